Context: an optimization exercise on an open-source flow, tuned for small area. The choices shown serve that exercise and are no tape-out recipe. Only simulation tests tie the RTL to the original design; equivalence was not proved. The runs stand in the order in which they began. Some may have run side by side, so a run need not build on the results above it, and the first need not be the original design. Some runs may be left out. An edit can pass the tests and still lose a function that they never use. No activity file was given, so power comes from the tool's default toggle rates.

<file path="config.mk">
export PLATFORM = sky130hd
export DESIGN_NAME = cu_mac
export DESIGN_NICKNAME = cu_mac
export VERILOG_FILES = /design/flow/design.v
export SDC_FILE = /design/flow/constraint.sdc
export NUM_CORES = 4
export LEC_CHECK = 0
export CAP_MARGIN = 20
export CORE_MARGIN = 2
export CORE_UTILIZATION = 40
export PLACE_DENSITY = 0.6
export SLEW_MARGIN = 20
</file>
<file path="constraint.sdc">
create_clock -name core_clock -period 12.0 [get_ports {clk}]
set_input_delay 2.4000 -clock core_clock [delete_from_list [all_inputs] [get_ports {clk}]]
set_output_delay 2.4000 -clock core_clock [all_outputs]
set_load 0.01 [all_outputs]
</file>
<file path="design.v">
module cu_mac #(
    parameter NL = 4                       
) (
    input  wire             clk,
    input  wire             rst,           
    input  wire [31:0]      slotb,         
    input  wire [18*NL-1:0] va,            
    input  wire [18*NL-1:0] vb,            
    input  wire [4*NL-1:0]  lstat_clr,     
    input  wire             nsat_clr,      
    input  wire             bx_rst,        
    output reg              illegal,       
    output reg              vd_we,         
    output reg  [3:0]       vd_idx,
    output reg  [18*NL-1:0] vd_data,
    output reg              xd_we,         
    output reg  [3:0]       xd_idx,
    output reg  [31:0]      xd_data,
    output reg  [4*NL-1:0]  lstat,         
    output reg              nsat,          
    output reg  [4:0]       bx,            
    output reg              accsat_ev      
);
    localparam [5:0] OP_VMAC = 6'h10, OP_VMSU = 6'h11, OP_VMUL = 6'h12, OP_VCMAC = 6'h13,
                     OP_VCMACJ = 6'h14, OP_VSQ = 6'h15, OP_ACLR = 6'h18, OP_VNAR = 6'h19,
                     OP_ARED = 6'h1A, OP_AXH = 6'h1B, OP_AXL = 6'h1C;
    localparam signed [49:0] ACC_MAX = 50'sh0_7FFF_FFFF_FFFF;    
    localparam signed [49:0] ACC_MIN = -50'sh0_8000_0000_0000;   
    reg [47:0] acc [0:4*NL-1];             
    reg        sat [0:4*NL-1];
    wire [5:0] op   = slotb[31:26];
    wire [1:0] f_ac = slotb[25:24];
    wire [1:0] f_acn = slotb[21:20];
    wire [3:0] f_va = slotb[21:18];
    wire [3:0] f_vb = slotb[17:14];
    wire       f_mode = slotb[0];
    wire a_res_ok = (slotb[23:22] == 2'b0) && (slotb[13:1] == 13'b0);
    wire mul_class = (op >= OP_VMAC) && (op <= OP_VSQ);
    reg  prev_cplx;                        
    reg legal, handled;
    always @* begin
        handled = 1'b1;
        legal   = 1'b1;
        case (op)
            OP_VMAC, OP_VMSU, OP_VMUL, OP_VCMAC, OP_VCMACJ:
                legal = a_res_ok && !f_mode;
            OP_VSQ:  legal = a_res_ok && !f_mode && (f_vb == 4'b0);
            OP_ACLR: legal = a_res_ok && !f_mode && (f_va == 4'b0) && (f_vb == 4'b0);
            OP_ARED: legal = a_res_ok;
            OP_VNAR: legal = (slotb[19:14] == 6'b0) && (slotb[8:0] == 9'b0);
            OP_AXH, OP_AXL:
                legal = (slotb[19:18] == 2'b0) && (slotb[17:15] < NL) && (slotb[14:0] == 15'b0);
            6'h00, 6'h01, 6'h02, 6'h03, 6'h04, 6'h05, 6'h06, 6'h07, 6'h08, 6'h1F:
                handled = 1'b0;            
            default: legal = 1'b0;         
        endcase
        if (mul_class && prev_cplx)
            legal = 1'b0;                  
        if (!handled)
            legal = 1'b1;
    end
    wire go = handled && legal;
    wire [1:0] rd_ac = (op == OP_ARED) ? f_ac : f_acn;
    reg              s1_v;
    reg [5:0]        s1_op;
    reg [1:0]        s1_ac;
    reg              s1_mode;
    reg [3:0]        s1_d;
    reg [4:0]        s1_sh;
    reg [2:0]        s1_lane;
    reg [18*NL-1:0]  s1_a, s1_b;
    reg [48*NL-1:0]  s1_acv;               
    reg [NL-1:0]     s1_acs;
    integer i;
    always @(posedge clk) begin
        if (rst) begin
            s1_v <= 1'b0;
            prev_cplx <= 1'b0;
            illegal <= 1'b0;
        end else begin
            s1_v <= go;
            prev_cplx <= go && (op == OP_VCMAC || op == OP_VCMACJ);
            illegal <= !legal;
        end
        s1_op   <= op;
        s1_ac   <= f_ac;
        s1_mode <= f_mode;
        s1_d    <= slotb[25:22];
        s1_sh   <= slotb[13:9];
        s1_lane <= slotb[17:15];
        s1_a    <= va;
        s1_b    <= vb;
        for (i = 0; i < NL; i = i + 1) begin
            s1_acv[48*i +: 48] <= acc[NL*rd_ac + i];
            s1_acs[i]          <= sat[NL*rd_ac + i];
        end
    end
    reg signed [17:0] ea [0:NL-1];
    reg signed [17:0] eb [0:NL-1];
    reg signed [35:0] m0 [0:NL-1];
    reg signed [35:0] m1 [0:NL-1];
    reg signed [37:0] term [0:NL-1];       
    always @* begin
        for (i = 0; i < NL; i = i + 1) begin
            ea[i] = s1_a[18*i +: 18];
            eb[i] = s1_b[18*i +: 18];
        end
        for (i = 0; i < NL; i = i + 1) begin
            if (i % 2 == 0) begin
                m0[i] = ea[i] * ((s1_op == OP_VSQ) ? ea[i] : eb[i]);
                m1[i] = ea[i+1] * eb[i+1];
            end else begin
                m0[i] = ((s1_op == OP_VCMAC || s1_op == OP_VCMACJ) ? ea[i-1] : ea[i])
                      * ((s1_op == OP_VSQ) ? ea[i] : eb[i]);
                m1[i] = ea[i] * eb[i-1];
            end
            case (s1_op)
                OP_VMSU:   term[i] = -{{2{m0[i][35]}}, m0[i]};
                OP_VCMAC:  term[i] = (i % 2 == 0) ? {{2{m0[i][35]}}, m0[i]} - {{2{m1[i][35]}}, m1[i]}
                                                  : {{2{m1[i][35]}}, m1[i]} + {{2{m0[i][35]}}, m0[i]};
                OP_VCMACJ: term[i] = (i % 2 == 0) ? {{2{m0[i][35]}}, m0[i]} + {{2{m1[i][35]}}, m1[i]}
                                                  : {{2{m1[i][35]}}, m1[i]} - {{2{m0[i][35]}}, m0[i]};
                default:   term[i] = {{2{m0[i][35]}}, m0[i]};
            endcase
        end
    end
    reg signed [47:0] shv [0:NL-1];
    reg [18*NL-1:0]   vn;
    reg               vn_sat;
    reg [4:0]         vn_h;
    reg [17:0]        el;
    reg [17:0]        mag;
    integer           j;
    always @* begin
        vn_sat = 1'b0;
        vn_h   = 5'd17;
        for (i = 0; i < NL; i = i + 1) begin
            shv[i] = $signed(s1_acv[48*i +: 48]) >>> s1_sh;
            if (shv[i] > 48'sd131071) begin
                el = 18'h1FFFF;
                vn_sat = 1'b1;
            end else if (shv[i] < -48'sd131072) begin
                el = 18'h20000;
                vn_sat = 1'b1;
            end else begin
                el = shv[i][17:0];
            end
            vn[18*i +: 18] = el;
            mag = el[17] ? (~el + 18'd1) : el;
            for (j = 0; j < 17; j = j + 1)
                if (mag[j] && (5'd16 - j[4:0]) < vn_h)
                    vn_h = 5'd16 - j[4:0];
            if (mag[17])
                vn_h = 5'd0;
        end
    end
    wire [47:0] ax_lane = s1_acv[48*s1_lane +: 48];
    reg signed [49:0] red_all, red_even, red_odd;
    reg               sat_all, sat_even, sat_odd;
    reg               sgn_all, sgn_even, sgn_odd;
    always @* begin
        red_all = 50'sd0; red_even = 50'sd0; red_odd = 50'sd0;
        sat_all = 1'b0;   sat_even = 1'b0;   sat_odd = 1'b0;
        sgn_all = 1'b0;   sgn_even = 1'b0;   sgn_odd = 1'b0;
        for (i = NL - 1; i >= 0; i = i - 1) begin
            red_all = red_all + {{2{s1_acv[48*i+47]}}, s1_acv[48*i +: 48]};
            if (s1_acs[i]) begin
                sat_all = 1'b1;
                sgn_all = s1_acv[48*i+47];
            end
            if (i % 2 == 0) begin
                red_even = red_even + {{2{s1_acv[48*i+47]}}, s1_acv[48*i +: 48]};
                if (s1_acs[i]) begin
                    sat_even = 1'b1;
                    sgn_even = s1_acv[48*i+47];
                end
            end else begin
                red_odd = red_odd + {{2{s1_acv[48*i+47]}}, s1_acv[48*i +: 48]};
                if (s1_acs[i]) begin
                    sat_odd = 1'b1;
                    sgn_odd = s1_acv[48*i+47];
                end
            end
        end
    end
    reg              s2_v;
    reg [5:0]        s2_op;
    reg [1:0]        s2_ac;
    reg              s2_mode;
    reg [38*NL-1:0]  s2_term;
    reg [49:0]       s2_r0, s2_r1;         
    reg              s2_s0, s2_s1;         
    reg              s2_g0, s2_g1;         
    reg              s2_vnar;
    reg              s2_vsat;
    reg [4:0]        s2_h;
    always @(posedge clk) begin
        if (rst) begin
            s2_v    <= 1'b0;
            vd_we   <= 1'b0;
            xd_we   <= 1'b0;
            s2_vnar <= 1'b0;
        end else begin
            s2_v    <= s1_v && (s1_op != OP_VNAR) && (s1_op != OP_AXH) && (s1_op != OP_AXL);
            vd_we   <= s1_v && (s1_op == OP_VNAR);
            xd_we   <= s1_v && (s1_op == OP_AXH || s1_op == OP_AXL);
            s2_vnar <= s1_v && (s1_op == OP_VNAR);
        end
        s2_op   <= s1_op;
        s2_ac   <= s1_ac;
        s2_mode <= s1_mode;
        for (i = 0; i < NL; i = i + 1)
            s2_term[38*i +: 38] <= term[i];
        if (s1_mode) begin
            s2_r0 <= red_even; s2_s0 <= sat_even; s2_g0 <= sgn_even;
            s2_r1 <= red_odd;  s2_s1 <= sat_odd;  s2_g1 <= sgn_odd;
        end else begin
            s2_r0 <= red_all;  s2_s0 <= sat_all;  s2_g0 <= sgn_all;
            s2_r1 <= 50'd0;    s2_s1 <= 1'b0;     s2_g1 <= 1'b0;
        end
        vd_idx  <= s1_d;
        vd_data <= vn;
        s2_vsat <= vn_sat;
        s2_h    <= vn_h;
        xd_idx  <= s1_d;
        xd_data <= (s1_op == OP_AXH) ? ax_lane[47:16] : {16'b0, ax_lane[15:0]};
    end
    reg              s3_v;
    reg [5:0]        s3_op;
    reg [1:0]        s3_ac;
    reg              s3_mode;
    reg [38*NL-1:0]  s3_term;
    reg [49:0]       s3_r0, s3_r1;
    reg              s3_s0, s3_s1, s3_g0, s3_g1;
    always @(posedge clk) begin
        if (rst)
            s3_v <= 1'b0;
        else
            s3_v <= s2_v;
        s3_op   <= s2_op;
        s3_ac   <= s2_ac;
        s3_mode <= s2_mode;
        s3_term <= s2_term;
        s3_r0   <= s2_r0;  s3_r1 <= s2_r1;
        s3_s0   <= s2_s0;  s3_s1 <= s2_s1;
        s3_g0   <= s2_g0;  s3_g1 <= s2_g1;
    end
    reg signed [49:0] sum   [0:NL-1];
    reg [47:0]        nacc  [0:NL-1];
    reg               nsat_l [0:NL-1];
    reg [NL-1:0]      enter;
    reg signed [49:0] rv;
    reg               rs, rg;
    always @* begin
        for (i = 0; i < NL; i = i + 1) begin
            nacc[i]   = acc[NL*s3_ac + i];
            nsat_l[i] = sat[NL*s3_ac + i];
            sum[i]    = $signed({{2{nacc[i][47]}}, nacc[i]})
                      + $signed({{12{s3_term[38*i+37]}}, s3_term[38*i +: 38]});
            case (s3_op)
                OP_VMAC, OP_VMSU, OP_VCMAC, OP_VCMACJ, OP_VSQ: begin
                    if (!nsat_l[i]) begin
                        if (sum[i] > ACC_MAX) begin
                            nacc[i] = ACC_MAX[47:0];
                            nsat_l[i] = 1'b1;
                        end else if (sum[i] < ACC_MIN) begin
                            nacc[i] = ACC_MIN[47:0];
                            nsat_l[i] = 1'b1;
                        end else begin
                            nacc[i] = sum[i][47:0];
                        end
                    end
                end
                OP_VMUL: begin
                    nacc[i]   = {{10{s3_term[38*i+37]}}, s3_term[38*i +: 38]};
                    nsat_l[i] = 1'b0;
                end
                OP_ACLR: begin
                    nacc[i]   = 48'd0;
                    nsat_l[i] = 1'b0;
                end
                OP_ARED: begin
                    if (i == 0 || (i == 1 && s3_mode)) begin
                        rv = (i == 0) ? s3_r0 : s3_r1;
                        rs = (i == 0) ? s3_s0 : s3_s1;
                        rg = (i == 0) ? s3_g0 : s3_g1;
                        if (rs) begin
                            nacc[i]   = rg ? ACC_MIN[47:0] : ACC_MAX[47:0];
                            nsat_l[i] = 1'b1;
                        end else if (rv > ACC_MAX) begin
                            nacc[i]   = ACC_MAX[47:0];
                            nsat_l[i] = 1'b1;
                        end else if (rv < ACC_MIN) begin
                            nacc[i]   = ACC_MIN[47:0];
                            nsat_l[i] = 1'b1;
                        end else begin
                            nacc[i]   = rv[47:0];
                            nsat_l[i] = 1'b0;
                        end
                    end else begin
                        nacc[i]   = 48'd0;
                        nsat_l[i] = 1'b0;
                    end
                end
                default: ;
            endcase
            enter[i] = s3_v && nsat_l[i] && !sat[NL*s3_ac + i];
        end
    end
    reg [4*NL-1:0] lset;
    always @* begin
        lset = {4*NL{1'b0}};
        for (i = 0; i < NL; i = i + 1)
            lset[NL*s3_ac + i] = enter[i];
    end
    always @(posedge clk) begin
        if (rst) begin
            for (i = 0; i < 4 * NL; i = i + 1) begin
                acc[i] <= 48'd0;
                sat[i] <= 1'b0;
            end
            lstat     <= {4*NL{1'b0}};
            accsat_ev <= 1'b0;
            nsat      <= 1'b0;
            bx        <= 5'd17;
        end else begin
            if (s3_v) begin
                for (i = 0; i < NL; i = i + 1) begin
                    acc[NL*s3_ac + i] <= nacc[i];
                    sat[NL*s3_ac + i] <= nsat_l[i];
                end
            end
            lstat     <= (lstat & ~lstat_clr) | lset;
            accsat_ev <= |enter;
            if (s2_vnar && s2_vsat)
                nsat <= 1'b1;
            else if (nsat_clr)
                nsat <= 1'b0;
            if (s2_vnar)
                bx <= ((bx_rst ? 5'd17 : bx) < s2_h) ? (bx_rst ? 5'd17 : bx) : s2_h;
            else if (bx_rst)
                bx <= 5'd17;
        end
    end
endmodule
</file>
<file path="run.sh">
#!/bin/bash
# synth_recipe.tcl (not shown) runs the flow's synth.tcl, then flattens the netlist and writes it again
# the make line also repeats each setting of config.mk as NAME=value (left out here)
make -C /OpenROAD-flow-scripts/flow DESIGN_CONFIG=/design/flow/config.mk WORK_HOME=/design/flow/orfs CLKGATE_MAP_FILE= SYNTH_SCRIPT=/design/flow/synth_recipe.tcl finish
</file>
==> results.yml, run 1 <==
critical_path:
  required_ns: 12.93
  crit_buf_inv: 2
  cp-end-kind: "flip-flop"
  ff2ff_path_depth: 38
  crit_fanout: 10
  path_delay_family: "compound AO/OA/AOI/OAI gates"
  r2r-start: "s1_acv[23]$_DFF_P_"
  critPathArrivalTime_ns: 12.45
  critPathLaunchType: "flip-flop"
  reg2reg_slack_ns: 0.48
  cp-endpoint: "s2_h[3]$_SDFF_PP0_"
  path_class: "flip-flop to flip-flop"
  startpoint: "s1_acv[23]$_DFF_P_"
  slowest_delay_ns: 1.02
  crit_cells: 38
  cpMostUsedCell: "a31oi_1"
  timing.rr.end: "s2_h[3]$_SDFF_PP0_"
  slowest_stage: "dfxtp_1"
yosys:
  ys_seq_area_frac: 0.211
  yosysWarnings: 10
  ys_types: 128
  syn_inst: 21900
  syn_nets: 26200
  synth_flop_cell: "dfxtp_1"
  ys_seq_elements: 1813
  syn-cell-area_um2: 209000
  async_flop_share: 0
  synth_area_per_cell_um2: 9.57
  synth_edf_count: 784
timing:
  worst-slew-pin-transition_ns: 1.20
  finalHoldViolations: 0
  finalCritPeriodShare: 0.960
  max_slew_margin: 0.195
  period_needed_ns: 11.52
  max_freq_mhz: 86.8
  setup_viol: 0
  timing_max_transition_violations_final: 0
  clock_skew_ns: 0.110
global_routing:
  grt_first_pass_wirelength_mm: 1080
  grt_overflow: 0
  grt_pass1_vias: 167000
  grt_max_degree: 144
  grt.total_usage: 0.270
  antenna_found_initial: 60
place:
  numPortBuffers: 333
  dp.cells: 28700
  place_congestion: 0.981
  detailedPlacementHpwl_mm: 556
routing:
  vias: 166000
  wire_per_inst_um: 25.0
  antenna_left: 0
  drt_pass1_iterations: 9
  via_per_inst: 5.70
  drt_iter0_markers: 16700
  route.detailed.drc: 0
  routed_wl_mm: 727
final_layout:
  area_growth_pct: 9.85
  final_cells: 29100
  fillers: 49900
  nets: 26300
  drive_gt1_frac: 0.0950
clock_network:
  cts_buffers: 205
  insertion_delay_ns: 0.98
  cts_sinks: 1813
  ctsHoldBuffers: 0
  clockBufferDepth: 4
  clk_pin_slew_ns: 0.07
  cts_root_buffer: "clkbuf_16"
  ctsHtreeMaxLevel: 4
  cts_tree: "built"
outcome:
  status: "complete, no violations"
worst_hold_path:
  hold_class: "flip-flop to flip-flop"
floorplan:
  dieWidth_um: 728
  coreArea_um2: 521000
  initial_utilization: 0.402
  rows: 265
  dieHeight_um: 728
  die_area_um2: 529000
  ios: 334
flow_run:
  cap_violations: 0
[cells in the mapped netlist (all sizes together), types with 184 or more instances]
cell type  instances  area share
inv             3320       0.060
fa              2745        0.26
nand2           2529       0.045
nor2            1537       0.028
ha              1383       0.083
a21oi           1052       0.025
dfxtp           1029       0.098
clkbuf           970       0.017
o21ai            796       0.019
edfxtp           784        0.11
mux4             630       0.068
and2             616       0.018
xnor2            485       0.020
o21bai           455       0.016
nor2b            309      0.0092
mux2i            272       0.013
nand2b           227      0.0068
nor3             196      0.0048
buf              187      0.0047
nand3            184      0.0044
[how the worst min path moves through the flow]
stage	startpoint	endpoint	slack, ns	depth (start not counted)
floorplan	s1_d[2]$_DFF_P_	s2_ac[0]$_DFF_P_	0.31	0
CTS	s2_term[42]$_DFF_P_	s3_term[42]$_DFF_P_	0.26	0
global placement	s2_term[101]$_DFF_P_	s3_term[101]$_DFF_P_	0.31	0
global route	s2_term[40]$_DFF_P_	s3_term[40]$_DFF_P_	0.28	0
finish	s2_term[96]$_DFF_P_	s3_term[96]$_DFF_P_	0.29	0
detailed placement	s2_r1[31]$_SDFF_PN0_	s3_r1[31]$_DFF_P_	0.31	0
[cells by family (layout without fill, tap and decap cells)]
group	after synthesis	after routing	share of synthesized area
xor+xnor	620	620	0.0259
simple gates	6085	6086	0.133
buf+inv	4477	4736	0.0816
fa+ha+maj	4129	4129	0.345
other cells	0	39	0
flops	1813	1813	0.211
mux	1006	1006	0.0864
compound gates	3746	3746	0.118
[cell usage in the layout, fill, tap and decap left out, types with 76 or more instances in the layout]
cell	n
ha_1	1382
a31oi_1	76
a21o_1	90
a21oi_1	1042
nand3_1	180
mux4_2	629
buf_4	672
o22ai_1	147
inv_1	3313
nor3_1	184
mux2_2	95
a221oi_1	158
dfxtp_1	996
nor2b_1	308
clkbuf_16	212
nand2_1	2518
clkdlybuf4s50_1	332
edfxtp_1	784
a221o_1	90
o21ai_0	768
or2_2	95
xnor2_1	469
and2_1	614
nor2_1	1525
o21bai_1	454
fa_1	2744
xor2_1	133
o221ai_1	87
mux2i_1	268
nand2b_1	221
or3_1	112
[flip-flops by register name (all words and copies together) (netlist names), 16 cells and up]
signal	cells
s3_term	152
s2_r0	50
s3_r0	50
s3_r1	49
s1_acv	192
s2_r1	49
acc	768
s1_b	72
lstat	16
vd_data	72
xd_data	32
sat	16
s2_term	152
s1_a	72
[per-stage QoR]
stage / hold slack [ns] / instance area, um2 / setup TNS [ns] / util / worst slack, ns
after detailed placement: 0.312 / 223000 / 0 / 0.427 / 0.249
after CTS: 0.265 / 230000 / 0 / 0.441 / 0.159
after floorplan: 0.310 / 209000 / 0 / - / 0.549
after global placement: 0.310 / 223000 / 0 / 0.427 / 0.336
final: 0.287 / 230000 / 0 / 0.441 / 0.479
after global routing: 0.275 / 230000 / -0.0371 / 0.441 / -0.0367
[layout make-up]
type / instances / area [um2] / share of cell area
Antenna cell: 39 / 97.6 / 0.000424
Clock buffer: 271 / 5820 / 0.0253
Clock inverter: 114 / 1160 / 0.00505
Inverter: 3320 / 12500 / 0.0542
Multi-Input combinational cell: 15600 / 149000 / 0.647
Sequential cell: 1813 / 44200 / 0.192
Tap cell: 6942 / 8690 / 0.0378
Timing Repair Buffer: 1031 / 8840 / 0.0384
[metal layers]
layer  vias to the layer above  part of all wire  GRT usage  wire length [um]
met4                        26             0.044      0.100             32300
met3                      1321              0.11     0.0763             81900
met1                     83800              0.41      0.367            300000
li1                      72800                 -          -                 -
met2                      8153              0.43      0.411            313000
met5                         -           0.00025          0               183
[what timing repair did]
item | 4_1_cts | 5_1_grt
setup buffers | 0 | 4
gates resized for setup | 0 | 65
setup endpoints to repair | 0 | 29
Power of run 1 is not shown: default switching activity piles up to over one toggle a cycle in this logic, so the estimate is an artifact.
==> run 2, diff against run 1 <==
==> design.v (replaced) <==
module cu_mac (
    input  wire        clk,
    input  wire        rst,
    input  wire [31:0] slotb,
    input  wire [71:0] va,
    input  wire [71:0] vb,
    input  wire [15:0] lstat_clr,
    input  wire        nsat_clr,
    input  wire        bx_rst,
    output reg         illegal,
    output reg         vd_we,
    output wire [3:0]  vd_idx,
    output wire [71:0] vd_data,
    output reg         xd_we,
    output wire [3:0]  xd_idx,
    output wire [31:0] xd_data,
    output reg  [15:0] lstat,
    output reg         nsat,
    output reg  [4:0]  bx,
    output reg         accsat_ev
);
    localparam [5:0] OP_VMAC = 6'h10, OP_VMSU = 6'h11, OP_VMUL = 6'h12, OP_VCMAC = 6'h13,
                     OP_VCMACJ = 6'h14, OP_VSQ = 6'h15, OP_ACLR = 6'h18, OP_VNAR = 6'h19,
                     OP_ARED = 6'h1A, OP_AXH = 6'h1B, OP_AXL = 6'h1C;
    reg [47:0] acc [0:15];                 
    reg [15:0] sat;
    reg [15:0] zr;                         
    wire [5:0] op    = slotb[31:26];
    wire [1:0] f_ac  = slotb[25:24];
    wire [1:0] f_acn = slotb[21:20];
    wire [3:0] f_va  = slotb[21:18];
    wire [3:0] f_vb  = slotb[17:14];
    wire       f_mode = slotb[0];
    wire a_res_ok  = (slotb[23:22] == 2'b0) && (slotb[13:1] == 13'b0);
    wire mul_class = (op >= OP_VMAC) && (op <= OP_VSQ);
    reg  s1_cplx;                          
    reg legal, handled;
    always @* begin
        handled = 1'b1;
        legal   = 1'b1;
        case (op)
            OP_VMAC, OP_VMSU, OP_VMUL, OP_VCMAC, OP_VCMACJ:
                legal = a_res_ok && !f_mode;
            OP_VSQ:  legal = a_res_ok && !f_mode && (f_vb == 4'b0);
            OP_ACLR: legal = a_res_ok && !f_mode && (f_va == 4'b0) && (f_vb == 4'b0);
            OP_ARED: legal = a_res_ok;
            OP_VNAR: legal = (slotb[19:14] == 6'b0) && (slotb[8:0] == 9'b0);
            OP_AXH, OP_AXL:
                legal = (slotb[19:18] == 2'b0) && !slotb[17] && (slotb[14:0] == 15'b0);
            6'h00, 6'h01, 6'h02, 6'h03, 6'h04, 6'h05, 6'h06, 6'h07, 6'h08, 6'h1F:
                handled = 1'b0;
            default: legal = 1'b0;
        endcase
        if (mul_class && s1_cplx)
            legal = 1'b0;
        if (!handled)
            legal = 1'b1;
    end
    wire go = handled && legal;
    wire i_vnar = (op == OP_VNAR);
    wire i_ax   = (op == OP_AXH) || (op == OP_AXL);
    wire i_ared = (op == OP_ARED);
    wire i_cplx = (op == OP_VCMAC) || (op == OP_VCMACJ);
    wire i_wr   = mul_class || (op == OP_ACLR) || i_ared;
    wire [1:0] rd_ac = i_ared ? f_ac : f_acn;
    reg  [47:0] rl [0:3];
    reg  [3:0]  rs;
    integer i, l, n;
    always @* begin
        for (l = 0; l < 4; l = l + 1) begin
            rl[l] = 48'd0;
            rs[l] = 1'b0;
            for (n = 0; n < 4; n = n + 1)
                if (rd_ac == n && !zr[4*n+l]) begin
                    rl[l] = rl[l] | acc[4*n+l];
                    rs[l] = rs[l] | sat[4*n+l];
                end
        end
    end
    wire [4:0] sh = slotb[13:9];
    reg  [71:0] vn;
    reg         vn_sat;
    reg  [48:0] e49;
    reg  [32:0] t16;
    reg  [24:0] t8;
    reg  [20:0] t4;
    reg  [18:0] t2;
    reg  [17:0] t1;
    reg  [48:0] dif;                       
    reg  [31:0] ovv;
    reg         ov;
    always @* begin
        vn_sat = 1'b0;
        for (l = 0; l < 4; l = l + 1) begin
            e49 = {rl[l][47], rl[l]};
            t16 = sh[4] ? e49[48:16] : e49[32:0];
            t8  = sh[3] ? t16[32:8]  : t16[24:0];
            t4  = sh[2] ? t8[24:4]   : t8[20:0];
            t2  = sh[1] ? t4[20:2]   : t4[18:0];
            t1  = sh[0] ? t2[18:1]   : t2[17:0];
            dif[48] = 1'b0;
            for (i = 47; i >= 0; i = i - 1)
                dif[i] = dif[i+1] | (rl[l][i] ^ rl[l][47]);
            ovv = dif[48:17];
            ov  = ovv[sh];
            vn[18*l +: 18] = ov ? {rl[l][47], {17{!rl[l][47]}}} : t1;
            vn_sat = vn_sat | ov;
        end
    end
    wire [1:0]  ax_l  = slotb[16:15];
    wire [47:0] ax_v  = rl[ax_l];
    wire [31:0] ax_d  = (op == OP_AXH) ? ax_v[47:16] : {16'b0, ax_v[15:0]};
    wire [48:0] s02, s13;
    cm_add49 u_s02 (.a({rl[0][47], rl[0]}), .b({rl[2][47], rl[2]}), .s(s02));
    cm_add49 u_s13 (.a({rl[1][47], rl[1]}), .b({rl[3][47], rl[3]}), .s(s13));
    reg rs0, rg0, rs1, rg1;
    always @* begin
        if (f_mode) begin
            rs0 = rs[0] | rs[2];  rg0 = rs[0] ? rl[0][47] : rl[2][47];
            rs1 = rs[1] | rs[3];  rg1 = rs[1] ? rl[1][47] : rl[3][47];
        end else begin
            rs0 = |rs;
            rg0 = rs[0] ? rl[0][47] : rs[1] ? rl[1][47] : rs[2] ? rl[2][47] : rl[3][47];
            rs1 = 1'b0;           rg1 = 1'b0;
        end
    end
    wire [101:0] ared_d = {rg1, rs1, rg0, rs0, s02[48:37], s13[48:37], s13[36:0], s02[36:0]};
    wire [76:0]  rd_d   = {vn_sat, slotb[25:22], i_vnar ? vn : {40'b0, ax_d}};
    wire [71:0] bsel = (op == OP_VSQ) ? va : vb;
    reg         s1_w, s1_vnar, s1_ax;
    reg         s1_neg, s1_conj, s1_mul, s1_acc, s1_red, s1_mode;
    reg  [1:0]  s1_ac;
    reg  [71:0] r1_p0;                     
    reg  [29:0] r1_x;                      
    reg  [71:0] r1_p1;                     
    always @(posedge clk) begin
        if (rst) begin
            s1_w <= 1'b0; s1_vnar <= 1'b0; s1_ax <= 1'b0; s1_cplx <= 1'b0;
            illegal <= 1'b0;
        end else begin
            s1_w    <= go && i_wr;
            s1_vnar <= go && i_vnar;
            s1_ax   <= go && i_ax;
            s1_cplx <= go && i_cplx;
            illegal <= !legal;
        end
        s1_neg  <= (op == OP_VMSU);
        s1_conj <= (op == OP_VCMACJ);
        s1_mul  <= (op == OP_VMUL);
        s1_acc  <= mul_class && (op != OP_VMUL);
        s1_red  <= i_ared;
        s1_mode <= f_mode;
        s1_ac   <= f_ac;
        if (i_ared) begin
            r1_p0 <= ared_d[71:0];
            r1_x  <= ared_d[101:72];
        end else if (i_vnar || i_ax) begin
            r1_p0 <= rd_d[71:0];
            r1_x  <= {25'b0, rd_d[76:72]};
        end else begin
            r1_p0 <= {bsel[35:18], bsel[17:0], va[35:18], va[17:0]};
            r1_x  <= 30'b0;
        end
        if (!s1_cplx)
            r1_p1 <= {bsel[71:54], bsel[53:36], va[71:54], va[53:36]};
    end
    reg         s2_cplx, s2_conj;
    wire        cA = s1_cplx;
    wire        cB = s2_cplx;
    wire [17:0] a0 = r1_p0[17:0],  a1 = r1_p0[35:18], b0 = r1_p0[53:36], b1 = r1_p0[71:54];
    wire [17:0] a2 = r1_p1[17:0],  a3 = r1_p1[35:18], b2 = r1_p1[53:36], b3 = r1_p1[71:54];
    wire [35:0] m0, m1, m2, m3;
    cm_mul18 u_m0 (.x(cB ? a2 : a0), .y(cB ? b3 : b0), .neg(cB ? s2_conj  : s1_neg), .p(m0));
    cm_mul18 u_m1 (.x(cB ? a3 : a1), .y(cB ? b2 : b1), .neg(!cB && (s1_neg || (cA && !s1_conj))), .p(m1));
    cm_mul18 u_m2 (.x(cA ? a0 : a2), .y(cA ? b1 : b2), .neg(!cB && (s1_neg || (cA &&  s1_conj))), .p(m2));
    cm_mul18 u_m3 (.x(cA ? a1 : a3), .y(cA ? b0 : b3), .neg(cB ? !s2_conj : s1_neg), .p(m3));
    wire [36:0] ce, co;
    cm_add37 u_ce (.a({m0[35], m0}), .b({m1[35], m1}), .s(ce));
    cm_add37 u_co (.a({m2[35], m2}), .b({m3[35], m3}), .s(co));
    reg         s2_w, s2_vnar_q;
    reg         s2_mul, s2_acc, s2_red, s2_mode;
    reg  [1:0]  s2_ac;
    reg  [147:0] r2;
    always @(posedge clk) begin
        if (rst) begin
            s2_w <= 1'b0; s2_cplx <= 1'b0; vd_we <= 1'b0; xd_we <= 1'b0;
        end else begin
            s2_w    <= s1_w;
            s2_cplx <= s1_cplx;
            vd_we   <= s1_vnar;
            xd_we   <= s1_ax;
        end
        s2_conj <= s1_conj;
        s2_mul  <= s1_mul;
        s2_acc  <= s1_acc;
        s2_red  <= s1_red;
        s2_mode <= s1_mode;
        s2_ac   <= s1_ac;
        if (s1_cplx)
            r2[73:0] <= {co, ce};
        else if (s1_red || s1_vnar || s1_ax || !s1_w)
            r2[101:0] <= {r1_x, r1_p0};
        else
            r2 <= {m3[35], m3, m2[35], m2, m1[35], m1, m0[35], m0};
    end
    assign vd_data = r2[71:0];
    assign vd_idx  = r2[75:72];
    assign xd_data = r2[31:0];
    assign xd_idx  = r2[75:72];
    reg [17:0] mg;
    reg [17:0] mor;
    reg [4:0]  hh;
    always @* begin
        mor = 18'd0;
        for (l = 0; l < 4; l = l + 1) begin
            mg  = r2[18*l+17] ? (~r2[18*l +: 18] + 18'd1) : r2[18*l +: 18];
            mor = mor | mg;
        end
        hh = 5'd17;
        for (i = 0; i < 18; i = i + 1)
            if (mor[i]) hh = 5'd17 - i[4:0] - 5'd1;
        if (mor[17]) hh = 5'd0;
    end
    wire [4:0] bx_base = bx_rst ? 5'd17 : bx;
    reg         s3_w, s3_mul, s3_acc, s3_red, s3_mode;
    reg  [1:0]  s3_ac;
    reg  [147:0] r3;
    always @(posedge clk) begin
        if (rst)
            s3_w <= 1'b0;
        else
            s3_w <= s2_w;
        s3_mul  <= s2_mul;
        s3_acc  <= s2_acc;
        s3_red  <= s2_red;
        s3_mode <= s2_mode;
        s3_ac   <= s2_ac;
        r3[73:0] <= r2[73:0];
        if (s2_cplx)
            r3[147:74] <= {ce, co};
        else
            r3[147:74] <= r2[147:74];
    end
    reg  [47:0] cur [0:3];
    reg  [3:0]  cs;
    always @* begin
        for (l = 0; l < 4; l = l + 1) begin
            cur[l] = 48'd0;
            cs[l]  = 1'b0;
            for (n = 0; n < 4; n = n + 1)
                if (s3_ac == n && !zr[4*n+l]) begin
                    cur[l] = cur[l] | acc[4*n+l];
                    cs[l]  = cs[l]  | sat[4*n+l];
                end
        end
    end
    wire        r3_rs0 = r3[98], r3_rg0 = r3[99], r3_rs1 = r3[100], r3_rg1 = r3[101];
    wire [48:0] r3_s02 = {r3[97:86], r3[36:0]};
    wire [48:0] r3_s13 = {r3[85:74], r3[73:37]};
    reg  [49:0] opa [0:3];
    reg  [49:0] opb [0:3];
    wire [49:0] sum [0:3];
    always @* begin
        for (l = 0; l < 4; l = l + 1) begin
            opa[l] = s3_acc ? {{2{cur[l][47]}}, cur[l]} : 50'd0;
            opb[l] = {{13{r3[37*l+36]}}, r3[37*l +: 37]};
        end
        if (s3_red) begin
            opa[0] = s3_mode ? 50'd0 : {r3_s13[48], r3_s13};
            opb[0] = {r3_s02[48], r3_s02};
            opb[1] = {r3_s13[48], r3_s13};
        end
    end
    genvar g;
    generate for (g = 0; g < 4; g = g + 1) begin : lane
        cm_add50 u_add (.a(opa[g]), .b(opb[g]), .s(sum[g]));
    end endgenerate
    reg  [47:0] nv [0:3];
    reg  [3:0]  ns, wd, wz, enter;
    reg         frc, sgn;
    always @* begin
        for (l = 0; l < 4; l = l + 1) begin
            frc = !((sum[l][49] == sum[l][48]) && (sum[l][48] == sum[l][47]));
            sgn = sum[l][49];
            if (s3_red && l == 0 && r3_rs0) begin frc = 1'b1; sgn = r3_rg0; end
            if (s3_red && l == 1 && r3_rs1) begin frc = 1'b1; sgn = r3_rg1; end
            nv[l] = frc ? {sgn, {47{!sgn}}} : sum[l][47:0];
            ns[l] = frc;
            wd[l] = s3_w && ((s3_acc && !cs[l]) || s3_mul || (s3_red && (l == 0 || (l == 1 && s3_mode))));
            wz[l] = s3_w && !s3_acc && !s3_mul && !(s3_red && (l == 0 || (l == 1 && s3_mode)));
            enter[l] = wd[l] && frc && !cs[l];
        end
    end
    reg [15:0] lset;
    always @* begin
        lset = 16'd0;
        for (l = 0; l < 4; l = l + 1)
            lset[4*s3_ac + l] = enter[l];
    end
    always @(posedge clk) begin
        for (n = 0; n < 4; n = n + 1)
            for (l = 0; l < 4; l = l + 1)
                if (wd[l] && s3_ac == n) begin
                    acc[4*n+l] <= nv[l];
                    sat[4*n+l] <= ns[l];
                end
        if (rst) begin
            zr        <= 16'hFFFF;
            lstat     <= 16'd0;
            accsat_ev <= 1'b0;
            nsat      <= 1'b0;
            bx        <= 5'd17;
        end else begin
            for (n = 0; n < 4; n = n + 1)
                for (l = 0; l < 4; l = l + 1)
                    if (s3_ac == n && (wd[l] || wz[l]))
                        zr[4*n+l] <= wz[l];
            lstat     <= (lstat & ~lstat_clr) | lset;
            accsat_ev <= |enter;
            if (vd_we && r2[76])
                nsat <= 1'b1;
            else if (nsat_clr)
                nsat <= 1'b0;
            if (vd_we)
                bx <= (bx_base < hh) ? bx_base : hh;
            else if (bx_rst)
                bx <= 5'd17;
        end
    end
endmodule
module cm_mul18 (input [17:0] x, input [17:0] y, input neg, output [35:0] p);
  wire n1;
  wire n2;
  wire n3;
  wire n4;
  wire n5;
  wire n6;
  wire n7;
  wire n8;
  wire n9;
  wire n10;
  wire n11;
  wire n12;
  wire n13;
  wire n14;
  wire n15;
  wire n16;
  wire n17;
  wire n18;
  wire n19;
  wire n20;
  wire n21;
  wire n22;
  wire n23;
  wire n24;
  wire n25;
  wire n26;
  wire n27;
  wire n28;
  wire n29;
  wire n30;
  wire n31;
  wire n32;
  wire n33;
  wire n34;
  wire n35;
  wire n36;
  wire n37;
  wire n38;
  wire n39;
  wire n40;
  wire n41;
  wire n42;
  wire n43;
  wire n44;
  wire n45;
  wire n46;
  wire n47;
  wire n48;
  wire n49;
  wire n50;
  wire n51;
  wire n52;
  wire n53;
  wire n54;
  wire n55;
  wire n56;
  wire n57;
  wire n58;
  wire n59;
  wire n60;
  wire n61;
  wire n62;
  wire n63;
  wire n64;
  wire n65;
  wire n66;
  wire n67;
  wire n68;
  wire n69;
  wire n70;
  wire n71;
  wire n72;
  wire n73;
  wire n74;
  wire n75;
  wire n76;
  wire n77;
  wire n78;
  wire n79;
  wire n80;
  wire n81;
  wire n82;
  wire n83;
  wire n84;
  wire n85;
  wire n86;
  wire n87;
  wire n88;
  wire n89;
  wire n90;
  wire n91;
  wire n92;
  wire n93;
  wire n94;
  wire n95;
  wire n96;
  wire n97;
  wire n98;
  wire n99;
  wire n100;
  wire n101;
  wire n102;
  wire n103;
  wire n104;
  wire n105;
  wire n106;
  wire n107;
  wire n108;
  wire n109;
  wire n110;
  wire n111;
  wire n112;
  wire n113;
  wire n114;
  wire n115;
  wire n116;
  wire n117;
  wire n118;
  wire n119;
  wire n120;
  wire n121;
  wire n122;
  wire n123;
  wire n124;
  wire n125;
  wire n126;
  wire n127;
  wire n128;
  wire n129;
  wire n130;
  wire n131;
  wire n132;
  wire n133;
  wire n134;
  wire n135;
  wire n136;
  wire n137;
  wire n138;
  wire n139;
  wire n140;
  wire n141;
  wire n142;
  wire n143;
  wire n144;
  wire n145;
  wire n146;
  wire n147;
  wire n148;
  wire n149;
  wire n150;
  wire n151;
  wire n152;
  wire n153;
  wire n154;
  wire n155;
  wire n156;
  wire n157;
  wire n158;
  wire n159;
  wire n160;
  wire n161;
  wire n162;
  wire n163;
  wire n164;
  wire n165;
  wire n166;
  wire n167;
  wire n168;
  wire n169;
  wire n170;
  wire n171;
  wire n172;
  wire n173;
  wire n174;
  wire n175;
  wire n176;
  wire n177;
  wire n178;
  wire n179;
  wire n180;
  wire n181;
  wire n182;
  wire n183;
  wire n184;
  wire n185;
  wire n186;
  wire n187;
  wire n188;
  wire n189;
  wire n190;
  wire n191;
  wire n192;
  wire n193;
  wire n194;
  wire n195;
  wire n196;
  wire n197;
  wire n198;
  wire n199;
  wire n200;
  wire n201;
  wire n202;
  wire n203;
  wire n204;
  wire n205;
  wire n206;
  wire n207;
  wire n208;
  wire n209;
  wire n210;
  wire n211;
  wire n212;
  wire n213;
  wire n214;
  wire n215;
  wire n216;
  wire n217;
  wire n218;
  wire n219;
  wire n220;
  wire n221;
  wire n222;
  wire n223;
  wire n224;
  wire n225;
  wire n226;
  wire n227;
  wire n228;
  wire n229;
  wire n230;
  wire n231;
  wire n232;
  wire n233;
  wire n234;
  wire n235;
  wire n236;
  wire n237;
  wire n238;
  wire n239;
  wire n240;
  wire n241;
  wire n242;
  wire n243;
  wire n244;
  wire n245;
  wire n246;
  wire n247;
  wire n248;
  wire n249;
  wire n250;
  wire n251;
  wire n252;
  wire n253;
  wire n254;
  wire n255;
  wire n256;
  wire n257;
  wire n258;
  wire n259;
  wire n260;
  wire n261;
  wire n262;
  wire n263;
  wire n264;
  wire n265;
  wire n266;
  wire n267;
  wire n268;
  wire n269;
  wire n270;
  wire n271;
  wire n272;
  wire n273;
  wire n274;
  wire n275;
  wire n276;
  wire n277;
  wire n278;
  wire n279;
  wire n280;
  wire n281;
  wire n282;
  wire n283;
  wire n284;
  wire n285;
  wire n286;
  wire n287;
  wire n288;
  wire n289;
  wire n290;
  wire n291;
  wire n292;
  wire n293;
  wire n294;
  wire n295;
  wire n296;
  wire n297;
  wire n298;
  wire n299;
  wire n300;
  wire n301;
  wire n302;
  wire n303;
  wire n304;
  wire n305;
  wire n306;
  wire n307;
  wire n308;
  wire n309;
  wire n310;
  wire n311;
  wire n312;
  wire n313;
  wire n314;
  wire n315;
  wire n316;
  wire n317;
  wire n318;
  wire n319;
  wire n320;
  wire n321;
  wire n322;
  wire n323;
  wire n324;
  wire n325;
  wire n326;
  wire n327;
  wire n328;
  wire n329;
  wire n330;
  wire n331;
  wire n332;
  wire n333;
  wire n334;
  wire n335;
  wire n336;
  wire n337;
  wire n338;
  wire n339;
  wire n340;
  wire n341;
  wire n342;
  wire n343;
  wire n344;
  wire n345;
  wire n346;
  wire n347;
  wire n348;
  wire n349;
  wire n350;
  wire n351;
  wire n352;
  wire n353;
  wire n354;
  wire n355;
  wire n356;
  wire n357;
  wire n358;
  wire n359;
  wire n360;
  wire n361;
  wire n362;
  wire n363;
  wire n364;
  wire n365;
  wire n366;
  wire n367;
  wire n368;
  wire n369;
  wire n370;
  wire n371;
  wire n372;
  wire n373;
  wire n374;
  wire n375;
  wire n376;
  wire n377;
  wire n378;
  wire n379;
  wire n380;
  wire n381;
  wire n382;
  wire n383;
  wire n384;
  wire n385;
  wire n386;
  wire n387;
  wire n388;
  wire n389;
  wire n390;
  wire n391;
  wire n392;
  wire n393;
  wire n394;
  wire n395;
  wire n396;
  wire n397;
  wire n398;
  wire n399;
  wire n400;
  wire n401;
  wire n402;
  wire n403;
  wire n404;
  wire n405;
  wire n406;
  wire n407;
  wire n408;
  wire n409;
  wire n410;
  wire n411;
  wire n412;
  wire n413;
  wire n414;
  wire n415;
  wire n416;
  wire n417;
  wire n418;
  wire n419;
  wire n420;
  wire n421;
  wire n422;
  wire n423;
  wire n424;
  wire n425;
  wire n426;
  wire n427;
  wire n428;
  wire n429;
  wire n430;
  wire n431;
  wire n432;
  wire n433;
  wire n434;
  wire n435;
  wire n436;
  wire n437;
  wire n438;
  wire n439;
  wire n440;
  wire n441;
  wire n442;
  wire n443;
  wire n444;
  wire n445;
  wire n446;
  wire n447;
  wire n448;
  wire n449;
  wire n450;
  wire n451;
  wire n452;
  wire n453;
  wire n454;
  wire n455;
  wire n456;
  wire n457;
  wire n458;
  wire n459;
  wire n460;
  wire n461;
  wire n462;
  wire n463;
  wire n464;
  wire n465;
  wire n466;
  wire n467;
  wire n468;
  wire n469;
  wire n470;
  wire n471;
  wire n472;
  wire n473;
  wire n474;
  wire n475;
  wire n476;
  wire n477;
  wire n478;
  wire n479;
  wire n480;
  wire n481;
  wire n482;
  wire n483;
  wire n484;
  wire n485;
  wire n486;
  wire n487;
  wire n488;
  wire n489;
  wire n490;
  wire n491;
  wire n492;
  wire n493;
  wire n494;
  wire n495;
  wire n496;
  wire n497;
  wire n498;
  wire n499;
  wire n500;
  wire n501;
  wire n502;
  wire n503;
  wire n504;
  wire n505;
  wire n506;
  wire n507;
  wire n508;
  wire n509;
  wire n510;
  wire n511;
  wire n512;
  wire n513;
  wire n514;
  wire n515;
  wire n516;
  wire n517;
  wire n518;
  wire n519;
  wire n520;
  wire n521;
  wire n522;
  wire n523;
  wire n524;
  wire n525;
  wire n526;
  wire n527;
  wire n528;
  wire n529;
  wire n530;
  wire n531;
  wire n532;
  wire n533;
  wire n534;
  wire n535;
  wire n536;
  wire n537;
  wire n538;
  wire n539;
  wire n540;
  wire n541;
  wire n542;
  wire n543;
  wire n544;
  wire n545;
  wire n546;
  wire n547;
  wire n548;
  wire n549;
  wire n550;
  wire n551;
  wire n552;
  wire n553;
  wire n554;
  wire n555;
  wire n556;
  wire n557;
  wire n558;
  wire n559;
  wire n560;
  wire n561;
  wire n562;
  wire n563;
  wire n564;
  wire n565;
  wire n566;
  wire n567;
  wire n568;
  wire n569;
  wire n570;
  wire n571;
  wire n572;
  wire n573;
  wire n574;
  wire n575;
  wire n576;
  wire n577;
  wire n578;
  wire n579;
  wire n580;
  wire n581;
  wire n582;
  wire n583;
  wire n584;
  wire n585;
  wire n586;
  wire n587;
  wire n588;
  wire n589;
  wire n590;
  wire n591;
  wire n592;
  wire n593;
  wire n594;
  wire n595;
  wire n596;
  wire n597;
  wire n598;
  wire n599;
  wire n600;
  wire n601;
  wire n602;
  wire n603;
  wire n604;
  wire n605;
  wire n606;
  wire n607;
  wire n608;
  wire n609;
  wire n610;
  wire n611;
  wire n612;
  wire n613;
  wire n614;
  wire n615;
  wire n616;
  wire n617;
  wire n618;
  wire n619;
  wire n620;
  wire n621;
  wire n622;
  wire n623;
  wire n624;
  wire n625;
  wire n626;
  wire n627;
  wire n628;
  wire n629;
  wire n630;
  wire n631;
  wire n632;
  wire n633;
  wire n634;
  wire n635;
  wire n636;
  wire n637;
  wire n638;
  wire n639;
  wire n640;
  wire n641;
  wire n642;
  wire n643;
  wire n644;
  wire n645;
  wire n646;
  wire n647;
  wire n648;
  wire n649;
  wire n650;
  wire n651;
  wire n652;
  wire n653;
  wire n654;
  wire n655;
  wire n656;
  wire n657;
  wire n658;
  wire n659;
  wire n660;
  wire n661;
  wire n662;
  wire n663;
  wire n664;
  wire n665;
  wire n666;
  wire n667;
  wire n668;
  wire n669;
  wire n670;
  wire n671;
  wire n672;
  wire n673;
  wire n674;
  wire n675;
  wire n676;
  wire n677;
  wire n678;
  wire n679;
  wire n680;
  wire n681;
  wire n682;
  wire n683;
  wire n684;
  wire n685;
  wire n686;
  wire n687;
  wire n688;
  wire n689;
  wire n690;
  wire n691;
  wire n692;
  wire n693;
  wire n694;
  wire n695;
  wire n696;
  wire n697;
  wire n698;
  wire n699;
  wire n700;
  wire n701;
  wire n702;
  wire n703;
  wire n704;
  wire n705;
  wire n706;
  wire n707;
  wire n708;
  wire n709;
  wire n710;
  wire n711;
  wire n712;
  wire n713;
  wire n714;
  wire n715;
  wire n716;
  wire n717;
  wire n718;
  wire n719;
  wire n720;
  wire n721;
  wire n722;
  wire n723;
  wire n724;
  wire n725;
  wire n726;
  wire n727;
  wire n728;
  wire n729;
  wire n730;
  wire n731;
  wire n732;
  wire n733;
  wire n734;
  wire n735;
  wire n736;
  wire n737;
  wire n738;
  wire n739;
  wire n740;
  wire n741;
  wire n742;
  wire n743;
  wire n744;
  wire n745;
  wire n746;
  wire n747;
  wire n748;
  wire n749;
  wire n750;
  wire n751;
  wire n752;
  wire n753;
  wire n754;
  wire n755;
  wire n756;
  wire n757;
  wire n758;
  wire n759;
  wire n760;
  wire n761;
  wire n762;
  wire n763;
  wire n764;
  wire n765;
  wire n766;
  wire n767;
  wire n768;
  wire n769;
  wire n770;
  wire n771;
  wire n772;
  wire n773;
  wire n774;
  wire n775;
  wire n776;
  wire n777;
  wire n778;
  wire n779;
  wire n780;
  wire n781;
  wire n782;
  wire n783;
  wire n784;
  wire n785;
  wire n786;
  wire n787;
  wire n788;
  wire n789;
  wire n790;
  wire n791;
  wire n792;
  wire n793;
  wire n794;
  wire n795;
  wire n796;
  wire n797;
  wire n798;
  wire n799;
  wire n800;
  wire n801;
  wire n802;
  wire n803;
  wire n804;
  wire n805;
  wire n806;
  wire n807;
  wire n808;
  wire n809;
  assign n1 = y[1] & ~y[0];
  assign n2 = y[1] ^ neg;
  assign n3 = y[0] & x[0];
  assign n4 = n3 ^ n2;
  assign n5 = (y[0] & x[1]) | (n1 & x[0]);
  assign n6 = n5 ^ n2;
  assign n7 = (y[0] & x[2]) | (n1 & x[1]);
  assign n8 = n7 ^ n2;
  assign n9 = (y[0] & x[3]) | (n1 & x[2]);
  assign n10 = n9 ^ n2;
  assign n11 = (y[0] & x[4]) | (n1 & x[3]);
  assign n12 = n11 ^ n2;
  assign n13 = (y[0] & x[5]) | (n1 & x[4]);
  assign n14 = n13 ^ n2;
  assign n15 = (y[0] & x[6]) | (n1 & x[5]);
  assign n16 = n15 ^ n2;
  assign n17 = (y[0] & x[7]) | (n1 & x[6]);
  assign n18 = n17 ^ n2;
  assign n19 = (y[0] & x[8]) | (n1 & x[7]);
  assign n20 = n19 ^ n2;
  assign n21 = (y[0] & x[9]) | (n1 & x[8]);
  assign n22 = n21 ^ n2;
  assign n23 = (y[0] & x[10]) | (n1 & x[9]);
  assign n24 = n23 ^ n2;
  assign n25 = (y[0] & x[11]) | (n1 & x[10]);
  assign n26 = n25 ^ n2;
  assign n27 = (y[0] & x[12]) | (n1 & x[11]);
  assign n28 = n27 ^ n2;
  assign n29 = (y[0] & x[13]) | (n1 & x[12]);
  assign n30 = n29 ^ n2;
  assign n31 = (y[0] & x[14]) | (n1 & x[13]);
  assign n32 = n31 ^ n2;
  assign n33 = (y[0] & x[15]) | (n1 & x[14]);
  assign n34 = n33 ^ n2;
  assign n35 = (y[0] & x[16]) | (n1 & x[15]);
  assign n36 = n35 ^ n2;
  assign n37 = (y[0] & x[17]) | (n1 & x[16]);
  assign n38 = n37 ^ n2;
  assign n39 = (y[0] & x[17]) | (n1 & x[17]);
  assign n40 = n39 ^ n2;
  assign n41 = ~n40;
  assign n42 = y[2] ^ y[1];
  assign n43 = (y[3] & ~y[2] & ~y[1]) | (~y[3] & y[2] & y[1]);
  assign n44 = y[3] ^ neg;
  assign n45 = n42 & x[0];
  assign n46 = n45 ^ n44;
  assign n47 = (n42 & x[1]) | (n43 & x[0]);
  assign n48 = n47 ^ n44;
  assign n49 = (n42 & x[2]) | (n43 & x[1]);
  assign n50 = n49 ^ n44;
  assign n51 = (n42 & x[3]) | (n43 & x[2]);
  assign n52 = n51 ^ n44;
  assign n53 = (n42 & x[4]) | (n43 & x[3]);
  assign n54 = n53 ^ n44;
  assign n55 = (n42 & x[5]) | (n43 & x[4]);
  assign n56 = n55 ^ n44;
  assign n57 = (n42 & x[6]) | (n43 & x[5]);
  assign n58 = n57 ^ n44;
  assign n59 = (n42 & x[7]) | (n43 & x[6]);
  assign n60 = n59 ^ n44;
  assign n61 = (n42 & x[8]) | (n43 & x[7]);
  assign n62 = n61 ^ n44;
  assign n63 = (n42 & x[9]) | (n43 & x[8]);
  assign n64 = n63 ^ n44;
  assign n65 = (n42 & x[10]) | (n43 & x[9]);
  assign n66 = n65 ^ n44;
  assign n67 = (n42 & x[11]) | (n43 & x[10]);
  assign n68 = n67 ^ n44;
  assign n69 = (n42 & x[12]) | (n43 & x[11]);
  assign n70 = n69 ^ n44;
  assign n71 = (n42 & x[13]) | (n43 & x[12]);
  assign n72 = n71 ^ n44;
  assign n73 = (n42 & x[14]) | (n43 & x[13]);
  assign n74 = n73 ^ n44;
  assign n75 = (n42 & x[15]) | (n43 & x[14]);
  assign n76 = n75 ^ n44;
  assign n77 = (n42 & x[16]) | (n43 & x[15]);
  assign n78 = n77 ^ n44;
  assign n79 = (n42 & x[17]) | (n43 & x[16]);
  assign n80 = n79 ^ n44;
  assign n81 = (n42 & x[17]) | (n43 & x[17]);
  assign n82 = n81 ^ n44;
  assign n83 = ~n82;
  assign n84 = y[4] ^ y[3];
  assign n85 = (y[5] & ~y[4] & ~y[3]) | (~y[5] & y[4] & y[3]);
  assign n86 = y[5] ^ neg;
  assign n87 = n84 & x[0];
  assign n88 = n87 ^ n86;
  assign n89 = (n84 & x[1]) | (n85 & x[0]);
  assign n90 = n89 ^ n86;
  assign n91 = (n84 & x[2]) | (n85 & x[1]);
  assign n92 = n91 ^ n86;
  assign n93 = (n84 & x[3]) | (n85 & x[2]);
  assign n94 = n93 ^ n86;
  assign n95 = (n84 & x[4]) | (n85 & x[3]);
  assign n96 = n95 ^ n86;
  assign n97 = (n84 & x[5]) | (n85 & x[4]);
  assign n98 = n97 ^ n86;
  assign n99 = (n84 & x[6]) | (n85 & x[5]);
  assign n100 = n99 ^ n86;
  assign n101 = (n84 & x[7]) | (n85 & x[6]);
  assign n102 = n101 ^ n86;
  assign n103 = (n84 & x[8]) | (n85 & x[7]);
  assign n104 = n103 ^ n86;
  assign n105 = (n84 & x[9]) | (n85 & x[8]);
  assign n106 = n105 ^ n86;
  assign n107 = (n84 & x[10]) | (n85 & x[9]);
  assign n108 = n107 ^ n86;
  assign n109 = (n84 & x[11]) | (n85 & x[10]);
  assign n110 = n109 ^ n86;
  assign n111 = (n84 & x[12]) | (n85 & x[11]);
  assign n112 = n111 ^ n86;
  assign n113 = (n84 & x[13]) | (n85 & x[12]);
  assign n114 = n113 ^ n86;
  assign n115 = (n84 & x[14]) | (n85 & x[13]);
  assign n116 = n115 ^ n86;
  assign n117 = (n84 & x[15]) | (n85 & x[14]);
  assign n118 = n117 ^ n86;
  assign n119 = (n84 & x[16]) | (n85 & x[15]);
  assign n120 = n119 ^ n86;
  assign n121 = (n84 & x[17]) | (n85 & x[16]);
  assign n122 = n121 ^ n86;
  assign n123 = (n84 & x[17]) | (n85 & x[17]);
  assign n124 = n123 ^ n86;
  assign n125 = ~n124;
  assign n126 = y[6] ^ y[5];
  assign n127 = (y[7] & ~y[6] & ~y[5]) | (~y[7] & y[6] & y[5]);
  assign n128 = y[7] ^ neg;
  assign n129 = n126 & x[0];
  assign n130 = n129 ^ n128;
  assign n131 = (n126 & x[1]) | (n127 & x[0]);
  assign n132 = n131 ^ n128;
  assign n133 = (n126 & x[2]) | (n127 & x[1]);
  assign n134 = n133 ^ n128;
  assign n135 = (n126 & x[3]) | (n127 & x[2]);
  assign n136 = n135 ^ n128;
  assign n137 = (n126 & x[4]) | (n127 & x[3]);
  assign n138 = n137 ^ n128;
  assign n139 = (n126 & x[5]) | (n127 & x[4]);
  assign n140 = n139 ^ n128;
  assign n141 = (n126 & x[6]) | (n127 & x[5]);
  assign n142 = n141 ^ n128;
  assign n143 = (n126 & x[7]) | (n127 & x[6]);
  assign n144 = n143 ^ n128;
  assign n145 = (n126 & x[8]) | (n127 & x[7]);
  assign n146 = n145 ^ n128;
  assign n147 = (n126 & x[9]) | (n127 & x[8]);
  assign n148 = n147 ^ n128;
  assign n149 = (n126 & x[10]) | (n127 & x[9]);
  assign n150 = n149 ^ n128;
  assign n151 = (n126 & x[11]) | (n127 & x[10]);
  assign n152 = n151 ^ n128;
  assign n153 = (n126 & x[12]) | (n127 & x[11]);
  assign n154 = n153 ^ n128;
  assign n155 = (n126 & x[13]) | (n127 & x[12]);
  assign n156 = n155 ^ n128;
  assign n157 = (n126 & x[14]) | (n127 & x[13]);
  assign n158 = n157 ^ n128;
  assign n159 = (n126 & x[15]) | (n127 & x[14]);
  assign n160 = n159 ^ n128;
  assign n161 = (n126 & x[16]) | (n127 & x[15]);
  assign n162 = n161 ^ n128;
  assign n163 = (n126 & x[17]) | (n127 & x[16]);
  assign n164 = n163 ^ n128;
  assign n165 = (n126 & x[17]) | (n127 & x[17]);
  assign n166 = n165 ^ n128;
  assign n167 = ~n166;
  assign n168 = y[8] ^ y[7];
  assign n169 = (y[9] & ~y[8] & ~y[7]) | (~y[9] & y[8] & y[7]);
  assign n170 = y[9] ^ neg;
  assign n171 = n168 & x[0];
  assign n172 = n171 ^ n170;
  assign n173 = (n168 & x[1]) | (n169 & x[0]);
  assign n174 = n173 ^ n170;
  assign n175 = (n168 & x[2]) | (n169 & x[1]);
  assign n176 = n175 ^ n170;
  assign n177 = (n168 & x[3]) | (n169 & x[2]);
  assign n178 = n177 ^ n170;
  assign n179 = (n168 & x[4]) | (n169 & x[3]);
  assign n180 = n179 ^ n170;
  assign n181 = (n168 & x[5]) | (n169 & x[4]);
  assign n182 = n181 ^ n170;
  assign n183 = (n168 & x[6]) | (n169 & x[5]);
  assign n184 = n183 ^ n170;
  assign n185 = (n168 & x[7]) | (n169 & x[6]);
  assign n186 = n185 ^ n170;
  assign n187 = (n168 & x[8]) | (n169 & x[7]);
  assign n188 = n187 ^ n170;
  assign n189 = (n168 & x[9]) | (n169 & x[8]);
  assign n190 = n189 ^ n170;
  assign n191 = (n168 & x[10]) | (n169 & x[9]);
  assign n192 = n191 ^ n170;
  assign n193 = (n168 & x[11]) | (n169 & x[10]);
  assign n194 = n193 ^ n170;
  assign n195 = (n168 & x[12]) | (n169 & x[11]);
  assign n196 = n195 ^ n170;
  assign n197 = (n168 & x[13]) | (n169 & x[12]);
  assign n198 = n197 ^ n170;
  assign n199 = (n168 & x[14]) | (n169 & x[13]);
  assign n200 = n199 ^ n170;
  assign n201 = (n168 & x[15]) | (n169 & x[14]);
  assign n202 = n201 ^ n170;
  assign n203 = (n168 & x[16]) | (n169 & x[15]);
  assign n204 = n203 ^ n170;
  assign n205 = (n168 & x[17]) | (n169 & x[16]);
  assign n206 = n205 ^ n170;
  assign n207 = (n168 & x[17]) | (n169 & x[17]);
  assign n208 = n207 ^ n170;
  assign n209 = ~n208;
  assign n210 = y[10] ^ y[9];
  assign n211 = (y[11] & ~y[10] & ~y[9]) | (~y[11] & y[10] & y[9]);
  assign n212 = y[11] ^ neg;
  assign n213 = n210 & x[0];
  assign n214 = n213 ^ n212;
  assign n215 = (n210 & x[1]) | (n211 & x[0]);
  assign n216 = n215 ^ n212;
  assign n217 = (n210 & x[2]) | (n211 & x[1]);
  assign n218 = n217 ^ n212;
  assign n219 = (n210 & x[3]) | (n211 & x[2]);
  assign n220 = n219 ^ n212;
  assign n221 = (n210 & x[4]) | (n211 & x[3]);
  assign n222 = n221 ^ n212;
  assign n223 = (n210 & x[5]) | (n211 & x[4]);
  assign n224 = n223 ^ n212;
  assign n225 = (n210 & x[6]) | (n211 & x[5]);
  assign n226 = n225 ^ n212;
  assign n227 = (n210 & x[7]) | (n211 & x[6]);
  assign n228 = n227 ^ n212;
  assign n229 = (n210 & x[8]) | (n211 & x[7]);
  assign n230 = n229 ^ n212;
  assign n231 = (n210 & x[9]) | (n211 & x[8]);
  assign n232 = n231 ^ n212;
  assign n233 = (n210 & x[10]) | (n211 & x[9]);
  assign n234 = n233 ^ n212;
  assign n235 = (n210 & x[11]) | (n211 & x[10]);
  assign n236 = n235 ^ n212;
  assign n237 = (n210 & x[12]) | (n211 & x[11]);
  assign n238 = n237 ^ n212;
  assign n239 = (n210 & x[13]) | (n211 & x[12]);
  assign n240 = n239 ^ n212;
  assign n241 = (n210 & x[14]) | (n211 & x[13]);
  assign n242 = n241 ^ n212;
  assign n243 = (n210 & x[15]) | (n211 & x[14]);
  assign n244 = n243 ^ n212;
  assign n245 = (n210 & x[16]) | (n211 & x[15]);
  assign n246 = n245 ^ n212;
  assign n247 = (n210 & x[17]) | (n211 & x[16]);
  assign n248 = n247 ^ n212;
  assign n249 = (n210 & x[17]) | (n211 & x[17]);
  assign n250 = n249 ^ n212;
  assign n251 = ~n250;
  assign n252 = y[12] ^ y[11];
  assign n253 = (y[13] & ~y[12] & ~y[11]) | (~y[13] & y[12] & y[11]);
  assign n254 = y[13] ^ neg;
  assign n255 = n252 & x[0];
  assign n256 = n255 ^ n254;
  assign n257 = (n252 & x[1]) | (n253 & x[0]);
  assign n258 = n257 ^ n254;
  assign n259 = (n252 & x[2]) | (n253 & x[1]);
  assign n260 = n259 ^ n254;
  assign n261 = (n252 & x[3]) | (n253 & x[2]);
  assign n262 = n261 ^ n254;
  assign n263 = (n252 & x[4]) | (n253 & x[3]);
  assign n264 = n263 ^ n254;
  assign n265 = (n252 & x[5]) | (n253 & x[4]);
  assign n266 = n265 ^ n254;
  assign n267 = (n252 & x[6]) | (n253 & x[5]);
  assign n268 = n267 ^ n254;
  assign n269 = (n252 & x[7]) | (n253 & x[6]);
  assign n270 = n269 ^ n254;
  assign n271 = (n252 & x[8]) | (n253 & x[7]);
  assign n272 = n271 ^ n254;
  assign n273 = (n252 & x[9]) | (n253 & x[8]);
  assign n274 = n273 ^ n254;
  assign n275 = (n252 & x[10]) | (n253 & x[9]);
  assign n276 = n275 ^ n254;
  assign n277 = (n252 & x[11]) | (n253 & x[10]);
  assign n278 = n277 ^ n254;
  assign n279 = (n252 & x[12]) | (n253 & x[11]);
  assign n280 = n279 ^ n254;
  assign n281 = (n252 & x[13]) | (n253 & x[12]);
  assign n282 = n281 ^ n254;
  assign n283 = (n252 & x[14]) | (n253 & x[13]);
  assign n284 = n283 ^ n254;
  assign n285 = (n252 & x[15]) | (n253 & x[14]);
  assign n286 = n285 ^ n254;
  assign n287 = (n252 & x[16]) | (n253 & x[15]);
  assign n288 = n287 ^ n254;
  assign n289 = (n252 & x[17]) | (n253 & x[16]);
  assign n290 = n289 ^ n254;
  assign n291 = (n252 & x[17]) | (n253 & x[17]);
  assign n292 = n291 ^ n254;
  assign n293 = ~n292;
  assign n294 = y[14] ^ y[13];
  assign n295 = (y[15] & ~y[14] & ~y[13]) | (~y[15] & y[14] & y[13]);
  assign n296 = y[15] ^ neg;
  assign n297 = n294 & x[0];
  assign n298 = n297 ^ n296;
  assign n299 = (n294 & x[1]) | (n295 & x[0]);
  assign n300 = n299 ^ n296;
  assign n301 = (n294 & x[2]) | (n295 & x[1]);
  assign n302 = n301 ^ n296;
  assign n303 = (n294 & x[3]) | (n295 & x[2]);
  assign n304 = n303 ^ n296;
  assign n305 = (n294 & x[4]) | (n295 & x[3]);
  assign n306 = n305 ^ n296;
  assign n307 = (n294 & x[5]) | (n295 & x[4]);
  assign n308 = n307 ^ n296;
  assign n309 = (n294 & x[6]) | (n295 & x[5]);
  assign n310 = n309 ^ n296;
  assign n311 = (n294 & x[7]) | (n295 & x[6]);
  assign n312 = n311 ^ n296;
  assign n313 = (n294 & x[8]) | (n295 & x[7]);
  assign n314 = n313 ^ n296;
  assign n315 = (n294 & x[9]) | (n295 & x[8]);
  assign n316 = n315 ^ n296;
  assign n317 = (n294 & x[10]) | (n295 & x[9]);
  assign n318 = n317 ^ n296;
  assign n319 = (n294 & x[11]) | (n295 & x[10]);
  assign n320 = n319 ^ n296;
  assign n321 = (n294 & x[12]) | (n295 & x[11]);
  assign n322 = n321 ^ n296;
  assign n323 = (n294 & x[13]) | (n295 & x[12]);
  assign n324 = n323 ^ n296;
  assign n325 = (n294 & x[14]) | (n295 & x[13]);
  assign n326 = n325 ^ n296;
  assign n327 = (n294 & x[15]) | (n295 & x[14]);
  assign n328 = n327 ^ n296;
  assign n329 = (n294 & x[16]) | (n295 & x[15]);
  assign n330 = n329 ^ n296;
  assign n331 = (n294 & x[17]) | (n295 & x[16]);
  assign n332 = n331 ^ n296;
  assign n333 = (n294 & x[17]) | (n295 & x[17]);
  assign n334 = n333 ^ n296;
  assign n335 = ~n334;
  assign n336 = y[16] ^ y[15];
  assign n337 = (y[17] & ~y[16] & ~y[15]) | (~y[17] & y[16] & y[15]);
  assign n338 = y[17] ^ neg;
  assign n339 = n336 & x[0];
  assign n340 = n339 ^ n338;
  assign n341 = (n336 & x[1]) | (n337 & x[0]);
  assign n342 = n341 ^ n338;
  assign n343 = (n336 & x[2]) | (n337 & x[1]);
  assign n344 = n343 ^ n338;
  assign n345 = (n336 & x[3]) | (n337 & x[2]);
  assign n346 = n345 ^ n338;
  assign n347 = (n336 & x[4]) | (n337 & x[3]);
  assign n348 = n347 ^ n338;
  assign n349 = (n336 & x[5]) | (n337 & x[4]);
  assign n350 = n349 ^ n338;
  assign n351 = (n336 & x[6]) | (n337 & x[5]);
  assign n352 = n351 ^ n338;
  assign n353 = (n336 & x[7]) | (n337 & x[6]);
  assign n354 = n353 ^ n338;
  assign n355 = (n336 & x[8]) | (n337 & x[7]);
  assign n356 = n355 ^ n338;
  assign n357 = (n336 & x[9]) | (n337 & x[8]);
  assign n358 = n357 ^ n338;
  assign n359 = (n336 & x[10]) | (n337 & x[9]);
  assign n360 = n359 ^ n338;
  assign n361 = (n336 & x[11]) | (n337 & x[10]);
  assign n362 = n361 ^ n338;
  assign n363 = (n336 & x[12]) | (n337 & x[11]);
  assign n364 = n363 ^ n338;
  assign n365 = (n336 & x[13]) | (n337 & x[12]);
  assign n366 = n365 ^ n338;
  assign n367 = (n336 & x[14]) | (n337 & x[13]);
  assign n368 = n367 ^ n338;
  assign n369 = (n336 & x[15]) | (n337 & x[14]);
  assign n370 = n369 ^ n338;
  assign n371 = (n336 & x[16]) | (n337 & x[15]);
  assign n372 = n371 ^ n338;
  assign n373 = (n336 & x[17]) | (n337 & x[16]);
  assign n374 = n373 ^ n338;
  assign n375 = (n336 & x[17]) | (n337 & x[17]);
  assign n376 = n375 ^ n338;
  assign n377 = ~n376;
  assign n378 = n36 ^ n74;
  assign n379 = n36 & n74;
  assign n380 = n38 ^ n76;
  assign n381 = n38 & n76;
  assign n382 = n41 ^ n78 ^ n116;
  assign n383 = (n41 & n78) | (n41 & n116) | (n78 & n116);
  assign n384 = n80 ^ n118;
  assign n385 = n80 & n118;
  assign n386 = n24 ^ n62;
  assign n387 = n24 & n62;
  assign n388 = n26 ^ n64;
  assign n389 = n26 & n64;
  assign n390 = n28 ^ n66 ^ n104;
  assign n391 = (n28 & n66) | (n28 & n104) | (n66 & n104);
  assign n392 = n142 ^ n180;
  assign n393 = n142 & n180;
  assign n394 = n30 ^ n68 ^ n106;
  assign n395 = (n30 & n68) | (n30 & n106) | (n68 & n106);
  assign n396 = n144 ^ n182;
  assign n397 = n144 & n182;
  assign n398 = n32 ^ n70 ^ n108;
  assign n399 = (n32 & n70) | (n32 & n108) | (n70 & n108);
  assign n400 = n146 ^ n184 ^ n222;
  assign n401 = (n146 & n184) | (n146 & n222) | (n184 & n222);
  assign n402 = n260 ^ n298;
  assign n403 = n260 & n298;
  assign n404 = n34 ^ n72 ^ n110;
  assign n405 = (n34 & n72) | (n34 & n110) | (n72 & n110);
  assign n406 = n148 ^ n186 ^ n224;
  assign n407 = (n148 & n186) | (n148 & n224) | (n186 & n224);
  assign n408 = n262 ^ n300;
  assign n409 = n262 & n300;
  assign n410 = n378 ^ n112 ^ n150;
  assign n411 = (n378 & n112) | (n378 & n150) | (n112 & n150);
  assign n412 = n188 ^ n226 ^ n264;
  assign n413 = (n188 & n226) | (n188 & n264) | (n226 & n264);
  assign n414 = n302 ^ n340 ^ n338;
  assign n415 = (n302 & n340) | (n302 & n338) | (n340 & n338);
  assign n416 = n379 ^ n380 ^ n114;
  assign n417 = (n379 & n380) | (n379 & n114) | (n380 & n114);
  assign n418 = n152 ^ n190 ^ n228;
  assign n419 = (n152 & n190) | (n152 & n228) | (n190 & n228);
  assign n420 = n266 ^ n304 ^ n342;
  assign n421 = (n266 & n304) | (n266 & n342) | (n304 & n342);
  assign n422 = n381 ^ n382 ^ n154;
  assign n423 = (n381 & n382) | (n381 & n154) | (n382 & n154);
  assign n424 = n192 ^ n230 ^ n268;
  assign n425 = (n192 & n230) | (n192 & n268) | (n230 & n268);
  assign n426 = n306 ^ n344;
  assign n427 = ~n426;
  assign n428 = n306 | n344;
  assign n429 = n383 ^ n384 ^ n156;
  assign n430 = (n383 & n384) | (n383 & n156) | (n384 & n156);
  assign n431 = n194 ^ n232 ^ n270;
  assign n432 = (n194 & n232) | (n194 & n270) | (n232 & n270);
  assign n433 = n308 ^ n346;
  assign n434 = ~n433;
  assign n435 = n308 | n346;
  assign n436 = n385 ^ n83 ^ n120;
  assign n437 = (n385 & n83) | (n385 & n120) | (n83 & n120);
  assign n438 = n158 ^ n196 ^ n234;
  assign n439 = (n158 & n196) | (n158 & n234) | (n196 & n234);
  assign n440 = n272 ^ n310 ^ n348;
  assign n441 = (n272 & n310) | (n272 & n348) | (n310 & n348);
  assign n442 = n122 ^ n160 ^ n198;
  assign n443 = (n122 & n160) | (n122 & n198) | (n160 & n198);
  assign n444 = n236 ^ n274 ^ n312;
  assign n445 = (n236 & n274) | (n236 & n312) | (n274 & n312);
  assign n446 = n350 ^ 1;
  assign n447 = n350 & 1;
  assign n448 = n125 ^ n162 ^ n200;
  assign n449 = (n125 & n162) | (n125 & n200) | (n162 & n200);
  assign n450 = n238 ^ n276 ^ n314;
  assign n451 = (n238 & n276) | (n238 & n314) | (n276 & n314);
  assign n452 = n164 ^ n202 ^ n240;
  assign n453 = (n164 & n202) | (n164 & n240) | (n202 & n240);
  assign n454 = n278 ^ n316;
  assign n455 = n278 & n316;
  assign n456 = n167 ^ n204 ^ n242;
  assign n457 = (n167 & n204) | (n167 & n242) | (n204 & n242);
  assign n458 = n206 ^ n244;
  assign n459 = n206 & n244;
  assign n460 = n16 ^ n54;
  assign n461 = n16 & n54;
  assign n462 = n18 ^ n56;
  assign n463 = n18 & n56;
  assign n464 = n20 ^ n58 ^ n96;
  assign n465 = (n20 & n58) | (n20 & n96) | (n58 & n96);
  assign n466 = n134 ^ n172;
  assign n467 = n134 & n172;
  assign n468 = n22 ^ n60 ^ n98;
  assign n469 = (n22 & n60) | (n22 & n98) | (n60 & n98);
  assign n470 = n136 ^ n174;
  assign n471 = n136 & n174;
  assign n472 = n386 ^ n100 ^ n138;
  assign n473 = (n386 & n100) | (n386 & n138) | (n100 & n138);
  assign n474 = n176 ^ n214 ^ n212;
  assign n475 = (n176 & n214) | (n176 & n212) | (n214 & n212);
  assign n476 = n387 ^ n388 ^ n102;
  assign n477 = (n387 & n388) | (n387 & n102) | (n388 & n102);
  assign n478 = n140 ^ n178 ^ n216;
  assign n479 = (n140 & n178) | (n140 & n216) | (n178 & n216);
  assign n480 = n389 ^ n390 ^ n392;
  assign n481 = (n389 & n390) | (n389 & n392) | (n390 & n392);
  assign n482 = n218 ^ n256 ^ n254;
  assign n483 = (n218 & n256) | (n218 & n254) | (n256 & n254);
  assign n484 = n391 ^ n393 ^ n394;
  assign n485 = (n391 & n393) | (n391 & n394) | (n393 & n394);
  assign n486 = n396 ^ n220 ^ n258;
  assign n487 = (n396 & n220) | (n396 & n258) | (n220 & n258);
  assign n488 = n395 ^ n397 ^ n398;
  assign n489 = (n395 & n397) | (n395 & n398) | (n397 & n398);
  assign n490 = n400 ^ n402 ^ n296;
  assign n491 = (n400 & n402) | (n400 & n296) | (n402 & n296);
  assign n492 = n399 ^ n401 ^ n403;
  assign n493 = (n399 & n401) | (n399 & n403) | (n401 & n403);
  assign n494 = n404 ^ n406 ^ n408;
  assign n495 = (n404 & n406) | (n404 & n408) | (n406 & n408);
  assign n496 = n405 ^ n407 ^ n409;
  assign n497 = (n405 & n407) | (n405 & n409) | (n407 & n409);
  assign n498 = n410 ^ n412 ^ n414;
  assign n499 = (n410 & n412) | (n410 & n414) | (n412 & n414);
  assign n500 = n411 ^ n413 ^ n415;
  assign n501 = (n411 & n413) | (n411 & n415) | (n413 & n415);
  assign n502 = n416 ^ n418 ^ n420;
  assign n503 = (n416 & n418) | (n416 & n420) | (n418 & n420);
  assign n504 = n417 ^ n419 ^ n421;
  assign n505 = (n417 & n419) | (n417 & n421) | (n419 & n421);
  assign n506 = n422 ^ n424 ^ n427;
  assign n507 = (n422 & n424) | (n422 & n427) | (n424 & n427);
  assign n508 = n423 ^ n425 ^ n428;
  assign n509 = (n423 & n425) | (n423 & n428) | (n425 & n428);
  assign n510 = n429 ^ n431 ^ n434;
  assign n511 = (n429 & n431) | (n429 & n434) | (n431 & n434);
  assign n512 = n430 ^ n432 ^ n435;
  assign n513 = (n430 & n432) | (n430 & n435) | (n432 & n435);
  assign n514 = n436 ^ n438 ^ n440;
  assign n515 = (n436 & n438) | (n436 & n440) | (n438 & n440);
  assign n516 = n437 ^ n439 ^ n441;
  assign n517 = (n437 & n439) | (n437 & n441) | (n439 & n441);
  assign n518 = n442 ^ n444 ^ n446;
  assign n519 = (n442 & n444) | (n442 & n446) | (n444 & n446);
  assign n520 = n443 ^ n445 ^ n447;
  assign n521 = (n443 & n445) | (n443 & n447) | (n445 & n447);
  assign n522 = n448 ^ n450 ^ n352;
  assign n523 = (n448 & n450) | (n448 & n352) | (n450 & n352);
  assign n524 = n449 ^ n451 ^ n452;
  assign n525 = (n449 & n451) | (n449 & n452) | (n451 & n452);
  assign n526 = n454 ^ n354;
  assign n527 = ~n526;
  assign n528 = n454 | n354;
  assign n529 = n453 ^ n455 ^ n456;
  assign n530 = (n453 & n455) | (n453 & n456) | (n455 & n456);
  assign n531 = n280 ^ n318 ^ n356;
  assign n532 = (n280 & n318) | (n280 & n356) | (n318 & n356);
  assign n533 = n457 ^ n458 ^ n282;
  assign n534 = (n457 & n458) | (n457 & n282) | (n458 & n282);
  assign n535 = n320 ^ n358;
  assign n536 = ~n535;
  assign n537 = n320 | n358;
  assign n538 = n459 ^ n209 ^ n246;
  assign n539 = (n459 & n209) | (n459 & n246) | (n209 & n246);
  assign n540 = n284 ^ n322 ^ n360;
  assign n541 = (n284 & n322) | (n284 & n360) | (n322 & n360);
  assign n542 = n248 ^ n286 ^ n324;
  assign n543 = (n248 & n286) | (n248 & n324) | (n286 & n324);
  assign n544 = n362 ^ 1;
  assign n545 = n362 & 1;
  assign n546 = n251 ^ n288 ^ n326;
  assign n547 = (n251 & n288) | (n251 & n326) | (n288 & n326);
  assign n548 = n290 ^ n328;
  assign n549 = n290 & n328;
  assign n550 = n12 ^ n50;
  assign n551 = n12 & n50;
  assign n552 = n14 ^ n52;
  assign n553 = n14 & n52;
  assign n554 = n460 ^ n92 ^ n130;
  assign n555 = (n460 & n92) | (n460 & n130) | (n92 & n130);
  assign n556 = n461 ^ n462 ^ n94;
  assign n557 = (n461 & n462) | (n461 & n94) | (n462 & n94);
  assign n558 = n463 ^ n464 ^ n466;
  assign n559 = (n463 & n464) | (n463 & n466) | (n464 & n466);
  assign n560 = n465 ^ n467 ^ n468;
  assign n561 = (n465 & n467) | (n465 & n468) | (n467 & n468);
  assign n562 = n469 ^ n471 ^ n472;
  assign n563 = (n469 & n471) | (n469 & n472) | (n471 & n472);
  assign n564 = n473 ^ n475 ^ n476;
  assign n565 = (n473 & n475) | (n473 & n476) | (n475 & n476);
  assign n566 = n477 ^ n479 ^ n480;
  assign n567 = (n477 & n479) | (n477 & n480) | (n479 & n480);
  assign n568 = n481 ^ n483 ^ n484;
  assign n569 = (n481 & n483) | (n481 & n484) | (n483 & n484);
  assign n570 = n485 ^ n487 ^ n488;
  assign n571 = (n485 & n487) | (n485 & n488) | (n487 & n488);
  assign n572 = n489 ^ n491 ^ n492;
  assign n573 = (n489 & n491) | (n489 & n492) | (n491 & n492);
  assign n574 = n493 ^ n495 ^ n496;
  assign n575 = (n493 & n495) | (n493 & n496) | (n495 & n496);
  assign n576 = n497 ^ n499 ^ n500;
  assign n577 = (n497 & n499) | (n497 & n500) | (n499 & n500);
  assign n578 = n501 ^ n503 ^ n504;
  assign n579 = (n501 & n503) | (n501 & n504) | (n503 & n504);
  assign n580 = n505 ^ n507 ^ n508;
  assign n581 = (n505 & n507) | (n505 & n508) | (n507 & n508);
  assign n582 = n509 ^ n511 ^ n512;
  assign n583 = (n509 & n511) | (n509 & n512) | (n511 & n512);
  assign n584 = n513 ^ n515 ^ n516;
  assign n585 = (n513 & n515) | (n513 & n516) | (n515 & n516);
  assign n586 = n517 ^ n519 ^ n520;
  assign n587 = (n517 & n519) | (n517 & n520) | (n519 & n520);
  assign n588 = n521 ^ n523 ^ n524;
  assign n589 = (n521 & n523) | (n521 & n524) | (n523 & n524);
  assign n590 = n525 ^ n528 ^ n529;
  assign n591 = (n525 & n528) | (n525 & n529) | (n528 & n529);
  assign n592 = n530 ^ n532 ^ n533;
  assign n593 = (n530 & n532) | (n530 & n533) | (n532 & n533);
  assign n594 = n534 ^ n537 ^ n538;
  assign n595 = (n534 & n537) | (n534 & n538) | (n537 & n538);
  assign n596 = n539 ^ n541 ^ n542;
  assign n597 = (n539 & n541) | (n539 & n542) | (n541 & n542);
  assign n598 = n543 ^ n545 ^ n546;
  assign n599 = (n543 & n545) | (n543 & n546) | (n545 & n546);
  assign n600 = n547 ^ n548 ^ n366;
  assign n601 = (n547 & n548) | (n547 & n366) | (n548 & n366);
  assign n602 = n549 ^ n293 ^ n330;
  assign n603 = (n549 & n293) | (n549 & n330) | (n293 & n330);
  assign n604 = n332 ^ n370;
  assign n605 = n332 & n370;
  assign n606 = n8 ^ n46;
  assign n607 = n8 & n46;
  assign n608 = n10 ^ n48;
  assign n609 = n10 & n48;
  assign n610 = n550 ^ n88 ^ n86;
  assign n611 = (n550 & n88) | (n550 & n86) | (n88 & n86);
  assign n612 = n551 ^ n552 ^ n90;
  assign n613 = (n551 & n552) | (n551 & n90) | (n552 & n90);
  assign n614 = n553 ^ n554 ^ n128;
  assign n615 = (n553 & n554) | (n553 & n128) | (n554 & n128);
  assign n616 = n555 ^ n556 ^ n132;
  assign n617 = (n555 & n556) | (n555 & n132) | (n556 & n132);
  assign n618 = n557 ^ n558 ^ n170;
  assign n619 = (n557 & n558) | (n557 & n170) | (n558 & n170);
  assign n620 = n559 ^ n560 ^ n470;
  assign n621 = (n559 & n560) | (n559 & n470) | (n560 & n470);
  assign n622 = n561 ^ n562 ^ n474;
  assign n623 = (n561 & n562) | (n561 & n474) | (n562 & n474);
  assign n624 = n563 ^ n564 ^ n478;
  assign n625 = (n563 & n564) | (n563 & n478) | (n564 & n478);
  assign n626 = n565 ^ n566 ^ n482;
  assign n627 = (n565 & n566) | (n565 & n482) | (n566 & n482);
  assign n628 = n567 ^ n568 ^ n486;
  assign n629 = (n567 & n568) | (n567 & n486) | (n568 & n486);
  assign n630 = n569 ^ n570 ^ n490;
  assign n631 = (n569 & n570) | (n569 & n490) | (n570 & n490);
  assign n632 = n571 ^ n572 ^ n494;
  assign n633 = (n571 & n572) | (n571 & n494) | (n572 & n494);
  assign n634 = n573 ^ n574 ^ n498;
  assign n635 = (n573 & n574) | (n573 & n498) | (n574 & n498);
  assign n636 = n575 ^ n576 ^ n502;
  assign n637 = (n575 & n576) | (n575 & n502) | (n576 & n502);
  assign n638 = n577 ^ n578 ^ n506;
  assign n639 = (n577 & n578) | (n577 & n506) | (n578 & n506);
  assign n640 = n579 ^ n580 ^ n510;
  assign n641 = (n579 & n580) | (n579 & n510) | (n580 & n510);
  assign n642 = n581 ^ n582 ^ n514;
  assign n643 = (n581 & n582) | (n581 & n514) | (n582 & n514);
  assign n644 = n583 ^ n584 ^ n518;
  assign n645 = (n583 & n584) | (n583 & n518) | (n584 & n518);
  assign n646 = n585 ^ n586 ^ n522;
  assign n647 = (n585 & n586) | (n585 & n522) | (n586 & n522);
  assign n648 = n587 ^ n588 ^ n527;
  assign n649 = (n587 & n588) | (n587 & n527) | (n588 & n527);
  assign n650 = n589 ^ n590 ^ n531;
  assign n651 = (n589 & n590) | (n589 & n531) | (n590 & n531);
  assign n652 = n591 ^ n592 ^ n536;
  assign n653 = (n591 & n592) | (n591 & n536) | (n592 & n536);
  assign n654 = n593 ^ n594 ^ n540;
  assign n655 = (n593 & n594) | (n593 & n540) | (n594 & n540);
  assign n656 = n595 ^ n596 ^ n544;
  assign n657 = (n595 & n596) | (n595 & n544) | (n596 & n544);
  assign n658 = n597 ^ n598 ^ n364;
  assign n659 = (n597 & n598) | (n597 & n364) | (n598 & n364);
  assign n660 = n599 ^ n600;
  assign n661 = ~n660;
  assign n662 = n599 | n600;
  assign n663 = n601 ^ n602 ^ n368;
  assign n664 = (n601 & n602) | (n601 & n368) | (n602 & n368);
  assign n665 = n603 ^ n604;
  assign n666 = ~n665;
  assign n667 = n603 | n604;
  assign n668 = n605 ^ n335 ^ n372;
  assign n669 = (n605 & n335) | (n605 & n372) | (n335 & n372);
  assign n670 = n374 ^ 1;
  assign n671 = n374 & 1;
  assign n672 = n4 ^ n2;
  assign n673 = n4 & n2;
  assign n674 = n6 ^ n673;
  assign n675 = 0 | (n6 & n673);
  assign n676 = n606 ^ n44;
  assign n677 = n606 & n44;
  assign n678 = n607 ^ n608;
  assign n679 = n607 & n608;
  assign n680 = n677 | (n676 & n675);
  assign n681 = n676 ^ n675;
  assign n682 = n678 ^ n680;
  assign n683 = n679 | (n678 & n677) | (n678 & n676 & n675);
  assign n684 = n609 ^ n610;
  assign n685 = n609 & n610;
  assign n686 = n611 ^ n612;
  assign n687 = n611 & n612;
  assign n688 = n685 | (n684 & n683);
  assign n689 = n684 ^ n683;
  assign n690 = n686 ^ n688;
  assign n691 = n687 | (n686 & n685) | (n686 & n684 & n683);
  assign n692 = n613 ^ n614;
  assign n693 = n613 & n614;
  assign n694 = n615 ^ n616;
  assign n695 = n615 & n616;
  assign n696 = n693 | (n692 & n691);
  assign n697 = n692 ^ n691;
  assign n698 = n694 ^ n696;
  assign n699 = n695 | (n694 & n693) | (n694 & n692 & n691);
  assign n700 = n617 ^ n618;
  assign n701 = n617 & n618;
  assign n702 = n619 ^ n620;
  assign n703 = n619 & n620;
  assign n704 = n701 | (n700 & n699);
  assign n705 = n700 ^ n699;
  assign n706 = n702 ^ n704;
  assign n707 = n703 | (n702 & n701) | (n702 & n700 & n699);
  assign n708 = n621 ^ n622;
  assign n709 = n621 & n622;
  assign n710 = n623 ^ n624;
  assign n711 = n623 & n624;
  assign n712 = n709 | (n708 & n707);
  assign n713 = n708 ^ n707;
  assign n714 = n710 ^ n712;
  assign n715 = n711 | (n710 & n709) | (n710 & n708 & n707);
  assign n716 = n625 ^ n626;
  assign n717 = n625 & n626;
  assign n718 = n627 ^ n628;
  assign n719 = n627 & n628;
  assign n720 = n717 | (n716 & n715);
  assign n721 = n716 ^ n715;
  assign n722 = n718 ^ n720;
  assign n723 = n719 | (n718 & n717) | (n718 & n716 & n715);
  assign n724 = n629 ^ n630;
  assign n725 = n629 & n630;
  assign n726 = n631 ^ n632;
  assign n727 = n631 & n632;
  assign n728 = n725 | (n724 & n723);
  assign n729 = n724 ^ n723;
  assign n730 = n726 ^ n728;
  assign n731 = n727 | (n726 & n725) | (n726 & n724 & n723);
  assign n732 = n633 ^ n634;
  assign n733 = n633 & n634;
  assign n734 = n635 ^ n636;
  assign n735 = n635 & n636;
  assign n736 = n733 | (n732 & n731);
  assign n737 = n732 ^ n731;
  assign n738 = n734 ^ n736;
  assign n739 = n735 | (n734 & n733) | (n734 & n732 & n731);
  assign n740 = n637 ^ n638;
  assign n741 = n637 & n638;
  assign n742 = n639 ^ n640;
  assign n743 = n639 & n640;
  assign n744 = n741 | (n740 & n739);
  assign n745 = n740 ^ n739;
  assign n746 = n742 ^ n744;
  assign n747 = n743 | (n742 & n741) | (n742 & n740 & n739);
  assign n748 = n641 ^ n642;
  assign n749 = n641 & n642;
  assign n750 = n643 ^ n644;
  assign n751 = n643 & n644;
  assign n752 = n749 | (n748 & n747);
  assign n753 = n748 ^ n747;
  assign n754 = n750 ^ n752;
  assign n755 = n751 | (n750 & n749) | (n750 & n748 & n747);
  assign n756 = n645 ^ n646;
  assign n757 = n645 & n646;
  assign n758 = n647 ^ n648;
  assign n759 = n647 & n648;
  assign n760 = n757 | (n756 & n755);
  assign n761 = n756 ^ n755;
  assign n762 = n758 ^ n760;
  assign n763 = n759 | (n758 & n757) | (n758 & n756 & n755);
  assign n764 = n649 ^ n650;
  assign n765 = n649 & n650;
  assign n766 = n651 ^ n652;
  assign n767 = n651 & n652;
  assign n768 = n765 | (n764 & n763);
  assign n769 = n764 ^ n763;
  assign n770 = n766 ^ n768;
  assign n771 = n767 | (n766 & n765) | (n766 & n764 & n763);
  assign n772 = n653 ^ n654;
  assign n773 = n653 & n654;
  assign n774 = n655 ^ n656;
  assign n775 = n655 & n656;
  assign n776 = n773 | (n772 & n771);
  assign n777 = n772 ^ n771;
  assign n778 = n774 ^ n776;
  assign n779 = n775 | (n774 & n773) | (n774 & n772 & n771);
  assign n780 = n657 ^ n658;
  assign n781 = n657 & n658;
  assign n782 = n659 ^ n661;
  assign n783 = n659 & n661;
  assign n784 = n781 | (n780 & n779);
  assign n785 = n780 ^ n779;
  assign n786 = n782 ^ n784;
  assign n787 = n783 | (n782 & n781) | (n782 & n780 & n779);
  assign n788 = n662 ^ n663;
  assign n789 = n662 & n663;
  assign n790 = n664 ^ n666;
  assign n791 = n664 & n666;
  assign n792 = n789 | (n788 & n787);
  assign n793 = n788 ^ n787;
  assign n794 = n790 ^ n792;
  assign n795 = n791 | (n790 & n789) | (n790 & n788 & n787);
  assign n796 = n667 ^ n668;
  assign n797 = n667 & n668;
  assign n798 = n669 ^ n670;
  assign n799 = n669 & n670;
  assign n800 = n797 | (n796 & n795);
  assign n801 = n796 ^ n795;
  assign n802 = n798 ^ n800;
  assign n803 = n799 | (n798 & n797) | (n798 & n796 & n795);
  assign n804 = n671 ^ n377;
  assign n805 = n671 & n377;
  assign n806 = n805 | (n804 & n803);
  assign n807 = n804 ^ n803;
  assign n808 = ~n806;
  assign n809 = 0 | (1 & n805) | (1 & n804 & n803);
  assign p[0] = n672;
  assign p[1] = n674;
  assign p[2] = n681;
  assign p[3] = n682;
  assign p[4] = n689;
  assign p[5] = n690;
  assign p[6] = n697;
  assign p[7] = n698;
  assign p[8] = n705;
  assign p[9] = n706;
  assign p[10] = n713;
  assign p[11] = n714;
  assign p[12] = n721;
  assign p[13] = n722;
  assign p[14] = n729;
  assign p[15] = n730;
  assign p[16] = n737;
  assign p[17] = n738;
  assign p[18] = n745;
  assign p[19] = n746;
  assign p[20] = n753;
  assign p[21] = n754;
  assign p[22] = n761;
  assign p[23] = n762;
  assign p[24] = n769;
  assign p[25] = n770;
  assign p[26] = n777;
  assign p[27] = n778;
  assign p[28] = n785;
  assign p[29] = n786;
  assign p[30] = n793;
  assign p[31] = n794;
  assign p[32] = n801;
  assign p[33] = n802;
  assign p[34] = n807;
  assign p[35] = n808;
endmodule
module cm_add37 (input [36:0] a, input [36:0] b, output [36:0] s);
  wire n1;
  wire n2;
  wire n3;
  wire n4;
  wire n5;
  wire n6;
  wire n7;
  wire n8;
  wire n9;
  wire n10;
  wire n11;
  wire n12;
  wire n13;
  wire n14;
  wire n15;
  wire n16;
  wire n17;
  wire n18;
  wire n19;
  wire n20;
  wire n21;
  wire n22;
  wire n23;
  wire n24;
  wire n25;
  wire n26;
  wire n27;
  wire n28;
  wire n29;
  wire n30;
  wire n31;
  wire n32;
  wire n33;
  wire n34;
  wire n35;
  wire n36;
  wire n37;
  wire n38;
  wire n39;
  wire n40;
  wire n41;
  wire n42;
  wire n43;
  wire n44;
  wire n45;
  wire n46;
  wire n47;
  wire n48;
  wire n49;
  wire n50;
  wire n51;
  wire n52;
  wire n53;
  wire n54;
  wire n55;
  wire n56;
  wire n57;
  wire n58;
  wire n59;
  wire n60;
  wire n61;
  wire n62;
  wire n63;
  wire n64;
  wire n65;
  wire n66;
  wire n67;
  wire n68;
  wire n69;
  wire n70;
  wire n71;
  wire n72;
  wire n73;
  wire n74;
  wire n75;
  wire n76;
  wire n77;
  wire n78;
  wire n79;
  wire n80;
  wire n81;
  wire n82;
  wire n83;
  wire n84;
  wire n85;
  wire n86;
  wire n87;
  wire n88;
  wire n89;
  wire n90;
  wire n91;
  wire n92;
  wire n93;
  wire n94;
  wire n95;
  wire n96;
  wire n97;
  wire n98;
  wire n99;
  wire n100;
  wire n101;
  wire n102;
  wire n103;
  wire n104;
  wire n105;
  wire n106;
  wire n107;
  wire n108;
  wire n109;
  wire n110;
  wire n111;
  wire n112;
  wire n113;
  wire n114;
  wire n115;
  wire n116;
  wire n117;
  wire n118;
  wire n119;
  wire n120;
  wire n121;
  wire n122;
  wire n123;
  wire n124;
  wire n125;
  wire n126;
  wire n127;
  wire n128;
  wire n129;
  wire n130;
  wire n131;
  wire n132;
  wire n133;
  wire n134;
  wire n135;
  wire n136;
  wire n137;
  wire n138;
  wire n139;
  wire n140;
  wire n141;
  wire n142;
  wire n143;
  wire n144;
  assign n1 = a[0] ^ b[0];
  assign n2 = a[0] & b[0];
  assign n3 = a[1] ^ b[1];
  assign n4 = a[1] & b[1];
  assign n5 = n3 ^ n2;
  assign n6 = n4 | (n3 & n2);
  assign n7 = a[2] ^ b[2];
  assign n8 = a[2] & b[2];
  assign n9 = a[3] ^ b[3];
  assign n10 = a[3] & b[3];
  assign n11 = n8 | (n7 & n6);
  assign n12 = n7 ^ n6;
  assign n13 = n9 ^ n11;
  assign n14 = n10 | (n9 & n8) | (n9 & n7 & n6);
  assign n15 = a[4] ^ b[4];
  assign n16 = a[4] & b[4];
  assign n17 = a[5] ^ b[5];
  assign n18 = a[5] & b[5];
  assign n19 = n16 | (n15 & n14);
  assign n20 = n15 ^ n14;
  assign n21 = n17 ^ n19;
  assign n22 = n18 | (n17 & n16) | (n17 & n15 & n14);
  assign n23 = a[6] ^ b[6];
  assign n24 = a[6] & b[6];
  assign n25 = a[7] ^ b[7];
  assign n26 = a[7] & b[7];
  assign n27 = n24 | (n23 & n22);
  assign n28 = n23 ^ n22;
  assign n29 = n25 ^ n27;
  assign n30 = n26 | (n25 & n24) | (n25 & n23 & n22);
  assign n31 = a[8] ^ b[8];
  assign n32 = a[8] & b[8];
  assign n33 = a[9] ^ b[9];
  assign n34 = a[9] & b[9];
  assign n35 = n32 | (n31 & n30);
  assign n36 = n31 ^ n30;
  assign n37 = n33 ^ n35;
  assign n38 = n34 | (n33 & n32) | (n33 & n31 & n30);
  assign n39 = a[10] ^ b[10];
  assign n40 = a[10] & b[10];
  assign n41 = a[11] ^ b[11];
  assign n42 = a[11] & b[11];
  assign n43 = n40 | (n39 & n38);
  assign n44 = n39 ^ n38;
  assign n45 = n41 ^ n43;
  assign n46 = n42 | (n41 & n40) | (n41 & n39 & n38);
  assign n47 = a[12] ^ b[12];
  assign n48 = a[12] & b[12];
  assign n49 = a[13] ^ b[13];
  assign n50 = a[13] & b[13];
  assign n51 = n48 | (n47 & n46);
  assign n52 = n47 ^ n46;
  assign n53 = n49 ^ n51;
  assign n54 = n50 | (n49 & n48) | (n49 & n47 & n46);
  assign n55 = a[14] ^ b[14];
  assign n56 = a[14] & b[14];
  assign n57 = a[15] ^ b[15];
  assign n58 = a[15] & b[15];
  assign n59 = n56 | (n55 & n54);
  assign n60 = n55 ^ n54;
  assign n61 = n57 ^ n59;
  assign n62 = n58 | (n57 & n56) | (n57 & n55 & n54);
  assign n63 = a[16] ^ b[16];
  assign n64 = a[16] & b[16];
  assign n65 = a[17] ^ b[17];
  assign n66 = a[17] & b[17];
  assign n67 = n64 | (n63 & n62);
  assign n68 = n63 ^ n62;
  assign n69 = n65 ^ n67;
  assign n70 = n66 | (n65 & n64) | (n65 & n63 & n62);
  assign n71 = a[18] ^ b[18];
  assign n72 = a[18] & b[18];
  assign n73 = a[19] ^ b[19];
  assign n74 = a[19] & b[19];
  assign n75 = n72 | (n71 & n70);
  assign n76 = n71 ^ n70;
  assign n77 = n73 ^ n75;
  assign n78 = n74 | (n73 & n72) | (n73 & n71 & n70);
  assign n79 = a[20] ^ b[20];
  assign n80 = a[20] & b[20];
  assign n81 = a[21] ^ b[21];
  assign n82 = a[21] & b[21];
  assign n83 = n80 | (n79 & n78);
  assign n84 = n79 ^ n78;
  assign n85 = n81 ^ n83;
  assign n86 = n82 | (n81 & n80) | (n81 & n79 & n78);
  assign n87 = a[22] ^ b[22];
  assign n88 = a[22] & b[22];
  assign n89 = a[23] ^ b[23];
  assign n90 = a[23] & b[23];
  assign n91 = n88 | (n87 & n86);
  assign n92 = n87 ^ n86;
  assign n93 = n89 ^ n91;
  assign n94 = n90 | (n89 & n88) | (n89 & n87 & n86);
  assign n95 = a[24] ^ b[24];
  assign n96 = a[24] & b[24];
  assign n97 = a[25] ^ b[25];
  assign n98 = a[25] & b[25];
  assign n99 = n96 | (n95 & n94);
  assign n100 = n95 ^ n94;
  assign n101 = n97 ^ n99;
  assign n102 = n98 | (n97 & n96) | (n97 & n95 & n94);
  assign n103 = a[26] ^ b[26];
  assign n104 = a[26] & b[26];
  assign n105 = a[27] ^ b[27];
  assign n106 = a[27] & b[27];
  assign n107 = n104 | (n103 & n102);
  assign n108 = n103 ^ n102;
  assign n109 = n105 ^ n107;
  assign n110 = n106 | (n105 & n104) | (n105 & n103 & n102);
  assign n111 = a[28] ^ b[28];
  assign n112 = a[28] & b[28];
  assign n113 = a[29] ^ b[29];
  assign n114 = a[29] & b[29];
  assign n115 = n112 | (n111 & n110);
  assign n116 = n111 ^ n110;
  assign n117 = n113 ^ n115;
  assign n118 = n114 | (n113 & n112) | (n113 & n111 & n110);
  assign n119 = a[30] ^ b[30];
  assign n120 = a[30] & b[30];
  assign n121 = a[31] ^ b[31];
  assign n122 = a[31] & b[31];
  assign n123 = n120 | (n119 & n118);
  assign n124 = n119 ^ n118;
  assign n125 = n121 ^ n123;
  assign n126 = n122 | (n121 & n120) | (n121 & n119 & n118);
  assign n127 = a[32] ^ b[32];
  assign n128 = a[32] & b[32];
  assign n129 = a[33] ^ b[33];
  assign n130 = a[33] & b[33];
  assign n131 = n128 | (n127 & n126);
  assign n132 = n127 ^ n126;
  assign n133 = n129 ^ n131;
  assign n134 = n130 | (n129 & n128) | (n129 & n127 & n126);
  assign n135 = a[34] ^ b[34];
  assign n136 = a[34] & b[34];
  assign n137 = a[35] ^ b[35];
  assign n138 = a[35] & b[35];
  assign n139 = n136 | (n135 & n134);
  assign n140 = n135 ^ n134;
  assign n141 = n137 ^ n139;
  assign n142 = n138 | (n137 & n136) | (n137 & n135 & n134);
  assign n143 = a[36] ^ b[36] ^ n142;
  assign n144 = (a[36] & b[36]) | (a[36] & n142) | (b[36] & n142);
  assign s[0] = n1;
  assign s[1] = n5;
  assign s[2] = n12;
  assign s[3] = n13;
  assign s[4] = n20;
  assign s[5] = n21;
  assign s[6] = n28;
  assign s[7] = n29;
  assign s[8] = n36;
  assign s[9] = n37;
  assign s[10] = n44;
  assign s[11] = n45;
  assign s[12] = n52;
  assign s[13] = n53;
  assign s[14] = n60;
  assign s[15] = n61;
  assign s[16] = n68;
  assign s[17] = n69;
  assign s[18] = n76;
  assign s[19] = n77;
  assign s[20] = n84;
  assign s[21] = n85;
  assign s[22] = n92;
  assign s[23] = n93;
  assign s[24] = n100;
  assign s[25] = n101;
  assign s[26] = n108;
  assign s[27] = n109;
  assign s[28] = n116;
  assign s[29] = n117;
  assign s[30] = n124;
  assign s[31] = n125;
  assign s[32] = n132;
  assign s[33] = n133;
  assign s[34] = n140;
  assign s[35] = n141;
  assign s[36] = n143;
endmodule
module cm_add49 (input [48:0] a, input [48:0] b, output [48:0] s);
  wire n1;
  wire n2;
  wire n3;
  wire n4;
  wire n5;
  wire n6;
  wire n7;
  wire n8;
  wire n9;
  wire n10;
  wire n11;
  wire n12;
  wire n13;
  wire n14;
  wire n15;
  wire n16;
  wire n17;
  wire n18;
  wire n19;
  wire n20;
  wire n21;
  wire n22;
  wire n23;
  wire n24;
  wire n25;
  wire n26;
  wire n27;
  wire n28;
  wire n29;
  wire n30;
  wire n31;
  wire n32;
  wire n33;
  wire n34;
  wire n35;
  wire n36;
  wire n37;
  wire n38;
  wire n39;
  wire n40;
  wire n41;
  wire n42;
  wire n43;
  wire n44;
  wire n45;
  wire n46;
  wire n47;
  wire n48;
  wire n49;
  wire n50;
  wire n51;
  wire n52;
  wire n53;
  wire n54;
  wire n55;
  wire n56;
  wire n57;
  wire n58;
  wire n59;
  wire n60;
  wire n61;
  wire n62;
  wire n63;
  wire n64;
  wire n65;
  wire n66;
  wire n67;
  wire n68;
  wire n69;
  wire n70;
  wire n71;
  wire n72;
  wire n73;
  wire n74;
  wire n75;
  wire n76;
  wire n77;
  wire n78;
  wire n79;
  wire n80;
  wire n81;
  wire n82;
  wire n83;
  wire n84;
  wire n85;
  wire n86;
  wire n87;
  wire n88;
  wire n89;
  wire n90;
  wire n91;
  wire n92;
  wire n93;
  wire n94;
  wire n95;
  wire n96;
  wire n97;
  wire n98;
  wire n99;
  wire n100;
  wire n101;
  wire n102;
  wire n103;
  wire n104;
  wire n105;
  wire n106;
  wire n107;
  wire n108;
  wire n109;
  wire n110;
  wire n111;
  wire n112;
  wire n113;
  wire n114;
  wire n115;
  wire n116;
  wire n117;
  wire n118;
  wire n119;
  wire n120;
  wire n121;
  wire n122;
  wire n123;
  wire n124;
  wire n125;
  wire n126;
  wire n127;
  wire n128;
  wire n129;
  wire n130;
  wire n131;
  wire n132;
  wire n133;
  wire n134;
  wire n135;
  wire n136;
  wire n137;
  wire n138;
  wire n139;
  wire n140;
  wire n141;
  wire n142;
  wire n143;
  wire n144;
  wire n145;
  wire n146;
  wire n147;
  wire n148;
  wire n149;
  wire n150;
  wire n151;
  wire n152;
  wire n153;
  wire n154;
  wire n155;
  wire n156;
  wire n157;
  wire n158;
  wire n159;
  wire n160;
  wire n161;
  wire n162;
  wire n163;
  wire n164;
  wire n165;
  wire n166;
  wire n167;
  wire n168;
  wire n169;
  wire n170;
  wire n171;
  wire n172;
  wire n173;
  wire n174;
  wire n175;
  wire n176;
  wire n177;
  wire n178;
  wire n179;
  wire n180;
  wire n181;
  wire n182;
  wire n183;
  wire n184;
  wire n185;
  wire n186;
  wire n187;
  wire n188;
  wire n189;
  wire n190;
  wire n191;
  wire n192;
  assign n1 = a[0] ^ b[0];
  assign n2 = a[0] & b[0];
  assign n3 = a[1] ^ b[1];
  assign n4 = a[1] & b[1];
  assign n5 = n3 ^ n2;
  assign n6 = n4 | (n3 & n2);
  assign n7 = a[2] ^ b[2];
  assign n8 = a[2] & b[2];
  assign n9 = a[3] ^ b[3];
  assign n10 = a[3] & b[3];
  assign n11 = n8 | (n7 & n6);
  assign n12 = n7 ^ n6;
  assign n13 = n9 ^ n11;
  assign n14 = n10 | (n9 & n8) | (n9 & n7 & n6);
  assign n15 = a[4] ^ b[4];
  assign n16 = a[4] & b[4];
  assign n17 = a[5] ^ b[5];
  assign n18 = a[5] & b[5];
  assign n19 = n16 | (n15 & n14);
  assign n20 = n15 ^ n14;
  assign n21 = n17 ^ n19;
  assign n22 = n18 | (n17 & n16) | (n17 & n15 & n14);
  assign n23 = a[6] ^ b[6];
  assign n24 = a[6] & b[6];
  assign n25 = a[7] ^ b[7];
  assign n26 = a[7] & b[7];
  assign n27 = n24 | (n23 & n22);
  assign n28 = n23 ^ n22;
  assign n29 = n25 ^ n27;
  assign n30 = n26 | (n25 & n24) | (n25 & n23 & n22);
  assign n31 = a[8] ^ b[8];
  assign n32 = a[8] & b[8];
  assign n33 = a[9] ^ b[9];
  assign n34 = a[9] & b[9];
  assign n35 = n32 | (n31 & n30);
  assign n36 = n31 ^ n30;
  assign n37 = n33 ^ n35;
  assign n38 = n34 | (n33 & n32) | (n33 & n31 & n30);
  assign n39 = a[10] ^ b[10];
  assign n40 = a[10] & b[10];
  assign n41 = a[11] ^ b[11];
  assign n42 = a[11] & b[11];
  assign n43 = n40 | (n39 & n38);
  assign n44 = n39 ^ n38;
  assign n45 = n41 ^ n43;
  assign n46 = n42 | (n41 & n40) | (n41 & n39 & n38);
  assign n47 = a[12] ^ b[12];
  assign n48 = a[12] & b[12];
  assign n49 = a[13] ^ b[13];
  assign n50 = a[13] & b[13];
  assign n51 = n48 | (n47 & n46);
  assign n52 = n47 ^ n46;
  assign n53 = n49 ^ n51;
  assign n54 = n50 | (n49 & n48) | (n49 & n47 & n46);
  assign n55 = a[14] ^ b[14];
  assign n56 = a[14] & b[14];
  assign n57 = a[15] ^ b[15];
  assign n58 = a[15] & b[15];
  assign n59 = n56 | (n55 & n54);
  assign n60 = n55 ^ n54;
  assign n61 = n57 ^ n59;
  assign n62 = n58 | (n57 & n56) | (n57 & n55 & n54);
  assign n63 = a[16] ^ b[16];
  assign n64 = a[16] & b[16];
  assign n65 = a[17] ^ b[17];
  assign n66 = a[17] & b[17];
  assign n67 = n64 | (n63 & n62);
  assign n68 = n63 ^ n62;
  assign n69 = n65 ^ n67;
  assign n70 = n66 | (n65 & n64) | (n65 & n63 & n62);
  assign n71 = a[18] ^ b[18];
  assign n72 = a[18] & b[18];
  assign n73 = a[19] ^ b[19];
  assign n74 = a[19] & b[19];
  assign n75 = n72 | (n71 & n70);
  assign n76 = n71 ^ n70;
  assign n77 = n73 ^ n75;
  assign n78 = n74 | (n73 & n72) | (n73 & n71 & n70);
  assign n79 = a[20] ^ b[20];
  assign n80 = a[20] & b[20];
  assign n81 = a[21] ^ b[21];
  assign n82 = a[21] & b[21];
  assign n83 = n80 | (n79 & n78);
  assign n84 = n79 ^ n78;
  assign n85 = n81 ^ n83;
  assign n86 = n82 | (n81 & n80) | (n81 & n79 & n78);
  assign n87 = a[22] ^ b[22];
  assign n88 = a[22] & b[22];
  assign n89 = a[23] ^ b[23];
  assign n90 = a[23] & b[23];
  assign n91 = n88 | (n87 & n86);
  assign n92 = n87 ^ n86;
  assign n93 = n89 ^ n91;
  assign n94 = n90 | (n89 & n88) | (n89 & n87 & n86);
  assign n95 = a[24] ^ b[24];
  assign n96 = a[24] & b[24];
  assign n97 = a[25] ^ b[25];
  assign n98 = a[25] & b[25];
  assign n99 = n96 | (n95 & n94);
  assign n100 = n95 ^ n94;
  assign n101 = n97 ^ n99;
  assign n102 = n98 | (n97 & n96) | (n97 & n95 & n94);
  assign n103 = a[26] ^ b[26];
  assign n104 = a[26] & b[26];
  assign n105 = a[27] ^ b[27];
  assign n106 = a[27] & b[27];
  assign n107 = n104 | (n103 & n102);
  assign n108 = n103 ^ n102;
  assign n109 = n105 ^ n107;
  assign n110 = n106 | (n105 & n104) | (n105 & n103 & n102);
  assign n111 = a[28] ^ b[28];
  assign n112 = a[28] & b[28];
  assign n113 = a[29] ^ b[29];
  assign n114 = a[29] & b[29];
  assign n115 = n112 | (n111 & n110);
  assign n116 = n111 ^ n110;
  assign n117 = n113 ^ n115;
  assign n118 = n114 | (n113 & n112) | (n113 & n111 & n110);
  assign n119 = a[30] ^ b[30];
  assign n120 = a[30] & b[30];
  assign n121 = a[31] ^ b[31];
  assign n122 = a[31] & b[31];
  assign n123 = n120 | (n119 & n118);
  assign n124 = n119 ^ n118;
  assign n125 = n121 ^ n123;
  assign n126 = n122 | (n121 & n120) | (n121 & n119 & n118);
  assign n127 = a[32] ^ b[32];
  assign n128 = a[32] & b[32];
  assign n129 = a[33] ^ b[33];
  assign n130 = a[33] & b[33];
  assign n131 = n128 | (n127 & n126);
  assign n132 = n127 ^ n126;
  assign n133 = n129 ^ n131;
  assign n134 = n130 | (n129 & n128) | (n129 & n127 & n126);
  assign n135 = a[34] ^ b[34];
  assign n136 = a[34] & b[34];
  assign n137 = a[35] ^ b[35];
  assign n138 = a[35] & b[35];
  assign n139 = n136 | (n135 & n134);
  assign n140 = n135 ^ n134;
  assign n141 = n137 ^ n139;
  assign n142 = n138 | (n137 & n136) | (n137 & n135 & n134);
  assign n143 = a[36] ^ b[36];
  assign n144 = a[36] & b[36];
  assign n145 = a[37] ^ b[37];
  assign n146 = a[37] & b[37];
  assign n147 = n144 | (n143 & n142);
  assign n148 = n143 ^ n142;
  assign n149 = n145 ^ n147;
  assign n150 = n146 | (n145 & n144) | (n145 & n143 & n142);
  assign n151 = a[38] ^ b[38];
  assign n152 = a[38] & b[38];
  assign n153 = a[39] ^ b[39];
  assign n154 = a[39] & b[39];
  assign n155 = n152 | (n151 & n150);
  assign n156 = n151 ^ n150;
  assign n157 = n153 ^ n155;
  assign n158 = n154 | (n153 & n152) | (n153 & n151 & n150);
  assign n159 = a[40] ^ b[40];
  assign n160 = a[40] & b[40];
  assign n161 = a[41] ^ b[41];
  assign n162 = a[41] & b[41];
  assign n163 = n160 | (n159 & n158);
  assign n164 = n159 ^ n158;
  assign n165 = n161 ^ n163;
  assign n166 = n162 | (n161 & n160) | (n161 & n159 & n158);
  assign n167 = a[42] ^ b[42];
  assign n168 = a[42] & b[42];
  assign n169 = a[43] ^ b[43];
  assign n170 = a[43] & b[43];
  assign n171 = n168 | (n167 & n166);
  assign n172 = n167 ^ n166;
  assign n173 = n169 ^ n171;
  assign n174 = n170 | (n169 & n168) | (n169 & n167 & n166);
  assign n175 = a[44] ^ b[44];
  assign n176 = a[44] & b[44];
  assign n177 = a[45] ^ b[45];
  assign n178 = a[45] & b[45];
  assign n179 = n176 | (n175 & n174);
  assign n180 = n175 ^ n174;
  assign n181 = n177 ^ n179;
  assign n182 = n178 | (n177 & n176) | (n177 & n175 & n174);
  assign n183 = a[46] ^ b[46];
  assign n184 = a[46] & b[46];
  assign n185 = a[47] ^ b[47];
  assign n186 = a[47] & b[47];
  assign n187 = n184 | (n183 & n182);
  assign n188 = n183 ^ n182;
  assign n189 = n185 ^ n187;
  assign n190 = n186 | (n185 & n184) | (n185 & n183 & n182);
  assign n191 = a[48] ^ b[48] ^ n190;
  assign n192 = (a[48] & b[48]) | (a[48] & n190) | (b[48] & n190);
  assign s[0] = n1;
  assign s[1] = n5;
  assign s[2] = n12;
  assign s[3] = n13;
  assign s[4] = n20;
  assign s[5] = n21;
  assign s[6] = n28;
  assign s[7] = n29;
  assign s[8] = n36;
  assign s[9] = n37;
  assign s[10] = n44;
  assign s[11] = n45;
  assign s[12] = n52;
  assign s[13] = n53;
  assign s[14] = n60;
  assign s[15] = n61;
  assign s[16] = n68;
  assign s[17] = n69;
  assign s[18] = n76;
  assign s[19] = n77;
  assign s[20] = n84;
  assign s[21] = n85;
  assign s[22] = n92;
  assign s[23] = n93;
  assign s[24] = n100;
  assign s[25] = n101;
  assign s[26] = n108;
  assign s[27] = n109;
  assign s[28] = n116;
  assign s[29] = n117;
  assign s[30] = n124;
  assign s[31] = n125;
  assign s[32] = n132;
  assign s[33] = n133;
  assign s[34] = n140;
  assign s[35] = n141;
  assign s[36] = n148;
  assign s[37] = n149;
  assign s[38] = n156;
  assign s[39] = n157;
  assign s[40] = n164;
  assign s[41] = n165;
  assign s[42] = n172;
  assign s[43] = n173;
  assign s[44] = n180;
  assign s[45] = n181;
  assign s[46] = n188;
  assign s[47] = n189;
  assign s[48] = n191;
endmodule
module cm_add50 (input [49:0] a, input [49:0] b, output [49:0] s);
  wire n1;
  wire n2;
  wire n3;
  wire n4;
  wire n5;
  wire n6;
  wire n7;
  wire n8;
  wire n9;
  wire n10;
  wire n11;
  wire n12;
  wire n13;
  wire n14;
  wire n15;
  wire n16;
  wire n17;
  wire n18;
  wire n19;
  wire n20;
  wire n21;
  wire n22;
  wire n23;
  wire n24;
  wire n25;
  wire n26;
  wire n27;
  wire n28;
  wire n29;
  wire n30;
  wire n31;
  wire n32;
  wire n33;
  wire n34;
  wire n35;
  wire n36;
  wire n37;
  wire n38;
  wire n39;
  wire n40;
  wire n41;
  wire n42;
  wire n43;
  wire n44;
  wire n45;
  wire n46;
  wire n47;
  wire n48;
  wire n49;
  wire n50;
  wire n51;
  wire n52;
  wire n53;
  wire n54;
  wire n55;
  wire n56;
  wire n57;
  wire n58;
  wire n59;
  wire n60;
  wire n61;
  wire n62;
  wire n63;
  wire n64;
  wire n65;
  wire n66;
  wire n67;
  wire n68;
  wire n69;
  wire n70;
  wire n71;
  wire n72;
  wire n73;
  wire n74;
  wire n75;
  wire n76;
  wire n77;
  wire n78;
  wire n79;
  wire n80;
  wire n81;
  wire n82;
  wire n83;
  wire n84;
  wire n85;
  wire n86;
  wire n87;
  wire n88;
  wire n89;
  wire n90;
  wire n91;
  wire n92;
  wire n93;
  wire n94;
  wire n95;
  wire n96;
  wire n97;
  wire n98;
  wire n99;
  wire n100;
  wire n101;
  wire n102;
  wire n103;
  wire n104;
  wire n105;
  wire n106;
  wire n107;
  wire n108;
  wire n109;
  wire n110;
  wire n111;
  wire n112;
  wire n113;
  wire n114;
  wire n115;
  wire n116;
  wire n117;
  wire n118;
  wire n119;
  wire n120;
  wire n121;
  wire n122;
  wire n123;
  wire n124;
  wire n125;
  wire n126;
  wire n127;
  wire n128;
  wire n129;
  wire n130;
  wire n131;
  wire n132;
  wire n133;
  wire n134;
  wire n135;
  wire n136;
  wire n137;
  wire n138;
  wire n139;
  wire n140;
  wire n141;
  wire n142;
  wire n143;
  wire n144;
  wire n145;
  wire n146;
  wire n147;
  wire n148;
  wire n149;
  wire n150;
  wire n151;
  wire n152;
  wire n153;
  wire n154;
  wire n155;
  wire n156;
  wire n157;
  wire n158;
  wire n159;
  wire n160;
  wire n161;
  wire n162;
  wire n163;
  wire n164;
  wire n165;
  wire n166;
  wire n167;
  wire n168;
  wire n169;
  wire n170;
  wire n171;
  wire n172;
  wire n173;
  wire n174;
  wire n175;
  wire n176;
  wire n177;
  wire n178;
  wire n179;
  wire n180;
  wire n181;
  wire n182;
  wire n183;
  wire n184;
  wire n185;
  wire n186;
  wire n187;
  wire n188;
  wire n189;
  wire n190;
  wire n191;
  wire n192;
  wire n193;
  wire n194;
  wire n195;
  wire n196;
  wire n197;
  wire n198;
  assign n1 = a[0] ^ b[0];
  assign n2 = a[0] & b[0];
  assign n3 = a[1] ^ b[1];
  assign n4 = a[1] & b[1];
  assign n5 = n3 ^ n2;
  assign n6 = n4 | (n3 & n2);
  assign n7 = a[2] ^ b[2];
  assign n8 = a[2] & b[2];
  assign n9 = a[3] ^ b[3];
  assign n10 = a[3] & b[3];
  assign n11 = n8 | (n7 & n6);
  assign n12 = n7 ^ n6;
  assign n13 = n9 ^ n11;
  assign n14 = n10 | (n9 & n8) | (n9 & n7 & n6);
  assign n15 = a[4] ^ b[4];
  assign n16 = a[4] & b[4];
  assign n17 = a[5] ^ b[5];
  assign n18 = a[5] & b[5];
  assign n19 = n16 | (n15 & n14);
  assign n20 = n15 ^ n14;
  assign n21 = n17 ^ n19;
  assign n22 = n18 | (n17 & n16) | (n17 & n15 & n14);
  assign n23 = a[6] ^ b[6];
  assign n24 = a[6] & b[6];
  assign n25 = a[7] ^ b[7];
  assign n26 = a[7] & b[7];
  assign n27 = n24 | (n23 & n22);
  assign n28 = n23 ^ n22;
  assign n29 = n25 ^ n27;
  assign n30 = n26 | (n25 & n24) | (n25 & n23 & n22);
  assign n31 = a[8] ^ b[8];
  assign n32 = a[8] & b[8];
  assign n33 = a[9] ^ b[9];
  assign n34 = a[9] & b[9];
  assign n35 = n32 | (n31 & n30);
  assign n36 = n31 ^ n30;
  assign n37 = n33 ^ n35;
  assign n38 = n34 | (n33 & n32) | (n33 & n31 & n30);
  assign n39 = a[10] ^ b[10];
  assign n40 = a[10] & b[10];
  assign n41 = a[11] ^ b[11];
  assign n42 = a[11] & b[11];
  assign n43 = n40 | (n39 & n38);
  assign n44 = n39 ^ n38;
  assign n45 = n41 ^ n43;
  assign n46 = n42 | (n41 & n40) | (n41 & n39 & n38);
  assign n47 = a[12] ^ b[12];
  assign n48 = a[12] & b[12];
  assign n49 = a[13] ^ b[13];
  assign n50 = a[13] & b[13];
  assign n51 = n48 | (n47 & n46);
  assign n52 = n47 ^ n46;
  assign n53 = n49 ^ n51;
  assign n54 = n50 | (n49 & n48) | (n49 & n47 & n46);
  assign n55 = a[14] ^ b[14];
  assign n56 = a[14] & b[14];
  assign n57 = a[15] ^ b[15];
  assign n58 = a[15] & b[15];
  assign n59 = n56 | (n55 & n54);
  assign n60 = n55 ^ n54;
  assign n61 = n57 ^ n59;
  assign n62 = n58 | (n57 & n56) | (n57 & n55 & n54);
  assign n63 = a[16] ^ b[16];
  assign n64 = a[16] & b[16];
  assign n65 = a[17] ^ b[17];
  assign n66 = a[17] & b[17];
  assign n67 = n64 | (n63 & n62);
  assign n68 = n63 ^ n62;
  assign n69 = n65 ^ n67;
  assign n70 = n66 | (n65 & n64) | (n65 & n63 & n62);
  assign n71 = a[18] ^ b[18];
  assign n72 = a[18] & b[18];
  assign n73 = a[19] ^ b[19];
  assign n74 = a[19] & b[19];
  assign n75 = n72 | (n71 & n70);
  assign n76 = n71 ^ n70;
  assign n77 = n73 ^ n75;
  assign n78 = n74 | (n73 & n72) | (n73 & n71 & n70);
  assign n79 = a[20] ^ b[20];
  assign n80 = a[20] & b[20];
  assign n81 = a[21] ^ b[21];
  assign n82 = a[21] & b[21];
  assign n83 = n80 | (n79 & n78);
  assign n84 = n79 ^ n78;
  assign n85 = n81 ^ n83;
  assign n86 = n82 | (n81 & n80) | (n81 & n79 & n78);
  assign n87 = a[22] ^ b[22];
  assign n88 = a[22] & b[22];
  assign n89 = a[23] ^ b[23];
  assign n90 = a[23] & b[23];
  assign n91 = n88 | (n87 & n86);
  assign n92 = n87 ^ n86;
  assign n93 = n89 ^ n91;
  assign n94 = n90 | (n89 & n88) | (n89 & n87 & n86);
  assign n95 = a[24] ^ b[24];
  assign n96 = a[24] & b[24];
  assign n97 = a[25] ^ b[25];
  assign n98 = a[25] & b[25];
  assign n99 = n96 | (n95 & n94);
  assign n100 = n95 ^ n94;
  assign n101 = n97 ^ n99;
  assign n102 = n98 | (n97 & n96) | (n97 & n95 & n94);
  assign n103 = a[26] ^ b[26];
  assign n104 = a[26] & b[26];
  assign n105 = a[27] ^ b[27];
  assign n106 = a[27] & b[27];
  assign n107 = n104 | (n103 & n102);
  assign n108 = n103 ^ n102;
  assign n109 = n105 ^ n107;
  assign n110 = n106 | (n105 & n104) | (n105 & n103 & n102);
  assign n111 = a[28] ^ b[28];
  assign n112 = a[28] & b[28];
  assign n113 = a[29] ^ b[29];
  assign n114 = a[29] & b[29];
  assign n115 = n112 | (n111 & n110);
  assign n116 = n111 ^ n110;
  assign n117 = n113 ^ n115;
  assign n118 = n114 | (n113 & n112) | (n113 & n111 & n110);
  assign n119 = a[30] ^ b[30];
  assign n120 = a[30] & b[30];
  assign n121 = a[31] ^ b[31];
  assign n122 = a[31] & b[31];
  assign n123 = n120 | (n119 & n118);
  assign n124 = n119 ^ n118;
  assign n125 = n121 ^ n123;
  assign n126 = n122 | (n121 & n120) | (n121 & n119 & n118);
  assign n127 = a[32] ^ b[32];
  assign n128 = a[32] & b[32];
  assign n129 = a[33] ^ b[33];
  assign n130 = a[33] & b[33];
  assign n131 = n128 | (n127 & n126);
  assign n132 = n127 ^ n126;
  assign n133 = n129 ^ n131;
  assign n134 = n130 | (n129 & n128) | (n129 & n127 & n126);
  assign n135 = a[34] ^ b[34];
  assign n136 = a[34] & b[34];
  assign n137 = a[35] ^ b[35];
  assign n138 = a[35] & b[35];
  assign n139 = n136 | (n135 & n134);
  assign n140 = n135 ^ n134;
  assign n141 = n137 ^ n139;
  assign n142 = n138 | (n137 & n136) | (n137 & n135 & n134);
  assign n143 = a[36] ^ b[36];
  assign n144 = a[36] & b[36];
  assign n145 = a[37] ^ b[37];
  assign n146 = a[37] & b[37];
  assign n147 = n144 | (n143 & n142);
  assign n148 = n143 ^ n142;
  assign n149 = n145 ^ n147;
  assign n150 = n146 | (n145 & n144) | (n145 & n143 & n142);
  assign n151 = a[38] ^ b[38];
  assign n152 = a[38] & b[38];
  assign n153 = a[39] ^ b[39];
  assign n154 = a[39] & b[39];
  assign n155 = n152 | (n151 & n150);
  assign n156 = n151 ^ n150;
  assign n157 = n153 ^ n155;
  assign n158 = n154 | (n153 & n152) | (n153 & n151 & n150);
  assign n159 = a[40] ^ b[40];
  assign n160 = a[40] & b[40];
  assign n161 = a[41] ^ b[41];
  assign n162 = a[41] & b[41];
  assign n163 = n160 | (n159 & n158);
  assign n164 = n159 ^ n158;
  assign n165 = n161 ^ n163;
  assign n166 = n162 | (n161 & n160) | (n161 & n159 & n158);
  assign n167 = a[42] ^ b[42];
  assign n168 = a[42] & b[42];
  assign n169 = a[43] ^ b[43];
  assign n170 = a[43] & b[43];
  assign n171 = n168 | (n167 & n166);
  assign n172 = n167 ^ n166;
  assign n173 = n169 ^ n171;
  assign n174 = n170 | (n169 & n168) | (n169 & n167 & n166);
  assign n175 = a[44] ^ b[44];
  assign n176 = a[44] & b[44];
  assign n177 = a[45] ^ b[45];
  assign n178 = a[45] & b[45];
  assign n179 = n176 | (n175 & n174);
  assign n180 = n175 ^ n174;
  assign n181 = n177 ^ n179;
  assign n182 = n178 | (n177 & n176) | (n177 & n175 & n174);
  assign n183 = a[46] ^ b[46];
  assign n184 = a[46] & b[46];
  assign n185 = a[47] ^ b[47];
  assign n186 = a[47] & b[47];
  assign n187 = n184 | (n183 & n182);
  assign n188 = n183 ^ n182;
  assign n189 = n185 ^ n187;
  assign n190 = n186 | (n185 & n184) | (n185 & n183 & n182);
  assign n191 = a[48] ^ b[48];
  assign n192 = a[48] & b[48];
  assign n193 = a[49] ^ b[49];
  assign n194 = a[49] & b[49];
  assign n195 = n192 | (n191 & n190);
  assign n196 = n191 ^ n190;
  assign n197 = n193 ^ n195;
  assign n198 = n194 | (n193 & n192) | (n193 & n191 & n190);
  assign s[0] = n1;
  assign s[1] = n5;
  assign s[2] = n12;
  assign s[3] = n13;
  assign s[4] = n20;
  assign s[5] = n21;
  assign s[6] = n28;
  assign s[7] = n29;
  assign s[8] = n36;
  assign s[9] = n37;
  assign s[10] = n44;
  assign s[11] = n45;
  assign s[12] = n52;
  assign s[13] = n53;
  assign s[14] = n60;
  assign s[15] = n61;
  assign s[16] = n68;
  assign s[17] = n69;
  assign s[18] = n76;
  assign s[19] = n77;
  assign s[20] = n84;
  assign s[21] = n85;
  assign s[22] = n92;
  assign s[23] = n93;
  assign s[24] = n100;
  assign s[25] = n101;
  assign s[26] = n108;
  assign s[27] = n109;
  assign s[28] = n116;
  assign s[29] = n117;
  assign s[30] = n124;
  assign s[31] = n125;
  assign s[32] = n132;
  assign s[33] = n133;
  assign s[34] = n140;
  assign s[35] = n141;
  assign s[36] = n148;
  assign s[37] = n149;
  assign s[38] = n156;
  assign s[39] = n157;
  assign s[40] = n164;
  assign s[41] = n165;
  assign s[42] = n172;
  assign s[43] = n173;
  assign s[44] = n180;
  assign s[45] = n181;
  assign s[46] = n188;
  assign s[47] = n189;
  assign s[48] = n196;
  assign s[49] = n197;
endmodule
--- a/config.mk
+++ b/config.mk
@@ -5,6 +5,7 @@
 export SDC_FILE = /design/flow/constraint.sdc
 export NUM_CORES = 4
 export LEC_CHECK = 0
+export ABC_AREA = 1
 export CAP_MARGIN = 20
 export CORE_MARGIN = 2
 export CORE_UTILIZATION = 40
==> results.yml, run 2 <==
outcome:
  status: "complete, no violations"
yosys:
  synth_flop_cell: "edfxtp_1"
  ys_types: 76
  synth_area_leaders: "edfxtp_1 25%, fa_1 13%, nand2_1 7.6%"
  synth_area_per_cell_um2: 8.55
  syn_nets: 14400
  yosys.area.top_type: "edfxtp_1"
  yosysWarnings: 13
  yosysMostFrequentCell: "nand2_1"
  syn_inst: 12900
  synth_common_cells: "2215 x nand2_1, 1773 x inv_1, 928 x edfxtp_1, 924 x o22ai_1, 839 x o21ai_0"
  ys_seq_area_frac: 0.325
  synth_top_area_share: 0.253
  synth_edf_count: 928
  ys_seq_elements: 1322
  syn-cell-area_um2: 110000
  async_flop_share: 0
routing:
  routed_wl_mm: 516
  drt_iter0_markers: 13900
  vias: 99200
  route.detailed.drc: 0
  antenna_left: 0
  wire_per_inst_um: 31.0
  via_per_inst: 5.96
  drt_pass1_iterations: 8
place:
  numPortBuffers: 333
  place_area_um2: 117000
  place_congestion: 1.09
  detailedPlacementHpwl_mm: 395
clock_network:
  ctsHoldBuffers: 0
  insertion_delay_ns: 0.92
  cts_root_buffer: "clkbuf_16"
  post_cts_resized: 0
  clk_pin_slew_ns: 0.07
  ctsHtreeMaxLevel: 4
  cts_buffers: 158
  cts_sinks: 1322
  cts_tree: "built"
  cts_setup_buffers: 0
  clockBufferDepth: 4
critical_path:
  slowest_delay_ns: 0.78
  crit_fanout: 105
  critPathArrivalTime_ns: 11.23
  cpMostUsedCell: "nand2_1"
  timing.rr.end: "r3[145]$_DFF_P_"
  path_class: "flip-flop to flip-flop"
  reg2reg_slack_ns: 1.55
  critPathLaunchType: "flip-flop"
  ff2ff_path_depth: 41
  path_delay_family: "adder cells"
  slowest_stage: "clkinv_1"
  r2r-start: "s2_cplx$_SDFF_PP0_"
  startpoint: "s2_cplx$_SDFF_PP0_"
  crit_buf_inv: 5
  cp-end-kind: "flip-flop"
  required_ns: 12.78
final_layout:
  final_cell_mix: "2209 x nand2_1, 1766 x inv_1, 928 x edfxtp_1"
  fillers: 27100
  top_regs: "acc: 768 flops, r3: 148 flops, r2: 146 flops"
  largest_reg_flops: 768
  regArea_um2: 35800
  drive_gt1_frac: 0.0681
  top_register: "acc"
  area_growth_pct: 11.3
  nets: 14400
  final_area_um2: 122000
  final_common_cell: "nand2_1"
  multi_input_area_um2: 64200
timing:
  setup_viol: 0
  tns_ns: 0
  clock_skew_ns: 0.129
  max_freq_mhz: 95.7
  fin_hold_ws_ns: 0.326
  period_needed_ns: 10.45
  finalHoldViolations: 0
  max_slew_margin: 0.142
  grt_setup_unrepaired: "no"
  finalCritPeriodShare: 0.871
  timing_max_transition_violations_final: 0
  worst-slew-pin-transition_ns: 1.29
worst_hold_path:
  holdPathEnd: "s2_ac[1]$_DFF_P_"
  min_path_cells: 0
  min_from: "s1_ac[1]$_DFF_P_"
  hold_class: "flip-flop to flip-flop"
floorplan:
  initial_utilization: 0.402
  rows: 192
  ios: 334
  coreArea_um2: 274000
  die_area_um2: 279000
  dieWidth_um: 529
  dieHeight_um: 529
global_routing:
  grt_first_pass_wirelength_mm: 714
  grt_overflow: 0
  grt.total_usage: 0.359
  antenna_found_initial: 60
  grt_max_degree: 106
  grt_pass1_vias: 92700
flow_run:
  cap_violations: 0
[run 2: cell types whose count changed in the layout (fill, tap and decap cells not counted), sizes merged, moves of 451 or more]
cell | before | now
fa | 2745 | 692
inv | 3347 | 1831
nor2 | 1537 | 694
o22ai | 147 | 924
ha | 1383 | 609
xor2 | 135 | 777
dfxtp | 1029 | 394
mux4 | 630 | 0
and2 | 616 | 2
a21oi | 1052 | 599
o21bai | 455 | 4
[run 2: per-layer routing]
metal,vias up,GRT usage,wire length [um]
li1,43500,-,-
met5,-,0,234
met4,34,0.242,41900
met1,48300,0.460,198000
met3,1328,0.0950,57100
met2,6082,0.530,218000
[run 2: worst max path at each step]
stage,end,cells after the start
after CTS,r3[145]$_DFF_P_,41
after detailed placement,r1_x[11]$_SDFF_PN0_,61
final,r3[145]$_DFF_P_,41
after global placement,r1_x[11]$_SDFF_PN0_,61
after global routing,lstat[3]$_SDFF_PP0_,68
after floorplan,r1_x[23]$_SDFF_PN0_,68
[run 2: cell type report]
cell class / count / area share
Sequential cell: 1322 / 0.292
Timing Repair Buffer: 685 / 0.0488
Multi-Input combinational cell: 8900 / 0.524
Clock inverter: 79 / 0.00559
Tap cell: 3589 / 0.0367
Clock buffer: 203 / 0.0353
Inverter: 1856 / 0.0571
Antenna cell: 20 / 0.000409
[run 2: logic make-up (layout without fill, tap and decap cells)]
group                      after synthesis  in the layout  share of synthesized area
adders and majority gates             1301           1301                      0.195
buffers and inverters                 2652           2823                     0.0956
AOI/OAI and AO/OA                     3167           3167                      0.175
other                                    0             20                          0
xor gates and xnor gates              1010           1010                     0.0804
and+or+nand+nor                       3349           3349                      0.122
muxes                                   73             73                    0.00713
DFF                                   1322           1322                      0.325
[run 2: stage by stage]
stage | utilization | worst slack (ns) | instances
after global routing | 0.447 | 0.817 | 16600
final | 0.448 | 1.55 | 16700
after floorplan | - | 2.97 | 12900
after detailed placement | 0.429 | 1.43 | 16400
after global placement | 0.429 | 1.57 | 16400
after CTS | 0.447 | 1.62 | 16600
Power of run 2 is left out for the same reason.
--- run 3: outline of the changes from run 2 ---
design.v: 3196 -> 4663 lines; modules unchanged: 2
  cu_mac: edited, 330 -> 329 lines
  cm_mul18: edited, 1656 -> 1650 lines, not shown
  cm_mul18a: new, 1801 lines, shown in part
  removed: cm_add37
==> module cu_mac, changes in run 3 <==
@@ -72,7 +72,7 @@
             rs[l] = 1'b0;
             for (n = 0; n < 4; n = n + 1)
                 if (rd_ac == n && !zr[4*n+l]) begin
-                    rl[l] = rl[l] | acc[4*n+l];
+                    rl[l] = rl[l] | ~acc[4*n+l];
                     rs[l] = rs[l] | sat[4*n+l];
                 end
         end
@@ -86,11 +86,12 @@
     reg  [20:0] t4;
     reg  [18:0] t2;
     reg  [17:0] t1;
-    reg  [48:0] dif;                       
-    reg  [31:0] ovv;
+    reg  [29:0] thr;                       
     reg         ov;
     always @* begin
         vn_sat = 1'b0;
+        for (i = 0; i < 30; i = i + 1)
+            thr[i] = (sh <= i);
         for (l = 0; l < 4; l = l + 1) begin
             e49 = {rl[l][47], rl[l]};
             t16 = sh[4] ? e49[48:16] : e49[32:0];
@@ -98,11 +99,7 @@
             t4  = sh[2] ? t8[24:4]   : t8[20:0];
             t2  = sh[1] ? t4[20:2]   : t4[18:0];
             t1  = sh[0] ? t2[18:1]   : t2[17:0];
-            dif[48] = 1'b0;
-            for (i = 47; i >= 0; i = i - 1)
-                dif[i] = dif[i+1] | (rl[l][i] ^ rl[l][47]);
-            ovv = dif[48:17];
-            ov  = ovv[sh];
+            ov  = rl[l][47] ? !(&(rl[l][46:17] | ~thr)) : (|(rl[l][46:17] & thr));
             vn[18*l +: 18] = ov ? {rl[l][47], {17{!rl[l][47]}}} : t1;
             vn_sat = vn_sat | ov;
         end
@@ -169,14 +166,15 @@
     wire        cB = s2_cplx;
     wire [17:0] a0 = r1_p0[17:0],  a1 = r1_p0[35:18], b0 = r1_p0[53:36], b1 = r1_p0[71:54];
     wire [17:0] a2 = r1_p1[17:0],  a3 = r1_p1[35:18], b2 = r1_p1[53:36], b3 = r1_p1[71:54];
-    wire [35:0] m0, m1, m2, m3;
-    cm_mul18 u_m0 (.x(cB ? a2 : a0), .y(cB ? b3 : b0), .neg(cB ? s2_conj  : s1_neg), .p(m0));
-    cm_mul18 u_m1 (.x(cB ? a3 : a1), .y(cB ? b2 : b1), .neg(!cB && (s1_neg || (cA && !s1_conj))), .p(m1));
-    cm_mul18 u_m2 (.x(cA ? a0 : a2), .y(cA ? b1 : b2), .neg(!cB && (s1_neg || (cA &&  s1_conj))), .p(m2));
-    cm_mul18 u_m3 (.x(cA ? a1 : a3), .y(cA ? b0 : b3), .neg(cB ? !s2_conj : s1_neg), .p(m3));
-    wire [36:0] ce, co;
-    cm_add37 u_ce (.a({m0[35], m0}), .b({m1[35], m1}), .s(ce));
-    cm_add37 u_co (.a({m2[35], m2}), .b({m3[35], m3}), .s(co));
+    wire        cx = cA || cB;
+    wire [35:0] m0, m2;
+    wire [36:0] m1x, m3x;
+    cm_mul18  u_m0 (.x(cB ? a2 : a0), .y(cB ? b3 : b0), .neg(cB ? s2_conj  : s1_neg), .p(m0));
+    cm_mul18a u_m1 (.x(cB ? a3 : a1), .y(cB ? b2 : b1), .neg(!cB && (s1_neg || (cA && !s1_conj))),
+                    .c({37{cx}} & {m0[35], m0}), .p(m1x));
+    cm_mul18  u_m2 (.x(cA ? a0 : a2), .y(cA ? b1 : b2), .neg(!cB && (s1_neg || (cA &&  s1_conj))), .p(m2));
+    cm_mul18a u_m3 (.x(cA ? a1 : a3), .y(cA ? b0 : b3), .neg(cB ? !s2_conj : s1_neg),
+                    .c({37{cx}} & {m2[35], m2}), .p(m3x));
     reg         s2_w, s2_vnar_q;
     reg         s2_mul, s2_acc, s2_red, s2_mode;
     reg  [1:0]  s2_ac;
@@ -196,12 +194,11 @@
         s2_red  <= s1_red;
         s2_mode <= s1_mode;
         s2_ac   <= s1_ac;
+        r2 <= {m3x, m2[35], m2, m1x, m0[35], m0};
         if (s1_cplx)
-            r2[73:0] <= {co, ce};
+            r2[73:0] <= {m3x, m1x};
         else if (s1_red || s1_vnar || s1_ax || !s1_w)
             r2[101:0] <= {r1_x, r1_p0};
-        else
-            r2 <= {m3[35], m3, m2[35], m2, m1[35], m1, m0[35], m0};
     end
     assign vd_data = r2[71:0];
     assign vd_idx  = r2[75:72];
@@ -237,7 +234,7 @@
         s3_ac   <= s2_ac;
         r3[73:0] <= r2[73:0];
         if (s2_cplx)
-            r3[147:74] <= {ce, co};
+            r3[147:74] <= {m1x, m3x};
         else
             r3[147:74] <= r2[147:74];
     end
@@ -249,7 +246,7 @@
             cs[l]  = 1'b0;
             for (n = 0; n < 4; n = n + 1)
                 if (s3_ac == n && !zr[4*n+l]) begin
-                    cur[l] = cur[l] | acc[4*n+l];
+                    cur[l] = cur[l] | ~acc[4*n+l];
                     cs[l]  = cs[l]  | sat[4*n+l];
                 end
         end
@@ -271,9 +268,11 @@
             opb[1] = {r3_s13[48], r3_s13};
         end
     end
+    cm_add50 u_add0 (.a(opa[0]), .b(opb[0]), .s(sum[0]));
     genvar g;
-    generate for (g = 0; g < 4; g = g + 1) begin : lane
-        cm_add50 u_add (.a(opa[g]), .b(opb[g]), .s(sum[g]));
+    generate for (g = 1; g < 4; g = g + 1) begin : lane
+        cm_add49 u_add (.a(opa[g][48:0]), .b(opb[g][48:0]), .s(sum[g][48:0]));
+        assign sum[g][49] = sum[g][48];
     end endgenerate
     reg  [47:0] nv [0:3];
     reg  [3:0]  ns, wd, wz, enter;
@@ -301,7 +300,7 @@
         for (n = 0; n < 4; n = n + 1)
             for (l = 0; l < 4; l = l + 1)
                 if (wd[l] && s3_ac == n) begin
-                    acc[4*n+l] <= nv[l];
+                    acc[4*n+l] <= ~nv[l];
                     sat[4*n+l] <= ns[l];
                 end
         if (rst) begin
==> module cm_mul18a as of run 3, first 140 of 1801 lines <==
module cm_mul18a (input [17:0] x, input [17:0] y, input neg, input [36:0] c, output [36:0] p);
  wire n1;
  wire n2;
  wire n3;
  wire n4;
  wire n5;
  wire n6;
  wire n7;
  wire n8;
  wire n9;
  wire n10;
  wire n11;
  wire n12;
  wire n13;
  wire n14;
  wire n15;
  wire n16;
  wire n17;
  wire n18;
  wire n19;
  wire n20;
  wire n21;
  wire n22;
  wire n23;
  wire n24;
  wire n25;
  wire n26;
  wire n27;
  wire n28;
  wire n29;
  wire n30;
  wire n31;
  wire n32;
  wire n33;
  wire n34;
  wire n35;
  wire n36;
  wire n37;
  wire n38;
  wire n39;
  wire n40;
  wire n41;
  wire n42;
  wire n43;
  wire n44;
  wire n45;
  wire n46;
  wire n47;
  wire n48;
  wire n49;
  wire n50;
  wire n51;
  wire n52;
  wire n53;
  wire n54;
  wire n55;
  wire n56;
  wire n57;
  wire n58;
  wire n59;
  wire n60;
  wire n61;
  wire n62;
  wire n63;
  wire n64;
  wire n65;
  wire n66;
  wire n67;
  wire n68;
  wire n69;
  wire n70;
  wire n71;
  wire n72;
  wire n73;
  wire n74;
  wire n75;
  wire n76;
  wire n77;
  wire n78;
  wire n79;
  wire n80;
  wire n81;
  wire n82;
  wire n83;
  wire n84;
  wire n85;
  wire n86;
  wire n87;
  wire n88;
  wire n89;
  wire n90;
  wire n91;
  wire n92;
  wire n93;
  wire n94;
  wire n95;
  wire n96;
  wire n97;
  wire n98;
  wire n99;
  wire n100;
  wire n101;
  wire n102;
  wire n103;
  wire n104;
  wire n105;
  wire n106;
  wire n107;
  wire n108;
  wire n109;
  wire n110;
  wire n111;
  wire n112;
  wire n113;
  wire n114;
  wire n115;
  wire n116;
  wire n117;
  wire n118;
  wire n119;
  wire n120;
  wire n121;
  wire n122;
  wire n123;
  wire n124;
  wire n125;
  wire n126;
  wire n127;
  wire n128;
  wire n129;
  wire n130;
  wire n131;
  wire n132;
  wire n133;
  wire n134;
  wire n135;
  wire n136;
  wire n137;
  wire n138;
  wire n139;
--- a/config.mk
+++ b/config.mk
@@ -8,6 +8,8 @@
 export ABC_AREA = 1
 export CAP_MARGIN = 20
 export CORE_MARGIN = 2
-export CORE_UTILIZATION = 40
+export CORE_UTILIZATION = 45
+export CTS_CLUSTER_DIAMETER = 120
+export CTS_CLUSTER_SIZE = 25
 export PLACE_DENSITY = 0.6
 export SLEW_MARGIN = 20
==> results.yml, run 3 <==
outcome:
  status: "complete, no violations"
clock_network:
  ctsHoldBuffers: 0
  cts_root_buffer: "clkbuf_16"
  ctsHtreeMaxLevel: 3
  post_cts_resized: 0
  clk_pin_slew_ns: 0.12
  cts_tree: "built"
  cts_sinks: 1323
  insertion_delay_ns: 0.84
  cts_buffers: 67
  cts_setup_buffers: 0
  clockBufferDepth: 3
critical_path:
  slowest_delay_ns: 0.85
  cpMostUsedCell: "nand2_1"
  crit_buf_inv: 6
  critPathArrivalTime_ns: 11.93
  slowest_stage: "dfxtp_4"
  required_ns: 12.62
  crit_fanout: 49
  path_class: "flip-flop to flip-flop"
  cp-end-kind: "flip-flop"
  critPathLaunchType: "flip-flop"
  path_delay_family: "adder cells"
  reg2reg_slack_ns: 0.70
final_layout:
  largest_reg_flops: 768
  final_cell_mix: "1557 x nand2_1, 1442 x inv_1, 1342 x o22ai_1"
  top_regs: "acc: 768 flops, r3: 148 flops, r2: 147 flops"
  area_growth_pct: 9.85
  final_common_cell: "nand2_1"
  fillers: 22300
  nets: 13600
  top_register: "acc"
  drive_gt1_frac: 0.0738
routing:
  drt_iter0_markers: 13300
  wl_met2_mm: 236
  antenna_left: 0
  route.detailed.drc: 0
  routed_wl_mm: 552
  highest_layer: "met5"
  wl_met3_mm: 61.9
  vias: 98500
  wl_met1_mm: 200
  drt_pass1_iterations: 8
  wire_per_inst_um: 35.9
  via_per_inst: 6.41
timing:
  clock_skew_ns: 0.126
  finalCritPeriodShare: 0.942
  timing_max_transition_violations_final: 0
  grt_setup_unrepaired: "no"
  setup_viol: 0
  period_needed_ns: 11.30
  worst-slew-pin-transition_ns: 1.29
  finalHoldViolations: 0
  max_slew_margin: 0.139
  tns_ns: 0
  max_freq_mhz: 88.5
place:
  detailedPlacementHpwl_mm: 429
  place_congestion: 1.16
  numPortBuffers: 333
yosys:
  syn-cell-area_um2: 106000
  synth_edf_count: 856
  yosysMostFrequentCell: "nand2_1"
  synth_flop_cell: "edfxtp_1"
  synthSimpleGateAreaFrac: 0.109
  synth_area_per_cell_um2: 8.80
  syn_inst: 12000
  ys_types: 65
  async_flop_share: 0
  synth_compound_area_frac: 0.179
  syn_nets: 13500
  ys_seq_area_frac: 0.332
  synth-xor-area-share: 0.0813
  synth_fa_ha_area_frac: 0.200
  synth_common_cells: "1567 x nand2_1, 1450 x inv_1, 1342 x o22ai_1, 924 x nor2_1, 856 x edfxtp_1"
  yosys.area.top_type: "edfxtp_1"
  yosysWarnings: 13
  synth.area.mux_share: 0.0125
  synth_top_area_share: 0.243
  synth_area_leaders: "edfxtp_1 24%, fa_1 14%, dfxtp_1 8.8%"
  synth_comb_area_leader: "adder cells"
  ys_seq_elements: 1323
global_routing:
  grt_first_pass_wirelength_mm: 754
  antenna_found_initial: 64
  grt_max_degree: 94
  grt_overflow: 0
  grt_pass1_vias: 94200
  grt.total_usage: 0.452
floorplan:
  die_area_um2: 239000
  coreArea_um2: 233000
  dieWidth_um: 489
  ios: 334
  initial_utilization: 0.454
  rows: 177
  dieHeight_um: 489
flow_run:
  cap_violations: 0
worst_hold_path:
  hold_class: "flip-flop to flip-flop"
-- run 3: cell type report --
cell class                      count  area, um2  share of cell area
Antenna cell                       44        110            0.000948
Clock buffer                      105       1850              0.0159
Clock inverter                     16        283             0.00244
Inverter                         1515       5700              0.0491
Multi-Input combinational cell   8405      62000               0.534
Sequential cell                  1323      35100               0.302
Tap cell                         3132       3920              0.0337
Timing Repair Buffer              841       7150              0.0616
-- run 3: metal layers --
metal,up-vias,track usage
met1,48700,0.550
met4,46,0.363
met2,6785,0.673
met5,-,0.00327
met3,1700,0.125
li1,41300,-
-- run 3: path summary, 6_finish.rpt --
path                      startpoint               to  cells past startpoint
setup / recovery  s2_cplx$_SDFF_PP0_  r3[146]$_DFF_P_                     45
hold / removal        s1_mul$_DFF_P_   s2_mul$_DFF_P_                      0
setup reg to reg  s2_cplx$_SDFF_PP0_  r3[146]$_DFF_P_                     45
hold reg to reg       s1_mul$_DFF_P_   s2_mul$_DFF_P_                      0
-- run 3: stage by stage --
stage               worst slack (ns)  cells  utilization  cell area (um2)  hold slack (ns)
finish                         0.698  15400        0.498           116000            0.298
global route                   0.205  15400        0.498           116000            0.320
CTS                            0.808  15300        0.498           116000            0.283
detailed placement             0.590  15200        0.489           114000            0.312
global placement               0.538  15200        0.488           114000            0.310
floorplan                       2.47  12000            -           106000            0.310
-- run 3: logic make-up after synthesis --
logic type               Yosys count
AO/OA/AOI/OAI                   3165
XOR/XNOR                         981
adder cells (fa/ha/maj)         1262
buffers and inverters           2288
flip-flops                      1323
multiplexers                     127
AND/OR/NAND/NOR                 2870
Power of run 3 is not shown: the default activity estimate is doubtful for this run.
==> run 4, diff against run 3 <==
--- a/config.mk
+++ b/config.mk
@@ -6,10 +6,10 @@
 export NUM_CORES = 4
 export LEC_CHECK = 0
 export ABC_AREA = 1
-export CAP_MARGIN = 20
+export CAP_MARGIN = 30
 export CORE_MARGIN = 2
-export CORE_UTILIZATION = 45
+export CORE_UTILIZATION = 55
 export CTS_CLUSTER_DIAMETER = 120
 export CTS_CLUSTER_SIZE = 25
-export PLACE_DENSITY = 0.6
+export PLACE_DENSITY = 0.68
 export SLEW_MARGIN = 20
==> results.yml, run 4 <==
critical_path:
  timing.rr.end: "acc[8][17]$_DFFE_PP_"
  cp-end-kind: "flip-flop"
  ff2ff_path_depth: 67
  path_class: "flip-flop to flip-flop"
  critPathLaunchType: "flip-flop"
  cpMostUsedCell: "nand2_1"
  crit_fanout: 35
  required_ns: 12.46
  reg2reg_slack_ns: 0.87
  crit_buf_inv: 9
  r2r-start: "s3_ac[0]$_DFF_P_"
  path_delay_family: "simple AND/OR/NAND/NOR gates"
  critPathArrivalTime_ns: 11.59
  slowest_stage: "dfxtp_1"
  crit_cells: 67
  slowest_delay_ns: 0.60
yosys:
  yosysMostFrequentCell: "nand2_1"
  yosys.area.top_type: "edfxtp_1"
  ys_seq_elements: 1323
  synth_top_area_share: 0.243
  ys_seq_area_frac: 0.332
  synth_area_leaders: "edfxtp_1 24%, fa_1 14%, dfxtp_1 8.8%"
  syn_inst: 12000
  yosysWarnings: 13
  synth_area_per_cell_um2: 8.80
  synth_common_cells: "1567 x nand2_1, 1450 x inv_1, 1342 x o22ai_1, 924 x nor2_1, 856 x edfxtp_1"
  syn_nets: 13500
  synth_edf_count: 856
  synth_flop_cell: "edfxtp_1"
  syn-cell-area_um2: 106000
  ys_types: 65
  async_flop_share: 0
worst_hold_path:
  min_from: "s2_ac[0]$_DFF_P_"
  hold_class: "flip-flop to flip-flop"
  holdPathEnd: "s3_ac[0]$_DFF_P_"
  min_path_cells: 0
clock_network:
  cts_root_buffer: "clkbuf_16"
  clk_pin_slew_ns: 0.10
  cts_tree: "built"
  clockBufferDepth: 3
  cts_buffers: 66
  ctsHtreeMaxLevel: 3
  cts_sinks: 1323
  insertion_delay_ns: 0.83
final_layout:
  final_cell_mix: "1557 x nand2_1, 1443 x inv_1, 1342 x o22ai_1"
  area_growth_pct: 9.45
  final_cells: 14800
  drive_gt1_frac: 0.0770
  nets: 13700
  top_register: "acc"
  final_common_cell: "nand2_1"
  largest_reg_flops: 768
  fillers: 15900
  top_regs: "acc: 768 flops, r3: 148 flops, r2: 147 flops"
  utilization: 0.607
floorplan:
  rows: 160
  coreArea_um2: 191000
  initial_utilization: 0.555
  die_area_um2: 196000
  dieHeight_um: 442
  ios: 334
  dieWidth_um: 442
timing:
  period_needed_ns: 11.13
  max_slew_margin: 0.167
  clock_skew_ns: 0.0678
  timing_max_transition_violations_final: 0
  fin_ws_ns: 0.867
  worst-slew-pin-transition_ns: 1.23
  tns_ns: 0
  setup_viol: 0
  finalCritPeriodShare: 0.928
  grt_setup_unrepaired: "no"
  max_freq_mhz: 89.8
  fin_hold_ws_ns: 0.339
  finalHoldViolations: 0
routing:
  drt_pass1_iterations: 9
  via_per_inst: 6.92
  wire_per_inst_um: 36.5
  route.detailed.drc: 0
  vias: 102000
  drt_iter0_markers: 17600
  antenna_left: 0
  routed_wl_mm: 540
place:
  place_congestion: 1.17
  dp.cells: 14600
  pre_cts_ws_ns: 0.699
  numPortBuffers: 333
  detailedPlacementHpwl_mm: 415
global_routing:
  grt.total_usage: 0.540
  antenna_found_initial: 60
  grt_pass1_vias: 98400
  grt_overflow: 0
  grt_first_pass_wirelength_mm: 747
  grt_max_degree: 121
power_and_ir_drop:
  powerDensity_nw_per_um2: 302
  ir_worst_vdd_uv: 608
  leakage_nw: 49.5
outcome:
  status: "complete, no violations"
flow_run:
  cap_violations: 0
[run 4: area by class of cell]
cell class,count,area (um2),area share
multi-input combinational,8405,62000,0.536
sequential,1323,35100,0.303
timing repair buffer,883,7540,0.0652
tap,2511,3140,0.0272
clock inverter,17,302,0.00261
antenna,47,118,0.00102
inverter,1515,5700,0.0493
clock buffer,104,1800,0.0156
[run 4: power by group]
group	leakage, nW	switching (mW)	internal [mW]
clock network	0.998	1.66	1.12
logic	36.9	17.7	8.67
registers	11.6	0.422	5.40
total	49.5	19.8	15.2
[run 4: metrics by stage]
step	power, mW	cell area, um2
2_1_floorplan	20.7	106000
3_3_place_gp	30.4	113000
3_5_place_dp	31.2	113000
4_1_cts	33.9	115000
5_1_grt	36.6	116000
6_report	35.0	116000
[run 4: kinds of logic (layout without fill, tap and decap cells)]
kind of cell             Yosys count  in the layout  synth area share
XOR/XNOR                         981            981            0.0813
buffers and inverters           2288           2519            0.0862
AO/OA/AOI/OAI                   3165           3165             0.179
other                              0             47                 0
AND/OR/NAND/NOR                 2870           2870             0.109
flip-flops                      1323           1323             0.332
multiplexers                     127            127            0.0125
adder cells (fa/ha/maj)         1262           1262             0.200
[run 4: how the worst max path moves through the flow]
stage                  startpoint                     to  slack [ns]
3_5_place_dp   s2_cplx$_SDFF_PP0_         r2[35]$_DFF_P_        0.70
4_1_cts        s2_cplx$_SDFF_PP0_         r2[35]$_DFF_P_        0.65
2_1_floorplan  s1_cplx$_SDFF_PP0_         r2[72]$_DFF_P_        2.47
3_3_place_gp   s2_cplx$_SDFF_PP0_         r2[35]$_DFF_P_        0.85
6_report         s3_ac[0]$_DFF_P_   acc[8][17]$_DFFE_PP_        0.87
5_1_grt          s3_ac[0]$_DFF_P_  acc[12][22]$_DFFE_PP_        0.18
[run 4: per-layer routing]
layer / routed length [um] / GRT usage
met1: 174000 / 0.620
met2: 222000 / 0.774
met3: 78100 / 0.199
met4: 66000 / 0.512
met5: 206 / 0
[run 4: repair_timing]
item / CTS / global route
resized for setup: 0 / 2
hold buffers: 0 / 0
setup endpoints to repair: 0 / 5
setup buffers: 0 / 0
==> run 5, diff against run 4 <==
==> config.mk (replaced) <==
export PLATFORM = sky130hd
export DESIGN_NAME = cu_mac
export DESIGN_NICKNAME = cu_mac
export VERILOG_FILES = /design/flow/design.v
export SDC_FILE = /design/flow/constraint.sdc
export NUM_CORES = 4
export LEC_CHECK = 0
export ABC_AREA = 1
export CAP_MARGIN = 20
export CORE_MARGIN = 2
export CORE_UTILIZATION = 50
export CTS_CLUSTER_DIAMETER = 100
export CTS_CLUSTER_SIZE = 20
export PLACE_DENSITY = 0.65
export SLEW_MARGIN = 20
==> results.yml, run 5 <==
outcome:
  status: "complete, no violations"
floorplan:
  ios: 334
  initial_utilization: 0.504
  rows: 168
  dieHeight_um: 464
  coreArea_um2: 210000
  dieWidth_um: 464
  die_area_um2: 215000
clock_network:
  ctsHoldBuffers: 0
  insertion_delay_ns: 0.88
  clk_pin_slew_ns: 0.09
  post_cts_resized: 0
  cts_sinks: 1323
  cts_tree: "built"
  cts_setup_buffers: 0
  ctsHtreeMaxLevel: 3
  cts_root_buffer: "clkbuf_16"
  clockBufferDepth: 3
  cts_buffers: 87
global_routing:
  grt_overflow: 0
  grt_use_met2: 0.713
  grt_most_used_layer: "met2"
  grt_first_pass_wirelength_mm: 746
  grt.total_usage: 0.493
  grt_max_degree: 93
  antenna_found_initial: 83
  met1_usage: 0.584
  grt_use_met3: 0.166
  grt_pass1_vias: 95700
yosys:
  ys_seq_area_frac: 0.332
  yosysWarnings: 13
  yosysMostFrequentCell: "nand2_1"
  ys_seq_elements: 1323
  synth_flop_cell: "edfxtp_1"
  yosys.area.top_type: "edfxtp_1"
  synth_common_cells: "1567 x nand2_1, 1450 x inv_1, 1342 x o22ai_1, 924 x nor2_1, 856 x edfxtp_1"
  async_flop_share: 0
  syn-cell-area_um2: 106000
  synth_top_area_share: 0.243
  synth_area_leaders: "edfxtp_1 24%, fa_1 14%, dfxtp_1 8.8%"
  syn_inst: 12000
  synth_area_per_cell_um2: 8.80
  synth_edf_count: 856
  syn_nets: 13500
  ys_types: 65
final_layout:
  drive_gt1_frac: 0.0746
  utilization: 0.554
  multi_input_area_um2: 62000
  top_register: "acc"
  nets: 13600
  final_cell_mix: "1557 x nand2_1, 1443 x inv_1, 1342 x o22ai_1"
  top_regs: "acc: 768 flops, r3: 148 flops, r2: 147 flops"
  final_common_cell: "nand2_1"
  area_growth_pct: 10.0
  fillers: 19100
  largest_reg_flops: 768
  regArea_um2: 35100
timing:
  max_slew_margin: 0.0603
  clock_skew_ns: 0.106
  max_freq_mhz: 86.4
  tns_ns: 0
  grt_setup_unrepaired: "no"
  finalCritPeriodShare: 0.965
  timing_max_transition_violations_final: 0
  fin_ws_ns: 0.423
  finalHoldViolations: 0
  worst-slew-pin-transition_ns: 1.39
  setup_viol: 0
  period_needed_ns: 11.58
critical_path:
  reg2reg_slack_ns: 0.42
  r2r-start: "s2_cplx$_SDFF_PP0_"
  cp-end-kind: "flip-flop"
  startpoint: "s2_cplx$_SDFF_PP0_"
  slowest_delay_ns: 0.79
  crit_buf_inv: 5
  critPathLaunchType: "flip-flop"
  crit_fanout: 63
  cpMostUsedCell: "fa_1"
  required_ns: 12.75
  timing.rr.end: "r2[64]$_DFF_P_"
  critPathArrivalTime_ns: 12.33
  crit_cells: 32
  path_delay_family: "adder cells"
  path_class: "flip-flop to flip-flop"
  ff2ff_path_depth: 32
  slowest_stage: "xor2_1"
  cp-endpoint: "r2[64]$_DFF_P_"
place:
  pre_cts_ws_ns: 0.842
  numPortBuffers: 333
  detailedPlacementHpwl_mm: 415
  place_congestion: 1.15
routing:
  vias: 100000
  via_per_inst: 6.64
  drt_pass1_iterations: 18
  antenna_left: 0
  wire_per_inst_um: 36.0
  route.detailed.drc: 0
  routed_wl_mm: 543
  drt_iter0_markers: 14700
worst_hold_path:
  hold_class: "flip-flop to flip-flop"
flow_run:
  cap_violations: 0
## run 5: cell counts after synthesis
Identical to the previous run, type by type.
## run 5: metrics by stage
stage | instance area (um2) | std cells | hold WS, ns
2_1_floorplan | 106000 | 12000 | 0.310
3_3_place_gp | 113000 | 14900 | 0.314
3_5_place_dp | 113000 | 14900 | 0.312
4_1_cts | 116000 | 15000 | 0.332
5_1_grt | 116000 | 15000 | 0.333
6_report | 116000 | 15100 | 0.333
## run 5: worst min-delay path by stage
| stage | from | slack (ns) | cells past startpoint | end |
|---|---|---|---|---|
| final | s2_acc$_DFF_P_ | 0.33 | 0 | s3_acc$_DFF_P_ |
| after floorplan | s1_ac[0]$_DFF_P_ | 0.31 | 0 | s2_ac[0]$_DFF_P_ |
| after global placement | s1_mode$_DFF_P_ | 0.31 | 0 | s2_mode$_DFF_P_ |
| after CTS | s2_mul$_DFF_P_ | 0.33 | 0 | s3_mul$_DFF_P_ |
| after detailed placement | s2_mul$_DFF_P_ | 0.31 | 0 | s3_mul$_DFF_P_ |
| after global routing | s2_acc$_DFF_P_ | 0.33 | 0 | s3_acc$_DFF_P_ |
## run 5: area by class of cell
| cell class | count | area share |
|---|---|---|
| diodes | 53 | 0.00114 |
| repair buffers | 827 | 0.0606 |
| flip-flops and latches | 1323 | 0.301 |
| well taps | 2805 | 0.0302 |
| inverters | 1515 | 0.0490 |
| clock buffers | 132 | 0.0205 |
| multi-input cells | 8405 | 0.533 |
| clock inverters | 28 | 0.00433 |
## run 5: cells by family after synthesis
family | synth area share
AOI/OAI and AO/OA | 0.179
and+or+nand+nor | 0.109
buffers and inverters | 0.0862
DFF | 0.332
adders and majority gates | 0.200
xor gates and xnor gates | 0.0813
muxes | 0.0125
## run 5: routing by layer
layer | wire [um] | vias up
met5 | 242 | -
met4 | 58800 | 38
met3 | 71800 | 2066
met2 | 227000 | 7851
met1 | 186000 | 48800
li1 | - | 41400
Power of run 5 is not shown: the default activity estimate is doubtful for this run.

[re-timing with driven ports]
The flow's constraints put no driver on any port. The routed layouts listed below were extracted and timed again, unchanged, in two steps. Step 1, drivers: a clkbuf_16 drives clk and a buf_2 each remaining input, both assumed. Step 2 moves the port delays by t, midway between the first and last clock arrival at a register: inputs arrive t later, outputs are due t later. That takes back most of the time a late clock gives input paths. a / b / c = ideal ports / drivers / drivers and shift; a / b = the first two.
| run | t, ns | setup slack, ns | pins driven straight from the clock port |
|---|---|---|---|
| run 1 | 1.042 | 0.479 / 0.479 / 0.479 | 1 |
| run 2 | 0.958 | 1.550 / 1.550 / 1.127 | 1 |
| run 3 | 0.887 | 0.698 / 0.698 / 0.278 | 1 |
| run 4 | 0.908 | 0.867 / 0.867 / 0.692 | 1 |
| run 5 | 0.925 | 0.423 / 0.423 / 0.423 | 1 |
After both steps every run listed still meets setup and hold. The setup slack of run 2, which loses most, moves by 0.000 ns with the drivers and by -0.423 ns with both steps.
